This is an optimization exercise on Yosys and OpenROAD, whose aim is small area, a short achievable clock period and few clock cycles per item, not a production implementation.
At most, simulation tests tie the RTL to the original design; equivalence was not proved.
The runs stand in the order in which they began. Some may have run side by side, so a run need not build on the results above it, and the first need not be the original design.
Some runs may be left out. An edit can pass the tests and still lose a function that they never use.
The RTL of runs 3, 4, 6, 7 and 10 was laid out without a check of its function.

==> flow/design.v <==
module loop_pv (
    input  wire         clk,
    input  wire         rst,
    input  wire [511:0] coef_c,
    input  wire [79:0]  coef_s,
    input  wire [1:0]   bq_en,
    input  wire [30:0]  ilim,
    input  wire [31:0]  fe_max,
    input  wire         start,
    input  wire         pos_en,
    input  wire [63:0]  p_set,      
    input  wire [63:0]  pos_fb,     
    input  wire [63:0]  v_set,      
    input  wire [63:0]  a_set,      
    input  wire [31:0]  v_fb,       
    output wire         ready,
    output reg          done,
    output reg  [31:0]  ep,
    output reg  [31:0]  vref,
    output reg  [31:0]  iqref,
    output reg          sat,
    output reg          sat_evt,
    output reg          fe
);
    localparam [3:0] S_IDLE = 4'd0,
                     S_POS  = 4'd1,
                     S_VFF  = 4'd2,
                     S_KIV  = 4'd3,
                     S_KPV  = 4'd4,
                     S_KAFF = 4'd5,
                     S_BQ   = 4'd6,
                     S_AW   = 4'd7;
    localparam signed [63:0] MAX64 = 64'sh7FFF_FFFF_FFFF_FFFF;
    localparam signed [63:0] MIN64 = -64'sh7FFF_FFFF_FFFF_FFFF - 64'sd1;
    localparam signed [31:0] MAX32 = 32'sh7FFF_FFFF;
    localparam signed [31:0] MIN32 = -32'sh7FFF_FFFF - 32'sd1;
    reg  [3:0]  state;
    reg         bq_sel;       
    reg  [2:0]  bq_k;         
    reg  signed [31:0] ep_in;
    reg  signed [31:0] vs;
    reg  signed [31:0] acs;
    reg  signed [31:0] vfb;
    reg  signed [63:0] i_int;
    reg  signed [31:0] vcorr;
    reg  signed [31:0] bq_x1 [0:1];
    reg  signed [31:0] bq_x2 [0:1];
    reg  signed [31:0] bq_y1 [0:1];
    reg  signed [31:0] bq_y2 [0:1];
    reg  signed [63:0] acc;
    reg  signed [31:0] ev;
    reg  signed [31:0] u;
    assign ready = (state == S_IDLE);
    wire signed [63:0] dpos    = p_set - pos_fb;
    wire signed [64:0] dpos_r  = {dpos[63], dpos} + 65'sd8388608;             
    wire signed [40:0] ep_w    = dpos_r[64:24];
    wire signed [64:0] vset_r  = {v_set[63], v_set} + 65'sh0_0000_0008_0000_0000;  
    wire signed [28:0] vs_w    = vset_r[64:36];
    wire signed [64:0] aset_r  = {a_set[63], a_set} + 65'sh0_0000_0000_8000_0000;  
    wire signed [32:0] acs_w   = aset_r[64:32];
    function automatic signed [31:0] sat32_41(input signed [40:0] v);
        if (v > 41'sh0_7FFF_FFFF)       sat32_41 = MAX32;
        else if (v < -41'sh0_8000_0000) sat32_41 = MIN32;
        else                            sat32_41 = v[31:0];
    endfunction
    wire signed [31:0] ilim_s  = {1'b0, ilim};
    wire signed [31:0] iq      = (u > ilim_s) ? ilim_s : (u < -ilim_s) ? -ilim_s : u;
    wire signed [32:0] aw_x    = {iq[31], iq} - {u[31], u};
    reg  [3:0]         ci;        
    reg  signed [32:0] mx;        
    reg  signed [63:0] base;      
    reg                neg;       
    always @* begin
        ci   = 4'd0;
        mx   = 33'sd0;
        base = 64'sd0;
        neg  = 1'b0;
        case (state)
            S_POS: begin
                ci = 4'd0;  mx = {ep_in[31], ep_in};  base = 64'sd0;
            end
            S_VFF: begin
                ci = 4'd1;  mx = {vs[31], vs};
                base = {{16{vcorr[31]}}, vcorr, 16'd0};
            end
            S_KIV: begin
                ci = 4'd3;  mx = {ev[31], ev};  base = i_int;
            end
            S_KPV: begin
                ci = 4'd2;  mx = {ev[31], ev};  base = i_int;
            end
            S_KAFF: begin
                ci = 4'd5;  mx = {acs[31], acs};  base = acc;
            end
            S_BQ: begin
                ci   = (bq_sel ? 4'd11 : 4'd6) + {1'b0, bq_k};
                base = (bq_k == 3'd0) ? 64'sd0 : acc;
                neg  = (bq_k >= 3'd3);
                case (bq_k)
                    3'd0:    mx = {u[31], u};
                    3'd1:    mx = {bq_x1[bq_sel][31], bq_x1[bq_sel]};
                    3'd2:    mx = {bq_x2[bq_sel][31], bq_x2[bq_sel]};
                    3'd3:    mx = {bq_y1[bq_sel][31], bq_y1[bq_sel]};
                    default: mx = {bq_y2[bq_sel][31], bq_y2[bq_sel]};
                endcase
            end
            S_AW: begin
                ci = 4'd4;  mx = aw_x;  base = i_int;
            end
            default: ;
        endcase
    end
    wire signed [31:0] mc = coef_c[32*ci +: 32];
    wire signed [4:0]  ms = coef_s[5*ci +: 5];
    wire signed [64:0] prod = mc * mx;           
    wire signed [79:0] prod_ext = {{15{prod[64]}}, prod};
    wire signed [79:0] shl      = prod_ext <<< ms[3:0];
    wire               shl_ovf  = (shl[79:63] != {17{shl[79]}});
    wire signed [63:0] shl_sat  = shl_ovf ? (shl[79] ? MIN64 : MAX64) : shl[63:0];
    wire [4:0]         rsh      = -ms;
    wire signed [65:0] rnd_add  = 66'sd1 <<< (rsh - 5'd1);
    wire signed [65:0] rnd      = {prod[64], prod} + rnd_add;
    wire signed [65:0] shr      = rnd >>> rsh;
    wire signed [63:0] term     = ms[4] ? shr[63:0] : shl_sat;
    wire signed [65:0] sum      = neg ? ({{2{base[63]}}, base} - {{2{term[63]}}, term})
                                      : ({{2{base[63]}}, base} + {{2{term[63]}}, term});
    wire               sum_ovf  = (sum[65:63] != {3{sum[65]}});
    wire signed [63:0] acc_sat  = sum_ovf ? (sum[65] ? MIN64 : MAX64) : sum[63:0];
    wire signed [64:0] y_rnd    = {acc_sat[63], acc_sat} + 65'sd32768;
    wire signed [48:0] y_wide   = y_rnd[64:16];
    wire signed [31:0] y_out    = (y_wide > 49'sh0_7FFF_FFFF) ? MAX32 :
                                  (y_wide < -49'sh0_8000_0000) ? MIN32 : y_wide[31:0];
    wire signed [32:0] ev_wide  = {y_out[31], y_out} - {vfb[31], vfb};
    wire signed [31:0] ev_sat   = (ev_wide > 33'sh0_7FFF_FFFF) ? MAX32 :
                                  (ev_wide < -33'sh0_8000_0000) ? MIN32 : ev_wide[31:0];
    wire [32:0] ep_abs = ep_in[31] ? -{1'b1, ep_in} : {1'b0, ep_in};
    always @(posedge clk) begin
        if (rst) begin
            state   <= S_IDLE;
            bq_sel  <= 1'b0;
            bq_k    <= 3'd0;
            done    <= 1'b0;
            ep      <= 32'd0;
            vref    <= 32'd0;
            iqref   <= 32'd0;
            sat     <= 1'b0;
            sat_evt <= 1'b0;
            fe      <= 1'b0;
            i_int   <= 64'sd0;
            vcorr   <= 32'sd0;
            bq_x1[0] <= 32'sd0;  bq_x1[1] <= 32'sd0;
            bq_x2[0] <= 32'sd0;  bq_x2[1] <= 32'sd0;
            bq_y1[0] <= 32'sd0;  bq_y1[1] <= 32'sd0;
            bq_y2[0] <= 32'sd0;  bq_y2[1] <= 32'sd0;
        end else begin
            done <= 1'b0;
            case (state)
                S_IDLE: begin
                    if (start) begin
                        ep_in  <= sat32_41(ep_w);
                        vs     <= sat32_41({{12{vs_w[28]}}, vs_w});
                        acs    <= sat32_41({{8{acs_w[32]}}, acs_w});
                        vfb    <= v_fb;
                        state  <= pos_en ? S_POS : S_VFF;
                    end
                end
                S_POS: begin
                    vcorr <= y_out;
                    ep    <= ep_in;
                    fe    <= (fe_max != 32'd0) && (ep_abs > {1'b0, fe_max});
                    state <= S_VFF;
                end
                S_VFF: begin
                    vref  <= y_out;
                    ev    <= ev_sat;
                    state <= S_KIV;
                end
                S_KIV: begin
                    i_int <= acc_sat;
                    state <= S_KPV;
                end
                S_KPV: begin
                    acc   <= acc_sat;
                    state <= S_KAFF;
                end
                S_KAFF: begin
                    u <= y_out;
                    if (bq_en[0]) begin
                        bq_sel <= 1'b0;  bq_k <= 3'd0;  state <= S_BQ;
                    end else if (bq_en[1]) begin
                        bq_sel <= 1'b1;  bq_k <= 3'd0;  state <= S_BQ;
                    end else begin
                        state <= S_AW;
                    end
                end
                S_BQ: begin
                    acc <= acc_sat;
                    if (bq_k == 3'd4) begin
                        bq_x1[bq_sel] <= u;
                        bq_x2[bq_sel] <= bq_x1[bq_sel];
                        bq_y1[bq_sel] <= y_out;
                        bq_y2[bq_sel] <= bq_y1[bq_sel];
                        u             <= y_out;
                        bq_k          <= 3'd0;
                        if (!bq_sel && bq_en[1]) bq_sel <= 1'b1;
                        else                     state  <= S_AW;
                    end else begin
                        bq_k <= bq_k + 3'd1;
                    end
                end
                S_AW: begin
                    i_int   <= acc_sat;
                    iqref   <= iq;
                    sat     <= (iq != u);
                    sat_evt <= (iq != u) && !sat;
                    done    <= 1'b1;
                    state   <= S_IDLE;
                end
                default: state <= S_IDLE;
            endcase
        end
    end
endmodule
==> flow/run.sh <==
#!/bin/bash
# synth_recipe.tcl (not shown) runs the flow's synth.tcl, then flattens the netlist and writes it again
# the make line also repeats each setting of config.mk as NAME=value (left out here)
make -C /OpenROAD-flow-scripts/flow DESIGN_CONFIG=/design/flow/config.mk WORK_HOME=/design/flow/orfs CLKGATE_MAP_FILE= SYNTH_SCRIPT=/design/flow/synth_recipe.tcl finish
==> flow/config.mk <==
export PLATFORM = sky130hd
export DESIGN_NAME = loop_pv
export DESIGN_NICKNAME = loop_pv
export VERILOG_FILES = /design/flow/design.v
export SDC_FILE = /design/flow/constraint.sdc
export NUM_CORES = 4
export LEC_CHECK = 0
export CAP_MARGIN = 20
export CORE_MARGIN = 2
export CORE_UTILIZATION = 40
export SLEW_MARGIN = 20
==> flow/constraint.sdc <==
create_clock -name core_clock -period 50.0 [get_ports {clk}]
set_input_delay 10.0000 -clock core_clock [delete_from_list [all_inputs] [get_ports {clk}]]
set_output_delay 10.0000 -clock core_clock [all_outputs]
set_load 0.01 [all_outputs]
==> flow_summary.ini, run 1 <==
[finish]
fin_cells = 17770
multiInputGateArea_um2 = 78160
drive_above_1_share = 0.07963
final-seq-area_um2 = 19410
finalNetCount = 16700
fillCellCount = 26460
finalInstanceArea_um2 = 125800
area_delta_synth_final_pct = 18.47
utilization = 0.4753

[clock_network]
cts_tree = done
cts_root_buf = clkbuf_16
numCtsBuffers = 71
clockBufferDepth = 3
insertion_delay_ns = 0.71
cts.reportedPaths.clkPinSlew_ns = 0.06
htree_num_levels = 3
cts.sinks = 714

[yosys]
yosysWarningCount = 1
synth-seq-cells = 714
synth_edf_count = 510
synth_mux_area_frac = 0.04178
synth_adder_area_share = 0.2722
synth_comb_area_leader = adder cells
synth_area_leaders = fa_1 (21%), edfxtp_1 (14%), nand2_1 (6.2%), ha_1 (6.2%), inv_1 (6.0%)
synthTopCellsByCount = nand2_1 (1764), inv_1 (1687), nor2_1 (1225), fa_1 (1117), a21oi_1 (777)
yosysTopAreaCell = fa_1
netlist-cell-type-count = 132
dominantRegCellSynth = edfxtp_1
synth_compound_area_frac = 0.1637
synth_simple_gate_area_share = 0.2087
synth_top_area_frac = 0.2106
syn_avg_cell_area_um2 = 8.049
synth_xor_area_frac = 0.04114
synth_most_common_cell = nand2_1
synth_nets = 15780
syn_inst = 13190
ys_seq_area_frac = 0.1827
async_reset_ff_frac = 0
netlist_area_um2 = 106200

[global_route]
grt_pass1_wl_mm = 690.8
gr-total-overflow = 0
grt_max_degree = 128
grt_util_all_layers = 0.3452
grt_pass1_vias = 99480
grt_antenna_before_repair = 82

[die]
core-area_um2 = 264600
row_count = 189
io_pins = 1050
fp.dieH_um = 519.2
dieArea_um2 = 269500
die_w_um = 519.2
start_util = 0.4012

[place]
dp.cells = 17570
dpl_cell_area_um2 = 123000
gp_congestion = 1.051
dp_hpwl_mm = 383.4
port_buffers = 983

[routing]
routed.top_layer = met5
routed_wl_mm = 475.3
route.detailed.drc = 0
route.met3.wl_mm = 47.25
routedWlPerCell_um = 26.75
drtIter0Drc = 12290
via_count = 103600
wl_met2_mm = 207.3
dr.pass1.iters = 10
final_antenna_net_count = 0
drt-met1-wl_mm = 190.7
avgViaCountPerCell = 5.832

[sta]
rsz0062_at_grt = no
finalSetupTns_ns = 0
fin_crit_sh = 0.9512
fmax_mhz = 21.03
max-slew-margin-rel = 0.2216
skew_ns = 0.04117
tightest_slew_ns = 1.163
finalHoldViolCount = 0
finalSetupViolCount = 0
maxSlewViolCount = 0
layout_min_cycle_time_ns = 47.56

[setup_path]
critPathRequiredTime_ns = 50.42
worst_path_max_delay_cell = o31ai_4
cp_max_fo = 19
cpPeakStageDelay_ns = 0.65
crit_path_end_kind = flip-flop
start_kind = input port
crit_top_cell = o21ai_0
worstPathArrival_ns = 47.98
worstSetupPathType = in -> reg

[status]
status = finished clean

[worst_hold_path]
hp-class = reg -> reg

[job]
drv_cap = 0
-- layer usage --
metal,track usage,vias up
met1,0.4587,50910
met2,0.5246,5472
met4,0.1880,16
met5,0,-
met3,0.07104,880
li1,-,46350
-- stage by stage --
stage          hold WS, ns  setup WS, ns
3_3_place_gp        0.4416         1.516
4_1_cts             0.4555         1.803
5_1_grt             0.4708       0.01055
3_5_place_dp        0.4459         1.357
2_1_floorplan       0.4317         5.451
6_report            0.4546         2.438
-- state kept, by name, indices dropped and copies added, names as in the netlist, 30 cells and up, named ones only --
register / count
acc: 64
acs: 32
bq_x1: 64
bq_x2: 64
bq_y1: 64
bq_y2: 64
ep: 32
ep_in: 32
ev: 32
i_int: 64
iqref: 32
u: 32
vcorr: 32
vfb: 32
vref: 32
vs: 30
-- worst max-delay path, delay by kind of cell --
family | cells | cell delay (ns)
buffers and inverters | 16 | 2.79
adder cells (fa/ha/maj) | 17 | 6.98
XOR/XNOR | 5 | 1.03
multiplexers | 1 | 0.13
AND/OR/NAND/NOR | 29 | 5.99
AO/OA/AOI/OAI | 94 | 20.94
-- placed cells by master (no fill, tap or decap), types with 58 or more instances in the layout --
master / netlist / final
a211oi_1: 124 / 121
a21o_1: 158 / 157
a21oi_1: 777 / 753
a31oi_1: 131 / 130
and2_1: 121 / 120
and3_1: 152 / 151
buf_4: 18 / 647
clkbuf_16: 0 / 73
clkdlybuf4s50_1: 0 / 982
dfxtp_1: 204 / 200
diode_2: 0 / 72
edfxtp_1: 510 / 510
fa_1: 1117 / 1117
ha_1: 522 / 520
inv_1: 1687 / 1686
mux2_2: 71 / 71
mux2i_1: 345 / 343
nand2_1: 1764 / 1760
nand2b_1: 237 / 235
nand3_1: 402 / 401
nand4_1: 132 / 132
nor2_1: 1225 / 1215
nor2b_1: 179 / 177
nor3_1: 205 / 199
o211ai_1: 71 / 71
o21a_1: 69 / 68
o21ai_0: 498 / 490
o22ai_1: 80 / 79
or3_1: 58 / 58
xnor2_1: 326 / 321
xor2_1: 169 / 165
-- kinds of logic after synthesis --
logic type      count (synthesis)
fa+ha+maj                    1639
compound gates               2659
flops                         714
mux                           425
buf+inv                      2484
simple gates                 4771
xor+xnor                      497
-- repair_timing --
action | in CTS | in global routing
resized for setup | 0 | 26
hold buffers | 0 | 0
setup buffers | 0 | 3
setup endpoints to repair | 0 | 32
-- area by class of cell --
cell class	instances	share of cell area
inverter	1694	0.05057
antenna	72	0.001432
tap	3533	0.03515
timing repair buffer	1636	0.1178
multi-input combinational	9991	0.6214
sequential	714	0.1543
clock buffer	90	0.01527
clock inverter	40	0.004029
-- worst paths after layout --
| path | start | to | slack, ns | depth (start not counted) |
|---|---|---|---|---|
| worst max-delay path | ilim[0] | ev[13] | 2.44 | 162 |
| worst min-delay path | i_int[23] | i_int[23] | 0.45 | 2 |
| worst max register to register | u[0] | ev[13] | 12.05 | 159 |
| worst min register to register | i_int[23] | i_int[23] | 0.45 | 2 |
Testbench counts, summed over its fixed seeds: cycles 89,406, items 8,000.
Power of run 1 is left out: the tool's default activity adds up to more than one toggle a clock period on the data nets, which glitch-free logic cannot reach.
==> run 2: too many edits to list; what changed since run 1 <==
flow/design.v: 223 -> 1289 lines; modules unchanged: 0
  loop_pv: edited, 223 -> 1289 lines, shown in part
==> module loop_pv, changes in run 2, first 49 of 1438 lines <==
@@ -18,24 +18,29 @@
     output reg  [31:0]  ep,
     output reg  [31:0]  vref,
-    output reg  [31:0]  iqref,
+    output wire [31:0]  iqref,
     output reg          sat,
     output reg          sat_evt,
     output reg          fe
 );
-    localparam [3:0] S_IDLE = 4'd0,
-                     S_POS  = 4'd1,
-                     S_VFF  = 4'd2,
-                     S_KIV  = 4'd3,
-                     S_KPV  = 4'd4,
-                     S_KAFF = 4'd5,
-                     S_BQ   = 4'd6,
-                     S_AW   = 4'd7;
+    localparam [4:0] T_POS  = 5'd0,    
+                     T_VFF  = 5'd1,    
+                     T_VW   = 5'd2,
+                     T_KIV  = 5'd3,    
+                     T_KPV  = 5'd4,    
+                     T_KAFF = 5'd5,    
+                     T_AWT  = 5'd6,
+                     T_B0   = 5'd7,    
+                     T_B0W  = 5'd12,
+                     T_B1   = 5'd13,   
+                     T_B1W  = 5'd18,
+                     T_AW   = 5'd19;   
     localparam signed [63:0] MAX64 = 64'sh7FFF_FFFF_FFFF_FFFF;
     localparam signed [63:0] MIN64 = -64'sh7FFF_FFFF_FFFF_FFFF - 64'sd1;
     localparam signed [31:0] MAX32 = 32'sh7FFF_FFFF;
     localparam signed [31:0] MIN32 = -32'sh7FFF_FFFF - 32'sd1;
-    reg  [3:0]  state;
-    reg         bq_sel;       
-    reg  [2:0]  bq_k;         
+    reg         busy;         
+    reg  [4:0]  t;            
+    reg         v2;           
+    reg  [4:0]  t2;           
     reg  signed [31:0] ep_in;
     reg  signed [31:0] vs;
@@ -44,104 +49,1227 @@
     reg  signed [63:0] i_int;
     reg  signed [31:0] vcorr;
-    reg  signed [31:0] bq_x1 [0:1];
-    reg  signed [31:0] bq_x2 [0:1];
-    reg  signed [31:0] bq_y1 [0:1];
-    reg  signed [31:0] bq_y2 [0:1];
--- a/flow/config.mk
+++ b/flow/config.mk
@@ -6,4 +6,5 @@
 export NUM_CORES = 4
 export LEC_CHECK = 0
+export ABC_AREA = 1
 export CAP_MARGIN = 20
 export CORE_MARGIN = 2
==> run 2 against run 1 <==
Critical path depth down 140. Register-to-register slack better by 21 ns. Still clean on timing, DRC and antenna. Cell count about the same. Worst hold slack worse by 0.029 ns. Setup slack better by 30 ns. First-iteration DRC count shrank 11%. Largest cell class unchanged. Synthesized area decreased by 13%.
==> flow_summary.ini, run 2 <==
[place]
dp.cells = 17500
port_buffers = 983
dpl_cell_area_um2 = 104600
dp_hpwl_mm = 345.4
gp_congestion = 1.029

[finish]
final_cell_mix = nand2_1 (3223), inv_1 (2332), clkdlybuf4s50_1 (982), o21ai_0 (963), nor2_1 (939)
finalInstanceArea_um2 = 108200
layout_commonest_cell = nand2_1
area_delta_synth_final_pct = 17.46
fillCellCount = 24300
regMostFlops = prod
fin_cells = 17750
drive_above_1_share = 0.03656
reg_top3 = prod x65, acc x64, i_int x64
finalNetCount = 16380
largest_reg_flops = 65

[routing]
final_antenna_net_count = 0
routedWlPerCell_um = 24.60
route.detailed.drc = 0
routed_wl_mm = 436.6
avgViaCountPerCell = 5.544
dr.pass1.iters = 6
via_count = 98420
drtIter0Drc = 10890

[die]
start_util = 0.4015
row_count = 176
core-area_um2 = 229500
io_pins = 1050
die_w_um = 483.9
fp.dieH_um = 483.9
dieArea_um2 = 234200

[yosys]
yosysTopAreaCell = nand2_1
netlist_area_um2 = 92140
synth_area_leaders = nand2_1 (13%), dfxtp_1 (13%), inv_1 (9.5%), fa_1 (9.4%), edfxtp_1 (7.2%)
ys_seq_area_frac = 0.2028
synth_most_common_cell = nand2_1
yosysWarningCount = 1
async_reset_ff_frac = 0
dominantRegCellSynth = dfxtp_1
netlist-cell-type-count = 73
synthTopCellsByCount = nand2_1 (3226), inv_1 (2338), o21ai_0 (964), nor2_1 (952), a21oi_1 (855)
synth_top_area_frac = 0.1314
syn_avg_cell_area_um2 = 6.575
syn_inst = 14010
synth_nets = 15820
synth-seq-cells = 823
synth_edf_count = 221

[setup_path]
cp_max_fo = 188
crit_end = mc[22]
critPathRequiredTime_ns = 50.67
worstPathArrival_ns = 18.32
crit_path_end_kind = flip-flop
worstRegToRegCells = 67
worstSetupPathType = in -> reg
r2r_slack_ns = 32.97
timing.rr.end = ev[14]
startpoint = start
start_kind = input port
reg2reg_from = ms2[0]

[sta]
fin_crit_sh = 0.3530
finalHoldViolCount = 0
finalSetupViolCount = 0
skew_ns = 0.09367
fmax_mhz = 56.66
rsz0062_at_grt = no
fin_hold_ws_ns = 0.4256
finalSetupTns_ns = 0
layout_min_cycle_time_ns = 17.65
maxSlewViolCount = 0
max-slew-margin-rel = 0.1064
tightest_slew_ns = 1.330

[status]
status = finished clean

[global_route]
gr-total-overflow = 0
grt_pass1_vias = 90530
grt_antenna_before_repair = 84
grt_util_all_layers = 0.3566
grt_pass1_wl_mm = 620.3
grt_max_degree = 244

[clock_network]
htree_num_levels = 3
numCtsBuffers = 97
insertion_delay_ns = 0.78
ctsHoldBuffers = 0
cts_resized = 0
cts_tree = done
clockBufferDepth = 3
cts.sinks = 823
cts_setup_buffers = 0
cts_root_buf = clkbuf_16
cts.reportedPaths.clkPinSlew_ns = 0.06

[job]
drv_cap = 0

[worst_hold_path]
hp-class = reg -> reg
[run 2: worst max-delay path, stage by stage]
cell and delay, ns:
clkdlybuf4s50_1 0.62, inv_1 0.22, nor2_4 0.05, buf_4 0.34, nor3_1 1.15, inv_1 0.53, ha_1 0.38, nor4_1 0.24
o21ai_1 0.10, nand2_1 0.13, nand3_1 0.13, nor2_1 0.13, a211o_4 0.57, buf_4 0.67, buf_12 0.54, buf_4 0.77
nand2_1 0.09, o21ai_0 0.14, nand2_1 0.33, nand3_1 0.19, nand3_1 0.39, nand2_1 0.22
[run 2: worst min path at each step]
| stage | from | end | slack [ns] | cells after the start |
|---|---|---|---|---|
| 3_5_place_dp | ms[1] | ms2[1] | 0.43 | 0 |
| 2_1_floorplan | ms[0] | ms2[0] | 0.31 | 0 |
| 5_1_grt | x1_1[7] | x2_1[7] | 0.45 | 2 |
| 3_3_place_gp | x2_0[16] | x2_0[16] | 0.44 | 2 |
| 6_report | x1_1[0] | x2_1[0] | 0.43 | 2 |
| 4_1_cts | x1_1[7] | x2_1[7] | 0.41 | 2 |
[run 2: cell families after synthesis]
group / share of synthesized area
XOR/XNOR: 0.07899
multiplexers: 0.01097
AO/OA/AOI/OAI: 0.1899
adder cells (fa/ha/maj): 0.1516
AND/OR/NAND/NOR: 0.2378
flip-flops: 0.2028
buffers and inverters: 0.1279
[run 2: final cells by class]
| cell class | count | area, µm² | area share |
|---|---|---|---|
| multi-input cells | 10100 | 61850 | 0.5715 |
| well taps | 3026 | 3786 | 0.03498 |
| diodes | 65 | 162.7 | 0.001503 |
| clock inverters | 50 | 654.4 | 0.006046 |
| repair buffers | 1170 | 11280 | 0.1042 |
| clock buffers | 134 | 2829 | 0.02614 |
| flip-flops and latches | 823 | 18690 | 0.1727 |
| inverters | 2387 | 8976 | 0.08294 |
[run 2: metal layers]
layer / wire [µm] / vias to the layer above / GRT usage
met5: 123 / - / 0
met4: 31160 / 18 / 0.2232
met3: 40850 / 860 / 0.07602
met2: 189100 / 4687 / 0.5442
met1: 175400 / 46250 / 0.4577
li1: - / 46610 / -
[run 2: per-stage QoR]
| stage | setup slack (ns) | util |
|---|---|---|
| final | 32.35 | 0.4717 |
| after floorplan | 31.63 | - |
| after global placement | 32.32 | 0.4557 |
| after detailed placement | 32.29 | 0.4558 |
| after CTS | 33.08 | 0.4709 |
| after global routing | 31.93 | 0.4715 |
Testbench counts for the RTL of run 2, summed over its fixed seeds: cycles 104,970, items 8,000.
Power of run 2 is left out for the same reason.
==> inputs of run 3 (changes only) <==
--- a/flow/design.v
+++ b/flow/design.v
@@ -14,5 +14,5 @@
     input  wire [63:0]  a_set,      
     input  wire [31:0]  v_fb,       
-    output wire         ready,
+    output reg          ready,
     output reg          done,
     output reg  [31:0]  ep,
@@ -23,81 +23,103 @@
     output reg          fe
 );
-    localparam [4:0] T_POS  = 5'd0,    
-                     T_VFF  = 5'd1,    
-                     T_VW   = 5'd2,
-                     T_KIV  = 5'd3,    
-                     T_KPV  = 5'd4,    
-                     T_KAFF = 5'd5,    
-                     T_AWT  = 5'd6,
-                     T_B0   = 5'd7,    
-                     T_B0W  = 5'd12,
-                     T_B1   = 5'd13,   
-                     T_B1W  = 5'd18,
-                     T_AW   = 5'd19;   
+    localparam [4:0] T_POS = 5'd0,     
+                     T_VFF = 5'd1,     
+                     T_KIV = 5'd2,     
+                     T_KPV = 5'd3,     
+                     T_AFF = 5'd4,     
+                     T_AW  = 5'd5,     
+                     T_Q0  = 5'd6,     
+                     T_Q1  = 5'd11,    
+                     T_NOP = 5'd31;
+    localparam [2:0] F_NONE = 3'd0,    
+                     F_POS  = 3'd1,    
+                     F_VFF  = 3'd2,    
+                     F_W1   = 3'd3,    
+                     F_W2   = 3'd4;    
     localparam signed [63:0] MAX64 = 64'sh7FFF_FFFF_FFFF_FFFF;
     localparam signed [63:0] MIN64 = -64'sh7FFF_FFFF_FFFF_FFFF - 64'sd1;
     localparam signed [31:0] MAX32 = 32'sh7FFF_FFFF;
     localparam signed [31:0] MIN32 = -32'sh7FFF_FFFF - 32'sd1;
-    reg         busy;         
     reg  [4:0]  t;            
-    reg         v2;           
     reg  [4:0]  t2;           
-    reg  signed [31:0] ep_in;
-    reg  signed [31:0] vs;
-    reg  signed [31:0] acs;
-    reg  signed [31:0] vfb;
-    reg  signed [63:0] i_int;
+    reg  [4:0]  bs;           
+    reg  [2:0]  fs;           
+    reg         opb;          
+    reg         cv;           
+    reg         pe;           
+    reg  [1:0]  bqe;          
+    reg  [63:0] pr;           
+    reg  [63:0] fr;           
+    reg  [28:0] vsr;          
+    reg  [32:0] acr;          
+    reg  [31:0] vfb;
+    reg  [32:0] acs_h;        
+    reg  signed [31:0] ep_c;  
+    reg  signed [64:0] i_int;     
     reg  signed [31:0] vcorr;
     reg  signed [31:0] x1_0, x2_0, y1_0, y2_0;
     reg  signed [31:0] x1_1, x2_1, y1_1, y2_1;
-    reg  signed [63:0] acc;
-    reg  signed [31:0] ev;
+    reg  signed [64:0] acc;       
+    reg  signed [31:0] vr;        
     reg  signed [31:0] u;         
-    reg  signed [31:0] ilim_r;
+    reg  [30:0] ilim_r;
     reg  signed [31:0] mc;
     reg         [4:0]  ms;
     reg  signed [64:0] prod;
     reg         [4:0]  ms2;
-    assign ready = !busy || (t == T_AW);
     assign iqref = u;
     wire take = start && ready;
-    wire signed [63:0] dpos    = p_set - pos_fb;
-    wire signed [64:0] dpos_r  = {dpos[63], dpos} + 65'sd8388608;             
-    wire signed [40:0] ep_w    = dpos_r[64:24];
-    wire signed [28:0] vs_w    = {v_set[63], v_set[63:36]} + {28'd0, v_set[35]};
-    wire signed [32:0] acs_w   = {a_set[63], a_set[63:32]} + {32'd0, a_set[31]};
-    wire signed [31:0] ep_cv  = (ep_w[40:31] == {10{ep_w[40]}}) ? ep_w[31:0] :
-                                (ep_w[40] ? MIN32 : MAX32);
-    wire signed [31:0] vs_cv  = {{3{vs_w[28]}}, vs_w};
-    wire signed [31:0] acs_cv = (acs_w[32] == acs_w[31]) ? acs_w[31:0] :
-                                (acs_w[32] ? MIN32 : MAX32);
-    wire signed [32:0] d_hi  = {2'b00, ilim_r[30:0]} - {u[31], u};     
-    wire signed [32:0] d_lo  = -{2'b00, ilim_r[30:0]} - {u[31], u};    
-    wire               c_hi  = d_hi[32];                         
-    wire               c_lo  = !d_lo[32] && (d_lo != 33'sd0);    
-    wire signed [32:0] aw_x  = c_hi ? d_hi : c_lo ? d_lo : 33'sd0;
-    wire signed [31:0] iq    = c_hi ? ilim_r : c_lo ? -ilim_r : u;
-    reg  signed [31:0] mxs;
-    reg                mx_aw;
+    wire [63:0] dpos;
+    bk_add #(64) a_dpos (.a(pr), .b(~fr), .ci(1'b1), .s(dpos), .co());
+    wire [40:0] ep_w;
+    bk_add #(41) a_epw (.a({dpos[63], dpos[63:24]}), .b(41'd0), .ci(dpos[23]), .s(ep_w), .co());
+    wire signed [31:0] ep_cv = (ep_w[40:31] == {10{ep_w[40]}}) ? ep_w[31:0] :
+                               (ep_w[40] ? MIN32 : MAX32);
+    wire [32:0] ep_abs;
+    bk_add #(33) a_epabs (.a({33{ep_c[31]}} ^ {ep_c[31], ep_c}), .b(33'd0), .ci(ep_c[31]),
+                          .s(ep_abs), .co());
+    wire [32:0] fe_d;
+    bk_add #(33) a_fe (.a({1'b0, fe_max}), .b(~ep_abs), .ci(1'b1), .s(fe_d), .co());
+    wire fe_n = (fe_max != 32'd0) && fe_d[32];       
+    wire [28:0] vs_w;
+    bk_add #(29) a_vs (.a({vsr[28], vsr[28:1]}), .b(29'd0), .ci(vsr[0]), .s(vs_w), .co());
+    wire signed [31:0] vs = {{3{vs_w[28]}}, vs_w};
+    wire [32:0] acs_w;
+    bk_add #(33) a_acs (.a({acs_h[32], acs_h[32:1]}), .b(33'd0), .ci(acs_h[0]), .s(acs_w), .co());
+    wire signed [31:0] acs = (acs_w[32] == acs_w[31]) ? acs_w[31:0] :
+                             (acs_w[32] ? MIN32 : MAX32);
+    wire [32:0] ev_w;
+    bk_add #(33) a_ev (.a({vr[31], vr}), .b(~{vfb[31], vfb}), .ci(1'b1), .s(ev_w), .co());
+    wire signed [31:0] ev = (ev_w[32] == ev_w[31]) ? ev_w[31:0] :
+                            (ev_w[32] ? MIN32 : MAX32);
+    wire [31:0] nilim;                                    
+    bk_add #(32) a_nil (.a(~{1'b0, ilim_r}), .b(32'd0), .ci(1'b1), .s(nilim), .co());
+    wire [32:0] d_hi;                                     
+    bk_add #(33) a_dhi (.a({2'b00, ilim_r}), .b(~{u[31], u}), .ci(1'b1), .s(d_hi), .co());
+    wire [32:0] e_lo, d_lo;                               
+    bk_add2 #(33) a_dlo (.a({nilim[31], nilim}), .b(~{u[31], u}), .s0(e_lo), .s1(d_lo));
+    wire        c_hi = d_hi[32];                          
+    wire        c_lo = !e_lo[32];                         
+    wire [32:0] aw_x = c_hi ? d_hi : c_lo ? d_lo : 33'd0;
+    wire [31:0] iq   = c_hi ? {1'b0, ilim_r} : c_lo ? nilim : u;
+    reg  signed [32:0] mx;
     always @* begin
-        mx_aw = 1'b0;
         case (t)
-            T_POS:          mxs = ep_in;
-            T_VFF:          mxs = vs;
-            T_KIV, T_KPV:   mxs = ev;
-            T_KAFF:         mxs = acs;
-            5'd8:           mxs = x1_0;
-            5'd9:           mxs = x2_0;
-            5'd10:          mxs = y1_0;
-            5'd11:          mxs = y2_0;
-            5'd14:          mxs = x1_1;
-            5'd15:          mxs = x2_1;
-            5'd16:          mxs = y1_1;
-            5'd17:          mxs = y2_1;
-            T_AW:  begin    mxs = 32'sd0;  mx_aw = 1'b1; end
-            default:        mxs = u;        
+            T_POS:         mx = {ep_c[31], ep_c};
+            T_VFF:         mx = {vs[31], vs};
+            T_KIV, T_KPV:  mx = {ev[31], ev};
+            T_AFF:         mx = {acs[31], acs};
+            T_AW:          mx = aw_x;
+            5'd7:          mx = {x1_0[31], x1_0};
+            5'd8:          mx = {x2_0[31], x2_0};
+            5'd9:          mx = {y1_0[31], y1_0};
+            5'd10:         mx = {y2_0[31], y2_0};
+            5'd12:         mx = {x1_1[31], x1_1};
+            5'd13:         mx = {x2_1[31], x2_1};
+            5'd14:         mx = {y1_1[31], y1_1};
+            5'd15:         mx = {y2_1[31], y2_1};
+            default:       mx = {u[31], u};            
         endcase
     end
-    wire signed [32:0] mx = mx_aw ? aw_x : {mxs[31], mxs};
     wire [32:0] bm_ae = {mc, 1'b0};
     wire [33:0] bm_bx = {mx[32], mx};
@@ -1158,10 +1180,21 @@
     wire [64:0] bm_r0 = {1'b1, bm_c495, bm_c494, bm_c493, bm_c492, bm_c491, bm_c490, bm_c489, bm_c488, bm_c487, bm_c486, bm_c485, bm_c484, bm_c483, bm_c482, bm_c481, bm_c480, bm_c479, bm_c478, bm_c477, bm_c476, bm_c475, bm_c474, bm_c473, bm_c472, bm_c471, bm_c470, bm_c469, bm_c468, bm_c467, bm_c466, bm_c465, bm_c464, bm_c463, bm_c462, bm_c461, bm_c460, bm_c459, bm_c458, bm_c457, bm_c456, bm_c455, bm_c454, bm_c453, bm_c452, bm_c451, bm_c450, bm_c449, bm_c448, bm_c447, bm_c446, bm_c445, bm_c444, bm_c443, bm_c442, bm_c441, bm_c440, bm_c439, bm_c438, bm_c437, bm_c436, bm_c435, bm_s435, bm_pp0[1], bm_pp0[0]};
     wire [64:0] bm_r1 = {1'b0, ~bm_pp15[33], bm_s495, bm_s494, bm_s493, bm_s492, bm_s491, bm_s490, bm_s489, bm_s488, bm_s487, bm_s486, bm_s485, bm_s484, bm_s483, bm_s482, bm_s481, bm_s480, bm_s479, bm_s478, bm_s477, bm_s476, bm_s475, bm_s474, bm_s473, bm_s472, bm_s471, bm_s470, bm_s469, bm_s468, bm_s467, bm_s466, bm_s465, bm_s464, bm_s463, bm_s462, bm_s461, bm_s460, bm_s459, bm_s458, bm_s457, bm_s456, bm_s455, bm_s454, bm_s453, bm_s452, bm_s451, bm_s450, bm_s449, bm_s448, bm_s447, bm_s446, bm_s445, bm_s444, bm_s443, bm_s442, bm_s441, bm_s440, bm_s439, bm_s438, bm_s437, bm_s436, bm_pp0[2], 1'b0, bm_neg0};
-    wire [64:0] prod_n = bm_r0 + bm_r1;
-    wire        [4:0]  k      = {~ms2[4], ms2[3:0]};      
-    wire        [95:0] w      = {{31{prod[64]}}, prod} << k;
-    wire               w_ovf  = ms2[4] ? 1'b0 : (w[95:79] != {17{w[95]}});
-    wire signed [63:0] tsat   = w_ovf ? (w[95] ? MIN64 : MAX64) : w[79:16];
-    wire               rbit   = w[15];
+    wire [64:0] prod_n;
+    bk_add #(65) bm_cpa (.a(bm_r0), .b(bm_r1), .ci(1'b0), .s(prod_n), .co());
+    wire        [4:0]  k    = {~ms2[4], ms2[3:0]};        
+    wire        [95:0] w    = {{31{prod[64]}}, prod} << k;
+    reg  [16:0] same;
+    integer j;
+    always @* begin
+        same[0] = 1'b1;
+        for (j = 1; j <= 16; j = j + 1)
+            same[j] = same[j-1] && (prod[64-j] == prod[64]);
+    end
+    wire        [4:0]  s1   = {1'b0, ms2[3:0]} + 5'd1;
+    wire               w_ovf = !ms2[4] && !same[s1];
+    wire signed [63:0] tsat = w_ovf ? (prod[64] ? MIN64 : MAX64) : w[79:16];
+    wire               rbit = w[15];
+    wire signed [63:0] i_int_s = (i_int[64] == i_int[63]) ? i_int[63:0] : (i_int[64] ? MIN64 : MAX64);
+    wire signed [63:0] acc_s   = (acc[64] == acc[63]) ? acc[63:0] : (acc[64] ? MIN64 : MAX64);
     reg  signed [63:0] base;
     reg                neg;
@@ -1169,41 +1202,45 @@
         neg = 1'b0;
         case (t2)
-            T_POS:                base = 64'sd0;
-            T_VFF:                base = {{16{vcorr[31]}}, vcorr, 16'd0};
-            T_KIV, T_KPV, T_AW:   base = i_int;
-            T_B0, T_B1:           base = 64'sd0;
-            5'd10, 5'd11, 5'd16, 5'd17: begin base = acc; neg = 1'b1; end
-            default:              base = acc;
+            T_POS:                 base = 64'sd0;
+            T_VFF:                 base = {{16{vcorr[31]}}, vcorr, 16'd0};
+            T_KIV, T_KPV, T_AW:    base = i_int_s;
+            5'd6, 5'd11:           base = 64'sd0;           
+            5'd9, 5'd10, 5'd14, 5'd15: begin base = acc_s; neg = 1'b1; end
+            default:               base = acc_s;
         endcase
     end
-    wire        [63:0] opnd   = neg ? ~tsat : tsat;
-    wire               cin    = neg ? ~rbit : rbit;
-    wire signed [64:0] sum    = {base[63], base} + {opnd[63], opnd} + {64'd0, cin};
-    wire signed [63:0] acc_n  = (sum[64] == sum[63]) ? sum[63:0] : (sum[64] ? MIN64 : MAX64);
-    wire signed [48:0] y_wide = {acc_n[63], acc_n[63:16]} + {48'd0, acc_n[15]};
-    wire signed [31:0] y_n    = (y_wide[48:31] == {18{y_wide[48]}}) ? y_wide[31:0] :
-                                (y_wide[48] ? MIN32 : MAX32);
-    wire signed [32:0] ev_wide = {y_n[31], y_n} - {vfb[31], vfb};
-    wire signed [31:0] ev_n    = (ev_wide[32] == ev_wide[31]) ? ev_wide[31:0] :
-                                 (ev_wide[32] ? MIN32 : MAX32);
-    reg  [4:0] t_n;
-    reg        busy_n;
+    wire        [63:0] opnd = neg ? ~tsat : tsat;
+    wire               cin  = neg ? ~rbit : rbit;
+    wire        [64:0] sum;                                
+    bk_add #(65) a_sum (.a({base[63], base}), .b({opnd[63], opnd}), .ci(cin), .s(sum), .co());
+    wire        [49:0] y_w;
+    bk_add #(50) a_y (.a({sum[64], sum[64:16]}), .b(50'd0), .ci(sum[15]), .s(y_w), .co());
+    wire signed [31:0] y_n  = (y_w[49:31] == {19{y_w[49]}}) ? y_w[31:0] :
+                              (y_w[49] ? MIN32 : MAX32);
+    wire u_busy   = (t == T_AFF) || (t == 5'd10) || (t == 5'd15);    
+    wire front_ok = (fs == F_POS) || (fs == F_VFF);
+    reg  back_ok;
     always @* begin
-        busy_n = busy;
-        t_n    = t;
-        if (busy) begin
-            case (t)
-                T_AWT:    t_n = bq_en[0] ? T_B0 : bq_en[1] ? T_B1 : T_AW;
-                T_B0W:    t_n = bq_en[1] ? T_B1 : T_AW;
-                T_AW:     busy_n = 1'b0;
-                default:  t_n = t + 5'd1;
-            endcase
-        end
-        if (take) begin
-            busy_n = 1'b1;
-            t_n    = pos_en ? T_POS : T_VFF;
-        end
+        case (bs)
+            T_KIV:               back_ok = (fs == F_W2);
+            T_AW, 5'd6, 5'd11:   back_ok = !u_busy;
+            default:             back_ok = 1'b1;
+        endcase
     end
-    reg [3:0] ci_n;
+    wire go_front = front_ok && (bs == T_AW || !back_ok);
+    wire go_back  = !go_front && back_ok;
+    reg  [4:0] bs_n;          
+    always @* begin
+        case (bs)
+            T_AFF:   bs_n = bqe[0] ? 5'd6 : bqe[1] ? 5'd11 : T_AW;
+            5'd10:   bs_n = bqe[1] ? 5'd11 : T_AW;
+            5'd15:   bs_n = T_AW;
+            T_AW:    bs_n = T_KIV;
+            default: bs_n = bs + 5'd1;
+        endcase
+    end
+    wire [4:0] t_n = go_front ? ((fs == F_POS) ? T_POS : T_VFF) :
+                     go_back  ? bs : T_NOP;
+    reg  [3:0] ci_n;
     always @* begin
         case (t_n)
@@ -1212,60 +1249,67 @@
             T_KIV:   ci_n = 4'd3;
             T_KPV:   ci_n = 4'd2;
-            T_KAFF:  ci_n = 4'd5;
+            T_AFF:   ci_n = 4'd5;
             T_AW:    ci_n = 4'd4;
-            5'd7, 5'd8, 5'd9, 5'd10, 5'd11:    ci_n = t_n[3:0] - 4'd1;    
-            default: ci_n = t_n[3:0] - 4'd2;                                
+            default: ci_n = t_n[3:0];
         endcase
     end
-    wire [32:0] ep_abs = ep_in[31] ? -{1'b1, ep_in} : {1'b0, ep_in};
-    wire is_bq_end2 = (t2 == 5'd11) || (t2 == 5'd17);
-    wire bq1_2      = (t2 == 5'd17);
+    wire opb_n   = take || (opb && t != T_KPV);
+    wire ready_n = !opb_n || (t_n == T_KPV);
+    wire q_end = (t2 == 5'd10) || (t2 == 5'd15);     
     always @(posedge clk) begin
         mc     <= coef_c[32*ci_n +: 32];
         ms     <= coef_s[5*ci_n +: 5];
-        ilim_r <= {1'b0, ilim};
+        ilim_r <= ilim;
+        bqe    <= bq_en;
         prod   <= prod_n;
         ms2    <= ms;
         t2     <= t;
-        if (take) begin
-            ep_in <= ep_cv;
-            vs    <= vs_cv;
-            acs   <= acs_cv;
-            vfb   <= v_fb;
+        if (!opb || t == T_KPV) begin
+            pr  <= p_set;
+            fr  <= pos_fb;
+            vsr <= v_set[63:35];
+            acr <= a_set[63:31];
+            vfb <= v_fb;
+            pe  <= pos_en;
         end
-        if (v2) begin
-            case (t2)
-                T_POS: begin
-                    vcorr <= y_n;
-                    ep    <= ep_in;
-                    fe    <= (fe_max != 32'd0) && (ep_abs > {1'b0, fe_max});
-                end
-                T_VFF: begin
-                    vref <= y_n;
-                    ev   <= ev_n;
-                end
-                T_KIV: ;
-                T_AW: begin
-                    u       <= iq;
-                    sat     <= (iq != u);
-                    sat_evt <= (iq != u) && !sat;
-                end
-                default: begin
-                    acc <= acc_n;
-                    if (t2 == T_KAFF || is_bq_end2) u <= y_n;
-                end
-            endcase
-            if (is_bq_end2) begin
-                if (bq1_2) begin
-                    x2_1 <= x1_1;  x1_1 <= u;  y2_1 <= y1_1;  y1_1 <= y_n;
-                end else begin
-                    x2_0 <= x1_0;  x1_0 <= u;  y2_0 <= y1_0;  y1_0 <= y_n;
-                end
+        if (cv) ep_c <= ep_cv;
+        if (t == T_KPV) begin
+            acs_h <= acr;
+            vref  <= vr;
+            if (pe) begin
+                ep <= ep_c;
+                fe <= fe_n;
             end
         end
+        case (t2)
+            T_POS:  vcorr <= y_n;
+            T_VFF:  vr    <= y_n;
+            T_KIV:  i_int <= sum;
+            T_AW: begin
+                i_int   <= sum;
+                u       <= iq;
+                sat     <= c_hi || c_lo;
+                sat_evt <= (c_hi || c_lo) && !sat;
+            end
+            T_NOP: ;
+            default: begin
+                acc <= sum;
+                if (t2 == T_AFF || q_end) u <= y_n;
+            end
+        endcase
+        if (t2 == 5'd10) begin
+            x2_0 <= x1_0;  x1_0 <= u;  y2_0 <= y1_0;  y1_0 <= y_n;
+        end
+        if (t2 == 5'd15) begin
+            x2_1 <= x1_1;  x1_1 <= u;  y2_1 <= y1_1;  y1_1 <= y_n;
+        end
         if (rst) begin
-            busy    <= 1'b0;
-            t       <= T_POS;
-            v2      <= 1'b0;
+            t       <= T_NOP;
+            t2      <= T_NOP;
+            bs      <= T_KIV;
+            fs      <= F_NONE;
+            opb     <= 1'b0;
+            cv      <= 1'b0;
+            ready   <= 1'b1;
             done    <= 1'b0;
             ep      <= 32'd0;
@@ -1275,15 +1319,103 @@
             sat_evt <= 1'b0;
             fe      <= 1'b0;
-            i_int   <= 64'sd0;
+            i_int   <= 65'sd0;
             vcorr   <= 32'sd0;
             x1_0 <= 32'sd0;  x2_0 <= 32'sd0;  y1_0 <= 32'sd0;  y2_0 <= 32'sd0;
             x1_1 <= 32'sd0;  x2_1 <= 32'sd0;  y1_1 <= 32'sd0;  y2_1 <= 32'sd0;
         end else begin
-            busy <= busy_n;
-            t    <= t_n;
-            v2   <= busy && (t != T_VW) && (t != T_AWT) && (t != T_B0W) && (t != T_B1W);
-            done <= v2 && (t2 == T_AW);
-            if (v2 && (t2 == T_KIV || t2 == T_AW)) i_int <= acc_n;
+            t     <= t_n;
+            if (go_back) bs <= bs_n;
+            opb   <= opb_n;
+            cv    <= take;
+            ready <= ready_n;
+            done  <= (t2 == T_AW);
+            if (take)
+                fs <= pos_en ? F_POS : F_VFF;
+            else if (go_front)
+                fs <= (fs == F_POS) ? F_VFF : F_W1;
+            else if (fs == F_W1)
+                fs <= F_W2;
+            else if (go_back && bs == T_KIV)
+                fs <= F_NONE;
         end
     end
 endmodule
+module bk_add #(parameter N = 64) (
+    input  wire [N-1:0] a,
+    input  wire [N-1:0] b,
+    input  wire         ci,
+    output wire [N-1:0] s,
+    output wire         co
+);
+    localparam L = $clog2(N + 1);
+    wire [N:0] g [0:2*L];
+    wire [N:0] p [0:2*L];
+    assign g[0] = {a & b, ci};
+    assign p[0] = {a ^ b, 1'b0};
+    genvar l, i;
+    generate
+        for (l = 0; l < L; l = l + 1) begin : up
+            for (i = 0; i <= N; i = i + 1) begin : n
+                if ((i % (2 << l)) == (2 << l) - 1) begin : c
+                    assign g[l+1][i] = g[l][i] | (p[l][i] & g[l][i - (1 << l)]);
+                    assign p[l+1][i] = p[l][i] & p[l][i - (1 << l)];
+                end else begin : k
+                    assign g[l+1][i] = g[l][i];
+                    assign p[l+1][i] = p[l][i];
+                end
+            end
+        end
+        for (l = L - 2; l >= 0; l = l - 1) begin : dn
+            for (i = 0; i <= N; i = i + 1) begin : n
+                if ((i % (2 << l)) == (1 << l) - 1 && i >= (3 << l) - 1) begin : c
+                    assign g[2*L-1-l][i] = g[2*L-2-l][i] | (p[2*L-2-l][i] & g[2*L-2-l][i - (1 << l)]);
+                    assign p[2*L-1-l][i] = p[2*L-2-l][i] & p[2*L-2-l][i - (1 << l)];
+                end else begin : k
+                    assign g[2*L-1-l][i] = g[2*L-2-l][i];
+                    assign p[2*L-1-l][i] = p[2*L-2-l][i];
+                end
+            end
+        end
+    endgenerate
+    assign s  = p[0][N:1] ^ g[2*L-1][N-1:0];
+    assign co = g[2*L-1][N];
+endmodule
+module bk_add2 #(parameter N = 64) (
+    input  wire [N-1:0] a,
+    input  wire [N-1:0] b,
+    output wire [N-1:0] s0,
+    output wire [N-1:0] s1
+);
+    localparam L = $clog2(N + 1);
+    wire [N:0] g [0:2*L];
+    wire [N:0] p [0:2*L];
+    assign g[0] = {a & b, 1'b0};
+    assign p[0] = {a ^ b, 1'b1};
+    genvar l, i;
+    generate
+        for (l = 0; l < L; l = l + 1) begin : up
+            for (i = 0; i <= N; i = i + 1) begin : n
+                if ((i % (2 << l)) == (2 << l) - 1) begin : c
+                    assign g[l+1][i] = g[l][i] | (p[l][i] & g[l][i - (1 << l)]);
+                    assign p[l+1][i] = p[l][i] & p[l][i - (1 << l)];
+                end else begin : k
+                    assign g[l+1][i] = g[l][i];
+                    assign p[l+1][i] = p[l][i];
+                end
+            end
+        end
+        for (l = L - 2; l >= 0; l = l - 1) begin : dn
+            for (i = 0; i <= N; i = i + 1) begin : n
+                if ((i % (2 << l)) == (1 << l) - 1 && i >= (3 << l) - 1) begin : c
+                    assign g[2*L-1-l][i] = g[2*L-2-l][i] | (p[2*L-2-l][i] & g[2*L-2-l][i - (1 << l)]);
+                    assign p[2*L-1-l][i] = p[2*L-2-l][i] & p[2*L-2-l][i - (1 << l)];
+                end else begin : k
+                    assign g[2*L-1-l][i] = g[2*L-2-l][i];
+                    assign p[2*L-1-l][i] = p[2*L-2-l][i];
+                end
+            end
+        end
+    endgenerate
+    assign s0 = p[0][N:1] ^ g[2*L-1][N-1:0];
+    assign s1 = p[0][N:1] ^ (g[2*L-1][N-1:0] | p[2*L-1][N-1:0]);
+endmodule
==> run 3 against run 2 <==
Still clean on timing, DRC and antenna. Sequential share of layout area is 6.3 points higher. Maximum frequency is 19% higher. Setup slack better by 2.8 ns. Core utilization is 1.0 points higher. Worst hold slack worse by 0.095 ns. Die area is 8.5% lower. Critical path type is now reg -> reg. Largest cell class unchanged.
==> flow_summary.ini, run 3 <==
[setup_path]
start_kind = flip-flop
worstPathArrival_ns = 15.48
crit_top_cell = fa_1
worst_path_max_delay_cell = a21oi_1
cpPeakStageDelay_ns = 0.83
worstSetupPathType = reg -> reg
critPathRequiredTime_ns = 50.63
crit_path_end_kind = flip-flop
cp_max_fo = 36

[die]
fp.dieH_um = 463.0
row_count = 168
dieArea_um2 = 214400
start_util = 0.4021
core-area_um2 = 209600
die_w_um = 463.0
io_pins = 1050

[yosys]
synth_mux_area_frac = 0.009978
synth-seq-cells = 999
synth_edf_count = 385
synth_nets = 12470
syn_avg_cell_area_um2 = 8.032
synthTopCellsByCount = inv_1 (1436), nand2_1 (1253), o21ai_0 (1019), nor2_1 (816), xor2_1 (635)
async_reset_ff_frac = 0
netlist_area_um2 = 84270
netlist-cell-type-count = 78
synth_comb_area_leader = adder cells
ys_seq_area_frac = 0.2831
synth_adder_area_share = 0.2008
synth_area_leaders = dfxtp_1 (15%), edfxtp_1 (14%), fa_1 (13%), ha_1 (7.2%), xor2_1 (6.6%)
yosysWarningCount = 9
synth_compound_area_frac = 0.1958
synth_top_area_frac = 0.1459
yosysTopAreaCell = dfxtp_1
synth_xor_area_frac = 0.08530
dominantRegCellSynth = dfxtp_1
synth_most_common_cell = inv_1
synth_simple_gate_area_share = 0.1263
syn_inst = 10490

[clock_network]
htree_num_levels = 3
ctsHoldBuffers = 0
cts_setup_buffers = 0
cts_resized = 0
cts_tree = done
clockBufferDepth = 3
insertion_delay_ns = 0.81
numCtsBuffers = 113
cts.sinks = 999
cts.reportedPaths.clkPinSlew_ns = 0.06
cts_root_buf = clkbuf_16

[routing]
final_antenna_net_count = 0
drtIter0Drc = 9742
dr.pass1.iters = 9
route.detailed.drc = 0
via_count = 82600
routed_wl_mm = 407.1
avgViaCountPerCell = 5.878
routedWlPerCell_um = 28.97

[sta]
fin_crit_sh = 0.2970
max-slew-margin-rel = 0.1070
skew_ns = 0.08028
finalHoldViolCount = 0
rsz0062_at_grt = no
fmax_mhz = 67.35
tightest_slew_ns = 1.326
finalSetupTns_ns = 0
finalSetupViolCount = 0
layout_min_cycle_time_ns = 14.85
maxSlewViolCount = 0

[finish]
area_delta_synth_final_pct = 19.90
drive_above_1_share = 0.05497
fillCellCount = 20390
finalInstanceArea_um2 = 101000
utilization = 0.4821
final_cell_mix = inv_1 (1415), nand2_1 (1248), o21ai_0 (1012), clkdlybuf4s50_1 (982), nor2_1 (805)
layout_commonest_cell = inv_1
finalNetCount = 13070
fin_cells = 14050
reg_top3 = acc x65, i_int x65, prod x65

[global_route]
grt_antenna_before_repair = 78
met1_usage = 0.4473
grt_pass1_vias = 79760
grt_use_met2 = 0.5536
grt_pass1_wl_mm = 572.5
gr-total-overflow = 0
use_met3 = 0.1127
busiest_layer = met2
grt_util_all_layers = 0.3677
grt_max_degree = 209

[status]
status = finished clean

[place]
dp.cells = 13770
dp_hpwl_mm = 303.8
gp_congestion = 1.065
dpl_cell_area_um2 = 96590
port_buffers = 983

[job]
drv_cap = 0

[worst_hold_path]
hp-class = reg -> reg
run 3: cell families after synthesis:
logic type	count (synthesis)
compound gates	2834
xor+xnor	816
fa+ha+maj	1027
buf+inv	2172
flops	999
mux	84
simple gates	2559
run 3: path summary, 6_finish.rpt:
check	from	to	slack, ns	cells after the start
worst max-delay path	u[2]	prod[44]	35.15	50
worst min-delay path	ms[2]	ms2[2]	0.33	0
worst max register to register	u[2]	prod[44]	35.15	50
worst min register to register	ms[2]	ms2[2]	0.33	0
run 3: per-layer routing:
layer / part of all wire / vias up
met5: 0.00022 / -
met4: 0.082 / 14
met3: 0.11 / 1167
met2: 0.43 / 5116
met1: 0.37 / 39890
li1: - / 36420
run 3: final cells by class:
type | count | area (µm²) | share of cell area
Clock inverter | 65 | 797.0 | 0.007889
Clock buffer | 148 | 3282 | 0.03248
Sequential cell | 999 | 23860 | 0.2361
Tap cell | 2805 | 3510 | 0.03474
Multi-Input combinational cell | 7320 | 52470 | 0.5194
Antenna cell | 59 | 147.6 | 0.001461
Inverter | 1474 | 5555 | 0.05499
Timing Repair Buffer | 1182 | 11410 | 0.1129
run 3: metrics by stage:
stage,hold WS [ns],setup slack (ns)
floorplan,0.3096,38.72
global placement,0.3156,35.79
detailed placement,0.3165,35.63
CTS,0.3320,35.62
global route,0.3357,34.51
finish,0.3303,35.15
run 3: worst max-delay path, delay by kind of cell, from the launching register on:
| family | cells | cell delay, ns |
|---|---|---|
| XOR/XNOR | 2 | 0.60 |
| AND/OR/NAND/NOR | 14 | 2.50 |
| flip-flops | 1 | 0.40 |
| adder cells (fa/ha/maj) | 10 | 4.41 |
| buffers and inverters | 9 | 2.17 |
| AO/OA/AOI/OAI | 15 | 4.50 |
Power of run 3 is left out for the same reason.
==> inputs of run 4 (changes only) <==
--- a/flow/config.mk
+++ b/flow/config.mk
@@ -9,4 +9,4 @@
 export CAP_MARGIN = 20
 export CORE_MARGIN = 2
-export CORE_UTILIZATION = 40
+export CORE_UTILIZATION = 60
 export SLEW_MARGIN = 20
==> run 4 against run 3 <==
Clock skew decreased by 0.034 ns. Sequential cell count unchanged. Critical endpoint unchanged. Worst hold slack got worse by 0.0044 ns. Die area decreased by 33%. Critical path type unchanged. Clock-buffer cell count decreased by 8. Setup slack got worse by 0.16 ns. Register-to-register slack got worse by 0.16 ns. First-iteration DRC count increased by 43%. Design area decreased by 1.5%. Maximum frequency decreased by 1.1%. Synthesized area unchanged.
==> flow_summary.ini, run 4 <==
[die]
row_count = 137
fp.dieH_um = 378.8
io_pins = 1050
dieArea_um2 = 143500
core-area_um2 = 139500
start_util = 0.6039
die_w_um = 378.8

[yosys]
synth_top_area_frac = 0.1459
synth_area_leaders = dfxtp_1 (15%), edfxtp_1 (14%), fa_1 (13%), ha_1 (7.2%), xor2_1 (6.6%)
synth_most_common_cell = inv_1
dominantRegCellSynth = dfxtp_1
synthTopCellsByCount = inv_1 (1436), nand2_1 (1253), o21ai_0 (1019), nor2_1 (816), xor2_1 (635)
yosysTopAreaCell = dfxtp_1
syn_avg_cell_area_um2 = 8.032
async_reset_ff_frac = 0
synth_nets = 12470
synth_edf_count = 385
yosysWarningCount = 9
ys_seq_area_frac = 0.2831
netlist_area_um2 = 84270
syn_inst = 10490
synth-seq-cells = 999
netlist-cell-type-count = 78

[routing]
drtIter0Drc = 13970
final_antenna_net_count = 0
routed_wl_mm = 409.6
route.detailed.drc = 0
dr.pass1.iters = 10
routedWlPerCell_um = 31.11
via_count = 87630
avgViaCountPerCell = 6.656

[clock_network]
cts_root_buf = clkbuf_16
cts_tree = done
htree_num_levels = 3
ctsHoldBuffers = 0
cts_setup_buffers = 0
cts.reportedPaths.clkPinSlew_ns = 0.06
clockBufferDepth = 3
cts.sinks = 999
numCtsBuffers = 108
cts_resized = 0
insertion_delay_ns = 0.80

[sta]
rsz0062_at_grt = no
tightest_slew_ns = 1.410
finalSetupTns_ns = 0
layout_min_cycle_time_ns = 15.01
skew_ns = 0.04667
finalHoldViolCount = 0
finalSetupViolCount = 0
fmax_mhz = 66.63
fin_crit_sh = 0.3002
max-slew-margin-rel = 0.05389
maxSlewViolCount = 0

[setup_path]
worst_path_max_delay_cell = a21oi_1
cp_max_fo = 57
worst-path-buf-inv = 12
timing.rr.end = prod[44]
worstPathArrival_ns = 15.62
critPathRequiredTime_ns = 50.61
cpPeakStageDelay_ns = 0.90
start_kind = flip-flop
crit_top_cell = inv_1
r2r_slack_ns = 34.99
worstRegToRegCells = 53
reg2reg_from = u[2]
crit_path_end_kind = flip-flop
critPathTopFamily = adder cells
worstSetupPathType = reg -> reg

[global_route]
grt_antenna_before_repair = 102
grt_util_all_layers = 0.5619
gr-total-overflow = 0
grt_pass1_wl_mm = 576.4
grt_pass1_vias = 83130
grt_max_degree = 212

[finish]
layout_commonest_cell = inv_1
drive_above_1_share = 0.05334
area_delta_synth_final_pct = 18.10
fillCellCount = 10780
final_cell_mix = inv_1 (1422), nand2_1 (1249), o21ai_0 (1003), clkdlybuf4s50_1 (982), nor2_1 (805)
reg_top3 = acc x65, i_int x65, prod x65
finalNetCount = 13050

[place]
port_buffers = 983
gp_congestion = 1.096
dp_hpwl_mm = 291.9

[worst_hold_path]
hp-class = reg -> reg
min_from = ms[4]
holdPathEnd = ms2[4]
hold_depth = 0

[job]
drv_cap = 0

[status]
status = finished clean
## run 4: cell counts after synthesis
No cell type changed its count.
## run 4: worst max-delay path by stage
| stage | from | end | cells after the start |
|---|---|---|---|
| final | u[2] | prod[44] | 53 |
| after floorplan | fe_max[6] | fe | 10 |
| after global routing | u[2] | prod[44] | 53 |
| after global placement | u[2] | prod[44] | 53 |
| after detailed placement | u[2] | prod[44] | 53 |
| after CTS | u[2] | prod[44] | 53 |
## run 4: cells by family after synthesis
kind of cell               count (synthesis)  synth area share
xor gates and xnor gates                 816           0.08530
adders and majority gates               1027            0.2008
and+or+nand+nor                         2559            0.1263
AOI/OAI and AO/OA                       2834            0.1958
DFF                                      999            0.2831
muxes                                     84          0.009978
buffers and inverters                   2172           0.09877
## run 4: layout make-up
cell class,count,area [µm²],share of cell area
tap,1876,2347,0.02359
multi-input combinational,7320,52470,0.5272
clock buffer,140,2977,0.02991
timing repair buffer,1174,11350,0.1141
antenna,116,290.3,0.002917
inverter,1474,5560,0.05587
clock inverter,66,663.1,0.006664
sequential,999,23860,0.2397
## run 4: through the flow
stage / worst slack, ns / utilization / cells / hold WS, ns / area, µm²
floorplan: 38.72 / - / 10490 / 0.3096 / 84270
global placement: 35.89 / 0.6831 / 12830 / 0.3111 / 95320
detailed placement: 35.84 / 0.6832 / 12830 / 0.3154 / 95330
CTS: 35.79 / 0.7093 / 13040 / 0.3284 / 98970
global route: 34.81 / 0.7124 / 13120 / 0.3323 / 99400
finish: 34.99 / 0.7132 / 13170 / 0.3260 / 99510
## run 4: routing by layer
layer,GRT usage,vias to the layer above,part of all wire,wire length [µm]
li1,-,36450,-,-
met4,0.5475,46,0.12,50160
met2,0.7782,7750,0.40,164000
met1,0.6119,40980,0.32,129600
met3,0.2776,2401,0.16,64890
met5,0.04460,-,0.0024,975
Power of run 4 is left out for the same reason.
==> inputs of run 5 (changes only) <==
--- a/flow/design.v
+++ b/flow/design.v
@@ -49,4 +49,6 @@
     reg         pe;           
     reg  [1:0]  bqe;          
+    reg         z_aff;        
+    reg         z_aw;         
     reg  [63:0] pr;           
     reg  [63:0] fr;           
@@ -1218,5 +1220,6 @@
     wire signed [31:0] y_n  = (y_w[49:31] == {19{y_w[49]}}) ? y_w[31:0] :
                               (y_w[49] ? MIN32 : MAX32);
-    wire u_busy   = (t == T_AFF) || (t == 5'd10) || (t == 5'd15);    
+    wire u_busy   = (t == T_AFF) || (t == 5'd10) || (t == 5'd15) ||     
+                    (t == T_KPV && z_aff);
     wire front_ok = (fs == F_POS) || (fs == F_VFF);
     reg  back_ok;
@@ -1224,5 +1227,6 @@
         case (bs)
             T_KIV:               back_ok = (fs == F_W2);
-            T_AW, 5'd6, 5'd11:   back_ok = !u_busy;
+            T_AW:                back_ok = !u_busy || z_aw;    
+            5'd6, 5'd11:         back_ok = !u_busy;
             default:             back_ok = 1'b1;
         endcase
@@ -1233,4 +1237,5 @@
     always @* begin
         case (bs)
+            T_KPV:   bs_n = z_aff ? (bqe[0] ? 5'd6 : bqe[1] ? 5'd11 : T_AW) : T_AFF;
             T_AFF:   bs_n = bqe[0] ? 5'd6 : bqe[1] ? 5'd11 : T_AW;
             5'd10:   bs_n = bqe[1] ? 5'd11 : T_AW;
@@ -1262,10 +1267,12 @@
         ilim_r <= ilim;
         bqe    <= bq_en;
+        z_aff  <= (coef_c[5*32 +: 32] == 32'd0);
+        z_aw   <= (coef_c[4*32 +: 32] == 32'd0);
         prod   <= prod_n;
         ms2    <= ms;
         t2     <= t;
+        pr <= p_set;
+        fr <= pos_fb;
         if (!opb || t == T_KPV) begin
-            pr  <= p_set;
-            fr  <= pos_fb;
             vsr <= v_set[63:35];
             acr <= a_set[63:31];
@@ -1295,5 +1302,5 @@
             default: begin
                 acc <= sum;
-                if (t2 == T_AFF || q_end) u <= y_n;
+                if (t2 == T_AFF || (t2 == T_KPV && z_aff) || q_end) u <= y_n;
             end
         endcase
@@ -1348,5 +1355,6 @@
     output wire         co
 );
-    localparam L = $clog2(N + 1);
+    localparam L = (N < 2) ? 1 : (N < 4) ? 2 : (N < 8) ? 3 : (N < 16) ? 4 :
+                   (N < 32) ? 5 : (N < 64) ? 6 : 7;       
     wire [N:0] g [0:2*L];
     wire [N:0] p [0:2*L];
@@ -1387,5 +1395,6 @@
     output wire [N-1:0] s1
 );
-    localparam L = $clog2(N + 1);
+    localparam L = (N < 2) ? 1 : (N < 4) ? 2 : (N < 8) ? 3 : (N < 16) ? 4 :
+                   (N < 32) ? 5 : (N < 64) ? 6 : 7;       
     wire [N:0] g [0:2*L];
     wire [N:0] p [0:2*L];
--- a/flow/config.mk
+++ b/flow/config.mk
@@ -9,4 +9,4 @@
 export CAP_MARGIN = 20
 export CORE_MARGIN = 2
-export CORE_UTILIZATION = 60
+export CORE_UTILIZATION = 40
 export SLEW_MARGIN = 20
==> run 5 against run 4 <==
Register-to-register slack worse by 0.33 ns. Non-clock buffer count up 6. Critical path depth up 4. Synthesized area decreased by 0.20%. Critical endpoint is now prod[61].
==> flow_summary.ini, run 5 <==
[place]
dpl_cell_area_um2 = 96380
port_buffers = 983
dp.cells = 14040
gp_congestion = 1.010
dp_hpwl_mm = 289.0

[die]
dieArea_um2 = 213900
row_count = 168
start_util = 0.4017
die_w_um = 462.5
fp.dieH_um = 462.5
io_pins = 1050
core-area_um2 = 209400

[yosys]
synth_nets = 12730
syn_avg_cell_area_um2 = 7.823
netlist-cell-type-count = 75
synth_most_common_cell = inv_1
ys_seq_area_frac = 0.2689
synth-seq-cells = 1001
yosysWarningCount = 9
synthTopCellsByCount = inv_1 (1559), nand2_1 (1271), o21ai_0 (1102), nor2_1 (880), dfxtp_1 (744)
synth_top_area_frac = 0.1771
async_reset_ff_frac = 0
syn_inst = 10750
netlist_area_um2 = 84100
yosysTopAreaCell = dfxtp_1
synth_edf_count = 257
synth_area_leaders = dfxtp_1 (18%), fa_1 (13%), edfxtp_1 (9.2%), ha_1 (7.2%), inv_1 (7.0%)
dominantRegCellSynth = dfxtp_1

[sta]
rsz0062_at_grt = no
max-slew-margin-rel = 0.1419
layout_min_cycle_time_ns = 15.33
fmax_mhz = 65.21
finalSetupTns_ns = 0
finalSetupViolCount = 0
skew_ns = 0.1060
maxSlewViolCount = 0
fin_crit_sh = 0.3067
tightest_slew_ns = 1.274
finalHoldViolCount = 0

[setup_path]
start_kind = flip-flop
crit_top_cell = nand2_1
crit_path_end_kind = flip-flop
cpPeakStageDelay_ns = 0.87
cp_max_fo = 32
critPathRequiredTime_ns = 50.65
worstSetupPathType = reg -> reg
worstPathArrival_ns = 15.98
worst_path_max_delay_cell = a2111oi_0

[global_route]
grt_max_degree = 156
grt_util_all_layers = 0.3492
grt_antenna_before_repair = 82
gr-total-overflow = 0
grt_pass1_vias = 78990
grt_pass1_wl_mm = 551.6

[finish]
utilization = 0.4794
reg_top3 = acc x65, i_int x65, prod x65
finalNetCount = 13330
multiInputGateArea_um2 = 52910
layout_commonest_cell = inv_1
final_cell_mix = inv_1 (1543), nand2_1 (1268), o21ai_0 (1099), clkdlybuf4s50_1 (982), nor2_1 (875)
final-seq-area_um2 = 22620
area_delta_synth_final_pct = 19.35
finalInstanceArea_um2 = 100400
drive_above_1_share = 0.05093
fillCellCount = 20680
fin_cells = 14300

[job]
drv_cap = 0

[worst_hold_path]
hp-class = reg -> reg

[clock_network]
insertion_delay_ns = 0.82
htree_num_levels = 3
cts_root_buf = clkbuf_16
cts_setup_buffers = 0
cts.sinks = 1001
cts.reportedPaths.clkPinSlew_ns = 0.06
numCtsBuffers = 113
ctsHoldBuffers = 0
cts_resized = 0
cts_tree = done
clockBufferDepth = 3

[routing]
drtIter0Drc = 9223
via_count = 81530
routed_wl_mm = 388.7
routedWlPerCell_um = 27.19
dr.pass1.iters = 6
final_antenna_net_count = 0
route.detailed.drc = 0
avgViaCountPerCell = 5.703

[status]
status = finished clean
[run 5: cell count changes after synthesis, sizes merged, moves of 23 or more]
| cell | change |
|---|---|
| a21oi | +23 |
| dfxtp | +130 |
| edfxtp | -128 |
| inv | +122 |
| nor2 | +64 |
| o211ai | +91 |
| o21ai | +70 |
| o221ai | -88 |
[run 5: layout make-up]
cell class / instances / area share
antenna: 43 / 0.001072
clock buffer: 147 / 0.03075
clock inverter: 65 / 0.007268
inverter: 1595 / 0.05981
multi-input combinational: 7459 / 0.5271
sequential: 1001 / 0.2253
tap: 2805 / 0.03497
timing repair buffer: 1180 / 0.1137
[run 5: cells by family after synthesis]
| family | share of synthesized area |
|---|---|
| simple gates | 0.1301 |
| buf+inv | 0.1049 |
| flops | 0.2689 |
| compound gates | 0.1968 |
| mux | 0.01215 |
| fa+ha+maj | 0.2012 |
| xor+xnor | 0.08599 |
[run 5: per-stage QoR]
stage	setup WS, ns	hold slack (ns)
2_1_floorplan	38.69	0.3096
3_3_place_gp	35.08	0.3181
3_5_place_dp	35.07	0.3131
4_1_cts	34.95	0.3255
5_1_grt	34.07	0.3261
6_report	34.67	0.3248
[run 5: worst paths after layout]
path,startpoint,endpoint,slack (ns),depth (start not counted)
hold / removal,ms[3],ms2[3],0.32,0
setup / recovery,vr[2],prod[61],34.67,57
hold reg to reg,ms[3],ms2[3],0.32,0
setup reg to reg,vr[2],prod[61],34.67,57
[run 5: worst max-delay path: cells and delay by family (launching register included)]
| kind | cells | cell delay, ns |
|---|---|---|
| AO/OA/AOI/OAI | 14 | 4.84 |
| adder cells (fa/ha/maj) | 10 | 4.56 |
| AND/OR/NAND/NOR | 22 | 3.43 |
| buffers and inverters | 10 | 1.69 |
| flip-flops | 1 | 0.42 |
| XOR/XNOR | 1 | 0.18 |
[run 5: per-layer routing]
metal,GRT usage,vias to the layer above,part of all wire
li1,-,36900,-
met1,0.4412,39320,0.39
met2,0.5507,4360,0.45
met3,0.08628,905,0.10
met4,0.1816,44,0.058
met5,0,-,0.00077
Testbench counts for the RTL of run 5, summed over its fixed seeds: cycles 84,798, items 8,000.
Power of run 5 is left out for the same reason.
==> inputs of run 6 (changes only) <==
--- a/flow/design.v
+++ b/flow/design.v
@@ -53,9 +53,10 @@
     reg  [63:0] pr;           
     reg  [63:0] fr;           
-    reg  [28:0] vsr;          
-    reg  [32:0] acr;          
+    reg  [31:0] vsv;          
+    reg  [32:0] acv;          
     reg  [31:0] vfb;
-    reg  [32:0] acs_h;        
+    reg  signed [31:0] acs_h;     
     reg  signed [31:0] ep_c;  
+    reg         i_ok, vc_ok, q0_ok, q1_ok;
     reg  signed [64:0] i_int;     
     reg  signed [31:0] vcorr;
@@ -85,40 +86,46 @@
     wire fe_n = (fe_max != 32'd0) && fe_d[32];       
     wire [28:0] vs_w;
-    bk_add #(29) a_vs (.a({vsr[28], vsr[28:1]}), .b(29'd0), .ci(vsr[0]), .s(vs_w), .co());
-    wire signed [31:0] vs = {{3{vs_w[28]}}, vs_w};
+    bk_add #(29) a_vs (.a({vsv[28], vsv[28:1]}), .b(29'd0), .ci(vsv[0]), .s(vs_w), .co());
+    wire [31:0] vs_cv = {{3{vs_w[28]}}, vs_w};
     wire [32:0] acs_w;
-    bk_add #(33) a_acs (.a({acs_h[32], acs_h[32:1]}), .b(33'd0), .ci(acs_h[0]), .s(acs_w), .co());
-    wire signed [31:0] acs = (acs_w[32] == acs_w[31]) ? acs_w[31:0] :
-                             (acs_w[32] ? MIN32 : MAX32);
-    wire [32:0] ev_w;
-    bk_add #(33) a_ev (.a({vr[31], vr}), .b(~{vfb[31], vfb}), .ci(1'b1), .s(ev_w), .co());
+    bk_add #(33) a_acs (.a({acv[32], acv[32:1]}), .b(33'd0), .ci(acv[0]), .s(acs_w), .co());
+    wire [31:0] acs_cv = (acs_w[32] == acs_w[31]) ? acs_w[31:0] :
+                         (acs_w[32] ? MIN32 : MAX32);
+    wire [32:0] ev_w = {vr[31], vr} - {vfb[31], vfb};
     wire signed [31:0] ev = (ev_w[32] == ev_w[31]) ? ev_w[31:0] :
                             (ev_w[32] ? MIN32 : MAX32);
     wire [31:0] nilim;                                    
     bk_add #(32) a_nil (.a(~{1'b0, ilim_r}), .b(32'd0), .ci(1'b1), .s(nilim), .co());
-    wire [32:0] d_hi;                                     
-    bk_add #(33) a_dhi (.a({2'b00, ilim_r}), .b(~{u[31], u}), .ci(1'b1), .s(d_hi), .co());
-    wire [32:0] e_lo, d_lo;                               
-    bk_add2 #(33) a_dlo (.a({nilim[31], nilim}), .b(~{u[31], u}), .s0(e_lo), .s1(d_lo));
+    wire [32:0] d_hi = {2'b00, ilim_r} - {u[31], u};      
+    wire [32:0] d_lo = {nilim[31], nilim} - {u[31], u};   
+    wire [32:0] e_lo = {u[31], u} + {2'b00, ilim_r};      
     wire        c_hi = d_hi[32];                          
-    wire        c_lo = !e_lo[32];                         
+    wire        c_lo = e_lo[32];                          
     wire [32:0] aw_x = c_hi ? d_hi : c_lo ? d_lo : 33'd0;
     wire [31:0] iq   = c_hi ? {1'b0, ilim_r} : c_lo ? nilim : u;
+    wire signed [31:0] x1_0r = q0_ok ? x1_0 : 32'sd0;
+    wire signed [31:0] x2_0r = q0_ok ? x2_0 : 32'sd0;
+    wire signed [31:0] y1_0r = q0_ok ? y1_0 : 32'sd0;
+    wire signed [31:0] y2_0r = q0_ok ? y2_0 : 32'sd0;
+    wire signed [31:0] x1_1r = q1_ok ? x1_1 : 32'sd0;
+    wire signed [31:0] x2_1r = q1_ok ? x2_1 : 32'sd0;
+    wire signed [31:0] y1_1r = q1_ok ? y1_1 : 32'sd0;
+    wire signed [31:0] y2_1r = q1_ok ? y2_1 : 32'sd0;
     reg  signed [32:0] mx;
     always @* begin
         case (t)
             T_POS:         mx = {ep_c[31], ep_c};
-            T_VFF:         mx = {vs[31], vs};
+            T_VFF:         mx = {vsv[31], vsv};
             T_KIV, T_KPV:  mx = {ev[31], ev};
-            T_AFF:         mx = {acs[31], acs};
+            T_AFF:         mx = {acs_h[31], acs_h};
             T_AW:          mx = aw_x;
-            5'd7:          mx = {x1_0[31], x1_0};
-            5'd8:          mx = {x2_0[31], x2_0};
-            5'd9:          mx = {y1_0[31], y1_0};
-            5'd10:         mx = {y2_0[31], y2_0};
-            5'd12:         mx = {x1_1[31], x1_1};
-            5'd13:         mx = {x2_1[31], x2_1};
-            5'd14:         mx = {y1_1[31], y1_1};
-            5'd15:         mx = {y2_1[31], y2_1};
+            5'd7:          mx = {x1_0r[31], x1_0r};
+            5'd8:          mx = {x2_0r[31], x2_0r};
+            5'd9:          mx = {y1_0r[31], y1_0r};
+            5'd10:         mx = {y2_0r[31], y2_0r};
+            5'd12:         mx = {x1_1r[31], x1_1r};
+            5'd13:         mx = {x2_1r[31], x2_1r};
+            5'd14:         mx = {y1_1r[31], y1_1r};
+            5'd15:         mx = {y2_1r[31], y2_1r};
             default:       mx = {u[31], u};            
         endcase
@@ -1197,25 +1204,25 @@
     wire signed [63:0] tsat = w_ovf ? (prod[64] ? MIN64 : MAX64) : w[79:16];
     wire               rbit = w[15];
-    wire signed [63:0] i_int_s = (i_int[64] == i_int[63]) ? i_int[63:0] : (i_int[64] ? MIN64 : MAX64);
+    wire signed [63:0] i_int_s = !i_ok ? 64'sd0 :
+                                 (i_int[64] == i_int[63]) ? i_int[63:0] : (i_int[64] ? MIN64 : MAX64);
     wire signed [63:0] acc_s   = (acc[64] == acc[63]) ? acc[63:0] : (acc[64] ? MIN64 : MAX64);
-    reg  signed [63:0] base;
-    reg                neg;
-    always @* begin
-        neg = 1'b0;
-        case (t2)
-            T_POS:                 base = 64'sd0;
-            T_VFF:                 base = {{16{vcorr[31]}}, vcorr, 16'd0};
-            T_KIV, T_KPV, T_AW:    base = i_int_s;
-            5'd6, 5'd11:           base = 64'sd0;           
-            5'd9, 5'd10, 5'd14, 5'd15: begin base = acc_s; neg = 1'b1; end
-            default:               base = acc_s;
-        endcase
-    end
+    wire signed [31:0] vcorr_r = vc_ok ? vcorr : 32'sd0;
+    reg  b_vc, b_ii, b_acc, neg;
+    reg  w_acc, w_uy;         
+    wire signed [63:0] base = ({64{b_vc}}  & {{16{vcorr_r[31]}}, vcorr_r, 16'd0}) |
+                              ({64{b_ii}}  & i_int_s) |
+                              ({64{b_acc}} & acc_s);
     wire        [63:0] opnd = neg ? ~tsat : tsat;
     wire               cin  = neg ? ~rbit : rbit;
     wire        [64:0] sum;                                
     bk_add #(65) a_sum (.a({base[63], base}), .b({opnd[63], opnd}), .ci(cin), .s(sum), .co());
-    wire        [49:0] y_w;
-    bk_add #(50) a_y (.a({sum[64], sum[64:16]}), .b(50'd0), .ci(sum[15]), .s(y_w), .co());
+    wire        [65:0] ya  = {{2{base[63]}}, base};
+    wire        [65:0] yb  = {{2{opnd[63]}}, opnd};
+    wire        [65:0] ys  = ya ^ yb ^ 66'h8000;
+    wire        [65:0] yc  = {(ya[64:0] & yb[64:0]) |
+                              ((ya[64:0] | yb[64:0]) & 65'h8000), 1'b0};
+    wire        [65:0] y_f;
+    bk_add #(66) a_y (.a(ys), .b(yc), .ci(cin), .s(y_f), .co());
+    wire        [49:0] y_w  = y_f[65:16];
     wire signed [31:0] y_n  = (y_w[49:31] == {19{y_w[49]}}) ? y_w[31:0] :
                               (y_w[49] ? MIN32 : MAX32);
@@ -1272,15 +1279,27 @@
         ms2    <= ms;
         t2     <= t;
+        b_vc   <= (t == T_VFF);
+        b_ii   <= (t == T_KIV) || (t == T_KPV) || (t == T_AW);
+        b_acc  <= (t == T_AFF) || (t == 5'd7) || (t == 5'd8) || (t == 5'd9) || (t == 5'd10) ||
+                  (t == 5'd12) || (t == 5'd13) || (t == 5'd14) || (t == 5'd15);
+        neg    <= (t == 5'd9) || (t == 5'd10) || (t == 5'd14) || (t == 5'd15);
+        w_acc  <= (t == T_KPV) || (t == T_AFF) || (t >= 5'd6 && t <= 5'd15);
+        w_uy   <= (t == T_AFF) || (t == T_KPV && z_aff) || (t == 5'd10) || (t == 5'd15);
         pr <= p_set;
         fr <= pos_fb;
+        if (cv) begin
+            ep_c <= ep_cv;
+            vsv  <= vs_cv;
+            acv  <= {1'b0, acs_cv};
+        end else if (!opb || t == T_KPV) begin
+            vsv <= {3'd0, v_set[63:35]};
+            acv <= a_set[63:31];
+        end
         if (!opb || t == T_KPV) begin
-            vsr <= v_set[63:35];
-            acr <= a_set[63:31];
             vfb <= v_fb;
             pe  <= pos_en;
         end
-        if (cv) ep_c <= ep_cv;
         if (t == T_KPV) begin
-            acs_h <= acr;
+            acs_h <= acv[31:0];
             vref  <= vr;
             if (pe) begin
@@ -1290,24 +1309,29 @@
         end
         case (t2)
-            T_POS:  vcorr <= y_n;
+            T_POS: begin
+                vcorr <= y_n;
+                vc_ok <= 1'b1;
+            end
             T_VFF:  vr    <= y_n;
-            T_KIV:  i_int <= sum;
+            T_KIV: begin
+                i_int <= sum;
+                i_ok  <= 1'b1;
+            end
             T_AW: begin
                 i_int   <= sum;
+                i_ok    <= 1'b1;
                 u       <= iq;
                 sat     <= c_hi || c_lo;
                 sat_evt <= (c_hi || c_lo) && !sat;
             end
-            T_NOP: ;
-            default: begin
-                acc <= sum;
-                if (t2 == T_AFF || (t2 == T_KPV && z_aff) || q_end) u <= y_n;
-            end
+            default: ;
         endcase
+        if (w_acc) acc <= sum;
+        if (w_uy)  u   <= y_n;
         if (t2 == 5'd10) begin
-            x2_0 <= x1_0;  x1_0 <= u;  y2_0 <= y1_0;  y1_0 <= y_n;
+            x2_0 <= x1_0r;  x1_0 <= u;  y2_0 <= y1_0r;  y1_0 <= y_n;  q0_ok <= 1'b1;
         end
         if (t2 == 5'd15) begin
-            x2_1 <= x1_1;  x1_1 <= u;  y2_1 <= y1_1;  y1_1 <= y_n;
+            x2_1 <= x1_1r;  x1_1 <= u;  y2_1 <= y1_1r;  y1_1 <= y_n;  q1_ok <= 1'b1;
         end
         if (rst) begin
@@ -1326,8 +1350,8 @@
             sat_evt <= 1'b0;
             fe      <= 1'b0;
-            i_int   <= 65'sd0;
-            vcorr   <= 32'sd0;
-            x1_0 <= 32'sd0;  x2_0 <= 32'sd0;  y1_0 <= 32'sd0;  y2_0 <= 32'sd0;
-            x1_1 <= 32'sd0;  x2_1 <= 32'sd0;  y1_1 <= 32'sd0;  y2_1 <= 32'sd0;
+            i_ok    <= 1'b0;
+            vc_ok   <= 1'b0;
+            q0_ok   <= 1'b0;
+            q1_ok   <= 1'b0;
         end else begin
             t     <= t_n;
@@ -1393,5 +1417,7 @@
     input  wire [N-1:0] b,
     output wire [N-1:0] s0,
-    output wire [N-1:0] s1
+    output wire [N-1:0] s1,
+    output wire         co0,
+    output wire         co1
 );
     localparam L = (N < 2) ? 1 : (N < 4) ? 2 : (N < 8) ? 3 : (N < 16) ? 4 :
@@ -1428,3 +1454,5 @@
     assign s0 = p[0][N:1] ^ g[2*L-1][N-1:0];
     assign s1 = p[0][N:1] ^ (g[2*L-1][N-1:0] | p[2*L-1][N-1:0]);
+    assign co0 = g[2*L-1][N];
+    assign co1 = g[2*L-1][N] | p[2*L-1][N];
 endmodule
==> run 6 against run 5 <==
Cell count increased by 0.98%. Still clean. Clock skew decreased by 0.048 ns. Core utilization increased by 0.17 points.
==> flow_summary.ini, run 6 <==
[yosys]
synth_edf_count = 609
synth_most_common_cell = nand2_1
yosysWarningCount = 8
synth_nets = 12790
dominantRegCellSynth = edfxtp_1
ys_seq_area_frac = 0.3010
async_reset_ff_frac = 0
synth_area_leaders = edfxtp_1 (21%), fa_1 (13%), dfxtp_1 (9.2%), nand2_1 (8.4%), ha_1 (7.9%)
synth_top_area_frac = 0.2090
netlist-cell-type-count = 72
syn_avg_cell_area_um2 = 8.160
synthTopCellsByCount = nand2_1 (1959), inv_1 (1418), o21ai_0 (885), xor2_1 (730), nor2_1 (719)
synth-seq-cells = 1011
yosysTopAreaCell = edfxtp_1
netlist_area_um2 = 87500
syn_inst = 10720

[sta]
max-slew-margin-rel = 0.1070
maxSlewViolCount = 0
finalHoldViolCount = 0
finalSetupViolCount = 0
fin_crit_sh = 0.2678
skew_ns = 0.05816
layout_min_cycle_time_ns = 13.39
fmax_mhz = 74.68
tightest_slew_ns = 1.326
finalSetupTns_ns = 0
rsz0062_at_grt = no

[finish]
reg_top3 = acc x65, i_int x65, prod x65
area_delta_synth_final_pct = 19.52
drive_above_1_share = 0.04837
fin_cells = 14440
layout_commonest_cell = nand2_1
final_cell_mix = nand2_1 (1953), inv_1 (1413), clkdlybuf4s50_1 (982), o21ai_0 (877), xor2_1 (729)
utilization = 0.4811
fillCellCount = 21180
finalNetCount = 13500

[setup_path]
crit_top_cell = nand2_1
worst-path-buf-inv = 8
worst_path_max_delay_cell = o311ai_0
critPathTopFamily = simple AND/OR/NAND/NOR gates
cpPeakStageDelay_ns = 1.00
worstPathArrival_ns = 14.05
cp_max_fo = 17
start_kind = flip-flop
crit_path_end_kind = flip-flop
critPathRequiredTime_ns = 50.65
worstSetupPathType = reg -> reg

[routing]
via_count = 83160
route.detailed.drc = 0
routedWlPerCell_um = 28.19
final_antenna_net_count = 0
drtIter0Drc = 9652
routed_wl_mm = 407.0
dr.pass1.iters = 8
avgViaCountPerCell = 5.761

[die]
core-area_um2 = 217400
start_util = 0.4025
io_pins = 1050
die_w_um = 471.7
dieArea_um2 = 222500
row_count = 171
fp.dieH_um = 471.7

[clock_network]
clockBufferDepth = 3
cts_setup_buffers = 0
cts_tree = done
numCtsBuffers = 117
ctsHoldBuffers = 0
insertion_delay_ns = 0.82
cts_resized = 0
htree_num_levels = 3
cts_root_buf = clkbuf_16
cts.sinks = 1011
cts.reportedPaths.clkPinSlew_ns = 0.06

[global_route]
grt_pass1_vias = 81910
grt_util_all_layers = 0.3551
grt_antenna_before_repair = 81
grt_pass1_wl_mm = 575.0
grt_max_degree = 163
gr-total-overflow = 0

[worst_hold_path]
hp-class = reg -> reg

[status]
status = finished clean

[place]
gp_congestion = 1.074
port_buffers = 983
dp_hpwl_mm = 308.5
dp.cells = 14170

[job]
drv_cap = 0
run 6: cell families after synthesis:
group / count (synthesis) / share of synthesized area
flops: 1011 / 0.3010
simple gates: 3311 / 0.1552
xor+xnor: 849 / 0.08498
mux: 69 / 0.007893
fa+ha+maj: 1122 / 0.2092
compound gates: 2302 / 0.1520
buf+inv: 2059 / 0.08976
run 6: cell type report:
type	count	area [µm²]	share of cell area
well taps	2854	3571	0.03414
repair buffers	1189	11450	0.1095
clock buffers	145	3163	0.03024
multi-input cells	7653	53590	0.5124
clock inverters	77	852.1	0.008147
diodes	46	115.1	0.001101
inverters	1460	5490	0.05250
flip-flops and latches	1011	26350	0.2520
run 6: path summary, 6_finish.rpt:
kind                            startpoint  endpoint  cells after the start  slack, ns
worst min-delay path                 ms[2]    ms2[2]                      0       0.33
worst min register to register       ms[2]    ms2[2]                      0       0.33
worst max register to register   ilim_r[1]  prod[62]                     53      36.61
worst max-delay path             ilim_r[1]  prod[62]                     53      36.61
run 6: worst register-to-register path, delay by kind of cell, from the launching register on:
kind	cells	cell delay, ns
AND/OR/NAND/NOR	26	4.71
adder cells (fa/ha/maj)	9	3.86
AO/OA/AOI/OAI	6	2.10
buffers and inverters	8	1.50
XOR/XNOR	4	0.72
flip-flops	1	0.36
run 6: metrics by stage:
stage	worst slack, ns	area, µm²	hold WS [ns]
floorplan	36.35	87500	0.3096
global placement	37.06	100400	0.3150
CTS	36.96	104400	0.3359
global route	36.01	104600	0.3402
finish	36.61	104600	0.3323
detailed placement	37.04	100400	0.3233
run 6: layer usage:
| layer | global-route usage | wire length (µm) |
|---|---|---|
| met1 | 0.4409 | 154800 |
| met5 | 0 | 141 |
| met3 | 0.08951 | 42270 |
| met4 | 0.2091 | 27040 |
| met2 | 0.5579 | 182800 |
Power of run 6 is left out for the same reason.
==> inputs of run 7 (changes only) <==
--- a/flow/design.v
+++ b/flow/design.v
@@ -1189,6 +1189,5 @@
     wire [64:0] bm_r0 = {1'b1, bm_c495, bm_c494, bm_c493, bm_c492, bm_c491, bm_c490, bm_c489, bm_c488, bm_c487, bm_c486, bm_c485, bm_c484, bm_c483, bm_c482, bm_c481, bm_c480, bm_c479, bm_c478, bm_c477, bm_c476, bm_c475, bm_c474, bm_c473, bm_c472, bm_c471, bm_c470, bm_c469, bm_c468, bm_c467, bm_c466, bm_c465, bm_c464, bm_c463, bm_c462, bm_c461, bm_c460, bm_c459, bm_c458, bm_c457, bm_c456, bm_c455, bm_c454, bm_c453, bm_c452, bm_c451, bm_c450, bm_c449, bm_c448, bm_c447, bm_c446, bm_c445, bm_c444, bm_c443, bm_c442, bm_c441, bm_c440, bm_c439, bm_c438, bm_c437, bm_c436, bm_c435, bm_s435, bm_pp0[1], bm_pp0[0]};
     wire [64:0] bm_r1 = {1'b0, ~bm_pp15[33], bm_s495, bm_s494, bm_s493, bm_s492, bm_s491, bm_s490, bm_s489, bm_s488, bm_s487, bm_s486, bm_s485, bm_s484, bm_s483, bm_s482, bm_s481, bm_s480, bm_s479, bm_s478, bm_s477, bm_s476, bm_s475, bm_s474, bm_s473, bm_s472, bm_s471, bm_s470, bm_s469, bm_s468, bm_s467, bm_s466, bm_s465, bm_s464, bm_s463, bm_s462, bm_s461, bm_s460, bm_s459, bm_s458, bm_s457, bm_s456, bm_s455, bm_s454, bm_s453, bm_s452, bm_s451, bm_s450, bm_s449, bm_s448, bm_s447, bm_s446, bm_s445, bm_s444, bm_s443, bm_s442, bm_s441, bm_s440, bm_s439, bm_s438, bm_s437, bm_s436, bm_pp0[2], 1'b0, bm_neg0};
-    wire [64:0] prod_n;
-    bk_add #(65) bm_cpa (.a(bm_r0), .b(bm_r1), .ci(1'b0), .s(prod_n), .co());
+    wire [64:0] prod_n = bm_r0 + bm_r1;
     wire        [4:0]  k    = {~ms2[4], ms2[3:0]};        
     wire        [95:0] w    = {{31{prod[64]}}, prod} << k;
==> run 7 against run 6 <==
Still clean. Critical path depth up 1. Synthesized cell count up 12%. First-iteration DRC count up 15%. Core utilization down 0.31 points. Die area up 6.2%. Worst hold slack worse by 0.0019 ns. Clock-buffer cell count up 24. Clock skew up 0.024 ns. Global-route usage up 0.27 points. Maximum frequency up 7.1%. Via count up 9.2%. Synthesized area up 6.2%. Critical endpoint unchanged. Highest routed layer unchanged.
==> flow_summary.ini, run 7 <==
[status]
status = finished clean

[clock_network]
insertion_delay_ns = 0.83
htree_num_levels = 3
cts_root_buf = clkbuf_16
ctsHoldBuffers = 0
cts_tree = done
clockBufferDepth = 3
cts_resized = 0
cts.reportedPaths.clkPinSlew_ns = 0.06
cts.sinks = 1011
numCtsBuffers = 114
cts_setup_buffers = 0

[finish]
drive_above_1_share = 0.04185
layout_commonest_cell = nand2_1
final_cell_mix = nand2_1 (2416), inv_1 (1946), clkdlybuf4s50_1 (982), o21ai_0 (859), nand3_1 (744)
reg_top3 = acc x65, i_int x65, prod x65
final-seq-area_um2 = 26350
multiInputGateArea_um2 = 56770
area_delta_synth_final_pct = 18.54
finalNetCount = 14750
fillCellCount = 22710

[yosys]
netlist-cell-type-count = 66
netlist_area_um2 = 92970
synth_most_common_cell = nand2_1
async_reset_ff_frac = 0
synth-seq-cells = 1011
synth_nets = 14090
ys_seq_area_frac = 0.2833
synth_top_area_frac = 0.1967
synth_area_leaders = edfxtp_1 (20%), fa_1 (12%), nand2_1 (9.8%), dfxtp_1 (8.7%), inv_1 (7.9%)
syn_inst = 12040
dominantRegCellSynth = edfxtp_1
synth_edf_count = 609
synthTopCellsByCount = nand2_1 (2423), inv_1 (1953), o21ai_0 (865), nand3_1 (746), xor2_1 (660)
yosysTopAreaCell = edfxtp_1
syn_avg_cell_area_um2 = 7.720
yosysWarningCount = 8

[routing]
routed_wl_mm = 436.3
final_antenna_net_count = 0
avgViaCountPerCell = 5.708
route.detailed.drc = 0
via_count = 90850
drtIter0Drc = 11150
dr.pass1.iters = 7
routedWlPerCell_um = 27.41

[setup_path]
crit_path_end_kind = flip-flop
start_kind = flip-flop
cp_max_fo = 32
crit_top_cell = nand2_1
worstSetupPathType = reg -> reg
critPathRequiredTime_ns = 50.65
cpPeakStageDelay_ns = 0.77
worst_path_max_delay_cell = fa_1
worstPathArrival_ns = 13.15

[worst_hold_path]
hp-class = reg -> reg

[global_route]
grt_max_degree = 92
gr-total-overflow = 0
grt_pass1_vias = 88650
grt_util_all_layers = 0.3578
grt_pass1_wl_mm = 617.5
grt_antenna_before_repair = 98

[die]
core-area_um2 = 230600
row_count = 176
die_w_um = 486.1
fp.dieH_um = 486.1
dieArea_um2 = 236300
io_pins = 1050
start_util = 0.4032

[place]
port_buffers = 983
dp_hpwl_mm = 336.0
gp_congestion = 1.033

[sta]
fmax_mhz = 80.01
layout_min_cycle_time_ns = 12.50
finalSetupViolCount = 0
rsz0062_at_grt = no
skew_ns = 0.08175
finalSetupTns_ns = 0
max-slew-margin-rel = 0.08704
tightest_slew_ns = 1.355
finalHoldViolCount = 0
maxSlewViolCount = 0
fin_crit_sh = 0.2500

[job]
drv_cap = 0
run 7: logic make-up after synthesis:
| kind of cell | synth area share |
|---|---|
| AOI/OAI and AO/OA | 0.1471 |
| xor gates and xnor gates | 0.07367 |
| adders and majority gates | 0.1906 |
| buffers and inverters | 0.1091 |
| DFF | 0.2833 |
| muxes | 0.01001 |
| and+or+nand+nor | 0.1863 |
run 7: final cells by class:
class	instances	area share
Clock inverter	47	0.005870
Tap cell	3026	0.03436
Sequential cell	1011	0.2391
Antenna cell	83	0.001885
Multi-Input combinational cell	8369	0.5152
Timing Repair Buffer	1211	0.1048
Clock buffer	169	0.03061
Inverter	2001	0.06821
run 7: routing by layer:
layer	GRT usage	up-vias	routed length [µm]
met4	0.2167	30	30340
met2	0.5413	5194	188400
met1	0.4500	43630	167400
met3	0.1043	1076	49890
li1	-	40920	-
met5	0	-	210
run 7: stage by stage:
step                        util  cell area, µm²  hold slack [ns]  worst slack [ns]  std cells
after global routing      0.4778          110200           0.3337             36.79      15900
after global placement    0.4596          106000           0.3137             37.84      15620
final                     0.4780          110200           0.3304             37.50      15920
after floorplan                -           92970           0.3096             36.35      12040
after CTS                 0.4771          110000           0.3322             37.58      15830
after detailed placement  0.4596          106000           0.3182             37.86      15620
run 7: critical path, delay by kind of cell (launching register included):
family	cells	cell delay (ns)
adders and majority gates	8	3.71
DFF	1	0.38
AOI/OAI and AO/OA	10	2.89
xor gates and xnor gates	1	0.18
buffers and inverters	12	1.34
and+or+nand+nor	23	3.80
run 7: final timing paths:
| check | startpoint | endpoint | slack, ns | cells past startpoint |
|---|---|---|---|---|
| min | ms[4] | ms2[4] | 0.33 | 0 |
| max | ilim_r[1] | prod[62] | 37.50 | 54 |
| min reg2reg | ms[4] | ms2[4] | 0.33 | 0 |
| max reg2reg | ilim_r[1] | prod[62] | 37.50 | 54 |
Power of run 7 is left out for the same reason.
==> inputs of run 8 (changes only) <==
--- a/flow/design.v
+++ b/flow/design.v
@@ -18,5 +18,5 @@
     output reg  [31:0]  ep,
     output reg  [31:0]  vref,
-    output wire [31:0]  iqref,
+    output reg  [31:0]  iqref,
     output reg          sat,
     output reg          sat_evt,
@@ -67,9 +67,9 @@
     reg  signed [31:0] u;         
     reg  [30:0] ilim_r;
+    reg  [31:0] nilim;            
     reg  signed [31:0] mc;
     reg         [4:0]  ms;
     reg  signed [64:0] prod;
     reg         [4:0]  ms2;
-    assign iqref = u;
     wire take = start && ready;
     wire [63:0] dpos;
@@ -95,6 +95,6 @@
     wire signed [31:0] ev = (ev_w[32] == ev_w[31]) ? ev_w[31:0] :
                             (ev_w[32] ? MIN32 : MAX32);
-    wire [31:0] nilim;                                    
-    bk_add #(32) a_nil (.a(~{1'b0, ilim_r}), .b(32'd0), .ci(1'b1), .s(nilim), .co());
+    wire [31:0] nilim_n;
+    bk_add #(32) a_nil (.a(~{1'b0, ilim_r}), .b(32'd0), .ci(1'b1), .s(nilim_n), .co());
     wire [32:0] d_hi = {2'b00, ilim_r} - {u[31], u};      
     wire [32:0] d_lo = {nilim[31], nilim} - {u[31], u};   
@@ -1189,5 +1189,6 @@
     wire [64:0] bm_r0 = {1'b1, bm_c495, bm_c494, bm_c493, bm_c492, bm_c491, bm_c490, bm_c489, bm_c488, bm_c487, bm_c486, bm_c485, bm_c484, bm_c483, bm_c482, bm_c481, bm_c480, bm_c479, bm_c478, bm_c477, bm_c476, bm_c475, bm_c474, bm_c473, bm_c472, bm_c471, bm_c470, bm_c469, bm_c468, bm_c467, bm_c466, bm_c465, bm_c464, bm_c463, bm_c462, bm_c461, bm_c460, bm_c459, bm_c458, bm_c457, bm_c456, bm_c455, bm_c454, bm_c453, bm_c452, bm_c451, bm_c450, bm_c449, bm_c448, bm_c447, bm_c446, bm_c445, bm_c444, bm_c443, bm_c442, bm_c441, bm_c440, bm_c439, bm_c438, bm_c437, bm_c436, bm_c435, bm_s435, bm_pp0[1], bm_pp0[0]};
     wire [64:0] bm_r1 = {1'b0, ~bm_pp15[33], bm_s495, bm_s494, bm_s493, bm_s492, bm_s491, bm_s490, bm_s489, bm_s488, bm_s487, bm_s486, bm_s485, bm_s484, bm_s483, bm_s482, bm_s481, bm_s480, bm_s479, bm_s478, bm_s477, bm_s476, bm_s475, bm_s474, bm_s473, bm_s472, bm_s471, bm_s470, bm_s469, bm_s468, bm_s467, bm_s466, bm_s465, bm_s464, bm_s463, bm_s462, bm_s461, bm_s460, bm_s459, bm_s458, bm_s457, bm_s456, bm_s455, bm_s454, bm_s453, bm_s452, bm_s451, bm_s450, bm_s449, bm_s448, bm_s447, bm_s446, bm_s445, bm_s444, bm_s443, bm_s442, bm_s441, bm_s440, bm_s439, bm_s438, bm_s437, bm_s436, bm_pp0[2], 1'b0, bm_neg0};
-    wire [64:0] prod_n = bm_r0 + bm_r1;
+    wire [64:0] prod_n;
+    bk_add #(65) bm_cpa (.a(bm_r0), .b(bm_r1), .ci(1'b0), .s(prod_n), .co());
     wire        [4:0]  k    = {~ms2[4], ms2[3:0]};        
     wire        [95:0] w    = {{31{prod[64]}}, prod} << k;
@@ -1272,4 +1273,5 @@
         ms     <= coef_s[5*ci_n +: 5];
         ilim_r <= ilim;
+        nilim  <= nilim_n;
         bqe    <= bq_en;
         z_aff  <= (coef_c[5*32 +: 32] == 32'd0);
@@ -1320,5 +1322,5 @@
                 i_int   <= sum;
                 i_ok    <= 1'b1;
-                u       <= iq;
+                iqref   <= iq;
                 sat     <= c_hi || c_lo;
                 sat_evt <= (c_hi || c_lo) && !sat;
@@ -1345,5 +1347,5 @@
             ep      <= 32'd0;
             vref    <= 32'd0;
-            u       <= 32'sd0;
+            iqref   <= 32'd0;
             sat     <= 1'b0;
             sat_evt <= 1'b0;
==> run 8 against run 7 <==
First-iteration DRC count fell by 14%. Clock skew up 0.039 ns. Global-route usage fell by 1.6 points. Sequential cell count increased by 64. Via count decreased by 6.1%. Non-clock buffer count fell by 17. Still clean on timing, DRC and antenna.
==> flow_summary.ini, run 8 <==
[routing]
route.detailed.drc = 0
dr.pass1.iters = 6
avgViaCountPerCell = 5.673
routedWlPerCell_um = 27.07
final_antenna_net_count = 0
via_count = 85340
drtIter0Drc = 9546
routed_wl_mm = 407.2

[sta]
finalSetupViolCount = 0
finalSetupTns_ns = 0
layout_min_cycle_time_ns = 12.02
rsz0062_at_grt = no
tightest_slew_ns = 1.280
finalHoldViolCount = 0
skew_ns = 0.1207
maxSlewViolCount = 0
fin_crit_sh = 0.2404
fmax_mhz = 83.19
fin_hold_ws_ns = 0.3296
max-slew-margin-rel = 0.1411

[setup_path]
worst_path_max_delay_cell = clkdlybuf4s50_1
critPathTopFamily = buffers and inverters
timing.rr.end = prod[46]
worstSetupPathType = reg -> out
worstPathArrival_ns = 2.02
cpPeakStageDelay_ns = 0.89
worstRegToRegCells = 41
critPathRequiredTime_ns = 40.00
r2r_slack_ns = 38.06
reg2reg_from = u[7]
cp_cell_sequence = clkdlybuf4s50_1
worst-path-buf-inv = 1
cp_max_fo = 3
crit_path_end_kind = output port
start_kind = flip-flop

[worst_hold_path]
hold_depth = 0
hp-class = reg -> reg
min_from = ms[3]
holdPathEnd = ms2[3]

[clock_network]
cts_tree = done
cts.reportedPaths.clkPinSlew_ns = 0.06
clockBufferDepth = 3
cts.sinks = 1075
ctsHoldBuffers = 0
insertion_delay_ns = 0.83
htree_num_levels = 3
numCtsBuffers = 120
cts_resized = 0
cts_setup_buffers = 0
cts_root_buf = clkbuf_16

[global_route]
grt_util_all_layers = 0.3420
grt_max_degree = 212
gr-total-overflow = 0
grt_pass1_wl_mm = 575.6
grt_pass1_vias = 83290
grt_antenna_before_repair = 73

[yosys]
synth_nets = 13260
ys_seq_area_frac = 0.3070
synth_comb_area_leader = adder cells
synth_most_common_cell = nand2_1
synth_xor_area_frac = 0.07325
synth-seq-cells = 1075
synth_compound_area_frac = 0.1538
synth_top_area_frac = 0.2115
dominantRegCellSynth = edfxtp_1
syn_inst = 11190
synth_edf_count = 641
netlist-cell-type-count = 79
yosysTopAreaCell = edfxtp_1
netlist_area_um2 = 90990
async_reset_ff_frac = 0
synthTopCellsByCount = nand2_1 (2025), inv_1 (1690), o21ai_0 (860), nand3_1 (644), edfxtp_1 (641)
synth_simple_gate_area_share = 0.1562
synth_adder_area_share = 0.2013
synth_area_leaders = edfxtp_1 (21%), fa_1 (12%), dfxtp_1 (9.5%), nand2_1 (8.4%), ha_1 (7.6%)
yosysWarningCount = 8
synth_mux_area_frac = 0.007590
syn_avg_cell_area_um2 = 8.132

[finish]
reg_top3 = acc x65, i_int x65, prod x65
area_delta_synth_final_pct = 18.82
final_cell_mix = nand2_1 (2017), inv_1 (1681), clkdlybuf4s50_1 (982), o21ai_0 (850), nand3_1 (642)
fin_cells = 15040
finalNetCount = 13940
drive_above_1_share = 0.04826
layout_commonest_cell = nand2_1

[die]
dieArea_um2 = 231300
row_count = 175
io_pins = 1050
core-area_um2 = 226800
start_util = 0.4011
fp.dieH_um = 481.0
die_w_um = 481.0

[place]
dp.cells = 14760
port_buffers = 983
gp_congestion = 1.003
dp_hpwl_mm = 308.2

[job]
drv_cap = 0

[status]
status = finished clean
run 8: metrics by stage:
| step | worst slack [ns] | instance area [µm²] | utilization |
|---|---|---|---|
| floorplan | 36.43 | 90990 | - |
| global placement | 37.71 | 103900 | 0.4579 |
| detailed placement | 37.72 | 103900 | 0.4579 |
| CTS | 37.94 | 108000 | 0.4759 |
| global route | 37.74 | 108100 | 0.4764 |
| finish | 37.98 | 108100 | 0.4766 |
run 8: worst reg2reg max path: cells and delay by family, from the launching register on:
family	cells	cell delay [ns]
buf+inv	5	1.45
flops	1	0.72
fa+ha+maj	9	4.26
compound gates	6	1.89
xor+xnor	2	0.54
simple gates	19	2.82
run 8: worst max-delay path by stage:
stage                 from        to  depth (start not counted)
2_1_floorplan        t2[4]   x1_0[0]                          1
3_3_place_gp   coef_c[449]     mc[1]                          5
3_5_place_dp   coef_c[449]     mc[1]                          5
4_1_cts              ready     ready                          1
5_1_grt               u[7]  prod[62]                         46
6_report             ready     ready                          1
run 8: kinds of logic after synthesis:
kind of cell | Yosys count
AOI/OAI and AO/OA | 2400
xor gates and xnor gates | 761
adders and majority gates | 1123
buffers and inverters | 2386
DFF | 1075
muxes | 69
and+or+nand+nor | 3375
run 8: final cells by class:
type,instances,area [µm²]
clock inverters,88,924.6
repair buffers,1194,11440
diodes,58,145.1
fillers,22240,118700
well taps,3009,3765
clock buffers,141,3162
flip-flops and latches,1075,27950
inverters,1750,6584
multi-input cells,7728,54140
run 8: metal layers:
metal,GRT usage,part of all wire,vias to the layer above
met5,0,0.00041,-
met2,0.5251,0.44,4805
li1,-,-,38480
met4,0.2058,0.071,26
met1,0.4182,0.37,41030
met3,0.1091,0.12,1003
Testbench counts for the RTL of run 8, summed over its fixed seeds: cycles 84,798, items 8,000.
Power of run 8 is left out for the same reason.
==> inputs of run 9 (changes only) <==
==> flow/flow/run.sh (new file) <==
#!/bin/bash
# The standard layout (standard.sh: standard synthesis, then ORFS to
# the final layout), with one change: the port buffers that global placement
# inserts on every input and output are sky130_fd_sc_hd__buf_1 instead of the
# default choice. The make output goes to standard.log; ORFS writes each
# step's log under orfs/logs/.
set -euo pipefail
bash standard.sh "BUFFER_PORTS_ARGS=-buffer_cell sky130_fd_sc_hd__buf_1" finish > standard.log 2>&1
==> flow/standard.sh (new file) <==
#!/bin/bash
# synth_recipe.tcl (not shown) runs the flow's synth.tcl, then flattens the netlist and writes it again
# the make line also repeats each setting of config.mk as NAME=value (left out here)
make -C /OpenROAD-flow-scripts/flow DESIGN_CONFIG=/design/flow/config.mk WORK_HOME=/design/flow/orfs CLKGATE_MAP_FILE= SYNTH_SCRIPT=/design/flow/synth_recipe.tcl "${@:-finish}"
removed: flow/run.sh
==> run 9 against run 8 <==
Routed wire length decreased by 0.50%. Sequential cell count unchanged. Design area fell by 5.7%. Global-route usage down 0.12 points. Setup slack got worse by 0.62 ns. Clock-buffer cell count up 26. Still clean.
==> flow_summary.ini, run 9 <==
[setup_path]
worst_path_max_delay_cell = clkinv_1
start_kind = flip-flop
cpPeakStageDelay_ns = 1.16
worstSetupPathType = reg -> reg
crit_path_end_kind = flip-flop
cp_max_fo = 63
worstRegToRegCells = 37
critPathRequiredTime_ns = 50.60
r2r_slack_ns = 37.36
worstPathArrival_ns = 13.23

[yosys]
ys_seq_area_frac = 0.3070
synth-seq-cells = 1075
netlist_area_um2 = 90990
synth_most_common_cell = nand2_1
synth_nets = 13260
synth_edf_count = 641
dominantRegCellSynth = edfxtp_1
syn_avg_cell_area_um2 = 8.132
yosysWarningCount = 8
synth_area_leaders = edfxtp_1 (21%), fa_1 (12%), dfxtp_1 (9.5%), nand2_1 (8.4%), ha_1 (7.6%)
yosysTopAreaCell = edfxtp_1
async_reset_ff_frac = 0
syn_inst = 11190
synth_top_area_frac = 0.2115
netlist-cell-type-count = 79
synthTopCellsByCount = nand2_1 (2025), inv_1 (1690), o21ai_0 (860), nand3_1 (644), edfxtp_1 (641)

[sta]
fmax_mhz = 79.14
tightest_slew_ns = 1.321
finalHoldViolCount = 0
fin_hold_ws_ns = 0.3261
max-slew-margin-rel = 0.1137
maxSlewViolCount = 0
rsz0062_at_grt = no
fin_crit_sh = 0.2527
layout_min_cycle_time_ns = 12.64
finalSetupTns_ns = 0
finalSetupViolCount = 0
skew_ns = 0.09159

[global_route]
grt_util_all_layers = 0.3408
gr-total-overflow = 0
grt_max_degree = 163
grt_antenna_before_repair = 92
grt_pass1_wl_mm = 573.6
grt_pass1_vias = 83070

[finish]
reg_top3 = acc x65, i_int x65, prod x65
finalNetCount = 13940
drive_above_1_share = 0.04711
layout_commonest_cell = nand2_1
area_delta_synth_final_pct = 12.08
final_cell_mix = nand2_1 (2019), inv_1 (1681), buf_1 (982), o21ai_0 (853), nand3_1 (643)

[clock_network]
cts_resized = 0
htree_num_levels = 3
insertion_delay_ns = 0.85
cts_root_buf = clkbuf_16
cts_tree = done
cts.reportedPaths.clkPinSlew_ns = 0.06
ctsHoldBuffers = 0
cts_setup_buffers = 0
numCtsBuffers = 119
clockBufferDepth = 3
cts.sinks = 1075

[job]
drv_cap = 0

[routing]
dr.pass1.iters = 7
drtIter0Drc = 10230
routedWlPerCell_um = 26.90
avgViaCountPerCell = 5.689
route.detailed.drc = 0
via_count = 85710
final_antenna_net_count = 0
routed_wl_mm = 405.2

[die]
start_util = 0.4011
row_count = 175
io_pins = 1050
fp.dieH_um = 481.0
core-area_um2 = 226800
dieArea_um2 = 231300
die_w_um = 481.0

[worst_hold_path]
hold_depth = 0
hp-class = reg -> reg

[place]
port_buffers = 983
dp_hpwl_mm = 307.3
gp_congestion = 1.027

[status]
status = finished clean
-- run 9: cell counts after synthesis --
Identical to the previous run, type by type.
-- run 9: final timing paths --
check | start | endpoint
min | ms[4] | ms2[4]
max reg2reg | u[23] | prod[42]
max | u[23] | prod[42]
min reg2reg | ms[4] | ms2[4]
-- run 9: kinds of logic after synthesis --
kind of cell | synth area share
compound gates | 0.1538
mux | 0.007590
fa+ha+maj | 0.2013
xor+xnor | 0.07325
buf+inv | 0.1008
flops | 0.3070
simple gates | 0.1562
-- run 9: per-layer routing --
metal  track usage  vias to the layer above  wire length [µm]
met3        0.1058                     1109             47290
met5             0                        -               279
met1        0.4188                    41100            151200
met4        0.2133                       40             30470
met2        0.5194                     4938            176000
li1              -                    38520                 -
-- run 9: area by class of cell --
class,count,area [µm²]
diodes,84,210.2
clock buffers,167,3323
clock inverters,58,714.4
fillers,22960,124900
inverters,1750,6584
multi-input cells,7728,54140
flip-flops and latches,1075,27950
well taps,3009,3765
repair buffers,1194,5293
-- run 9: worst max-delay path: cells and delay by family (launching register included) --
family          cells  cell delay (ns)
buf+inv             5             2.29
flops               1             0.71
fa+ha+maj           8             3.69
compound gates      5             1.36
simple gates       17             3.58
xor+xnor            2             0.66
-- run 9: stage by stage --
stage | std cells | setup slack (ns) | area [µm²] | utilization
6_report | 15070 | 37.36 | 102000 | 0.4496
5_1_grt | 15040 | 37.23 | 101900 | 0.4493
4_1_cts | 14980 | 38.13 | 101700 | 0.4484
3_5_place_dp | 14750 | 37.90 | 97690 | 0.4306
3_3_place_gp | 14750 | 37.90 | 97680 | 0.4306
2_1_floorplan | 11190 | 36.43 | 90990 | -
Power of run 9 is left out for the same reason.
==> inputs of run 10 (changes only) <==
--- a/flow/design.v
+++ b/flow/design.v
@@ -92,15 +92,14 @@
     wire [31:0] acs_cv = (acs_w[32] == acs_w[31]) ? acs_w[31:0] :
                          (acs_w[32] ? MIN32 : MAX32);
-    wire [32:0] ev_w = {vr[31], vr} - {vfb[31], vfb};
-    wire signed [31:0] ev = (ev_w[32] == ev_w[31]) ? ev_w[31:0] :
-                            (ev_w[32] ? MIN32 : MAX32);
+    wire [32:0] ev_w;
+    bk_add #(33) a_ev (.a({vr[31], vr}), .b(~{vfb[31], vfb}), .ci(1'b1), .s(ev_w), .co());
     wire [31:0] nilim_n;
     bk_add #(32) a_nil (.a(~{1'b0, ilim_r}), .b(32'd0), .ci(1'b1), .s(nilim_n), .co());
-    wire [32:0] d_hi = {2'b00, ilim_r} - {u[31], u};      
-    wire [32:0] d_lo = {nilim[31], nilim} - {u[31], u};   
-    wire [32:0] e_lo = {u[31], u} + {2'b00, ilim_r};      
+    wire [32:0] d_hi, d_lo, e_lo;
+    bk_add #(33) a_dhi (.a({2'b00, ilim_r}), .b(~{u[31], u}), .ci(1'b1), .s(d_hi), .co());    
+    bk_add #(33) a_dlo (.a({nilim[31], nilim}), .b(~{u[31], u}), .ci(1'b1), .s(d_lo), .co());  
+    bk_add #(33) a_elo (.a({u[31], u}), .b({2'b00, ilim_r}), .ci(1'b0), .s(e_lo), .co());      
     wire        c_hi = d_hi[32];                          
     wire        c_lo = e_lo[32];                          
-    wire [32:0] aw_x = c_hi ? d_hi : c_lo ? d_lo : 33'd0;
     wire [31:0] iq   = c_hi ? {1'b0, ilim_r} : c_lo ? nilim : u;
     wire signed [31:0] x1_0r = q0_ok ? x1_0 : 32'sd0;
@@ -112,23 +111,18 @@
     wire signed [31:0] y1_1r = q1_ok ? y1_1 : 32'sd0;
     wire signed [31:0] y2_1r = q1_ok ? y2_1 : 32'sd0;
-    reg  signed [32:0] mx;
-    always @* begin
-        case (t)
-            T_POS:         mx = {ep_c[31], ep_c};
-            T_VFF:         mx = {vsv[31], vsv};
-            T_KIV, T_KPV:  mx = {ev[31], ev};
-            T_AFF:         mx = {acs_h[31], acs_h};
-            T_AW:          mx = aw_x;
-            5'd7:          mx = {x1_0r[31], x1_0r};
-            5'd8:          mx = {x2_0r[31], x2_0r};
-            5'd9:          mx = {y1_0r[31], y1_0r};
-            5'd10:         mx = {y2_0r[31], y2_0r};
-            5'd12:         mx = {x1_1r[31], x1_1r};
-            5'd13:         mx = {x2_1r[31], x2_1r};
-            5'd14:         mx = {y1_1r[31], y1_1r};
-            5'd15:         mx = {y2_1r[31], y2_1r};
-            default:       mx = {u[31], u};            
-        endcase
-    end
+    reg  x_ep, x_vs, x_ev, x_acs, x_u, x_aw;
+    reg  x_x10, x_x20, x_y10, x_y20, x_x11, x_x21, x_y11, x_y21;
+    wire [31:0] mx_e = ({32{x_ep}}  & ep_c)  | ({32{x_vs}}  & vsv)   | ({32{x_acs}} & acs_h) |
+                       ({32{x_u}}   & u)     |
+                       ({32{x_x10}} & x1_0r) | ({32{x_x20}} & x2_0r) |
+                       ({32{x_y10}} & y1_0r) | ({32{x_y20}} & y2_0r) |
+                       ({32{x_x11}} & x1_1r) | ({32{x_x21}} & x2_1r) |
+                       ({32{x_y11}} & y1_1r) | ({32{x_y21}} & y2_1r);
+    wire        ev_ok = (ev_w[32] == ev_w[31]);
+    wire signed [32:0] mx = {mx_e[31], mx_e} |
+                            ({33{x_ev && ev_ok}}  & {ev_w[31], ev_w[31:0]}) |
+                            ({33{x_ev && !ev_ok}} & (ev_w[32] ? {1'b1, MIN32} : {1'b0, MAX32})) |
+                            ({33{x_aw && c_hi}}   & d_hi) |
+                            ({33{x_aw && c_lo}}   & d_lo);
     wire [32:0] bm_ae = {mc, 1'b0};
     wire [33:0] bm_bx = {mx[32], mx};
@@ -1280,4 +1274,18 @@
         ms2    <= ms;
         t2     <= t;
+        x_ep   <= (t_n == T_POS);
+        x_vs   <= (t_n == T_VFF);
+        x_ev   <= (t_n == T_KIV) || (t_n == T_KPV);
+        x_acs  <= (t_n == T_AFF);
+        x_aw   <= (t_n == T_AW);
+        x_u    <= (t_n == 5'd6) || (t_n == 5'd11);
+        x_x10  <= (t_n == 5'd7);
+        x_x20  <= (t_n == 5'd8);
+        x_y10  <= (t_n == 5'd9);
+        x_y20  <= (t_n == 5'd10);
+        x_x11  <= (t_n == 5'd12);
+        x_x21  <= (t_n == 5'd13);
+        x_y11  <= (t_n == 5'd14);
+        x_y21  <= (t_n == 5'd15);
         b_vc   <= (t == T_VFF);
         b_ii   <= (t == T_KIV) || (t == T_KPV) || (t == T_AW);
==> run 10 against run 9 <==
Design area fell by 1.6%. Highest routed layer unchanged. Setup slack got worse by 1.4 ns. First-iteration DRC count down 11%. Die area decreased by 2.2%. Synthesized cell count down 7.5%. Maximum frequency down 9.9%. Sequential share of layout area increased by 0.71 points. Global-route usage rose by 1.6 points. Non-clock buffer count down 31. Sequential cell count rose by 14. Routed wire length up 2.3%. Cell count decreased by 6.1%.
==> flow_summary.ini, run 10 <==
[status]
status = finished clean

[finish]
area_delta_synth_final_pct = 12.86
final-seq-area_um2 = 28230
finalNetCount = 13110
final_cell_mix = nand2_1 (1746), inv_1 (1505), buf_1 (982), xor2_1 (702), nand3_1 (697)
reg_top3 = acc x65, i_int x65, prod x65
drive_above_1_share = 0.04855
multiInputGateArea_um2 = 52970
layout_commonest_cell = nand2_1
fillCellCount = 21980

[clock_network]
ctsHoldBuffers = 0
numCtsBuffers = 120
cts_tree = done
cts_setup_buffers = 0
clockBufferDepth = 3
cts.reportedPaths.clkPinSlew_ns = 0.07
htree_num_levels = 3
cts.sinks = 1089
cts_resized = 0
insertion_delay_ns = 0.86
cts_root_buf = clkbuf_16

[place]
dp_hpwl_mm = 313.6
gp_congestion = 1.042
port_buffers = 983

[global_route]
grt_antenna_before_repair = 109
grt_util_all_layers = 0.3572
gr-total-overflow = 0
grt_pass1_vias = 78450
grt_max_degree = 163
grt_pass1_wl_mm = 578.4

[yosys]
synth_xor_area_frac = 0.08162
synth_most_common_cell = nand2_1
dominantRegCellSynth = edfxtp_1
ys_seq_area_frac = 0.3172
synth_mux_area_frac = 0.008439
synth_compound_area_frac = 0.1293
yosysTopAreaCell = edfxtp_1
synthTopCellsByCount = nand2_1 (1748), inv_1 (1532), xor2_1 (703), nand3_1 (697), edfxtp_1 (641)
netlist_area_um2 = 88950
syn_inst = 10350
synth_edf_count = 641
async_reset_ff_frac = 0
synth_area_leaders = edfxtp_1 (22%), fa_1 (14%), dfxtp_1 (10%), ha_1 (7.8%), nand2_1 (7.4%)
synth_simple_gate_area_share = 0.1543
synth_nets = 12470
synth-seq-cells = 1089
synth_comb_area_leader = adder cells
syn_avg_cell_area_um2 = 8.593
synth_top_area_frac = 0.2164
synth_adder_area_share = 0.2155
yosysWarningCount = 8
netlist-cell-type-count = 65

[setup_path]
crit_top_cell = nand2_1
worstSetupPathType = reg -> reg
start_kind = flip-flop
worst_path_max_delay_cell = a2111oi_0
worstPathArrival_ns = 14.69
cp_max_fo = 32
cpPeakStageDelay_ns = 0.91
critPathRequiredTime_ns = 50.67
crit_path_end_kind = flip-flop

[die]
io_pins = 1050
fp.dieH_um = 475.6
dieArea_um2 = 226200
die_w_um = 475.6
core-area_um2 = 221700
row_count = 173
start_util = 0.4013

[routing]
via_count = 80930
routedWlPerCell_um = 29.28
drtIter0Drc = 9132
avgViaCountPerCell = 5.720
routed_wl_mm = 414.3
dr.pass1.iters = 8
route.detailed.drc = 0
final_antenna_net_count = 0

[sta]
skew_ns = 0.1345
finalSetupViolCount = 0
fmax_mhz = 71.34
finalHoldViolCount = 0
layout_min_cycle_time_ns = 14.02
tightest_slew_ns = 1.267
rsz0062_at_grt = no
maxSlewViolCount = 0
finalSetupTns_ns = 0
max-slew-margin-rel = 0.1555
fin_crit_sh = 0.2804

[job]
drv_cap = 0

[worst_hold_path]
hp-class = reg -> reg
==> run 10: worst paths after layout <==
kind	start	endpoint	slack [ns]	cells past startpoint
hold reg to reg	ms[4]	ms2[4]	0.33	0
setup / recovery	vfb[0]	prod[61]	35.98	51
hold / removal	ms[4]	ms2[4]	0.33	0
setup reg to reg	vfb[0]	prod[61]	35.98	51
==> run 10: metal layers <==
layer  up-vias  track usage  routed length, µm
met5         -            0                314
met4        50       0.1721              23800
met3       953      0.09791              41810
met2      4318       0.5549             184200
met1     39650       0.4584             164200
li1      35960            -                  -
==> run 10: final cells by class <==
class / count / area share
Multi-Input combinational cell: 7062 / 0.5276
Clock buffer: 159 / 0.03352
Tap cell: 2975 / 0.03708
Timing Repair Buffer: 1163 / 0.05060
Antenna cell: 71 / 0.001770
Inverter: 1559 / 0.05840
Clock inverter: 71 / 0.009845
Sequential cell: 1089 / 0.2812
==> run 10: kinds of logic (layout without fill, tap and decap cells) <==
group | Yosys count | count (layout)
simple gates | 3144 | 3144
buf+inv | 2201 | 2952
xor+xnor | 829 | 829
other cells | 0 | 71
mux | 75 | 75
flops | 1089 | 1089
compound gates | 1849 | 1849
fa+ha+maj | 1165 | 1165
==> run 10: worst max-delay path: cells and delay by family, from the launching register on <==
kind / cells / cell delay [ns]
AOI/OAI and AO/OA: 13 / 4.22
DFF: 1 / 0.51
and+or+nand+nor: 21 / 2.82
xor gates and xnor gates: 1 / 0.20
adders and majority gates: 10 / 4.63
buffers and inverters: 6 / 1.39
==> run 10: per-stage QoR <==
step / instances / hold WS [ns] / instance area (µm²) / worst slack (ns) / util
finish: 14150 / 0.3301 / 100400 / 35.98 / 0.4530
global placement: 13850 / 0.3130 / 95860 / 36.43 / 0.4325
global route: 14120 / 0.3375 / 100300 / 35.40 / 0.4526
detailed placement: 13850 / 0.3211 / 95860 / 36.41 / 0.4325
floorplan: 10350 / 0.3096 / 88950 / 38.74 / -
CTS: 14080 / 0.3282 / 100200 / 36.31 / 0.4521
Power of run 10 is left out for the same reason.
==> inputs of run 11 (changes only) <==
--- a/flow/design.v
+++ b/flow/design.v
@@ -92,12 +92,10 @@
     wire [31:0] acs_cv = (acs_w[32] == acs_w[31]) ? acs_w[31:0] :
                          (acs_w[32] ? MIN32 : MAX32);
-    wire [32:0] ev_w;
-    bk_add #(33) a_ev (.a({vr[31], vr}), .b(~{vfb[31], vfb}), .ci(1'b1), .s(ev_w), .co());
+    wire [32:0] ev_w = {vr[31], vr} - {vfb[31], vfb};
     wire [31:0] nilim_n;
     bk_add #(32) a_nil (.a(~{1'b0, ilim_r}), .b(32'd0), .ci(1'b1), .s(nilim_n), .co());
-    wire [32:0] d_hi, d_lo, e_lo;
-    bk_add #(33) a_dhi (.a({2'b00, ilim_r}), .b(~{u[31], u}), .ci(1'b1), .s(d_hi), .co());    
-    bk_add #(33) a_dlo (.a({nilim[31], nilim}), .b(~{u[31], u}), .ci(1'b1), .s(d_lo), .co());  
-    bk_add #(33) a_elo (.a({u[31], u}), .b({2'b00, ilim_r}), .ci(1'b0), .s(e_lo), .co());      
+    wire [32:0] d_hi = {2'b00, ilim_r} - {u[31], u};      
+    wire [32:0] d_lo = {nilim[31], nilim} - {u[31], u};   
+    wire [32:0] e_lo = {u[31], u} + {2'b00, ilim_r};      
     wire        c_hi = d_hi[32];                          
     wire        c_lo = e_lo[32];                          
==> run 11 against run 10 <==
Register-to-register slack gained 2.5 ns. Critical path depth down 50. Synthesized area increased by 0.91%. Clock skew down 0.054 ns. Core utilization fell by 0.071 points. Global-route usage down 3.0 points. Design area is 0.33% higher. Die area grew 0.90%. Routed wire length decreased by 6.9%. Setup slack better by 2.3 ns. Cell count up 2.5%. Critical path type is now reg -> out. Critical endpoint is now iqref[27].
==> flow_summary.ini, run 11 <==
[clock_network]
cts_resized = 0
numCtsBuffers = 120
htree_num_levels = 3
clockBufferDepth = 3
cts_root_buf = clkbuf_16
cts_setup_buffers = 0
insertion_delay_ns = 0.82
cts_tree = done
cts.reportedPaths.clkPinSlew_ns = 0.06
cts.sinks = 1089
ctsHoldBuffers = 0

[setup_path]
worst-path-buf-inv = 1
reg2reg_from = u[9]
cp_cell_sequence = buf_1
critPathRequiredTime_ns = 40.00
cp_max_fo = 2
worstSetupPathType = reg -> out
worstPathArrival_ns = 1.72
start_kind = flip-flop
critPathTopFamily = buffers and inverters
cpPeakStageDelay_ns = 0.62
worst_path_max_delay_cell = buf_1
timing.rr.end = prod[61]
crit_path_end_kind = output port
worstRegToRegCells = 39
r2r_slack_ns = 38.45

[yosys]
synth_mux_area_frac = 0.008781
dominantRegCellSynth = edfxtp_1
synth_edf_count = 641
yosysTopAreaCell = edfxtp_1
synth_nets = 12770
yosysWarningCount = 8
synth_compound_area_frac = 0.1465
synth_most_common_cell = nand2_1
netlist_area_um2 = 89760
ys_seq_area_frac = 0.3143
synth_top_area_frac = 0.2144
synth_area_leaders = edfxtp_1 (21%), fa_1 (13%), dfxtp_1 (10%), nand2_1 (8.3%), ha_1 (7.7%)
synth_simple_gate_area_share = 0.1461
synth-seq-cells = 1089
synthTopCellsByCount = nand2_1 (1973), inv_1 (1649), xor2_1 (730), o21ai_0 (650), edfxtp_1 (641)
synth_xor_area_frac = 0.08196
async_reset_ff_frac = 0
synth_comb_area_leader = adder cells
syn_inst = 10700
syn_avg_cell_area_um2 = 8.391
synth_adder_area_share = 0.2040
netlist-cell-type-count = 72

[routing]
routed_wl_mm = 385.9
drtIter0Drc = 9578
routed.top_layer = met5
via_count = 82530
wl_met2_mm = 169.5
final_antenna_net_count = 0
avgViaCountPerCell = 5.691
routedWlPerCell_um = 26.61
route.met3.wl_mm = 39.61
drt-met1-wl_mm = 146.8
route.detailed.drc = 0
dr.pass1.iters = 6

[sta]
skew_ns = 0.08084
finalSetupViolCount = 0
maxSlewViolCount = 0
tightest_slew_ns = 1.214
max-slew-margin-rel = 0.1874
fin_crit_sh = 0.2344
layout_min_cycle_time_ns = 11.72
rsz0062_at_grt = no
fmax_mhz = 85.33
finalHoldViolCount = 0
finalSetupTns_ns = 0
layout_setup_ws_ns = 38.28

[finish]
drive_above_1_share = 0.04595
layout_commonest_cell = nand2_1
final_cell_mix = nand2_1 (1969), inv_1 (1637), buf_1 (982), xor2_1 (729), o21ai_0 (647)
multiInputGateArea_um2 = 53000
reg_top3 = acc x65, i_int x65, prod x65
fillCellCount = 22080
finalNetCount = 13460
area_delta_synth_final_pct = 12.22
final-seq-area_um2 = 28230

[global_route]
grt_util_all_layers = 0.3270
grt_pass1_vias = 79860
grt_pass1_wl_mm = 548.0
gr-total-overflow = 0
grt_antenna_before_repair = 58
grt_max_degree = 237

[die]
die_w_um = 477.7
io_pins = 1050
row_count = 173
fp.dieH_um = 477.7
start_util = 0.4030
dieArea_um2 = 228200
core-area_um2 = 222700

[worst_hold_path]
hold_depth = 0
holdPathEnd = ms2[2]
hp-class = reg -> reg
min_from = ms[2]

[place]
pre_cts_ws_ns = 37.94
gp_congestion = 1.010
port_buffers = 983
dp_hpwl_mm = 299.2

[job]
drv_cap = 0

[status]
status = finished clean
run 11: metrics by stage:
stage	cells	util	hold slack, ns	instance area, µm²
6_report	14500	0.4522	0.3260	100700
3_5_place_dp	14240	0.4326	0.3120	96360
3_3_place_gp	14240	0.4326	0.3129	96360
2_1_floorplan	10700	-	0.3096	89760
5_1_grt	14500	0.4522	0.3319	100700
4_1_cts	14460	0.4516	0.3276	100600
run 11: how the worst max path moves through the flow:
stage                           end  depth (start not counted)         from  slack [ns]
after floorplan             x1_0[0]                          1        t2[4]       36.43
after global routing       prod[46]                         36         u[9]       38.07
after detailed placement       z_aw                          4  coef_c[157]       37.94
final                     iqref[27]                          1    iqref[27]       38.28
after CTS                 iqref[22]                          1    iqref[22]       38.33
after global placement         z_aw                          4  coef_c[157]       37.96
run 11: layout make-up:
type                       instances  share of cell area
tap                             2975             0.03695
multi-input combinational       7324              0.5262
clock buffer                     179             0.03556
sequential                      1089              0.2803
inverter                        1686             0.06293
timing repair buffer            1167             0.05089
antenna                           36           0.0008943
clock inverter                    47            0.006335
run 11: kinds of logic after synthesis:
| family | Yosys count |
|---|---|
| compound gates | 2142 |
| xor+xnor | 840 |
| fa+ha+maj | 1123 |
| buf+inv | 2285 |
| flops | 1089 |
| mux | 78 |
| simple gates | 3141 |
run 11: per-layer routing:
metal  track usage  up-vias
li1              -    36970
met2        0.5038     4564
met3       0.07708      905
met1        0.4086    40070
met5      0.002101        -
met4        0.2151       18
Testbench counts for the RTL of run 11, summed over its fixed seeds: cycles 84,798, items 8,000.
Power of run 11 is left out for the same reason.
==> inputs of run 12 (changes only) <==
--- a/flow/design.v
+++ b/flow/design.v
@@ -51,6 +51,10 @@
     reg         z_aff;        
     reg         z_aw;         
-    reg  [63:0] pr;           
-    reg  [63:0] fr;           
+    reg         ro0, ro1;     
+    reg         qe0, qe1;     
+    reg  [39:0] pr;           
+    reg  [39:0] fr;           
+    reg         pb;           
+    reg         pd;           
     reg  [31:0] vsv;          
     reg  [32:0] acv;          
@@ -73,8 +77,11 @@
     reg         [4:0]  ms2;
     wire take = start && ready;
-    wire [63:0] dpos;
-    bk_add #(64) a_dpos (.a(pr), .b(~fr), .ci(1'b1), .s(dpos), .co());
+    wire [23:0] dlo;                                      
+    wire        dlo_c;
+    bk_add #(24) a_dlo24 (.a(p_set[23:0]), .b(~pos_fb[23:0]), .ci(1'b1), .s(dlo), .co(dlo_c));
+    wire [39:0] dhi;                                      
+    bk_add #(40) a_dpos (.a(pr), .b(~fr), .ci(!pb), .s(dhi), .co());
     wire [40:0] ep_w;
-    bk_add #(41) a_epw (.a({dpos[63], dpos[63:24]}), .b(41'd0), .ci(dpos[23]), .s(ep_w), .co());
+    bk_add #(41) a_epw (.a({dhi[39], dhi}), .b(41'd0), .ci(pd), .s(ep_w), .co());
     wire signed [31:0] ep_cv = (ep_w[40:31] == {10{ep_w[40]}}) ? ep_w[31:0] :
                                (ep_w[40] ? MIN32 : MAX32);
@@ -1219,6 +1226,11 @@
     wire signed [31:0] y_n  = (y_w[49:31] == {19{y_w[49]}}) ? y_w[31:0] :
                               (y_w[49] ? MIN32 : MAX32);
-    wire u_busy   = (t == T_AFF) || (t == 5'd10) || (t == 5'd15) ||     
-                    (t == T_KPV && z_aff);
+    wire q_last   = (t == 5'd10 && !ro0) || (t == 5'd6 && ro0) ||
+                    (t == 5'd15 && !ro1) || (t == 5'd11 && ro1);
+    wire [4:0] q0_first = ro0 ? 5'd7 : 5'd6;
+    wire [4:0] q1_first = ro1 ? 5'd12 : 5'd11;
+    wire [4:0] after_q0 = bqe[1] ? q1_first : T_AW;
+    wire [4:0] after_aff = bqe[0] ? q0_first : after_q0;
+    wire u_busy   = (t == T_AFF) || (t == T_KPV && z_aff) || q_last;   
     wire front_ok = (fs == F_POS) || (fs == F_VFF);
     reg  back_ok;
@@ -1236,8 +1248,10 @@
     always @* begin
         case (bs)
-            T_KPV:   bs_n = z_aff ? (bqe[0] ? 5'd6 : bqe[1] ? 5'd11 : T_AW) : T_AFF;
-            T_AFF:   bs_n = bqe[0] ? 5'd6 : bqe[1] ? 5'd11 : T_AW;
-            5'd10:   bs_n = bqe[1] ? 5'd11 : T_AW;
-            5'd15:   bs_n = T_AW;
+            T_KPV:   bs_n = z_aff ? after_aff : T_AFF;
+            T_AFF:   bs_n = after_aff;
+            5'd6:    bs_n = ro0 ? after_q0 : 5'd7;
+            5'd10:   bs_n = ro0 ? 5'd6 : after_q0;
+            5'd11:   bs_n = ro1 ? T_AW : 5'd12;
+            5'd15:   bs_n = ro1 ? 5'd11 : T_AW;
             T_AW:    bs_n = T_KIV;
             default: bs_n = bs + 5'd1;
@@ -1260,5 +1274,7 @@
     wire opb_n   = take || (opb && t != T_KPV);
     wire ready_n = !opb_n || (t_n == T_KPV);
-    wire q_end = (t2 == 5'd10) || (t2 == 5'd15);     
+    function sh_le3(input [4:0] sh);
+        sh_le3 = sh[4] && (sh[3:0] <= 4'd13);
+    endfunction
     always @(posedge clk) begin
         mc     <= coef_c[32*ci_n +: 32];
@@ -1269,4 +1285,8 @@
         z_aff  <= (coef_c[5*32 +: 32] == 32'd0);
         z_aw   <= (coef_c[4*32 +: 32] == 32'd0);
+        ro0    <= sh_le3(coef_s[ 6*5 +: 5]) && sh_le3(coef_s[ 7*5 +: 5]) && sh_le3(coef_s[ 8*5 +: 5]) &&
+                  sh_le3(coef_s[ 9*5 +: 5]) && sh_le3(coef_s[10*5 +: 5]);
+        ro1    <= sh_le3(coef_s[11*5 +: 5]) && sh_le3(coef_s[12*5 +: 5]) && sh_le3(coef_s[13*5 +: 5]) &&
+                  sh_le3(coef_s[14*5 +: 5]) && sh_le3(coef_s[15*5 +: 5]);
         prod   <= prod_n;
         ms2    <= ms;
@@ -1288,11 +1308,17 @@
         b_vc   <= (t == T_VFF);
         b_ii   <= (t == T_KIV) || (t == T_KPV) || (t == T_AW);
-        b_acc  <= (t == T_AFF) || (t == 5'd7) || (t == 5'd8) || (t == 5'd9) || (t == 5'd10) ||
-                  (t == 5'd12) || (t == 5'd13) || (t == 5'd14) || (t == 5'd15);
+        b_acc  <= (t == T_AFF) || (t == 5'd6 && ro0) || (t == 5'd7 && !ro0) ||
+                  (t == 5'd8) || (t == 5'd9) || (t == 5'd10) ||
+                  (t == 5'd11 && ro1) || (t == 5'd12 && !ro1) ||
+                  (t == 5'd13) || (t == 5'd14) || (t == 5'd15);
         neg    <= (t == 5'd9) || (t == 5'd10) || (t == 5'd14) || (t == 5'd15);
         w_acc  <= (t == T_KPV) || (t == T_AFF) || (t >= 5'd6 && t <= 5'd15);
-        w_uy   <= (t == T_AFF) || (t == T_KPV && z_aff) || (t == 5'd10) || (t == 5'd15);
-        pr <= p_set;
-        fr <= pos_fb;
+        w_uy   <= (t == T_AFF) || (t == T_KPV && z_aff) || q_last;
+        qe0    <= (t == 5'd10 && !ro0) || (t == 5'd6 && ro0);
+        qe1    <= (t == 5'd15 && !ro1) || (t == 5'd11 && ro1);
+        pr <= p_set[63:24];
+        fr <= pos_fb[63:24];
+        pb <= !dlo_c;
+        pd <= dlo[23];
         if (cv) begin
             ep_c <= ep_cv;
@@ -1336,8 +1362,8 @@
         if (w_acc) acc <= sum;
         if (w_uy)  u   <= y_n;
-        if (t2 == 5'd10) begin
+        if (qe0) begin
             x2_0 <= x1_0r;  x1_0 <= u;  y2_0 <= y1_0r;  y1_0 <= y_n;  q0_ok <= 1'b1;
         end
-        if (t2 == 5'd15) begin
+        if (qe1) begin
             x2_1 <= x1_1r;  x1_1 <= u;  y2_1 <= y1_1r;  y1_1 <= y_n;  q1_ok <= 1'b1;
         end
@@ -1361,4 +1387,6 @@
             q0_ok   <= 1'b0;
             q1_ok   <= 1'b0;
+            qe0     <= 1'b0;
+            qe1     <= 1'b0;
         end else begin
             t     <= t_n;
==> run 12 against run 11 <==
Sequential cell count fell by 42. Cell count grew 0.59%. Still clean on timing, DRC and antenna. Clock skew grew 0.018 ns. First-iteration DRC count down 2.0%. Die area fell by 0.52%. Critical endpoint is now prod[62].
==> flow_summary.ini, run 12 <==
[finish]
drive_above_1_share = 0.04865
finalNetCount = 13540
fillCellCount = 22320
final-seq-area_um2 = 27400
area_delta_synth_final_pct = 12.29
layout_commonest_cell = nand2_1
final_cell_mix = nand2_1 (2046), inv_1 (1635), buf_1 (982), xor2_1 (697), o21ai_0 (660)
multiInputGateArea_um2 = 53250
reg_top3 = acc x65, i_int x65, prod x65

[yosys]
synth_edf_count = 641
netlist_area_um2 = 89290
yosysWarningCount = 9
synth_nets = 12840
synth_most_common_cell = nand2_1
dominantRegCellSynth = edfxtp_1
synth-seq-cells = 1047
synthTopCellsByCount = nand2_1 (2050), inv_1 (1651), xor2_1 (698), o21ai_0 (660), edfxtp_1 (641)
synth_top_area_frac = 0.2156
syn_avg_cell_area_um2 = 8.295
synth_area_leaders = edfxtp_1 (22%), fa_1 (13%), dfxtp_1 (9.1%), nand2_1 (8.6%), ha_1 (7.7%)
netlist-cell-type-count = 77
syn_inst = 10760
yosysTopAreaCell = edfxtp_1
async_reset_ff_frac = 0
ys_seq_area_frac = 0.3066

[global_route]
grt_pass1_wl_mm = 572.9
grt_pass1_vias = 81260
grt_antenna_before_repair = 84
gr-total-overflow = 0
grt_util_all_layers = 0.3459
grt_max_degree = 225

[worst_hold_path]
hold_depth = 0
hp-class = reg -> reg

[setup_path]
r2r_slack_ns = 38.23
crit_path_end_kind = flip-flop
critPathRequiredTime_ns = 50.66
worst_path_max_delay_cell = a211oi_1
cp_max_fo = 30
cpPeakStageDelay_ns = 1.14
worstRegToRegCells = 43
start_kind = flip-flop
worstSetupPathType = reg -> reg
worstPathArrival_ns = 12.43

[routing]
routedWlPerCell_um = 27.80
via_count = 82730
route.detailed.drc = 0
drtIter0Drc = 9387
final_antenna_net_count = 0
dr.pass1.iters = 8
routed_wl_mm = 405.5
avgViaCountPerCell = 5.671

[sta]
layout_min_cycle_time_ns = 11.77
tightest_slew_ns = 1.346
maxSlewViolCount = 0
finalHoldViolCount = 0
finalSetupViolCount = 0
fin_crit_sh = 0.2354
fmax_mhz = 84.97
layout_setup_ws_ns = 38.23
max-slew-margin-rel = 0.09718
finalSetupTns_ns = 0
rsz0062_at_grt = no
skew_ns = 0.09910

[clock_network]
cts_setup_buffers = 0
cts_resized = 0
ctsHoldBuffers = 0
cts.reportedPaths.clkPinSlew_ns = 0.07
numCtsBuffers = 116
clockBufferDepth = 3
cts_tree = done
cts_root_buf = clkbuf_16
insertion_delay_ns = 0.83
cts.sinks = 1047
htree_num_levels = 3

[place]
pre_cts_ws_ns = 37.54
port_buffers = 983
gp_congestion = 1.028
dp_hpwl_mm = 315.3

[die]
fp.dieH_um = 476.5
row_count = 173
die_w_um = 476.5
core-area_um2 = 222100
io_pins = 1050
start_util = 0.4020
dieArea_um2 = 227000

[job]
drv_cap = 0

[status]
status = finished clean
==> run 12: changes by cell type after synthesis, sizes merged, moves of 13 or more <==
cell and change:
dfxtp -42, xor2 -32, o22ai -74, o2111ai -14, nand2 +82, o21ai +74
a211oi +13, a21oi +38, inv +16, buf +29, clkbuf -31
==> run 12: cells by family after synthesis <==
kind of cell	after synthesis	share of synthesized area
adder cells (fa/ha/maj)	1122	0.2051
AO/OA/AOI/OAI	2169	0.1479
flip-flops	1047	0.3066
buffers and inverters	2290	0.09889
AND/OR/NAND/NOR	3227	0.1511
multiplexers	89	0.01006
XOR/XNOR	820	0.08043
==> run 12: metal layers <==
layer,routed length (µm),global-route usage
met5,170,0.001050
met4,33020,0.2369
met3,39030,0.07140
met2,181400,0.5478
met1,151900,0.4229
==> run 12: path summary, 6_finish.rpt <==
| check | startpoint | to |
|---|---|---|
| setup / recovery | vr[0] | prod[62] |
| hold / removal | ms[2] | ms2[2] |
| setup reg to reg | vr[0] | prod[62] |
| hold reg to reg | ms[2] | ms2[2] |
==> run 12: cell type report <==
| cell class | count | area share |
|---|---|---|
| Sequential cell | 1047 | 0.2733 |
| Multi-Input combinational cell | 7427 | 0.5311 |
| Clock buffer | 141 | 0.03131 |
| Timing Repair Buffer | 1183 | 0.05256 |
| Antenna cell | 42 | 0.001048 |
| Tap cell | 2975 | 0.03712 |
| Inverter | 1693 | 0.06344 |
| Clock inverter | 81 | 0.01016 |
==> run 12: worst max-delay path, delay by kind of cell, from the launching register on <==
kind,cells,cell delay [ns]
AOI/OAI and AO/OA,7,2.48
xor gates and xnor gates,2,0.35
adders and majority gates,10,4.32
buffers and inverters,8,1.39
DFF,1,0.41
and+or+nand+nor,16,2.55
==> run 12: metrics by stage <==
step | cells | util | hold WS [ns] | cell area, µm²
5_1_grt | 14570 | 0.4513 | 0.3392 | 100200
3_5_place_dp | 14320 | 0.4321 | 0.3143 | 95960
4_1_cts | 14540 | 0.4508 | 0.3282 | 100100
6_report | 14590 | 0.4515 | 0.3268 | 100300
3_3_place_gp | 14320 | 0.4321 | 0.3134 | 95950
2_1_floorplan | 10760 | - | 0.3096 | 89290
Testbench counts for the RTL of run 12, summed over its fixed seeds: cycles 80,436, items 8,000.
Power of run 12 is left out for the same reason.
==> inputs of run 13 (changes only) <==
--- a/flow/config.mk
+++ b/flow/config.mk
@@ -10,3 +10,4 @@
 export CORE_MARGIN = 2
 export CORE_UTILIZATION = 40
+export CTS_BUF_LIST = sky130_fd_sc_hd__clkbuf_8
 export SLEW_MARGIN = 20
==> run 13 against run 12 <==
Synthesized area stayed put. Sequential cell count unchanged. Highest routed layer unchanged. Still clean on timing, DRC and antenna. Critical endpoint is now iqref[30]. Design area decreased by 0.19%.
==> flow_summary.ini, run 13 <==
[sta]
layout_min_cycle_time_ns = 11.93
skew_ns = 0.1169
maxSlewViolCount = 0
finalSetupTns_ns = 0
finalHoldViolCount = 0
finalSetupViolCount = 0
rsz0062_at_grt = no
fin_crit_sh = 0.2386
max-slew-margin-rel = 0.1466
tightest_slew_ns = 1.272
fmax_mhz = 83.81
fin_hold_ws_ns = 0.3187

[clock_network]
insertion_delay_ns = 1.05
cts.reportedPaths.clkPinSlew_ns = 0.07
htree_num_levels = 4
ctsHoldBuffers = 0
cts_setup_buffers = 0
numCtsBuffers = 189
clockBufferDepth = 3
cts_tree = done
cts.sinks = 1047
cts_root_buf = clkbuf_8
cts_resized = 0

[yosys]
netlist_area_um2 = 89290
ys_seq_area_frac = 0.3066
netlist-cell-type-count = 77
synthTopCellsByCount = nand2_1 (2050), inv_1 (1651), xor2_1 (698), o21ai_0 (660), edfxtp_1 (641)
synth_nets = 12840
async_reset_ff_frac = 0
syn_avg_cell_area_um2 = 8.295
synth_edf_count = 641
dominantRegCellSynth = edfxtp_1
synth_most_common_cell = nand2_1
syn_inst = 10760
yosysTopAreaCell = edfxtp_1
synth_area_leaders = edfxtp_1 (22%), fa_1 (13%), dfxtp_1 (9.1%), nand2_1 (8.6%), ha_1 (7.7%)
yosysWarningCount = 9
synth_top_area_frac = 0.2156
synth-seq-cells = 1047

[finish]
fillCellCount = 22420
reg_top3 = acc x65, i_int x65, prod x65
finalNetCount = 13610
utilization = 0.4506
area_delta_synth_final_pct = 12.08
layout_commonest_cell = nand2_1
drive_above_1_share = 0.05425
final_cell_mix = nand2_1 (2046), inv_1 (1685), buf_1 (982), xor2_1 (697), o21ai_0 (660)

[setup_path]
worst-path-buf-inv = 1
worstSetupPathType = reg -> out
worst_path_max_delay_cell = buf_1
crit_path_end_kind = output port
critPathTopFamily = buffers and inverters
worstPathArrival_ns = 1.93
cp_cell_sequence = buf_1
cp_max_fo = 2
start_kind = flip-flop
cpPeakStageDelay_ns = 0.55
critPathRequiredTime_ns = 40.00

[die]
start_util = 0.4020
dieArea_um2 = 227000
fp.dieH_um = 476.5
die_w_um = 476.5
row_count = 173
io_pins = 1050
core-area_um2 = 222100

[global_route]
grt_max_degree = 225
grt_antenna_before_repair = 82
grt_pass1_wl_mm = 575.5
grt_pass1_vias = 82050
grt_util_all_layers = 0.3480
gr-total-overflow = 0

[routing]
dr.pass1.iters = 9
drtIter0Drc = 8863
route.detailed.drc = 0
avgViaCountPerCell = 5.649
final_antenna_net_count = 0
routedWlPerCell_um = 27.64
routed_wl_mm = 406.9
via_count = 83150

[place]
gp_congestion = 1.028
dp_hpwl_mm = 315.3
port_buffers = 983

[job]
drv_cap = 0

[worst_hold_path]
hp-class = reg -> reg

[status]
status = finished clean
## run 13: cell type report
| class | count | area [µm²] | share of cell area |
|---|---|---|---|
| inverters | 1693 | 6361 | 0.06356 |
| diodes | 40 | 100.1 | 0.001000 |
| repair buffers | 1183 | 5270 | 0.05266 |
| clock buffers | 206 | 2835 | 0.02833 |
| well taps | 2975 | 3722 | 0.03719 |
| clock inverters | 148 | 1137 | 0.01136 |
| flip-flops and latches | 1047 | 27400 | 0.2738 |
| multi-input cells | 7427 | 53250 | 0.5321 |
## run 13: through the flow
stage,setup slack [ns],std cells,area [µm²]
global route,37.92,14700,100000
global placement,37.53,14320,95950
detailed placement,37.54,14320,95960
finish,38.07,14720,100100
CTS,38.00,14680,99930
floorplan,38.19,10760,89290
## run 13: metal layers
layer	wire (µm)	global-route usage
met5	262	0.003571
met4	32930	0.2421
met3	38870	0.07838
met2	182400	0.5487
met1	152500	0.4215
## run 13: path summary, 6_finish.rpt
kind,from,endpoint,slack [ns],depth (start not counted)
setup / recovery,iqref[30],iqref[30],38.07,1
hold / removal,ms[2],ms2[2],0.32,0
setup reg to reg,vr[0],prod[62],38.30,43
hold reg to reg,ms[2],ms2[2],0.32,0
## run 13: cells by family (layout without fill, tap and decap cells)
family	after synthesis	count (layout)	synth area share
and+or+nand+nor	3227	3227	0.1511
buffers and inverters	2290	3230	0.09889
AOI/OAI and AO/OA	2169	2169	0.1479
adders and majority gates	1122	1122	0.2051
DFF	1047	1047	0.3066
xor gates and xnor gates	820	820	0.08043
muxes	89	89	0.01006
other	0	40	0
Power of run 13 is left out for the same reason.
==> inputs of run 14 (changes only) <==
--- a/flow/design.v
+++ b/flow/design.v
@@ -49,7 +49,10 @@
     reg         pe;           
     reg  [1:0]  bqe;          
+    reg         z_kiv;        
     reg         z_aff;        
+    reg         pe2;          
     reg         z_aw;         
     reg         ro0, ro1;     
+    reg  [4:0]  nz0, nz1;     
     reg         qe0, qe1;     
     reg  [39:0] pr;           
@@ -1228,8 +1231,31 @@
     wire q_last   = (t == 5'd10 && !ro0) || (t == 5'd6 && ro0) ||
                     (t == 5'd15 && !ro1) || (t == 5'd11 && ro1);
-    wire [4:0] q0_first = ro0 ? 5'd7 : 5'd6;
-    wire [4:0] q1_first = ro1 ? 5'd12 : 5'd11;
+    function [2:0] q_pos(input ro, input [2:0] k);        
+        q_pos = ro ? ((k == 3'd0) ? 3'd4 : k - 3'd1) : k;
+    endfunction
+    function [2:0] q_k(input ro, input [2:0] pos);
+        q_k = ro ? ((pos == 3'd4) ? 3'd0 : pos + 3'd1) : pos;
+    endfunction
+    function [2:0] q_next(input ro, input [4:0] nz, input [2:0] pos);
+        reg [4:0] nzp;
+        begin
+            nzp = ro ? {nz[0], nz[4], nz[3], nz[2], nz[1]} : nz;
+            if      (pos <= 3'd0 && nzp[0]) q_next = 3'd0;
+            else if (pos <= 3'd1 && nzp[1]) q_next = 3'd1;
+            else if (pos <= 3'd2 && nzp[2]) q_next = 3'd2;
+            else if (pos <= 3'd3 && nzp[3]) q_next = 3'd3;
+            else                            q_next = 3'd4;
+        end
+    endfunction
+    wire [4:0] q0_first = 5'd6  + {2'd0, q_k(ro0, q_next(ro0, nz0, 3'd0))};
+    wire [4:0] q1_first = 5'd11 + {2'd0, q_k(ro1, q_next(ro1, nz1, 3'd0))};
     wire [4:0] after_q0 = bqe[1] ? q1_first : T_AW;
     wire [4:0] after_aff = bqe[0] ? q0_first : after_q0;
+    wire       bs_q0    = (bs >= 5'd6) && (bs <= 5'd10);
+    wire       bs_q1    = (bs >= 5'd11) && (bs <= 5'd15);
+    wire [2:0] bs_pos   = bs_q0 ? q_pos(ro0, bs[2:0] - 3'd6) : q_pos(ro1, bs[2:0] - 3'd3);
+    wire [2:0] bs_npos  = bs_q0 ? q_next(ro0, nz0, bs_pos + 3'd1) : q_next(ro1, nz1, bs_pos + 3'd1);
+    wire [4:0] bs_qnext = bs_q0 ? (5'd6  + {2'd0, q_k(ro0, bs_npos)})
+                                : (5'd11 + {2'd0, q_k(ro1, bs_npos)});
     wire u_busy   = (t == T_AFF) || (t == T_KPV && z_aff) || q_last;   
     wire front_ok = (fs == F_POS) || (fs == F_VFF);
@@ -1248,16 +1274,13 @@
     always @* begin
         case (bs)
+            T_KIV:   bs_n = z_kiv ? (z_aff ? after_aff : T_AFF) : T_KPV;
             T_KPV:   bs_n = z_aff ? after_aff : T_AFF;
             T_AFF:   bs_n = after_aff;
-            5'd6:    bs_n = ro0 ? after_q0 : 5'd7;
-            5'd10:   bs_n = ro0 ? 5'd6 : after_q0;
-            5'd11:   bs_n = ro1 ? T_AW : 5'd12;
-            5'd15:   bs_n = ro1 ? 5'd11 : T_AW;
             T_AW:    bs_n = T_KIV;
-            default: bs_n = bs + 5'd1;
+            default: bs_n = (bs_pos == 3'd4) ? (bs_q0 ? after_q0 : T_AW) : bs_qnext;
         endcase
     end
     wire [4:0] t_n = go_front ? ((fs == F_POS) ? T_POS : T_VFF) :
-                     go_back  ? bs : T_NOP;
+                     go_back  ? ((bs == T_KIV && z_kiv) ? T_KPV : bs) : T_NOP;
     reg  [3:0] ci_n;
     always @* begin
@@ -1283,6 +1306,11 @@
         nilim  <= nilim_n;
         bqe    <= bq_en;
+        z_kiv  <= (coef_c[3*32 +: 32] == 32'd0);
         z_aff  <= (coef_c[5*32 +: 32] == 32'd0);
         z_aw   <= (coef_c[4*32 +: 32] == 32'd0);
+        nz0    <= {coef_c[10*32 +: 32] != 32'd0, coef_c[9*32 +: 32] != 32'd0, coef_c[8*32 +: 32] != 32'd0,
+                   coef_c[7*32 +: 32] != 32'd0, coef_c[6*32 +: 32] != 32'd0};
+        nz1    <= {coef_c[15*32 +: 32] != 32'd0, coef_c[14*32 +: 32] != 32'd0, coef_c[13*32 +: 32] != 32'd0,
+                   coef_c[12*32 +: 32] != 32'd0, coef_c[11*32 +: 32] != 32'd0};
         ro0    <= sh_le3(coef_s[ 6*5 +: 5]) && sh_le3(coef_s[ 7*5 +: 5]) && sh_le3(coef_s[ 8*5 +: 5]) &&
                   sh_le3(coef_s[ 9*5 +: 5]) && sh_le3(coef_s[10*5 +: 5]);
@@ -1308,8 +1336,6 @@
         b_vc   <= (t == T_VFF);
         b_ii   <= (t == T_KIV) || (t == T_KPV) || (t == T_AW);
-        b_acc  <= (t == T_AFF) || (t == 5'd6 && ro0) || (t == 5'd7 && !ro0) ||
-                  (t == 5'd8) || (t == 5'd9) || (t == 5'd10) ||
-                  (t == 5'd11 && ro1) || (t == 5'd12 && !ro1) ||
-                  (t == 5'd13) || (t == 5'd14) || (t == 5'd15);
+        b_acc  <= (t == T_AFF) || (t >= 5'd6 && t <= 5'd10 && t != q0_first) ||
+                  (t >= 5'd11 && t <= 5'd15 && t != q1_first);
         neg    <= (t == 5'd9) || (t == 5'd10) || (t == 5'd14) || (t == 5'd15);
         w_acc  <= (t == T_KPV) || (t == T_AFF) || (t >= 5'd6 && t <= 5'd15);
@@ -1335,6 +1361,9 @@
         if (t == T_KPV) begin
             acs_h <= acv[31:0];
+            pe2   <= pe;
+        end
+        if (t2 == T_KPV) begin
             vref  <= vr;
-            if (pe) begin
+            if (pe2) begin
                 ep <= ep_c;
                 fe <= fe_n;
==> run 14 against run 13 <==
Still clean. Synthesized area grew 2.0%. Cell count grew 1.9%. Core utilization is essentially flat. Critical path depth is the same. Sequential share of layout area shrank 0.31 points. Setup slack lost 0.11 ns. Global-route usage shrank 1.0 points. Highest routed layer unchanged.
==> flow_summary.ini, run 14 <==
[yosys]
dominantRegCellSynth = edfxtp_1
async_reset_ff_frac = 0
ys_seq_area_frac = 0.3033
netlist_area_um2 = 91080
syn_avg_cell_area_um2 = 8.246
synth_top_area_frac = 0.2117
yosysWarningCount = 9
synth_nets = 13140
yosysTopAreaCell = edfxtp_1
netlist-cell-type-count = 74
synth_most_common_cell = nand2_1
synthTopCellsByCount = nand2_1 (2058), inv_1 (1673), xor2_1 (721), o21ai_0 (691), edfxtp_1 (642)
syn_inst = 11050
synth-seq-cells = 1059
synth_edf_count = 642
synth_area_leaders = edfxtp_1 (21%), fa_1 (13%), dfxtp_1 (9.2%), nand2_1 (8.5%), ha_1 (7.9%)

[worst_hold_path]
hp-class = reg -> reg

[routing]
final_antenna_net_count = 0
dr.pass1.iters = 6
routed_wl_mm = 400.4
via_count = 85100
route.detailed.drc = 0
routedWlPerCell_um = 26.69
avgViaCountPerCell = 5.672
drtIter0Drc = 8813

[die]
fp.dieH_um = 481.2
io_pins = 1050
dieArea_um2 = 231500
die_w_um = 481.2
core-area_um2 = 226800
row_count = 175
start_util = 0.4015

[clock_network]
cts_setup_buffers = 0
cts_resized = 0
cts.reportedPaths.clkPinSlew_ns = 0.06
clockBufferDepth = 3
ctsHoldBuffers = 0
cts_root_buf = clkbuf_8
numCtsBuffers = 190
htree_num_levels = 4
cts.sinks = 1059
insertion_delay_ns = 1.05
cts_tree = done

[sta]
rsz0062_at_grt = no
finalSetupTns_ns = 0
tightest_slew_ns = 1.173
fin_crit_sh = 0.2408
finalHoldViolCount = 0
skew_ns = 0.1308
finalSetupViolCount = 0
fmax_mhz = 83.04
layout_min_cycle_time_ns = 12.04
maxSlewViolCount = 0
max-slew-margin-rel = 0.2178

[job]
drv_cap = 0

[place]
dp_hpwl_mm = 312.6
gp_congestion = 1.046
port_buffers = 983

[global_route]
grt_pass1_wl_mm = 570.3
grt_pass1_vias = 82600
grt_antenna_before_repair = 59
grt_util_all_layers = 0.3377
grt_max_degree = 236
gr-total-overflow = 0

[setup_path]
critPathTopFamily = flip-flops
critPathRequiredTime_ns = 40.00
cp_max_fo = 2
worstPathArrival_ns = 2.04
crit_path_end_kind = output port
worst-path-buf-inv = 1
cpPeakStageDelay_ns = 0.83
worstSetupPathType = reg -> out
cp_cell_sequence = buf_1
worst_path_max_delay_cell = dfxtp_1
start_kind = flip-flop

[finish]
layout_commonest_cell = nand2_1
final_cell_mix = nand2_1 (2055), inv_1 (1703), buf_1 (983), xor2_1 (720), o21ai_0 (689)
reg_top3 = acc x65, i_int x65, prod x65
drive_above_1_share = 0.05191
finalNetCount = 13900
area_delta_synth_final_pct = 12.15

[status]
status = finished clean
## run 14: cell types whose count changed after synthesis, sizes merged, moves of 23 or more
cell	before	now
ha	553	576
clkbuf	429	468
nor4	52	116
nor2	397	472
a22o	2	31
xor2	698	721
buf	168	137
## run 14: worst paths after layout
kind                   end  slack, ns  cells past startpoint  start
setup / recovery     ready      37.96                      1  ready
hold / removal      ms2[3]       0.34                      0  ms[3]
setup reg to reg  prod[46]      38.01                     43  u[17]
hold reg to reg     ms2[3]       0.34                      0  ms[3]
## run 14: logic make-up (layout without fill, tap and decap cells)
| group | count (synthesis) | in the layout | synth area share |
|---|---|---|---|
| muxes | 92 | 92 | 0.01019 |
| other | 0 | 33 | 0 |
| buffers and inverters | 2324 | 3241 | 0.09714 |
| AOI/OAI and AO/OA | 2175 | 2175 | 0.1464 |
| DFF | 1059 | 1059 | 0.3033 |
| and+or+nand+nor | 3398 | 3398 | 0.1568 |
| adders and majority gates | 1145 | 1145 | 0.2042 |
| xor gates and xnor gates | 852 | 852 | 0.08193 |
## run 14: cell type report
type | count | area (µm²)
Multi-Input combinational cell | 7662 | 54940
Timing Repair Buffer | 1169 | 5119
Clock buffer | 216 | 2973
Clock inverter | 137 | 1156
Inverter | 1719 | 6460
Sequential cell | 1059 | 27650
Antenna cell | 33 | 82.58
Fill cell | 22920 | 124700
Tap cell | 3009 | 3765
## run 14: metrics by stage
step                        util  std cells  instance area (µm²)  setup WS [ns]  hold slack, ns
after CTS                 0.4498      14970               102000          38.01          0.3403
after floorplan                -      11050                91080          38.19          0.3096
after global routing      0.4502      15000               102100          37.55          0.3475
after detailed placement  0.4316      14620                97900          37.26          0.3234
final                     0.4503      15000               102100          37.96          0.3385
after global placement    0.4316      14620                97900          37.23          0.3143
## run 14: layer usage
metal	up-vias	GRT usage	routed length, µm
li1	38330	-	-
met1	41190	0.4189	153000
met2	4606	0.5181	174400
met3	950	0.08196	40500
met4	24	0.2313	32350
met5	-	0	171
Testbench counts for the RTL of run 14, summed over its fixed seeds: cycles 76,622, items 8,000.
Power of run 14 is left out for the same reason.
==> inputs of run 15 (changes only) <==
--- a/flow/design.v
+++ b/flow/design.v
@@ -89,10 +89,8 @@
     wire signed [31:0] ep_cv = (ep_w[40:31] == {10{ep_w[40]}}) ? ep_w[31:0] :
                                (ep_w[40] ? MIN32 : MAX32);
-    wire [32:0] ep_abs;
-    bk_add #(33) a_epabs (.a({33{ep_c[31]}} ^ {ep_c[31], ep_c}), .b(33'd0), .ci(ep_c[31]),
-                          .s(ep_abs), .co());
-    wire [32:0] fe_d;
-    bk_add #(33) a_fe (.a({1'b0, fe_max}), .b(~ep_abs), .ci(1'b1), .s(fe_d), .co());
-    wire fe_n = (fe_max != 32'd0) && fe_d[32];       
+    wire [31:0] fe_m = ep_c ^ {32{ep_c[31]}};
+    wire        fe_gt, fe_ge;
+    bk_add2 #(32) a_fe (.a(fe_m), .b(~fe_max), .s0(), .s1(), .co0(fe_gt), .co1(fe_ge));
+    wire fe_n = (fe_max != 32'd0) && (ep_c[31] ? fe_ge : fe_gt);
     wire [28:0] vs_w;
     bk_add #(29) a_vs (.a({vsv[28], vsv[28:1]}), .b(29'd0), .ci(vsv[0]), .s(vs_w), .co());
==> run 15 against run 14 <==
Critical path type is now in -> reg. First-iteration DRC count grew 8.2%. Critical path depth increased by 13. Register-to-register slack improved by 0.43 ns. Clock skew is 0.072 ns lower. Sequential cell count stayed put. Routed wire length up 8.8%. Design area decreased by 1.3%.
==> flow_summary.ini, run 15 <==
[yosys]
netlist-cell-type-count = 86
synth_area_leaders = edfxtp_1 (21%), fa_1 (13%), dfxtp_1 (9.3%), ha_1 (7.8%), xor2_1 (7.4%)
netlist_area_um2 = 89960
async_reset_ff_frac = 0
yosysTopAreaCell = edfxtp_1
synthTopCellsByCount = nand2_1 (1675), inv_1 (1444), o21ai_0 (962), xor2_1 (756), edfxtp_1 (642)
dominantRegCellSynth = edfxtp_1
syn_inst = 10700
synth_nets = 12780
yosysWarningCount = 10
synth_most_common_cell = nand2_1
synth_top_area_frac = 0.2143
synth_edf_count = 642
ys_seq_area_frac = 0.3071
syn_avg_cell_area_um2 = 8.406
synth-seq-cells = 1059

[die]
io_pins = 1050
dieArea_um2 = 228700
core-area_um2 = 224200
die_w_um = 478.2
start_util = 0.4012
fp.dieH_um = 478.2
row_count = 174

[routing]
routedWlPerCell_um = 29.63
drtIter0Drc = 9538
dr.pass1.iters = 7
avgViaCountPerCell = 5.754
routed_wl_mm = 435.5
final_antenna_net_count = 0
via_count = 84570
route.detailed.drc = 0

[finish]
layout_commonest_cell = nand2_1
finalNetCount = 13530
reg_top3 = acc x65, i_int x65, prod x65
area_delta_synth_final_pct = 12.06
drive_above_1_share = 0.05798
final_cell_mix = nand2_1 (1672), inv_1 (1486), buf_1 (983), o21ai_0 (959), xor2_1 (755)

[place]
port_buffers = 983
dp_hpwl_mm = 341.7
gp_congestion = 1.060

[sta]
maxSlewViolCount = 0
rsz0062_at_grt = no
max-slew-margin-rel = 0.1613
fin_crit_sh = 0.2455
layout_min_cycle_time_ns = 12.27
tightest_slew_ns = 1.226
skew_ns = 0.05856
finalSetupViolCount = 0
finalSetupTns_ns = 0
finalHoldViolCount = 0
fmax_mhz = 81.48

[worst_hold_path]
hold_depth = 0
holdPathEnd = ms2[3]
hp-class = reg -> reg
min_from = ms[3]

[setup_path]
critPathRequiredTime_ns = 50.93
timing.rr.end = prod[62]
cpPeakStageDelay_ns = 0.47
cp_max_fo = 1
worst_path_max_delay_cell = buf_1
worstRegToRegCells = 47
cp_cell_sequence = buf_1 > inv_1 > ha_1 > a21o_1 > a21oi_1 > o221ai_1 > a21oi_1 > nor2_1 > o31a_1 > o2111ai_1 > nand2_1 > a41oi_1 > fa_1 > inv_1
crit_path_end_kind = flip-flop
r2r_slack_ns = 38.44
reg2reg_from = vr[0]
start_kind = input port
worstSetupPathType = in -> reg
worstPathArrival_ns = 13.20

[clock_network]
cts_setup_buffers = 0
cts_tree = done
cts.sinks = 1059
cts_resized = 0
ctsHoldBuffers = 0
htree_num_levels = 4
numCtsBuffers = 181
cts_root_buf = clkbuf_8
clockBufferDepth = 3
insertion_delay_ns = 1.00
cts.reportedPaths.clkPinSlew_ns = 0.06

[global_route]
grt_max_degree = 102
grt_pass1_wl_mm = 605.6
gr-total-overflow = 0
grt_util_all_layers = 0.3697
grt_antenna_before_repair = 134
grt_pass1_vias = 81970

[job]
drv_cap = 0

[status]
status = finished clean
-- run 15: per-stage QoR --
| step | std cells | util | area (µm²) | worst slack (ns) | hold WS (ns) |
|---|---|---|---|---|---|
| 3_3_place_gp | 14260 | 0.4309 | 96640 | 36.76 | 0.3130 |
| 6_report | 14700 | 0.4496 | 100800 | 37.73 | 0.3270 |
| 2_1_floorplan | 10700 | - | 89960 | 38.02 | 0.3096 |
| 4_1_cts | 14600 | 0.4484 | 100500 | 37.86 | 0.3303 |
| 5_1_grt | 14650 | 0.4490 | 100700 | 37.59 | 0.3392 |
| 3_5_place_dp | 14260 | 0.4310 | 96650 | 36.79 | 0.3183 |
-- run 15: layout make-up --
| cell class | instances | area (µm²) |
|---|---|---|
| fill | 22530 | 123400 |
| tap | 2992 | 3744 |
| clock buffer | 224 | 3083 |
| antenna | 97 | 242.7 |
| multi-input combinational | 7543 | 54550 |
| inverter | 1495 | 5625 |
| timing repair buffer | 1171 | 5101 |
| sequential | 1059 | 27650 |
| clock inverter | 116 | 813.3 |
-- run 15: logic make-up after synthesis --
group | Yosys count | synth area share
multiplexers | 100 | 0.01122
flip-flops | 1059 | 0.3071
XOR/XNOR | 847 | 0.08246
AO/OA/AOI/OAI | 2431 | 0.1618
AND/OR/NAND/NOR | 3035 | 0.1435
buffers and inverters | 2100 | 0.08926
adder cells (fa/ha/maj) | 1130 | 0.2046
-- run 15: per-layer routing --
layer / vias to the layer above / track usage / routed length (µm)
met5: - / 0.001050 / 492
met4: 74 / 0.2208 / 30500
met3: 947 / 0.1115 / 48540
met2: 4762 / 0.5668 / 191100
met1: 41170 / 0.4575 / 164800
li1: 37620 / - / -
-- run 15: worst max path at each step --
| stage | start | end | slack, ns |
|---|---|---|---|
| after detailed placement | pos_fb[1] | pd | 36.79 |
| after CTS | pos_fb[1] | pd | 37.86 |
| after floorplan | pos_fb[1] | pd | 38.02 |
| after global routing | pos_fb[1] | pd | 37.59 |
| after global placement | pos_fb[1] | pd | 36.76 |
| final | pos_fb[1] | pd | 37.73 |
-- run 15: worst max-delay path: cells and delay by family --
family | cells | cell delay, ns
AOI/OAI and AO/OA | 7 | 1.61
and+or+nand+nor | 2 | 0.15
buffers and inverters | 3 | 0.65
adders and majority gates | 2 | 0.77
Testbench counts for the RTL of run 15, summed over its fixed seeds: cycles 76,622, items 8,000.
Power of run 15 is left out for the same reason.
==> inputs of run 16 (changes only) <==
--- a/flow/design.v
+++ b/flow/design.v
@@ -73,4 +73,6 @@
     reg  signed [31:0] vr;        
     reg  signed [31:0] u;         
+    reg         c_hi, c_lo;       
+    reg         ev_ok, ev_neg;    
     reg  [30:0] ilim_r;
     reg  [31:0] nilim;            
@@ -105,7 +107,4 @@
     wire [32:0] d_hi = {2'b00, ilim_r} - {u[31], u};      
     wire [32:0] d_lo = {nilim[31], nilim} - {u[31], u};   
-    wire [32:0] e_lo = {u[31], u} + {2'b00, ilim_r};      
-    wire        c_hi = d_hi[32];                          
-    wire        c_lo = e_lo[32];                          
     wire [31:0] iq   = c_hi ? {1'b0, ilim_r} : c_lo ? nilim : u;
     wire signed [31:0] x1_0r = q0_ok ? x1_0 : 32'sd0;
@@ -125,8 +124,7 @@
                        ({32{x_x11}} & x1_1r) | ({32{x_x21}} & x2_1r) |
                        ({32{x_y11}} & y1_1r) | ({32{x_y21}} & y2_1r);
-    wire        ev_ok = (ev_w[32] == ev_w[31]);
     wire signed [32:0] mx = {mx_e[31], mx_e} |
                             ({33{x_ev && ev_ok}}  & {ev_w[31], ev_w[31:0]}) |
-                            ({33{x_ev && !ev_ok}} & (ev_w[32] ? {1'b1, MIN32} : {1'b0, MAX32})) |
+                            ({33{x_ev && !ev_ok}} & (ev_neg ? {1'b1, MIN32} : {1'b0, MAX32})) |
                             ({33{x_aw && c_hi}}   & d_hi) |
                             ({33{x_aw && c_lo}}   & d_lo);
@@ -1225,4 +1223,13 @@
     bk_add #(66) a_y (.a(ys), .b(yc), .ci(cin), .s(y_f), .co());
     wire        [49:0] y_w  = y_f[65:16];
+    wire               y_in = (y_w[49:31] == {19{y_w[49]}});    
+    wire signed [31:0] y_v  = y_w[31:0];
+    wire signed [31:0] ilim_p = {1'b0, ilim_r};
+    wire signed [31:0] ilim_m = nilim;
+    wire        c_hi_n = y_in ? (y_v > ilim_p) : (!y_w[49] && ilim_r != 31'h7FFF_FFFF);
+    wire        c_lo_n = y_in ? (y_v < ilim_m) : y_w[49];
+    wire [32:0] evd    = {y_v[31], y_v} - {vfb[31], vfb};
+    wire        ev_ok_n  = y_in ? (evd[32] == evd[31]) : (y_w[49] ? (vfb[31] || vfb == 32'd0) : !vfb[31]);
+    wire        ev_neg_n = y_in ? evd[32] : y_w[49];
     wire signed [31:0] y_n  = (y_w[49:31] == {19{y_w[49]}}) ? y_w[31:0] :
                               (y_w[49] ? MIN32 : MAX32);
@@ -1373,5 +1380,9 @@
                 vc_ok <= 1'b1;
             end
-            T_VFF:  vr    <= y_n;
+            T_VFF: begin
+                vr     <= y_n;
+                ev_ok  <= ev_ok_n;
+                ev_neg <= ev_neg_n;
+            end
             T_KIV: begin
                 i_int <= sum;
@@ -1388,5 +1399,9 @@
         endcase
         if (w_acc) acc <= sum;
-        if (w_uy)  u   <= y_n;
+        if (w_uy) begin
+            u    <= y_n;
+            c_hi <= c_hi_n;
+            c_lo <= c_lo_n;
+        end
         if (qe0) begin
             x2_0 <= x1_0r;  x1_0 <= u;  y2_0 <= y1_0r;  y1_0 <= y_n;  q0_ok <= 1'b1;
==> run 16 against run 15 <==
Design area increased by 6.6%. Via count increased by 13%. Register-to-register slack improved by 0.61 ns. Sequential share of layout area decreased by 1.6 points. Synthesized cell count increased by 17%. Setup slack improved by 0.25 ns. Maximum frequency increased by 2.1%. Critical path depth decreased by 13. Die area increased by 7.1%. Synthesized area increased by 7.2%. Global-route usage decreased by 0.14 points. Cell count increased by 15%.
==> flow_summary.ini, run 16 <==
[yosys]
syn_inst = 12510
dominantRegCellSynth = edfxtp_1
async_reset_ff_frac = 0
netlist_area_um2 = 96420
synth_nets = 14650
synth_edf_count = 646
synth-seq-cells = 1063
ys_seq_area_frac = 0.2878
synth_area_leaders = edfxtp_1 (20%), nand2_1 (12%), fa_1 (12%), dfxtp_1 (8.7%), ha_1 (8.1%)
netlist-cell-type-count = 78
synth_top_area_frac = 0.2012
synth_most_common_cell = nand2_1
yosysTopAreaCell = edfxtp_1
yosysWarningCount = 10
syn_avg_cell_area_um2 = 7.706
synthTopCellsByCount = nand2_1 (3155), inv_1 (1652), nand3_1 (1123), o21ai_0 (699), edfxtp_1 (646)

[setup_path]
cp_max_fo = 3
worstPathArrival_ns = 2.02
cp_cell_sequence = buf_1
crit_path_end_kind = output port
critPathTopFamily = buffers and inverters
timing.rr.end = prod[62]
reg2reg_from = vfb[2]
worstRegToRegCells = 44
worstSetupPathType = reg -> out
critPathRequiredTime_ns = 40.00
worst_path_max_delay_cell = buf_1
worst-path-buf-inv = 1
r2r_slack_ns = 39.05
start_kind = flip-flop
cpPeakStageDelay_ns = 0.68

[global_route]
grt_pass1_wl_mm = 647.2
grt_pass1_vias = 89330
gr-total-overflow = 0
grt_max_degree = 112
grt_antenna_before_repair = 106
grt_util_all_layers = 0.3683

[clock_network]
cts_root_buf = clkbuf_8
cts_setup_buffers = 0
cts_resized = 0
ctsHoldBuffers = 0
insertion_delay_ns = 1.02
cts.sinks = 1063
cts.reportedPaths.clkPinSlew_ns = 0.06
numCtsBuffers = 185
htree_num_levels = 4
cts_tree = done
clockBufferDepth = 3

[finish]
layout_commonest_cell = nand2_1
finalNetCount = 15380
utilization = 0.4477
area_delta_synth_final_pct = 11.48
final_cell_mix = nand2_1 (3149), inv_1 (1700), nand3_1 (1123), buf_1 (980), o21ai_0 (699)
fin_cells = 16830
drive_above_1_share = 0.04918
reg_top3 = acc x65, i_int x65, prod x65

[die]
core-area_um2 = 240100
dieArea_um2 = 245000
row_count = 180
fp.dieH_um = 495.0
die_w_um = 495.0
io_pins = 1050
start_util = 0.4016

[routing]
dr.pass1.iters = 8
via_count = 95450
routedWlPerCell_um = 27.40
routed_wl_mm = 461.1
avgViaCountPerCell = 5.671
drtIter0Drc = 11850
final_antenna_net_count = 0
route.detailed.drc = 0

[sta]
layout_min_cycle_time_ns = 12.02
finalHoldViolCount = 0
max-slew-margin-rel = 0.1009
finalSetupViolCount = 0
layout_setup_ws_ns = 37.98
fin_crit_sh = 0.2405
maxSlewViolCount = 0
rsz0062_at_grt = no
fmax_mhz = 83.17
tightest_slew_ns = 1.336
skew_ns = 0.08276
finalSetupTns_ns = 0

[place]
pre_cts_ws_ns = 37.48
dp_hpwl_mm = 357.3
port_buffers = 983
dp.cells = 16240
gp_congestion = 1.056

[job]
drv_cap = 0

[status]
status = finished clean

[worst_hold_path]
hold_depth = 0
holdPathEnd = ms2[0]
min_from = ms[0]
hp-class = reg -> reg
==> run 16: changes by cell type in the layout (fill, tap and decap cells not counted), moves of 94 or more <==
cell | before | now
nand2_1 | 1672 | 3149
nand3_1 | 310 | 1123
o21ai_0 | 959 | 699
xor2_1 | 755 | 516
o211ai_1 | 281 | 65
inv_1 | 1486 | 1700
nand3b_1 | 1 | 159
diode_2 | 97 | 248
o22ai_1 | 396 | 251
nor2_1 | 615 | 521
==> run 16: layout make-up <==
type	count	area (µm²)
Fill cell	25080	132600
Timing Repair Buffer	1184	5202
Multi-Input combinational cell	9112	59830
Clock buffer	204	2808
Inverter	1693	6362
Sequential cell	1063	27770
Clock inverter	143	910.9
Tap cell	3185	3985
Antenna cell	248	620.6
==> run 16: logic make-up after synthesis <==
group	count (synthesis)	share of synthesized area
simple gates	5430	0.2442
buf+inv	2338	0.09440
compound gates	1765	0.1075
fa+ha+maj	1190	0.1987
flops	1063	0.2878
xor+xnor	620	0.05632
mux	107	0.01111
==> run 16: per-stage QoR <==
step | hold WS, ns | instance area (µm²)
floorplan | 0.3096 | 96420
global placement | 0.3144 | 103100
detailed placement | 0.3120 | 103100
CTS | 0.3261 | 106800
global route | 0.3316 | 107400
finish | 0.3266 | 107500
==> run 16: worst max path at each step <==
stage,cells past startpoint,start,slack (ns),endpoint
floorplan,10,pos_fb[1],38.42,pd
global placement,10,pos_fb[4],37.45,pd
detailed placement,10,pos_fb[4],37.48,pd
CTS,1,ready,37.94,ready
global route,1,ready,37.86,ready
finish,1,ready,37.98,ready
==> run 16: metal layers <==
layer  vias to the layer above  share of wire  global-route usage
met3                      1276           0.11              0.1068
li1                      43130              -                   -
met2                      5534           0.42              0.5358
met5                         -        0.00066                   0
met4                        48          0.089              0.2775
met1                     45470           0.38              0.4605
Testbench counts for the RTL of run 16, summed over its fixed seeds: cycles 76,622, items 8,000.
Power of run 16 is left out for the same reason.
==> inputs of run 17 (changes only) <==
--- a/flow/design.v
+++ b/flow/design.v
@@ -56,8 +56,6 @@
     reg  [4:0]  nz0, nz1;     
     reg         qe0, qe1;     
-    reg  [39:0] pr;           
-    reg  [39:0] fr;           
-    reg         pb;           
-    reg         pd;           
+    reg  [63:0] pr;           
+    reg  [63:0] fr;           
     reg  [31:0] vsv;          
     reg  [32:0] acv;          
@@ -73,6 +71,4 @@
     reg  signed [31:0] vr;        
     reg  signed [31:0] u;         
-    reg         c_hi, c_lo;       
-    reg         ev_ok, ev_neg;    
     reg  [30:0] ilim_r;
     reg  [31:0] nilim;            
@@ -82,11 +78,8 @@
     reg         [4:0]  ms2;
     wire take = start && ready;
-    wire [23:0] dlo;                                      
-    wire        dlo_c;
-    bk_add #(24) a_dlo24 (.a(p_set[23:0]), .b(~pos_fb[23:0]), .ci(1'b1), .s(dlo), .co(dlo_c));
-    wire [39:0] dhi;                                      
-    bk_add #(40) a_dpos (.a(pr), .b(~fr), .ci(!pb), .s(dhi), .co());
+    wire [63:0] dpos;                                     
+    bk_add #(64) a_dpos (.a(pr), .b(~fr), .ci(1'b1), .s(dpos), .co());
     wire [40:0] ep_w;
-    bk_add #(41) a_epw (.a({dhi[39], dhi}), .b(41'd0), .ci(pd), .s(ep_w), .co());
+    bk_add #(41) a_epw (.a({dpos[63], dpos[63:24]}), .b(41'd0), .ci(dpos[23]), .s(ep_w), .co());
     wire signed [31:0] ep_cv = (ep_w[40:31] == {10{ep_w[40]}}) ? ep_w[31:0] :
                                (ep_w[40] ? MIN32 : MAX32);
@@ -107,4 +100,7 @@
     wire [32:0] d_hi = {2'b00, ilim_r} - {u[31], u};      
     wire [32:0] d_lo = {nilim[31], nilim} - {u[31], u};   
+    wire [32:0] e_lo = {u[31], u} + {2'b00, ilim_r};      
+    wire        c_hi = d_hi[32];                          
+    wire        c_lo = e_lo[32];                          
     wire [31:0] iq   = c_hi ? {1'b0, ilim_r} : c_lo ? nilim : u;
     wire signed [31:0] x1_0r = q0_ok ? x1_0 : 32'sd0;
@@ -124,7 +120,8 @@
                        ({32{x_x11}} & x1_1r) | ({32{x_x21}} & x2_1r) |
                        ({32{x_y11}} & y1_1r) | ({32{x_y21}} & y2_1r);
+    wire        ev_ok = (ev_w[32] == ev_w[31]);
     wire signed [32:0] mx = {mx_e[31], mx_e} |
                             ({33{x_ev && ev_ok}}  & {ev_w[31], ev_w[31:0]}) |
-                            ({33{x_ev && !ev_ok}} & (ev_neg ? {1'b1, MIN32} : {1'b0, MAX32})) |
+                            ({33{x_ev && !ev_ok}} & (ev_w[32] ? {1'b1, MIN32} : {1'b0, MAX32})) |
                             ({33{x_aw && c_hi}}   & d_hi) |
                             ({33{x_aw && c_lo}}   & d_lo);
@@ -1223,13 +1220,4 @@
     bk_add #(66) a_y (.a(ys), .b(yc), .ci(cin), .s(y_f), .co());
     wire        [49:0] y_w  = y_f[65:16];
-    wire               y_in = (y_w[49:31] == {19{y_w[49]}});    
-    wire signed [31:0] y_v  = y_w[31:0];
-    wire signed [31:0] ilim_p = {1'b0, ilim_r};
-    wire signed [31:0] ilim_m = nilim;
-    wire        c_hi_n = y_in ? (y_v > ilim_p) : (!y_w[49] && ilim_r != 31'h7FFF_FFFF);
-    wire        c_lo_n = y_in ? (y_v < ilim_m) : y_w[49];
-    wire [32:0] evd    = {y_v[31], y_v} - {vfb[31], vfb};
-    wire        ev_ok_n  = y_in ? (evd[32] == evd[31]) : (y_w[49] ? (vfb[31] || vfb == 32'd0) : !vfb[31]);
-    wire        ev_neg_n = y_in ? evd[32] : y_w[49];
     wire signed [31:0] y_n  = (y_w[49:31] == {19{y_w[49]}}) ? y_w[31:0] :
                               (y_w[49] ? MIN32 : MAX32);
@@ -1348,8 +1336,6 @@
         qe0    <= (t == 5'd10 && !ro0) || (t == 5'd6 && ro0);
         qe1    <= (t == 5'd15 && !ro1) || (t == 5'd11 && ro1);
-        pr <= p_set[63:24];
-        fr <= pos_fb[63:24];
-        pb <= !dlo_c;
-        pd <= dlo[23];
+        pr <= p_set;
+        fr <= pos_fb;
         if (cv) begin
             ep_c <= ep_cv;
@@ -1380,9 +1366,5 @@
                 vc_ok <= 1'b1;
             end
-            T_VFF: begin
-                vr     <= y_n;
-                ev_ok  <= ev_ok_n;
-                ev_neg <= ev_neg_n;
-            end
+            T_VFF:  vr    <= y_n;
             T_KIV: begin
                 i_int <= sum;
@@ -1399,9 +1381,5 @@
         endcase
         if (w_acc) acc <= sum;
-        if (w_uy) begin
-            u    <= y_n;
-            c_hi <= c_hi_n;
-            c_lo <= c_lo_n;
-        end
+        if (w_uy)  u   <= y_n;
         if (qe0) begin
             x2_0 <= x1_0r;  x1_0 <= u;  y2_0 <= y1_0r;  y1_0 <= y_n;  q0_ok <= 1'b1;
==> run 17 against run 16 <==
Synthesized area decreased by 4.7%. Largest cell class unchanged. Worst hold slack got worse by 0.0032 ns. Die area decreased by 4.7%. Clock skew about the same. Setup slack improved by 0.27 ns. Synthesized cell count decreased by 11%. Still clean. Core utilization increased by 0.46 points. Design area decreased by 4.1%. Maximum frequency increased by 2.3%. Clock-buffer cell count increased by 27. Non-clock buffer count decreased by 12. Critical path depth unchanged.
==> flow_summary.ini, run 17 <==
[finish]
reg_top3 = acc x65, i_int x65, prod x65
layout_commonest_cell = nand2_1
drive_above_1_share = 0.05496
area_delta_synth_final_pct = 12.23
final_cell_mix = nand2_1 (2004), inv_1 (1751), buf_1 (983), xor2_1 (717), o21ai_0 (695)
utilization = 0.4523
finalNetCount = 13920

[yosys]
syn_avg_cell_area_um2 = 8.283
yosysWarningCount = 9
yosysTopAreaCell = edfxtp_1
netlist_area_um2 = 91860
synth-seq-cells = 1105
synth_top_area_frac = 0.2099
synth_area_leaders = edfxtp_1 (21%), fa_1 (12%), dfxtp_1 (10%), nand2_1 (8.2%), ha_1 (7.7%)
netlist-cell-type-count = 72
syn_inst = 11090
async_reset_ff_frac = 0
ys_seq_area_frac = 0.3108
synth_most_common_cell = nand2_1
synthTopCellsByCount = nand2_1 (2008), inv_1 (1698), xor2_1 (718), o21ai_0 (695), edfxtp_1 (642)
dominantRegCellSynth = edfxtp_1
synth_edf_count = 642
synth_nets = 13170

[die]
row_count = 175
dieArea_um2 = 233500
core-area_um2 = 227900
start_util = 0.4030
die_w_um = 483.2
io_pins = 1050
fp.dieH_um = 483.2

[setup_path]
worst-path-buf-inv = 1
cpPeakStageDelay_ns = 0.40
start_kind = flip-flop
worstPathArrival_ns = 1.76
worstSetupPathType = reg -> out
cp_max_fo = 2
cp_cell_sequence = buf_1
crit_path_end_kind = output port
critPathTopFamily = buffers and inverters
worst_path_max_delay_cell = buf_1
critPathRequiredTime_ns = 40.00

[clock_network]
cts_setup_buffers = 0
cts.sinks = 1105
cts.reportedPaths.clkPinSlew_ns = 0.07
insertion_delay_ns = 1.01
htree_num_levels = 4
cts_tree = done
clockBufferDepth = 3
cts_resized = 0
numCtsBuffers = 196
ctsHoldBuffers = 0
cts_root_buf = clkbuf_8

[routing]
final_antenna_net_count = 0
drtIter0Drc = 8724
avgViaCountPerCell = 5.650
route.detailed.drc = 0
via_count = 85210
routed_wl_mm = 400.3
routedWlPerCell_um = 26.54
dr.pass1.iters = 9

[global_route]
gr-total-overflow = 0
grt_max_degree = 131
grt_util_all_layers = 0.3320
grt_pass1_wl_mm = 570.6
grt_pass1_vias = 83430
grt_antenna_before_repair = 96

[place]
port_buffers = 983
gp_congestion = 1.029
dp_hpwl_mm = 312.1

[sta]
finalHoldViolCount = 0
finalSetupTns_ns = 0
tightest_slew_ns = 1.233
maxSlewViolCount = 0
finalSetupViolCount = 0
rsz0062_at_grt = no
layout_min_cycle_time_ns = 11.76
fin_crit_sh = 0.2351
fmax_mhz = 85.07
max-slew-margin-rel = 0.1781
skew_ns = 0.08272

[status]
status = finished clean

[worst_hold_path]
hp-class = reg -> reg

[job]
drv_cap = 0
[run 17: cell types whose count changed in the layout (fill, tap and decap cells not counted), sizes merged, moves of 58 or more]
cell	change
diode	-182
ha	-58
inv	+59
nand2	-1147
nand3	-588
nand3b	-152
o211ai	+274
o22ai	+100
xor2	+201
[run 17: worst paths after layout]
path | start | to | slack, ns | depth (start not counted)
worst max-delay path | iqref[25] | iqref[25] | 38.24 | 1
worst min-delay path | ms[1] | ms2[1] | 0.32 | 0
worst max register to register | u[27] | prod[61] | 38.42 | 44
worst min register to register | ms[1] | ms2[1] | 0.32 | 0
[run 17: final cells by class]
| cell class | count | area, µm² |
|---|---|---|
| Antenna cell | 66 | 165.2 |
| Sequential cell | 1105 | 28570 |
| Multi-Input combinational cell | 7632 | 54610 |
| Clock buffer | 231 | 3179 |
| Timing Repair Buffer | 1172 | 5141 |
| Clock inverter | 136 | 1155 |
| Fill cell | 22770 | 124800 |
| Inverter | 1732 | 6511 |
| Tap cell | 3009 | 3765 |
[run 17: stage by stage]
step	hold WS (ns)	cells	cell area (µm²)	worst slack [ns]
finish	0.3234	15080	103100	38.24
global route	0.3229	15070	103100	37.69
CTS	0.3223	15020	102900	38.17
detailed placement	0.3197	14650	98570	37.58
global placement	0.3158	14650	98570	37.52
floorplan	0.3096	11090	91860	38.23
[run 17: cell families (layout without fill, tap and decap cells)]
kind of cell             count (synthesis)  count (layout)  share of synthesized area
buffers and inverters                 2354            3271                    0.09813
AND/OR/NAND/NOR                       3407            3407                     0.1569
flip-flops                            1105            1105                     0.3108
adder cells (fa/ha/maj)               1131            1131                     0.2005
XOR/XNOR                               818             818                    0.07799
other                                    0              66                          0
AO/OA/AOI/OAI                         2182            2182                     0.1454
multiplexers                            94              94                    0.01032
[run 17: routing by layer]
metal	track usage	wire length (µm)	vias up
met5	0	111	-
li1	-	-	38540
met3	0.08049	40180	1001
met2	0.5131	175300	4628
met4	0.1981	27710	18
met1	0.4204	157000	41030
Testbench counts for the RTL of run 17, summed over its fixed seeds: cycles 76,622, items 8,000.
Power of run 17 is left out for the same reason.

==> port drivers added, routing unchanged <==
No port has a modelled driver above. Below, the same layouts with a new extraction and two added sets of constraints. Step 1 assumes that a clkbuf_16 drives the clock port and a buf_2 every other input. Step 2, shift: input delay + t, output delay - t, t = (earliest + latest rising clock arrival at the registers) / 2. This alone moves slack from input paths to output paths. Three values: ideal, step 1, step 2; two values: the first two.
run	shift t [ns]	setup WS [ns]	hold WS [ns]	latest minus earliest clock arrival (ns)	cell pins on the clock port's net
run 1	0.756	2.438 / 2.463 / 1.707	0.455 / 0.455 / 0.455	0.042 / 0.041	1
run 2	0.832	32.352 / 32.425 / 31.593	0.426 / 0.426 / 0.426	0.094 / 0.094	1
run 3	0.869	35.151 / 35.151 / 35.151	0.330 / 0.330 / 0.330	0.081 / 0.081	1
run 4	0.881	34.991 / 34.991 / 34.991	0.326 / 0.326 / 0.326	0.047 / 0.047	1
run 5	0.844	34.666 / 34.666 / 34.666	0.325 / 0.325 / 0.325	0.111 / 0.112	1
run 6	0.893	36.609 / 36.609 / 36.609	0.332 / 0.332 / 0.332	0.058 / 0.059	1
run 7	0.867	37.502 / 37.476 / 37.502	0.330 / 0.330 / 0.330	0.083 / 0.083	1
run 8	0.867	37.980 / 37.883 / 37.411	0.330 / 0.330 / 0.330	0.121 / 0.121	1
run 9	0.895	37.364 / 37.364 / 37.364	0.326 / 0.326 / 0.326	0.097 / 0.097	1
run 10	0.913	35.982 / 35.982 / 35.982	0.330 / 0.330 / 0.330	0.136 / 0.136	1
run 11	0.879	38.280 / 38.185 / 37.909	0.326 / 0.326 / 0.326	0.085 / 0.084	1
run 12	0.879	38.231 / 38.228 / 37.504	0.327 / 0.327 / 0.327	0.100 / 0.099	1
run 13	1.085	38.069 / 37.972 / 37.472	0.319 / 0.319 / 0.319	0.117 / 0.117	1
run 14	1.074	37.958 / 37.869 / 37.145	0.338 / 0.338 / 0.338	0.131 / 0.131	1
run 15	1.070	37.727 / 37.797 / 36.727	0.327 / 0.327 / 0.327	0.063 / 0.064	1
run 16	1.071	37.977 / 37.885 / 37.316	0.327 / 0.327 / 0.327	0.084 / 0.084	1
run 17	1.073	38.244 / 38.149 / 37.590	0.323 / 0.323 / 0.323	0.089 / 0.089	1
After both steps setup and hold are still met in every run listed. The setup slack of run 15, which loses most, moves by +0.070 ns with the drivers and by -1.000 ns with both steps.
